This design comes from an exercise in tuning for small area on the open sky130 flow, not from production work. At most, simulation tests tie the RTL to the original design; equivalence was not proved. Order is by start time. A run may have started before the one above it ended, and the first run may already hold edits. Some runs may be left out. An edit can pass the tests and still lose a function that they never use. The RTL of run 1 was laid out without a check of its function. No activity file was given, so power comes from the tool's default toggle rates.

===== design/flow/config.mk =====
export PLATFORM = sky130hd
export DESIGN_NAME = pdm_cic_bank
export DESIGN_NICKNAME = pdm_cic_bank
export VERILOG_FILES = /design/flow/design.v
export SDC_FILE = /design/flow/constraint.sdc
export NUM_CORES = 4
export LEC_CHECK = 0
export CAP_MARGIN = 20
export CORE_MARGIN = 2
export CORE_UTILIZATION = 40
export SLEW_MARGIN = 20

===== design/flow/constraint.sdc =====
create_clock -name core_clock -period 20.0 [get_ports {clk}]
set_input_delay 4.0000 -clock core_clock [delete_from_list [all_inputs] [get_ports {clk}]]
set_output_delay 4.0000 -clock core_clock [all_outputs]
set_load 0.01 [all_outputs]

===== design/flow/design.v =====
module cic5_channel (
    input  wire        clk,
    input  wire        clr,
    input  wire        bit_en,
    input  wire        bit_in,
    input  wire        dec_en,
    output wire [26:0] comb_out
);
  reg [26:0] i1, i2, i3, i4, i5;
  reg [26:0] c1, c2, c3, c4, c5;
  wire [26:0] x  = bit_in ? 27'd1 : 27'h7FFFFFF;
  wire [26:0] n1 = i1 + x;
  wire [26:0] n2 = i2 + n1;
  wire [26:0] n3 = i3 + n2;
  wire [26:0] n4 = i4 + n3;
  wire [26:0] n5 = i5 + n4;
  wire [26:0] y1 = n5 - c1;
  wire [26:0] y2 = y1 - c2;
  wire [26:0] y3 = y2 - c3;
  wire [26:0] y4 = y3 - c4;
  wire [26:0] y5 = y4 - c5;
  assign comb_out = y5;
  always @(posedge clk) begin
    if (clr) begin
      i1 <= 27'd0; i2 <= 27'd0; i3 <= 27'd0; i4 <= 27'd0; i5 <= 27'd0;
      c1 <= 27'd0; c2 <= 27'd0; c3 <= 27'd0; c4 <= 27'd0; c5 <= 27'd0;
    end else if (bit_en) begin
      i1 <= n1; i2 <= n2; i3 <= n3; i4 <= n4; i5 <= n5;
      if (dec_en) begin
        c1 <= n5; c2 <= y1; c3 <= y2; c4 <= y3; c5 <= y4;
      end
    end
  end
endmodule
module pdm_cic_bank (
    input  wire        clk,
    input  wire        rst,
    input  wire        ratio,       
    input  wire        bit_valid,
    input  wire [15:0] bits,
    output reg         out_valid,
    output reg  [3:0]  out_ch,
    output reg  [31:0] out_data
);
  reg [4:0] bit_cnt;
  wire      dec = bit_valid && (ratio ? (bit_cnt == 5'd31) : (bit_cnt[3:0] == 4'd15));
  wire [26:0] y [0:15];
  genvar c;
  generate
    for (c = 0; c < 16; c = c + 1) begin : g_ch
      cic5_channel u_ch (
        .clk(clk), .clr(rst), .bit_en(bit_valid), .bit_in(bits[c]),
        .dec_en(dec), .comb_out(y[c])
      );
    end
  endgenerate
  reg [26:0] hold [0:15];
  reg        busy;
  reg [3:0]  idx;
  integer    k;
  wire [26:0] h  = hold[idx];
  wire [31:0] hs = {{5{h[26]}}, h};
  wire [31:0] scaled = ratio ? (hs << 2) : (hs << 7);
  always @(posedge clk) begin
    if (rst) begin
      bit_cnt   <= 5'd0;
      busy      <= 1'b0;
      idx       <= 4'd0;
      out_valid <= 1'b0;
    end else begin
      if (bit_valid)
        bit_cnt <= ratio ? bit_cnt + 5'd1 : {1'b0, bit_cnt[3:0] + 4'd1};
      out_valid <= 1'b0;
      if (dec) begin
        for (k = 0; k < 16; k = k + 1)
          hold[k] <= y[k];
        busy <= 1'b1;
        idx  <= 4'd0;
      end else if (busy) begin
        out_valid <= 1'b1;
        out_ch    <= idx;
        out_data  <= scaled;
        idx       <= idx + 4'd1;
        if (idx == 4'd15) busy <= 1'b0;
      end
    end
  end
endmodule

===== design/flow/run.sh =====
#!/bin/bash
# synth_recipe.tcl (not shown) runs the flow's synth.tcl, then flattens the netlist and writes it again
# the make line also repeats each setting of config.mk as NAME=value (left out here)
make -C /OpenROAD-flow-scripts/flow DESIGN_CONFIG=/design/flow/config.mk WORK_HOME=/design/flow/orfs CLKGATE_MAP_FILE= SYNTH_SCRIPT=/design/flow/synth_recipe.tcl finish

==> results of run 1 <==
[flip-flops by register name, summed over array words and instances (netlist names), 5 cells and up]
register and count:
g_ch.u_ch.i4 432, g_ch.u_ch.i2 432, g_ch.u_ch.i5 432, g_ch.u_ch.c5 432, g_ch.u_ch.c4 432, g_ch.u_ch.c3 432
bit_cnt 5, out_data 30, g_ch.u_ch.c1 432, g_ch.u_ch.i1 432, g_ch.u_ch.c2 432, hold 432
g_ch.u_ch.i3 432
[metrics by stage]
stage	util	worst slack, ps	hold WS (ps)	std cells
6_report	0.4398	2260	454.8	52740
3_3_place_gp	0.4158	229.9	437.9	51640
4_1_cts	0.4397	2391	459.0	52730
5_1_grt	0.4397	918.5	480.1	52730
2_1_floorplan	-	2049	406.4	41210
3_5_place_dp	0.4158	1172	446.7	51640
[worst max-delay path, delay by kind of cell]
family | cells | cell delay (ps)
xor gates and xnor gates | 7 | 1240
AOI/OAI and AO/OA | 30 | 7050
and+or+nand+nor | 14 | 2010
adders and majority gates | 10 | 3170
buffers and inverters | 5 | 1090
[placed cells by master, fill, tap and decap left out, types with 399 or more instances in the layout]
| master | count |
|---|---|
| sky130_fd_sc_hd__clkbuf_16 | 611 |
| sky130_fd_sc_hd__a21oi_1 | 2731 |
| sky130_fd_sc_hd__nand3_1 | 501 |
| sky130_fd_sc_hd__a21o_1 | 1036 |
| sky130_fd_sc_hd__nor2b_1 | 497 |
| sky130_fd_sc_hd__nand2b_1 | 399 |
| sky130_fd_sc_hd__o21ai_0 | 3397 |
| sky130_fd_sc_hd__xnor2_1 | 2716 |
| sky130_fd_sc_hd__o21a_1 | 568 |
| sky130_fd_sc_hd__nor3_1 | 634 |
| sky130_fd_sc_hd__ha_1 | 4198 |
| sky130_fd_sc_hd__dfxtp_1 | 4331 |
| sky130_fd_sc_hd__edfxtp_1 | 466 |
| sky130_fd_sc_hd__nand2_1 | 3272 |
| sky130_fd_sc_hd__mux2i_1 | 1764 |
| sky130_fd_sc_hd__o21bai_1 | 541 |
| sky130_fd_sc_hd__nor2_1 | 4367 |
| sky130_fd_sc_hd__xor2_1 | 905 |
| sky130_fd_sc_hd__inv_1 | 3564 |
[final cells by class]
type,instances,share of cell area
Multi-Input combinational cell,31770,0.5973
Clock buffer,856,0.04633
Antenna cell,10,0.00006678
Tap cell,11250,0.03757
Sequential cell,4797,0.2687
Timing Repair Buffer,250,0.006204
Clock inverter,234,0.008047
Inverter,3569,0.03580
[logic make-up after synthesis]
group | share of synthesized area
DFF | 0.2945
xor gates and xnor gates | 0.09544
AOI/OAI and AO/OA | 0.2037
buffers and inverters | 0.05107
and+or+nand+nor | 0.1399
adders and majority gates | 0.1630
muxes | 0.05237
other | 0.00001097
[cell usage after synthesis, types with 166 or more instances]
cell type and n:
sky130_fd_sc_hd__nor2_1 4370, sky130_fd_sc_hd__dfxtp_1 4331, sky130_fd_sc_hd__ha_1 4198, sky130_fd_sc_hd__inv_1 3567, sky130_fd_sc_hd__o21ai_0 3397, sky130_fd_sc_hd__nand2_1 3274
sky130_fd_sc_hd__a21oi_1 2731, sky130_fd_sc_hd__xnor2_1 2718, sky130_fd_sc_hd__mux2i_1 1764, sky130_fd_sc_hd__a21o_1 1036, sky130_fd_sc_hd__clkbuf_1 953, sky130_fd_sc_hd__xor2_1 905
sky130_fd_sc_hd__nor3_1 634, sky130_fd_sc_hd__o21a_1 568, sky130_fd_sc_hd__o21bai_1 541, sky130_fd_sc_hd__nand3_1 501, sky130_fd_sc_hd__nor2b_1 497, sky130_fd_sc_hd__edfxtp_1 466
sky130_fd_sc_hd__nand2b_1 399, sky130_fd_sc_hd__a22o_1 341, sky130_fd_sc_hd__a211oi_1 318, sky130_fd_sc_hd__a21boi_0 288, sky130_fd_sc_hd__and3_1 258, sky130_fd_sc_hd__a31oi_1 248
sky130_fd_sc_hd__or3_1 199, sky130_fd_sc_hd__and2_1 175, sky130_fd_sc_hd__nand4_1 166
[metal layers]
layer,up-vias,track usage,share of wire
li1,143700,-,-
met1,131100,0.2542,0.48
met2,3774,0.3227,0.45
met3,1130,0.02096,0.037
met4,4,0.05914,0.033
met5,-,0,0.000025
[worst paths after layout]
check / startpoint / end / slack (ps)
max: bits[15] / hold[15][26]$_DFFE_PP_ / 2260
min: g_ch[15].u_ch.c5[26]$_SDFFE_PP0P_ / g_ch[15].u_ch.c5[26]$_SDFFE_PP0P_ / 450
max reg2reg: g_ch[15].u_ch.i1[1]$_SDFFE_PP0P_ / hold[15][26]$_DFFE_PP_ / 5660
min reg2reg: g_ch[15].u_ch.c5[26]$_SDFFE_PP0P_ / g_ch[15].u_ch.c5[26]$_SDFFE_PP0P_ / 450
==> notes.md, run 1 <==
Status:
- The run finished with no timing, DRC or antenna violations.

Final layout:
- Registers take 100700 um^2.
- In the final layout, the multi-input gates occupy 223800 um^2.
- After filler insertion, the fill cell instance count of the layout stands at 82830.
- Of the cells placed in the final design, the portion with a size suffix greater than 1 is 0.03554.
- The final standard cell area without fillers is 374700 um^2.
- The growth of design area from synthesis to finish is 9.603%.
- The final net count is 45360.

STA:
- The clock arrives with 57.42 ps of skew.
- In this run the tightest slew margin relative to its limit is 0.1868.
- Setup violations remaining at the end of the flow were counted as 0.
- The hold violation total from the final report is 0.
- Setup repair after global routing left no endpoint under its margin.
- The maximum clock frequency is 56.37 MHz.
- The count of final max-slew check failures came to 0.
- After routing, the total negative slack on setup checks comes to 0 ps.
- In the finished design, the share of the clock period the worst path needs comes to 0.8870.
- At the pin with the least slew margin, the transition time is 1215 ps.
- Counting I/O delays and the setup requirement, the final critical path takes 17740 ps.

Clock network:
- The clock tree buffer depth is 4.
- The number of H-tree levels is 6.
- The CTS tree is done.
- The clock transition time at the flip-flop clock pins of the worst setup and hold paths is 60 ps.
- CTS placed an instance of sky130_fd_sc_hd__clkbuf_16 at the clock tree root.
- The clock insertion delay at the later pin of the skew report is 1160 ps.
- The clock sink count is 4797.
- The cts-stage hold buffer count is 0.
- The number of buffers created by CTS is 599.
- Buffers added to address setup during post-CTS repair amount to 0.
- Gates resized during post-CTS repair numbered 0.

Critical path:
- The master of the slowest instance on the critical path is sky130_fd_sc_hd__clkdlybuf4s50_1.
- The maximum fanout count along the critical path is 25.
- By instance count, the cell type seen most on the critical path is sky130_fd_sc_hd__a21oi_1.
- The start-to-end type of the worst setup path is input port to flip-flop.
- The sort of element at the start of the critical path is an input port.
- The arrival time at the worst endpoint is 18600 ps.
- On the worst path, the slowest cell contributes a delay of 600 ps.
- The endpoint type of the worst setup path is a flip-flop.
- STA puts the critical path data required time at 20860 ps.
- Measured in cells, the most critical reg-to-reg path has a length of 64.

Routing:
- The post-detailed-route wirelength per cell is 16.20 um.
- In the routed layout, each cell is associated on average with a via count of 5.304.
- The via count is 279700.
- The number of DRC violations after detailed-routing iteration 0 is 15540.
- The number of iterations in the first detailed-routing pass is 6.
- The total DRC errors in the routed layout is 0.
- The detail route stage leaves a number of antenna-violating nets equal to 0.
- The routed design has 854500 um of wire.

Global route:
- The pin count of the biggest net entering global routing is 226.
- The total global routing overflow is 0.
- In the global route stage, overall resource usage came out at 0.1904.
- The first-pass GRT wire length is 1396000 um.
- The number of global-route vias before repair is 270400.
- The initial antenna violation count is 17.

Worst hold path:
- The worst hold path depth is 2.
- The min-delay analysis places its worst path in the category flip-flop to flip-flop.

Logic synthesis:
- Counting distinct cell types in the post-synthesis netlist gives 100.
- For this run, asynchronously set or reset flops after synthesis account for 0.
- The share of synthesized area in the top cell type comes to 0.2536.
- The flip-flop cell with the highest count after synthesis is sky130_fd_sc_hd__dfxtp_1.
- The average footprint of a synthesized cell is 8.296 um^2.
- The synthesized design contains 466 enable-type register cells.
- The number of storage elements in the synthesis netlist is 4797.
- The cell type with the largest total area after synthesis is sky130_fd_sc_hd__dfxtp_1.
- Counting every instance in the synthesized netlist gives 41210.
- The number of warnings issued by yosys is 4.
- Yosys attributes the largest share of cell area to sky130_fd_sc_hd__dfxtp_1 (25%), sky130_fd_sc_hd__ha_1 (15%), sky130_fd_sc_hd__xnor2_1 (7.0%).
- The post-synthesis sequential area ratio is 0.2945.
- The synthesized cell area is 341900 um^2.

Place:
- After detailed placement, the total cell area comes to 354300 um^2.
- The routability congestion estimate is 0.8838.
- The count of port buffers added during placement is 54.
- The post-DP HPWL is 626500 um.

Floorplanning:
- In this run the horizontal extent of the chip is 928.5 um.
- The row count is 339.
- The floorplan step defined a die boundary enclosing 862100 um^2.
- The core region is 852100 um^2.
- 57 I/O pins were placed.
- The initial utilization of the core area, before any placement, comes to 0.4012.
- The height of the die is 928.5 um.

Run:
- The number of max-cap violations is 0.
Power of run 1 is left out: the tool's default activity adds up to more than one toggle a clock period on the data nets, which glitch-free logic cannot reach.
==> inputs of run 2 (changes only) <==
==> design/flow/design.v (replaced) <==
module pdm_cic_bank (
    input  wire        clk,
    input  wire        rst,
    input  wire        ratio,       
    input  wire        bit_valid,
    input  wire [15:0] bits,
    output reg         out_valid,
    output wire [3:0]  out_ch,
    output wire [31:0] out_data
);
  localparam SW = 118;
  reg  [2:0]  phase;       
  reg         clr;         
  reg         act;         
  reg  [2:0]  acnt;
  reg  [15:0] blat;        
  reg  [4:0]  icur;        
  reg         fin;         
  reg         owait, ohalf;
  reg  [SW*8-1:0] ring_a, ring_b;
  wire [4:0] inext = ratio ? icur + 5'd1 : {1'b0, icur[3:0] + 4'd1};
  wire       shift = act && (icur == 5'd0);
  wire       ba = act && blat[{1'b0, phase}];
  wire       bb = act && blat[{1'b1, phase}];
  wire [5:0] cidx = {ratio, icur};
  wire [15:0] c0;
  assign c0[0] = 64'h3c3c3c3c00003c3c >> cidx;
  assign c0[1] = 64'h0ff00ff000000ff0 >> cidx;
  assign c0[2] = 64'h1b27e4d800001b27 >> cidx;
  assign c0[3] = 64'h097b216f0000097b >> cidx;
  assign c0[4] = 64'h01868c2300000186 >> cidx;
  assign c0[5] = 64'h0528f1a600000528 >> cidx;
  assign c0[6] = 64'h03fdb1b7000003fd >> cidx;
  assign c0[7] = 64'h00b8ae75000000b8 >> cidx;
  assign c0[8] = 64'h006fd3290000006f >> cidx;
  assign c0[9] = 64'h001af4ad0000001a >> cidx;
  assign c0[10] = 64'h0006587300000006 >> cidx;
  assign c0[11] = 64'h0001cabf00000001 >> cidx;
  assign c0[12] = 64'h0000399500000000 >> cidx;
  assign c0[13] = 64'h0000078c00000000 >> cidx;
  assign c0[14] = 64'h0000007c00000000 >> cidx;
  assign c0[15] = 64'h0000000300000000 >> cidx;
  wire [18:0] c1;
  assign c1[0] = 64'h0000000000000000 >> cidx;
  assign c1[1] = 64'h0000000000000000 >> cidx;
  assign c1[2] = 64'h3c3c3c3c0000c3c3 >> cidx;
  assign c1[3] = 64'hcc33cc3300003cc3 >> cidx;
  assign c1[4] = 64'h2424dbdb00008171 >> cidx;
  assign c1[5] = 64'h93c97b210000e702 >> cidx;
  assign c1[6] = 64'h1008fdad0000bdb7 >> cidx;
  assign c1[7] = 64'h566ab13a0000a51a >> cidx;
  assign c1[8] = 64'h93c987cb0000d409 >> cidx;
  assign c1[9] = 64'h2244b75a0000f1f8 >> cidx;
  assign c1[10] = 64'he007cd91000059f8 >> cidx;
  assign c1[11] = 64'h417d03480000cb52 >> cidx;
  assign c1[12] = 64'h80d600c7000038c9 >> cidx;
  assign c1[13] = 64'haa98003f000007c7 >> cidx;
  assign c1[14] = 64'h664aaaaa0000003f >> cidx;
  assign c1[15] = 64'he1c6666600000000 >> cidx;
  assign c1[16] = 64'h1fc1e1e100000000 >> cidx;
  assign c1[17] = 64'h003fe01f00000000 >> cidx;
  assign c1[18] = 64'h00001fff00000000 >> cidx;
  wire [19:0] c2;
  assign c2[0] = 64'h0000000000000000 >> cidx;
  assign c2[1] = 64'h3c3c3c3c00003c3c >> cidx;
  assign c2[2] = 64'h33cc33cc0000cc33 >> cidx;
  assign c2[3] = 64'he71818e700001818 >> cidx;
  assign c2[4] = 64'h36b81d6c000047e2 >> cidx;
  assign c2[5] = 64'h73c003ce000087e1 >> cidx;
  assign c2[6] = 64'h464ff2620000d18b >> cidx;
  assign c2[7] = 64'ha9aff59500006426 >> cidx;
  assign c2[8] = 64'hd029940b0000b5ad >> cidx;
  assign c2[9] = 64'h756c36ae00002814 >> cidx;
  assign c2[10] = 64'hbfddbbfd0000342c >> cidx;
  assign c2[11] = 64'h2ee00774000093c9 >> cidx;
  assign c2[12] = 64'hca0bd05300008ff1 >> cidx;
  assign c2[13] = 64'hf3581acf00008001 >> cidx;
  assign c2[14] = 64'ha9381c9500008001 >> cidx;
  assign c2[15] = 64'h6707e0e600007ffe >> cidx;
  assign c2[16] = 64'he0ffff0700000000 >> cidx;
  assign c2[17] = 64'he000000700000000 >> cidx;
  assign c2[18] = 64'he000000700000000 >> cidx;
  assign c2[19] = 64'h1ffffff800000000 >> cidx;
  wire [18:0] c3;
  assign c3[0] = 64'h0000000000000000 >> cidx;
  assign c3[1] = 64'h0000000000000000 >> cidx;
  assign c3[2] = 64'h3c3c3c3c0000c3c3 >> cidx;
  assign c3[3] = 64'hcc33cc330000c33c >> cidx;
  assign c3[4] = 64'hdbdb242400008e81 >> cidx;
  assign c3[5] = 64'h84de93c9000040e7 >> cidx;
  assign c3[6] = 64'hb5bf10080000edbd >> cidx;
  assign c3[7] = 64'h5c8d566a000058a5 >> cidx;
  assign c3[8] = 64'hd3e193c90000902b >> cidx;
  assign c3[9] = 64'h5aed224400001f8f >> cidx;
  assign c3[10] = 64'h89b3e00700001f9a >> cidx;
  assign c3[11] = 64'h12c0be8200004ad3 >> cidx;
  assign c3[12] = 64'he3006b010000931c >> cidx;
  assign c3[13] = 64'hfc0019550000e3e0 >> cidx;
  assign c3[14] = 64'h555552660000fc00 >> cidx;
  assign c3[15] = 64'h6666638700000000 >> cidx;
  assign c3[16] = 64'h878783f800000000 >> cidx;
  assign c3[17] = 64'hf807fc0000000000 >> cidx;
  assign c3[18] = 64'hfff8000000000000 >> cidx;
  wire [15:0] c4;
  assign c4[0] = 64'h3c3c3c3c00003c3c >> cidx;
  assign c4[1] = 64'h0ff00ff000000ff0 >> cidx;
  assign c4[2] = 64'h1b27e4d80000e4d8 >> cidx;
  assign c4[3] = 64'hf684de900000de90 >> cidx;
  assign c4[4] = 64'hc431618000006180 >> cidx;
  assign c4[5] = 64'h658f14a0000014a0 >> cidx;
  assign c4[6] = 64'hed8dbfc00000bfc0 >> cidx;
  assign c4[7] = 64'hae751d0000001d00 >> cidx;
  assign c4[8] = 64'h94cbf6000000f600 >> cidx;
  assign c4[9] = 64'hb52f580000005800 >> cidx;
  assign c4[10] = 64'hce1a600000006000 >> cidx;
  assign c4[11] = 64'hfd53800000008000 >> cidx;
  assign c4[12] = 64'ha99c000000000000 >> cidx;
  assign c4[13] = 64'h31e0000000000000 >> cidx;
  assign c4[14] = 64'h3e00000000000000 >> cidx;
  assign c4[15] = 64'hc000000000000000 >> cidx;
  wire [SW-1:0] head_a = ring_a[SW-1:0];
  wire [SW-1:0] head_b = ring_b[SW-1:0];
  wire [SW-1:0] new_a, new_b;
  wire [25:0] base_a0 = clr ? (ratio ? 26'd0 : 26'd0) : shift ? {1'd0, head_a[50:26]} : head_a[25:0];
  assign new_a[25:0] = base_a0 + (ba ? c0 : 16'd0);
  wire [24:0] base_a1 = clr ? (ratio ? 25'd16588720 : 25'd516536) : shift ? head_a[75:51] : head_a[50:26];
  assign new_a[50:26] = base_a1 + (ba ? c1 : 19'd0);
  wire [24:0] base_a2 = clr ? (ratio ? 25'd12507632 : 25'd374552) : shift ? {2'd0, head_a[98:76]} : head_a[75:51];
  assign new_a[75:51] = base_a2 + (ba ? c2 : 20'd0);
  wire [22:0] base_a3 = clr ? (ratio ? 23'd3308816 : 23'd89768) : shift ? {4'd0, head_a[117:99]} : head_a[98:76];
  assign new_a[98:76] = base_a3 + (ba ? c3 : 19'd0);
  wire [18:0] base_a4 = clr ? (ratio ? 19'd100688 : 19'd2184) : shift ? 19'd0 : head_a[117:99];
  assign new_a[117:99] = base_a4 + (ba ? c4 : 16'd0);
  wire [25:0] base_b0 = clr ? (ratio ? 26'd0 : 26'd0) : shift ? {1'd0, head_b[50:26]} : head_b[25:0];
  assign new_b[25:0] = base_b0 + (bb ? c0 : 16'd0);
  wire [24:0] base_b1 = clr ? (ratio ? 25'd16588720 : 25'd516536) : shift ? head_b[75:51] : head_b[50:26];
  assign new_b[50:26] = base_b1 + (bb ? c1 : 19'd0);
  wire [24:0] base_b2 = clr ? (ratio ? 25'd12507632 : 25'd374552) : shift ? {2'd0, head_b[98:76]} : head_b[75:51];
  assign new_b[75:51] = base_b2 + (bb ? c2 : 20'd0);
  wire [22:0] base_b3 = clr ? (ratio ? 23'd3308816 : 23'd89768) : shift ? {4'd0, head_b[117:99]} : head_b[98:76];
  assign new_b[98:76] = base_b3 + (bb ? c3 : 19'd0);
  wire [18:0] base_b4 = clr ? (ratio ? 19'd100688 : 19'd2184) : shift ? 19'd0 : head_b[117:99];
  assign new_b[117:99] = base_b4 + (bb ? c4 : 16'd0);
  always @(posedge clk) begin
    ring_a <= {new_a, ring_a[SW*8-1:SW]};
    ring_b <= {new_b, ring_b[SW*8-1:SW]};
    if (bit_valid) blat <= bits;
    if (rst) begin
      phase <= 3'd0;
      clr   <= 1'b1;
      act   <= 1'b0;
      acnt  <= 3'd0;
      icur  <= {ratio, 4'd13};
      fin   <= 1'b0;
      owait <= 1'b0;
      ohalf <= 1'b0;
      out_valid <= 1'b0;
    end else begin
      phase <= phase + 3'd1;
      if (phase == 3'd7) clr <= 1'b0;
      if (act && acnt == 3'd7) act <= 1'b0;
      if (act && acnt == 3'd6 && fin) owait <= 1'b1;
      acnt <= acnt + 3'd1;
      if (bit_valid) begin
        act  <= 1'b1;
        acnt <= 3'd0;
        icur <= inext;
        fin  <= (inext == {ratio, 4'd13});
      end
      if (phase == 3'd7) begin
        if (out_valid) begin
          if (ohalf) out_valid <= 1'b0;
          ohalf <= ~ohalf;
        end else if (owait) begin
          owait <= 1'b0;
          out_valid <= 1'b1;
        end
      end
    end
  end
  wire [25:0] u0 = ohalf ? head_b[25:0] : head_a[25:0];
  wire [31:0] us = ratio ? {3'd0, u0, 3'd0} : {3'd0, u0[20:0], 8'd0};
  assign out_data = us - 32'h0800_0000;
  assign out_ch   = {ohalf, phase};
endmodule
==> run 2 against run 1 <==
Against the previous run: utilization rose by 2.6 points; clock skew rose by 7.9 ps; die area fell by 84%; highest routed layer unchanged; still clean; cell count fell by 87%; hold slack got worse by 180 ps; register-to-register slack improved by 8200 ps; synthesized cell count fell by 89%; largest cell class is now registers; via count fell by 88%; first-iteration DRC count fell by 86%; sequential cell count fell by 2876; maximum frequency rose by 80%.
==> notes.md, run 2 <==
Status:
- The flow ran to the end and the layout has no timing, DRC or antenna violations.

Critical path:
- The sort of element at the start of the critical path is an input port.
- The startpoint identified for the worst register-to-register timing path is icur[0]$_SDFFE_PP1P_.
- Counting stages on the worst path, the most repeated cell is sky130_fd_sc_hd__buf_4.
- Traced cell by cell, the critical path runs through buf_4, buf_4, mux4_2, clkdlybuf4s50_1.
- The critical path's largest stage delay is 600 ps (about the same).
- The largest individual stage delay along the critical path comes from the cell sky130_fd_sc_hd__buf_4.
- The depth of the worst register-to-register path was 20 (-69%).
- The capture instance of the worst register-to-register path is ring_b[870]$_DFF_P_.
- The endpoint type of the worst setup path is an output port.
- In this run the worst setup path begins at ratio.
- The maximum fanout count along the critical path is 45 (+80%).
- The start-to-end type of the worst setup path is input port to output port.
- The register-to-register setup slack is 13860 ps (+8200 ps).
- The required time of the critical path is 16000 ps (-4860 ps).
- The arrival time at the worst endpoint came to 5850 ps (-12750 ps).

Final layout:
- The growth of design area from synthesis to finish is 15.79%.
- The final net count is 4980 (-89%).
- The final antenna diode count was 0 (-10).
- The share of cells above drive strength 1 is 0.08855 (+0.05301).
- Leaving out fill and tap cells, the most frequent cells in the layout are sky130_fd_sc_hd__dfxtp_1 (1900), sky130_fd_sc_hd__nand2_1 (558), sky130_fd_sc_hd__nor2_1 (320).
- The largest registers in the layout are ring_a: 944 flops, ring_b: 944 flops, blat: 16 flops.
- The leading cell type in the layout, fill and taps excluded is sky130_fd_sc_hd__dfxtp_1.

STA:
- The time the worst path needs with I/O delays and setup is 9855 ps (-7885 ps).
- The worst slack on hold paths came to 272.6 ps (-182.1 ps).
- Setup repair after global routing left no endpoint under its margin.
- The setup TNS after final layout is 0 ps (unchanged).
- The share of the cycle needed by the critical path after routing is 0.4927 (-0.3943).
- The maximum clock frequency is 101.5 MHz (+80%).
- The hold violation total from the final report is 0 (unchanged).
- The headroom to the max-slew limit is 0.2713 (+0.08455).
- The slew of the pin with the lowest slew margin is 1083 ps (-132.1 ps).
- The count of final max-slew check failures is 0 (unchanged).
- The count of endpoints failing setup in the final report came to 0 (unchanged).
- The worst clock skew on the final layout is 65.27 ps (+7.852 ps).

Place:
- The post-DP HPWL is 85340 um (-86%).
- The count of port buffers added during placement was 53 (-1.9%).
- The routability congestion estimate is 0.8787 (-0.58%).

Logic synthesis:
- The number of enable flip-flop cells after synthesis is 17 (-96%).
- The fraction of synthesis flops using an asynchronous set or reset pin is 0 (unchanged).
- The average footprint of a synthesized cell is 11.89 um^2 (+43%).
- By area the synthesized netlist is led by sky130_fd_sc_hd__dfxtp_1 (69%), sky130_fd_sc_hd__ha_1 (4.6%), sky130_fd_sc_hd__nand2_1 (3.8%).
- The number of standard cells after synthesis is 4650 (-89%).
- The cell type with the largest total area after synthesis is sky130_fd_sc_hd__dfxtp_1.
- The synthesized cell area came to 55290 um^2 (-84%).
- The most used standard cell by instance count after synthesis is sky130_fd_sc_hd__dfxtp_1.
- The number of warnings issued by yosys is 1 (-3).
- Sorting the synthesized cells by how often they occur yields sky130_fd_sc_hd__dfxtp_1 (1904), sky130_fd_sc_hd__nand2_1 (560), sky130_fd_sc_hd__nor2_1 (323).
- Among all flip-flop cells after synthesis, the most frequent one is sky130_fd_sc_hd__dfxtp_1.
- The count of cell types in the netlist is 92 (-8.0%).
- The number of storage elements in the synthesis netlist came to 1921 (-60%).
- The share of the synthesized area in the top cell type is 0.6894 (+0.4358).
- The post-synthesis sequential area ratio is 0.6986 (+0.4041).

Routing:
- The number of iterations in the first detailed-routing pass came to 5 (-1).
- The routed wire length is 124100 um (-85%).
- The post-route antenna net violation count is 0 (unchanged).
- The number of DRC violations after detailed-routing iteration 0 came to 2223 (-86%).
- The post-detailed-route wirelength per cell was 18.57 um (+15%).
- The via count is 32390 (-88%).
- The total DRC errors in the routed layout is 0 (unchanged).
- The vias per cell is 4.846 (-8.6%).

Global route:
- The first-pass GRT wire length is 187300 um (-87%).
- The pin count of the biggest net entering global routing came to 97 (-57%).
- The total global routing overflow is 0 (unchanged).
- The initial antenna violation count was 2 (-15).
- The number of global-route vias before repair is 31730 (-88%).
- The global-route usage over all layers came to 0.1750 (-0.01548).

Clock network:
- The number of H-tree levels came to 4 (-2).
- The post-cts gate resize count came to 0 (unchanged).
- The clock tree buffer depth is 3 (-1).
- The clock insertion delay at the later pin of the skew report came to 810 ps (-350 ps).
- The number of buffers created by CTS came to 175 (-71%).
- The clock sink count is 1921 (-60%).
- TritonCTS built the clock tree.
- The clock transition time at the flip-flop clock pins of the worst setup and hold paths is 60 ps (about the same).
- In this run the clock root is driven by a sky130_fd_sc_hd__clkbuf_16.
- The cts-stage hold buffer count came to 0 (unchanged).
- The post-CTS setup buffer count was 0 (unchanged).

Floorplanning:
- The overall die width is 375.8 um (-60%).
- The number of top-level pins is 57 (unchanged).
- The row count is 136 (-60%).
- The area of the core came to 137300 um^2 (-84%).
- The initial cell density of the core is 0.4027 (+0.001429).
- The height of the die is 375.8 um (-60%).
- The overall die area is 141200 um^2 (-84%).

Worst hold path:
- The worst hold path depth is 0 (-2).
- The path with the worst hold slack has its endpoint at ring_b[229]$_DFF_P_.
- The startpoint identified for the worst hold timing path is ring_b[347]$_DFF_P_.
- The classification of the worst-slack hold path is flip-flop to flip-flop.

Pwr:
- The power per unit of standard cell area is 130.8 nW/um^2.
- The maximum vdd drop is 0.08692 mV.
- The analysis attributes to cell leakage a power of 26.49 nW.
- Summing internal, switching and leakage power gives 8.377 mW.

Run:
- The number of max-cap violations is 0 (unchanged).
-- run 2: cell type report --
cell class	count	area (um^2)
Inverter	74	280.3
Clock inverter	83	1314
Fill cell	12290	73300
Timing Repair Buffer	97	858.3
Sequential cell	1921	38640
Multi-Input combinational cell	2477	15700
Clock buffer	238	4987
Tap cell	1794	2245
-- run 2: where the power goes --
group | switching (mW) | internal (mW) | leakage [nW] | total (mW)
logic | 0.335 | 0.167 | 7.55 | 0.502
clock network | 1.42 | 2.07 | 3.05 | 3.49
registers | 0.121 | 4.26 | 15.9 | 4.38
-- run 2: routing by layer --
metal | routed length, um | track usage | share of wire | vias to the layer above
li1 | - | - | - | 15860
met1 | 57130 | 0.2296 | 0.46 | 15420
met2 | 55550 | 0.2781 | 0.45 | 844
met3 | 6608 | 0.03394 | 0.053 | 263
met4 | 4823 | 0.08138 | 0.039 | 4
met5 | 29 | 0 | 0.00023 | -
-- run 2: worst max path at each step --
stage              endpoint  slack [ps]  cells past startpoint
3_3_place_gp   out_data[25]       10130                      4
4_1_cts        out_data[23]       10110                      4
3_5_place_dp   out_data[23]       10100                      4
6_report       out_data[23]       10150                      4
5_1_grt        out_data[23]       10050                      4
2_1_floorplan  out_data[30]       10200                      7
-- run 2: logic make-up (layout without fill, tap and decap cells) --
group,after synthesis,after routing,synth area share
mux,53,53,0.01577
xor+xnor,180,180,0.02851
fa+ha+maj,214,214,0.04978
flops,1921,1921,0.6986
other cells,1,3,0.00006782
simple gates,1218,1218,0.09565
compound gates,809,809,0.09343
buf+inv,254,492,0.01819
-- run 2: worst max-delay path: cells and delay by family --
kind	cells	cell delay [ps]
multiplexers	1	420
buffers and inverters	3	1430
-- run 2: through the flow --
| step | cell area, um^2 | instances | utilization | worst slack, ps |
|---|---|---|---|---|
| after floorplan | 55300 | 4652 | - | 10200 |
| after global placement | 57720 | 6363 | 0.4204 | 10130 |
| after detailed placement | 57720 | 6363 | 0.4204 | 10100 |
| after CTS | 64030 | 6684 | 0.4662 | 10110 |
| after global routing | 64030 | 6684 | 0.4662 | 10050 |
| final | 64030 | 6684 | 0.4662 | 10150 |
==> inputs of run 3 (changes only) <==
--- a/design/flow/design.v
+++ b/design/flow/design.v
@@ -122,25 +122,25 @@
   wire [SW-1:0] head_b = ring_b[SW-1:0];
   wire [SW-1:0] new_a, new_b;
   wire [25:0] base_a0 = clr ? (ratio ? 26'd0 : 26'd0) : shift ? {1'd0, head_a[50:26]} : head_a[25:0];
-  assign new_a[25:0] = base_a0 + (ba ? c0 : 16'd0);
+  cic_rca #(.W(26), .C(16)) u_add_a0 (.a(base_a0), .b(ba ? c0 : 16'd0), .s(new_a[25:0]));
   wire [24:0] base_a1 = clr ? (ratio ? 25'd16588720 : 25'd516536) : shift ? head_a[75:51] : head_a[50:26];
-  assign new_a[50:26] = base_a1 + (ba ? c1 : 19'd0);
+  cic_rca #(.W(25), .C(19)) u_add_a1 (.a(base_a1), .b(ba ? c1 : 19'd0), .s(new_a[50:26]));
   wire [24:0] base_a2 = clr ? (ratio ? 25'd12507632 : 25'd374552) : shift ? {2'd0, head_a[98:76]} : head_a[75:51];
-  assign new_a[75:51] = base_a2 + (ba ? c2 : 20'd0);
+  cic_rca #(.W(25), .C(20)) u_add_a2 (.a(base_a2), .b(ba ? c2 : 20'd0), .s(new_a[75:51]));
   wire [22:0] base_a3 = clr ? (ratio ? 23'd3308816 : 23'd89768) : shift ? {4'd0, head_a[117:99]} : head_a[98:76];
-  assign new_a[98:76] = base_a3 + (ba ? c3 : 19'd0);
+  cic_rca #(.W(23), .C(19)) u_add_a3 (.a(base_a3), .b(ba ? c3 : 19'd0), .s(new_a[98:76]));
   wire [18:0] base_a4 = clr ? (ratio ? 19'd100688 : 19'd2184) : shift ? 19'd0 : head_a[117:99];
-  assign new_a[117:99] = base_a4 + (ba ? c4 : 16'd0);
+  cic_rca #(.W(19), .C(16)) u_add_a4 (.a(base_a4), .b(ba ? c4 : 16'd0), .s(new_a[117:99]));
   wire [25:0] base_b0 = clr ? (ratio ? 26'd0 : 26'd0) : shift ? {1'd0, head_b[50:26]} : head_b[25:0];
-  assign new_b[25:0] = base_b0 + (bb ? c0 : 16'd0);
+  cic_rca #(.W(26), .C(16)) u_add_b0 (.a(base_b0), .b(bb ? c0 : 16'd0), .s(new_b[25:0]));
   wire [24:0] base_b1 = clr ? (ratio ? 25'd16588720 : 25'd516536) : shift ? head_b[75:51] : head_b[50:26];
-  assign new_b[50:26] = base_b1 + (bb ? c1 : 19'd0);
+  cic_rca #(.W(25), .C(19)) u_add_b1 (.a(base_b1), .b(bb ? c1 : 19'd0), .s(new_b[50:26]));
   wire [24:0] base_b2 = clr ? (ratio ? 25'd12507632 : 25'd374552) : shift ? {2'd0, head_b[98:76]} : head_b[75:51];
-  assign new_b[75:51] = base_b2 + (bb ? c2 : 20'd0);
+  cic_rca #(.W(25), .C(20)) u_add_b2 (.a(base_b2), .b(bb ? c2 : 20'd0), .s(new_b[75:51]));
   wire [22:0] base_b3 = clr ? (ratio ? 23'd3308816 : 23'd89768) : shift ? {4'd0, head_b[117:99]} : head_b[98:76];
-  assign new_b[98:76] = base_b3 + (bb ? c3 : 19'd0);
+  cic_rca #(.W(23), .C(19)) u_add_b3 (.a(base_b3), .b(bb ? c3 : 19'd0), .s(new_b[98:76]));
   wire [18:0] base_b4 = clr ? (ratio ? 19'd100688 : 19'd2184) : shift ? 19'd0 : head_b[117:99];
-  assign new_b[117:99] = base_b4 + (bb ? c4 : 16'd0);
+  cic_rca #(.W(19), .C(16)) u_add_b4 (.a(base_b4), .b(bb ? c4 : 16'd0), .s(new_b[117:99]));
   always @(posedge clk) begin
     ring_a <= {new_a, ring_a[SW*8-1:SW]};
     ring_b <= {new_b, ring_b[SW*8-1:SW]};
@@ -183,3 +183,23 @@
   assign out_data = us - 32'h0800_0000;
   assign out_ch   = {ohalf, phase};
 endmodule
+module cic_rca #(parameter W = 8, parameter C = 4) (
+    input  wire [W-1:0] a,
+    input  wire [C-1:0] b,
+    output wire [W-1:0] s
+);
+  wire [W:0] c;
+  assign c[0] = 1'b0;
+  genvar k;
+  generate
+    for (k = 0; k < W; k = k + 1) begin : g_bit
+      if (k < C) begin : g_fa
+        assign s[k]   = a[k] ^ b[k] ^ c[k];
+        assign c[k+1] = (a[k] & b[k]) | (c[k] & (a[k] ^ b[k]));
+      end else begin : g_ha
+        assign s[k]   = a[k] ^ c[k];
+        assign c[k+1] = a[k] & c[k];
+      end
+    end
+  endgenerate
+endmodule
--- a/design/flow/config.mk
+++ b/design/flow/config.mk
@@ -5,6 +5,7 @@
 export SDC_FILE = /design/flow/constraint.sdc
 export NUM_CORES = 4
 export LEC_CHECK = 0
+export ABC_AREA = 1
 export CAP_MARGIN = 20
 export CORE_MARGIN = 2
 export CORE_UTILIZATION = 40
==> run 3 against run 2 <==
Against the previous run: still clean; clock power fell by 3%; sequential power rose by 5%; sequential cell count did not move; critical path type is now input port to flip-flop; critical endpoint is now ring_a[901]$_DFF_P_; largest cell class unchanged; largest power group unchanged.
==> notes.md, run 3 <==
Logic synthesis:
- Ranked by total cell area, the synthesized netlist is headed by sky130_fd_sc_hd__dfxtp_1 (74%), sky130_fd_sc_hd__fa_1 (6.2%), sky130_fd_sc_hd__nand2_1 (5.2%).
- The largest total area in the synthesized netlist belongs to sky130_fd_sc_hd__dfxtp_1.
- The average footprint of a synthesized cell is 12.41 um^2 (+4.4%).
- The fraction of synthesis flops using an asynchronous set or reset pin is 0 (unchanged).
- The post-synthesis sequential area ratio is 0.7519 (+0.05332).
- The number of standard cells after synthesis is 4140 (-11%).
- The flip-flop cell with the highest count after synthesis is sky130_fd_sc_hd__dfxtp_1.
- The share of the synthesized area in the top cell type is 0.7420 (+0.05262).
- The synthesized cell area is 51370 um^2 (-7.1%).
- By count the netlist is led by sky130_fd_sc_hd__dfxtp_1 (1904), sky130_fd_sc_hd__nand2_1 (706), sky130_fd_sc_hd__inv_1 (325).
- The number of storage elements in the synthesis netlist was 1921 (unchanged).
- The number of warnings issued by yosys is 1 (unchanged).
- The most used standard cell by instance count after synthesis is sky130_fd_sc_hd__dfxtp_1.
- The number of enable flip-flop cells after synthesis came to 17 (unchanged).
- The count of cell types in the netlist is 37 (-60%).

Critical path:
- The worst setup path is launched from an input port.
- The depth of the worst register-to-register path is 34 (+70%).
- On the critical path the largest part of the delay comes from adder cells.
- The arrival time at the worst endpoint is 13810 ps (+7960 ps).
- In this run the critical register-to-register path is launched from icur[1]$_SDFFE_PP0P_.
- The register-to-register setup slack is 8300 ps (-5560 ps).
- STA classifies the critical path endpoint as a flip-flop.
- The slowest stage of the critical path is the sky130_fd_sc_hd__fa_1 cell.
- The required time of the critical path is 20720 ps (+4720 ps).
- The maximum fanout count along the critical path is 33 (-27%).
- The buffer and inverter count on the worst path came to 8 (+5).
- The cell that appears most often on the critical path is sky130_fd_sc_hd__fa_1.
- The critical path's largest stage delay came to 500 ps (-100 ps).
- The instance count on the critical path is 35 (+31).
- The start-to-end type of the worst setup path is input port to flip-flop.
- The capture instance of the worst register-to-register path is ring_a[851]$_DFF_P_.

Floorplanning:
- The row count came to 131 (-3.7%).
- The height of the die is 362.4 um (-3.6%).
- The area of the core was 127500 um^2 (-7.1%).
- The overall die area was 131300 um^2 (-7.0%).
- The number of top-level pins is 57 (unchanged).
- The initial cell density of the core is 0.4029 (about the same).
- The overall die width is 362.4 um (-3.6%).

Final layout:
- The final antenna diode count is 0 (unchanged).
- The filler cell count in the final layout is 11390 (-7.3%).
- The share of cells above drive strength 1 is 0.07841 (-0.01014).
- The library cell used most frequently in the layout, excluding fill and tap cells, is sky130_fd_sc_hd__dfxtp_1.
- Relative to the synthesized area, the layout overhead comes to 16.11%.
- The non-filler instance count after layout was 6062 (-9.3%).
- In the final layout, the registers with the most flip-flops are ring_a: 944 flops, ring_b: 944 flops, blat: 16 flops.
- The final cell utilization of the core is 0.4677 (+0.001507).
- The final net count is 4523 (-9.2%).
- In the layout the commonest cells are sky130_fd_sc_hd__dfxtp_1 (1902), sky130_fd_sc_hd__nand2_1 (706), sky130_fd_sc_hd__inv_1 (323).

Routing:
- The total DRC errors in the routed layout is 0 (unchanged).
- The number of DRC violations after detailed-routing iteration 0 was 1907 (-14%).
- The post-route antenna net violation count is 0 (unchanged).
- The routed wire length was 113600 um (-8.5%).
- The number of iterations in the first detailed-routing pass came to 5 (unchanged).
- The via count is 27030 (-17%).
- The post-detailed-route wirelength per cell is 18.74 um (+0.90%).
- The vias per cell is 4.459 (-8.0%).

STA:
- The minimum setup slack in the final design came to 6918 ps (-3228 ps).
- The time the worst path needs with I/O delays and setup is 13080 ps (+3228 ps).
- The worst clock skew on the final layout is 57.78 ps (-7.485 ps).
- The maximum clock frequency is 76.44 MHz (-25%).
- The slew of the pin with the lowest slew margin came to 911.8 ps (-171.5 ps).
- The headroom to the max-slew limit is 0.3907 (+0.1194).
- The setup TNS after final layout is 0 ps (unchanged).
- The share of the cycle needed by the critical path after routing is 0.6541 (+0.1614).
- Setup repair after global routing left no endpoint under its margin.
- The hold violation total from the final report was 0 (unchanged).
- The count of endpoints failing setup in the final report was 0 (unchanged).
- The count of final max-slew check failures was 0 (unchanged).

Global route:
- The first-pass GRT wire length is 167900 um (-10%).
- The number of global-route vias before repair was 26560 (-16%).
- The total global routing overflow is 0 (unchanged).
- The pin count of the biggest net entering global routing was 70 (-28%).
- The initial antenna violation count came to 2 (unchanged).
- The global-route usage over all layers came to 0.1743 (-0.0006330).

Clock network:
- The clock sink count is 1921 (unchanged).
- The clock transition time at the flip-flop clock pins of the worst setup and hold paths is 60 ps (about the same).
- The number of H-tree levels was 4 (unchanged).
- TritonCTS built the clock tree.
- The post-cts gate resize count is 0 (unchanged).
- The clock tree root driver cell is sky130_fd_sc_hd__clkbuf_16.
- The post-CTS setup buffer count is 0 (unchanged).
- The clock insertion delay at the later pin of the skew report is 810 ps (about the same).
- The number of buffers created by CTS is 172 (-1.7%).
- The cts-stage hold buffer count is 0 (unchanged).
- The clock tree buffer depth is 3 (unchanged).

Worst hold path:
- The startpoint of the most critical hold path is ring_b[908]$_DFF_P_.
- The worst hold path depth came to 0 (unchanged).
- The worst hold path terminates at ring_b[790]$_DFF_P_.
- The classification of the worst-slack hold path is flip-flop to flip-flop.

Place:
- The routability congestion estimate is 0.9333 (+6.2%).
- The worst setup timing slack at the placement stage is 6165 ps (-3939 ps).
- The post-DP HPWL is 79140 um (-7.3%).
- The count of port buffers added during placement is 53 (unchanged).
- The number of placed instances, taps included is 5747 (-9.7%).

Status:
- The run finished with no timing, DRC or antenna violations.

Pwr:
- The power per unit of standard cell area was 140.6 nW/um^2 (+7.5%).
- The static leakage power is 25.01 nW (-5.6%).
- The maximum vdd drop is 0.07268 mV (-16%).

Run:
- The number of max-cap violations is 0 (unchanged).
[run 3: where the power goes]
| group | internal (mW) | total, mW | switching [mW] |
|---|---|---|---|
| Sequential | 4.42 | 4.58 | 0.161 |
| Clock | 1.97 | 3.37 | 1.40 |
| Combinational | 0.125 | 0.439 | 0.314 |
| Total | 6.51 | 8.39 | 1.87 |
[run 3: final cells by class]
class / count / area, um^2 / area share
clock inverter: 87 / 1236 / 0.02073
sequential: 1921 / 38630 / 0.6477
multi-input combinational: 1742 / 10820 / 0.1814
inverter: 331 / 1245 / 0.02087
tap: 1662 / 2079 / 0.03486
timing repair buffer: 91 / 810.8 / 0.01359
clock buffer: 228 / 4825 / 0.08089
[run 3: metrics by stage]
step                instance area [um^2]  power [mW]  hold slack [ps]
detailed placement                 53590       5.100            312.1
global placement                   53590       5.076            309.5
global route                       59650       8.737            298.5
floorplan                          51380       4.839            309.6
CTS                                59650       8.484            295.2
finish                             59650       8.387            289.0
[run 3: how the worst max path moves through the flow]
stage               start                  end  slack [ps]
floorplan           ratio  ring_a[901]$_DFF_P_        7970
global placement    ratio  ring_a[901]$_DFF_P_        6260
detailed placement  ratio  ring_a[900]$_DFF_P_        6160
CTS                 ratio  ring_a[901]$_DFF_P_        7030
global route        ratio  ring_a[901]$_DFF_P_        6620
finish              ratio  ring_a[901]$_DFF_P_        6920
[run 3: layer usage]
layer / vias up / routed length, um / track usage
met2: 734 / 49190 / 0.2639
li1: 13100 / - / -
met3: 207 / 6735 / 0.03839
met5: - / 12 / 0
met1: 12990 / 53850 / 0.2415
met4: 2 / 3806 / 0.07184
[run 3: kinds of logic (layout without fill, tap and decap cells)]
logic type,after synthesis,count (layout),share of synthesized area
XOR/XNOR,12,12,0.002046
AO/OA/AOI/OAI,371,371,0.03729
flip-flops,1921,1921,0.7519
adder cells (fa/ha/maj),244,244,0.08281
other,1,3,0.00007300
AND/OR/NAND/NOR,1098,1098,0.08551
buffers and inverters,479,737,0.03763
multiplexers,14,14,0.002728
==> inputs of run 4 (changes only) <==
--- a/design/flow/config.mk
+++ b/design/flow/config.mk
@@ -9,4 +9,6 @@
 export CAP_MARGIN = 20
 export CORE_MARGIN = 2
 export CORE_UTILIZATION = 40
+export CTS_BUF_LIST = sky130_fd_sc_hd__clkbuf_4
+export CTS_CLUSTER_SIZE = 30
 export SLEW_MARGIN = 20
==> run 4 against run 3 <==
Against the previous run: sequential cell count did not move; largest power group unchanged; clock power fell by 14%; highest routed layer is now met4; utilization decreased by 0.46 points; clock skew increased by 71 ps; cell count grew 7.3%; synthesized cell count stayed put.
==> notes.md, run 4 <==
Logic synthesis:
- The number of warnings issued by yosys came to 1 (unchanged).
- The number of standard cells after synthesis is 4140 (unchanged).
- The synthesized cell area is 51370 um^2 (unchanged).
- By area the synthesized netlist is led by sky130_fd_sc_hd__dfxtp_1 (74%), sky130_fd_sc_hd__fa_1 (6.2%), sky130_fd_sc_hd__nand2_1 (5.2%).
- The fraction of synthesis flops using an asynchronous set or reset pin is 0 (unchanged).
- Summed over all instances, the cell type with the most area after synthesis is sky130_fd_sc_hd__dfxtp_1.
- The share of the synthesized area in the top cell type is 0.7420 (unchanged).
- The most used standard cell by instance count after synthesis is sky130_fd_sc_hd__dfxtp_1.
- The number of enable flip-flop cells after synthesis is 17 (unchanged).
- The flip-flop cell with the highest count after synthesis is sky130_fd_sc_hd__dfxtp_1.
- The number of storage elements in the synthesis netlist is 1921 (unchanged).
- In the synthesized netlist, the cells that appear most often are sky130_fd_sc_hd__dfxtp_1 (1904), sky130_fd_sc_hd__nand2_1 (706), sky130_fd_sc_hd__inv_1 (325).
- The count of cell types in the netlist is 37 (unchanged).
- The post-synthesis sequential area ratio was 0.7519 (unchanged).
- The average footprint of a synthesized cell came to 12.41 um^2 (unchanged).

Floorplanning:
- The overall die area is 131300 um^2 (unchanged).
- The row count is 131 (unchanged).
- The number of top-level pins came to 57 (unchanged).
- The overall die width came to 362.4 um (unchanged).
- The initial cell density of the core was 0.4029 (unchanged).
- The height of the die was 362.4 um (unchanged).
- The area of the core came to 127500 um^2 (unchanged).

Routing:
- The vias per cell is 4.374 (-1.9%).
- The routed wire length came to 114300 um (+0.64%).
- The post-route antenna net violation count came to 0 (unchanged).
- The post-detailed-route wirelength per cell is 17.58 um (-6.2%).
- The number of DRC violations after detailed-routing iteration 0 is 1662 (-13%).
- The number of iterations in the first detailed-routing pass is 5 (unchanged).
- The via count is 28450 (+5.2%).
- The total DRC errors in the routed layout is 0 (unchanged).

Final layout:
- The growth of design area from synthesis to finish is 14.96%.
- The non-filler instance count after layout was 6505 (+7.3%).
- The final cell utilization of the core was 0.4631 (-0.004641).
- The library cells used most frequently in the layout, excluding fill and tap cells, are sky130_fd_sc_hd__dfxtp_1 (1902), sky130_fd_sc_hd__nand2_1 (706), sky130_fd_sc_hd__clkbuf_4 (668).
- The final standard cell area without fillers is 59060 um^2 (-0.99%).
- The filler cell count in the final layout was 11690 (+2.6%).
- The share of cells above drive strength 1 is 0.1548 (+0.07637).
- The largest registers in the layout are ring_a: 944 flops, ring_b: 944 flops, blat: 16 flops.
- The library cell used most frequently in the layout, excluding fill and tap cells, is sky130_fd_sc_hd__dfxtp_1.
- The final net count was 4793 (+6.0%).

STA:
- The worst slack on hold paths is 222.0 ps (-67.03 ps).
- The setup TNS after final layout is 0 ps (unchanged).
- The share of the cycle needed by the critical path after routing is 0.6341 (-0.01999).
- The slew of the pin with the lowest slew margin is 979.6 ps (+67.80 ps).
- The hold violation total from the final report is 0 (unchanged).
- The minimum setup slack in the final design is 7317 ps (+399.8 ps).
- The count of endpoints failing setup in the final report is 0 (unchanged).
- The count of final max-slew check failures came to 0 (unchanged).
- The worst clock skew on the final layout is 129.1 ps (+71.30 ps).
- Setup repair after global routing left no endpoint under its margin.
- The time the worst path needs with I/O delays and setup came to 12680 ps (-399.8 ps).
- The headroom to the max-slew limit is 0.3455 (-0.04514).
- The maximum clock frequency is 78.85 MHz (+3.2%).

Critical path:
- The arrival time at the worst endpoint is 13770 ps (-40 ps).
- The critical path is of the input port to flip-flop type.
- The startpoint identified for the worst register-to-register timing path is icur[1]$_SDFFE_PP0P_.
- The master of the slowest instance on the critical path is sky130_fd_sc_hd__fa_1.
- The critical path's largest stage delay is 500 ps (about the same).
- The required time of the critical path is 21090 ps (+370 ps).
- The maximum fanout count along the critical path is 33 (unchanged).
- The worst setup path is launched from an input port.
- The register-to-register setup slack is 8280 ps (-20 ps).
- The capture instance of the worst register-to-register path is ring_a[901]$_DFF_P_.
- In this design, the critical path's most frequently occurring cell is sky130_fd_sc_hd__fa_1.
- STA classifies the critical path endpoint as a flip-flop.
- The depth of the worst register-to-register path is 33 (-2.9%).

Clock network:
- The cts-stage hold buffer count was 0 (unchanged).
- The clock sink count was 1921 (unchanged).
- The post-CTS setup buffer count came to 0 (unchanged).
- The CTS tree is done.
- The clock tree buffer depth is 4 (+1).
- The number of buffers created by CTS is 442 (+160%).
- The clock tree root driver cell is sky130_fd_sc_hd__clkbuf_4.
- The clock transition time at the flip-flop clock pins of the worst setup and hold paths came to 70 ps (about the same).
- The number of H-tree levels is 5 (+1).
- The clock insertion delay at the later pin of the skew report is 1250 ps (+440 ps).
- The post-cts gate resize count is 0 (unchanged).

Pwr:
- The cell internal power dissipation is 6.095 mW (-6.4%).
- The static leakage power is 25.34 nW (+1.3%).
- The maximum vdd drop is 0.05777 mV (-21%).
- The power consumption is 7.904 mW (-5.8%).
- The portion of total power attributed to the clock network is 0.365 (-0.036).
- The power per unit of standard cell area is 133.8 nW/um^2 (-4.8%).
- The sequential fraction of design power came to 0.579 (+0.033).
- The switching part of the total was 0.2288 (+0.005459).
- The switching power came to 1.808 mW (-3.5%).
- The combinational cell fraction of total power is 0.055 (+0.003).

Place:
- The routability congestion estimate is 0.9333 (unchanged).
- The total placed instance area is 53590 um^2 (unchanged).
- The post-DP HPWL came to 79140 um (unchanged).
- The count of port buffers added during placement is 53 (unchanged).
- The worst setup timing slack at the placement stage is 6165 ps (unchanged).
- The number of placed instances, taps included is 5747 (unchanged).

Global route:
- The first-pass GRT wire length is 171100 um (+1.9%).
- The pin count of the biggest net entering global routing is 70 (unchanged).
- The initial antenna violation count is 3 (+1).
- The total global routing overflow is 0 (unchanged).
- The number of global-route vias before repair is 28760 (+8.3%).
- The global-route usage over all layers was 0.1761 (+0.001758).

Status:
- The flow ran to the end and the layout has no timing, DRC or antenna violations.

Run:
- The number of max-cap violations is 0 (unchanged).

Worst hold path:
- The worst hold path depth is 0 (unchanged).
- The endpoint of the worst hold path is ring_b[72]$_DFF_P_.
- The classification of the worst-slack hold path is flip-flop to flip-flop.
- The startpoint identified for the worst hold timing path is ring_b[190]$_DFF_P_.
[run 4: changes by cell type in the layout (fill, tap and decap cells not counted), sizes merged]
cell      previous run  this run
clkinvlp            10         3
bufinv              19         3
clkbuf             228       668
inv                339       334
clkinv              50        77
diode                0         4
[run 4: cell type report]
cell class / instances / area, um^2 / area share
Multi-Input combinational cell: 1742 / 10820 / 0.1832
Clock buffer: 668 / 5015 / 0.08492
Timing Repair Buffer: 91 / 810.8 / 0.01373
Tap cell: 1662 / 2079 / 0.03521
Sequential cell: 1921 / 38630 / 0.6542
Clock inverter: 86 / 444.2 / 0.007521
Inverter: 331 / 1245 / 0.02108
Antenna cell: 4 / 10.01 / 0.0001695
[run 4: critical path: cells and delay by family]
| kind | cells | cell delay (ps) |
|---|---|---|
| buffers and inverters | 8 | 1430 |
| adder cells (fa/ha/maj) | 23 | 7670 |
| AND/OR/NAND/NOR | 3 | 530 |
| XOR/XNOR | 1 | 120 |
[run 4: cell families after synthesis]
kind of cell | after synthesis | share of synthesized area
AO/OA/AOI/OAI | 371 | 0.03729
AND/OR/NAND/NOR | 1098 | 0.08551
buffers and inverters | 479 | 0.03763
flip-flops | 1921 | 0.7519
multiplexers | 14 | 0.002728
adder cells (fa/ha/maj) | 244 | 0.08281
other | 1 | 0.00007300
XOR/XNOR | 12 | 0.002046
[run 4: per-layer routing]
| metal | vias up | wire length [um] | global-route usage |
|---|---|---|---|
| li1 | 13950 | - | - |
| met1 | 13550 | 53960 | 0.2358 |
| met2 | 779 | 50740 | 0.2668 |
| met3 | 176 | 6268 | 0.04213 |
| met4 | 0 | 3367 | 0.08697 |
| met5 | - | 0 | 0 |
[run 4: power by group through the flow]
stage	combinational (mW)	clock, mW	sequential [mW]
3_5_place_dp	0.430	0	4.67
6_report	0.437	2.89	4.58
2_1_floorplan	0.249	0	4.59
3_3_place_gp	0.432	0	4.64
4_1_cts	0.434	3.01	4.59
5_1_grt	0.482	3.21	4.63
[run 4: worst max-delay path by stage]
stage                                endpoint   from  depth (start not counted)  slack [ps]
after floorplan           ring_a[901]$_DFF_P_  ratio                         33        7970
after global placement    ring_a[901]$_DFF_P_  ratio                         35        6260
after detailed placement  ring_a[900]$_DFF_P_  ratio                         34        6160
after CTS                 ring_a[901]$_DFF_P_  ratio                         35        7560
after global routing      ring_a[901]$_DFF_P_  ratio                         35        7110
final                     ring_a[901]$_DFF_P_  ratio                         35        7320
==> inputs of run 5 (changes only) <==
--- a/design/flow/design.v
+++ b/design/flow/design.v
@@ -8,7 +8,7 @@
     output wire [3:0]  out_ch,
     output wire [31:0] out_data
 );
-  localparam SW = 118;
+  localparam SW = 117;
   reg  [2:0]  phase;       
   reg         clr;         
   reg         act;         
@@ -121,26 +121,26 @@
   wire [SW-1:0] head_a = ring_a[SW-1:0];
   wire [SW-1:0] head_b = ring_b[SW-1:0];
   wire [SW-1:0] new_a, new_b;
-  wire [25:0] base_a0 = clr ? (ratio ? 26'd0 : 26'd0) : shift ? {1'd0, head_a[50:26]} : head_a[25:0];
-  cic_rca #(.W(26), .C(16)) u_add_a0 (.a(base_a0), .b(ba ? c0 : 16'd0), .s(new_a[25:0]));
-  wire [24:0] base_a1 = clr ? (ratio ? 25'd16588720 : 25'd516536) : shift ? head_a[75:51] : head_a[50:26];
-  cic_rca #(.W(25), .C(19)) u_add_a1 (.a(base_a1), .b(ba ? c1 : 19'd0), .s(new_a[50:26]));
-  wire [24:0] base_a2 = clr ? (ratio ? 25'd12507632 : 25'd374552) : shift ? {2'd0, head_a[98:76]} : head_a[75:51];
-  cic_rca #(.W(25), .C(20)) u_add_a2 (.a(base_a2), .b(ba ? c2 : 20'd0), .s(new_a[75:51]));
-  wire [22:0] base_a3 = clr ? (ratio ? 23'd3308816 : 23'd89768) : shift ? {4'd0, head_a[117:99]} : head_a[98:76];
-  cic_rca #(.W(23), .C(19)) u_add_a3 (.a(base_a3), .b(ba ? c3 : 19'd0), .s(new_a[98:76]));
-  wire [18:0] base_a4 = clr ? (ratio ? 19'd100688 : 19'd2184) : shift ? 19'd0 : head_a[117:99];
-  cic_rca #(.W(19), .C(16)) u_add_a4 (.a(base_a4), .b(ba ? c4 : 16'd0), .s(new_a[117:99]));
-  wire [25:0] base_b0 = clr ? (ratio ? 26'd0 : 26'd0) : shift ? {1'd0, head_b[50:26]} : head_b[25:0];
-  cic_rca #(.W(26), .C(16)) u_add_b0 (.a(base_b0), .b(bb ? c0 : 16'd0), .s(new_b[25:0]));
-  wire [24:0] base_b1 = clr ? (ratio ? 25'd16588720 : 25'd516536) : shift ? head_b[75:51] : head_b[50:26];
-  cic_rca #(.W(25), .C(19)) u_add_b1 (.a(base_b1), .b(bb ? c1 : 19'd0), .s(new_b[50:26]));
-  wire [24:0] base_b2 = clr ? (ratio ? 25'd12507632 : 25'd374552) : shift ? {2'd0, head_b[98:76]} : head_b[75:51];
-  cic_rca #(.W(25), .C(20)) u_add_b2 (.a(base_b2), .b(bb ? c2 : 20'd0), .s(new_b[75:51]));
-  wire [22:0] base_b3 = clr ? (ratio ? 23'd3308816 : 23'd89768) : shift ? {4'd0, head_b[117:99]} : head_b[98:76];
-  cic_rca #(.W(23), .C(19)) u_add_b3 (.a(base_b3), .b(bb ? c3 : 19'd0), .s(new_b[98:76]));
-  wire [18:0] base_b4 = clr ? (ratio ? 19'd100688 : 19'd2184) : shift ? 19'd0 : head_b[117:99];
-  cic_rca #(.W(19), .C(16)) u_add_b4 (.a(base_b4), .b(bb ? c4 : 16'd0), .s(new_b[117:99]));
+  wire [24:0] base_a0 = clr ? (ratio ? 25'd0 : 25'd0) : shift ? head_a[49:25] : head_a[24:0];
+  cic_rca #(.W(25), .C(16)) u_add_a0 (.a(base_a0), .b(ba ? c0 : 16'd0), .s(new_a[24:0]));
+  wire [24:0] base_a1 = clr ? (ratio ? 25'd16588720 : 25'd516536) : shift ? head_a[74:50] : head_a[49:25];
+  cic_rca #(.W(25), .C(19)) u_add_a1 (.a(base_a1), .b(ba ? c1 : 19'd0), .s(new_a[49:25]));
+  wire [24:0] base_a2 = clr ? (ratio ? 25'd12507632 : 25'd374552) : shift ? {2'd0, head_a[97:75]} : head_a[74:50];
+  cic_rca #(.W(25), .C(20)) u_add_a2 (.a(base_a2), .b(ba ? c2 : 20'd0), .s(new_a[74:50]));
+  wire [22:0] base_a3 = clr ? (ratio ? 23'd3308816 : 23'd89768) : shift ? {4'd0, head_a[116:98]} : head_a[97:75];
+  cic_rca #(.W(23), .C(19)) u_add_a3 (.a(base_a3), .b(ba ? c3 : 19'd0), .s(new_a[97:75]));
+  wire [18:0] base_a4 = clr ? (ratio ? 19'd100688 : 19'd2184) : shift ? 19'd0 : head_a[116:98];
+  cic_rca #(.W(19), .C(16)) u_add_a4 (.a(base_a4), .b(ba ? c4 : 16'd0), .s(new_a[116:98]));
+  wire [24:0] base_b0 = clr ? (ratio ? 25'd0 : 25'd0) : shift ? head_b[49:25] : head_b[24:0];
+  cic_rca #(.W(25), .C(16)) u_add_b0 (.a(base_b0), .b(bb ? c0 : 16'd0), .s(new_b[24:0]));
+  wire [24:0] base_b1 = clr ? (ratio ? 25'd16588720 : 25'd516536) : shift ? head_b[74:50] : head_b[49:25];
+  cic_rca #(.W(25), .C(19)) u_add_b1 (.a(base_b1), .b(bb ? c1 : 19'd0), .s(new_b[49:25]));
+  wire [24:0] base_b2 = clr ? (ratio ? 25'd12507632 : 25'd374552) : shift ? {2'd0, head_b[97:75]} : head_b[74:50];
+  cic_rca #(.W(25), .C(20)) u_add_b2 (.a(base_b2), .b(bb ? c2 : 20'd0), .s(new_b[74:50]));
+  wire [22:0] base_b3 = clr ? (ratio ? 23'd3308816 : 23'd89768) : shift ? {4'd0, head_b[116:98]} : head_b[97:75];
+  cic_rca #(.W(23), .C(19)) u_add_b3 (.a(base_b3), .b(bb ? c3 : 19'd0), .s(new_b[97:75]));
+  wire [18:0] base_b4 = clr ? (ratio ? 19'd100688 : 19'd2184) : shift ? 19'd0 : head_b[116:98];
+  cic_rca #(.W(19), .C(16)) u_add_b4 (.a(base_b4), .b(bb ? c4 : 16'd0), .s(new_b[116:98]));
   always @(posedge clk) begin
     ring_a <= {new_a, ring_a[SW*8-1:SW]};
     ring_b <= {new_b, ring_b[SW*8-1:SW]};
@@ -178,8 +178,10 @@
       end
     end
   end
-  wire [25:0] u0 = ohalf ? head_b[25:0] : head_a[25:0];
-  wire [31:0] us = ratio ? {3'd0, u0, 3'd0} : {3'd0, u0[20:0], 8'd0};
+  wire [SW-1:0] head_o = ohalf ? head_b : head_a;
+  wire [24:0] u0l = head_o[24:0];
+  wire        u0h = ratio && (u0l == 25'd0) && head_o[49];
+  wire [31:0] us = ratio ? {3'd0, u0h, u0l, 3'd0} : {3'd0, u0l[20:0], 8'd0};
   assign out_data = us - 32'h0800_0000;
   assign out_ch   = {ohalf, phase};
 endmodule
--- a/design/flow/config.mk
+++ b/design/flow/config.mk
@@ -8,7 +8,8 @@
 export ABC_AREA = 1
 export CAP_MARGIN = 20
 export CORE_MARGIN = 2
-export CORE_UTILIZATION = 40
-export CTS_BUF_LIST = sky130_fd_sc_hd__clkbuf_4
+export CORE_UTILIZATION = 60
+export CTS_BUF_LIST = sky130_fd_sc_hd__clkbuf_16
+export CTS_CLUSTER_DIAMETER = 100
 export CTS_CLUSTER_SIZE = 30
 export SLEW_MARGIN = 20
==> run 5 against run 4 <==
Against the previous run: cell count is 19% lower; sequential cell count shrank 16; global-route usage up 6.8 points; largest power group unchanged; highest routed layer is now met5.
==> notes.md, run 5 <==
Routing:
- The routed wire length is 104900 um (-8.2%).
- The number of iterations in the first detailed-routing pass was 6 (+1).
- The post-route antenna net violation count is 0 (unchanged).
- The vias per cell is 4.895 (+12%).
- The total DRC errors in the routed layout is 0 (unchanged).
- The post-detailed-route wirelength per cell is 19.84 um (+13%).
- The number of DRC violations after detailed-routing iteration 0 was 1765 (+6.2%).
- The via count is 25900 (-9.0%).

Worst hold path:
- The classification of the worst-slack hold path is flip-flop to flip-flop.

Final layout:
- The share of cells above drive strength 1 is 0.03401 (-0.1208).
- The leading cell type in the layout, fill and taps excluded is sky130_fd_sc_hd__dfxtp_1.
- The largest registers in the layout are ring_a: 936 flops, ring_b: 936 flops, blat: 16 flops.
- The final standard cell area without fillers is 54580 um^2 (-7.6%).
- The growth of design area from synthesis to finish is 6.853%.
- The final antenna diode count is 0 (-4).
- Leaving out fill and tap cells, the most frequent cells in the layout are sky130_fd_sc_hd__dfxtp_1 (1886), sky130_fd_sc_hd__nand2_1 (669), sky130_fd_sc_hd__inv_1 (332).
- The final net count is 4400 (-8.2%).

Critical path:
- For this design, the slowest cell found on the critical path is sky130_fd_sc_hd__buf_4.
- The maximum fanout count along the critical path was 39 (+18%).
- The critical path's largest stage delay is 580 ps (+80 ps).
- The arrival time at the worst endpoint came to 13770 ps (about the same).
- The worst setup path is captured at a flip-flop.
- The required time of the critical path is 20590 ps (-500 ps).
- The cell seen most often among critical-path stages is sky130_fd_sc_hd__fa_1.
- STA classifies the critical path startpoint as an input port.
- The buffer and inverter count on the worst path is 7 (-1).
- The cell family contributing the most delay on the critical path is adder cells.
- The start-to-end type of the worst setup path is input port to flip-flop.

STA:
- The headroom to the max-slew limit is 0.3193 (-0.02624).
- The count of final max-slew check failures is 0 (unchanged).
- The time the worst path needs with I/O delays and setup is 13180 ps (+498.1 ps).
- The slew of the pin with the lowest slew margin was 1010 ps (+30.80 ps).
- The share of the cycle needed by the critical path after routing was 0.6590 (+0.02491).
- The count of endpoints failing setup in the final report is 0 (unchanged).
- The maximum clock frequency is 75.87 MHz (-3.8%).
- The hold violation total from the final report was 0 (unchanged).
- The setup TNS after final layout is 0 ps (unchanged).
- Setup repair after global routing left no endpoint under its margin.
- The worst clock skew on the final layout is 28.26 ps (-100.8 ps).
- The worst slack on hold paths is 312.9 ps (+90.91 ps).

Place:
- The count of port buffers added during placement came to 53 (unchanged).
- The routability congestion estimate is 0.9732 (+4.3%).
- The total placed instance area is 52580 um^2 (-1.9%).
- The post-DP HPWL came to 73340 um (-7.3%).

Logic synthesis:
- By area the synthesized netlist is led by sky130_fd_sc_hd__dfxtp_1 (74%), sky130_fd_sc_hd__fa_1 (6.3%), sky130_fd_sc_hd__nand2_1 (4.9%).
- The most used standard cell by instance count after synthesis is sky130_fd_sc_hd__dfxtp_1.
- The number of warnings issued by yosys came to 1 (unchanged).
- The average footprint of a synthesized cell is 12.42 um^2 (about the same).
- The count of cell types in the netlist is 37 (unchanged).
- The number of enable flip-flop cells after synthesis is 17 (unchanged).
- The number of storage elements in the synthesis netlist is 1905 (-0.83%).
- The flip-flop cell with the highest count after synthesis is sky130_fd_sc_hd__dfxtp_1.
- The cell type with the largest total area after synthesis is sky130_fd_sc_hd__dfxtp_1.
- The share of the synthesized area in the top cell type came to 0.7399 (-0.002072).
- The fraction of synthesis flops using an asynchronous set or reset pin is 0 (unchanged).
- Sorting the synthesized cells by how often they occur yields sky130_fd_sc_hd__dfxtp_1 (1888), sky130_fd_sc_hd__nand2_1 (669), sky130_fd_sc_hd__inv_1 (331).
- The number of standard cells after synthesis was 4114 (-0.63%).
- The synthesized cell area is 51080 um^2 (-0.56%).
- The post-synthesis sequential area ratio is 0.7499 (-0.002016).

Floorplanning:
- The height of the die is 295.8 um (-18%).
- The area of the core is 84750 um^2 (-34%).
- The number of top-level pins came to 57 (unchanged).
- The row count came to 107 (-18%).
- The overall die area came to 87490 um^2 (-33%).
- The initial cell density of the core is 0.6028 (+0.1999).
- The overall die width was 295.8 um (-18%).

Status:
- The flow ran to the end and the layout has no timing, DRC or antenna violations.

Global route:
- The number of global-route vias before repair is 25230 (-12%).
- The pin count of the biggest net entering global routing is 140 (+100%).
- The initial antenna violation count is 3 (unchanged).
- The total global routing overflow came to 0 (unchanged).
- The global-route usage over all layers is 0.2436 (+0.06751).
- The first-pass GRT wire length is 155600 um (-9.0%).

Clock network:
- The clock sink count was 1905 (-0.83%).
- The cts-stage hold buffer count was 0 (unchanged).
- Clock tree synthesis selected as its root buffer the cell sky130_fd_sc_hd__clkbuf_16.
- The clock transition time at the flip-flop clock pins of the worst setup and hold paths came to 100 ps (+30 ps).
- TritonCTS built the clock tree.
- The number of buffers created by CTS is 73 (-83%).
- The post-cts gate resize count was 0 (unchanged).
- The clock tree buffer depth is 3 (-1).
- The post-CTS setup buffer count came to 0 (unchanged).
- The clock insertion delay at the later pin of the skew report is 660 ps (-590 ps).
- The number of H-tree levels was 3 (-2).

Pwr:
- The maximum vdd drop came to 0.09160 mV (+59%).
- The static leakage power was 22.79 nW (-10%).
- The power per unit of standard cell area is 121.9 nW/um^2 (-8.9%).

Run:
- The number of max-cap violations is 0 (unchanged).
[run 5: changes by cell type after synthesis, moves of 6 or more]
cell,change
sky130_fd_sc_hd__buf_1,-7
sky130_fd_sc_hd__buf_2,-19
sky130_fd_sc_hd__buf_4,+23
sky130_fd_sc_hd__dfxtp_1,-16
sky130_fd_sc_hd__inv_1,+6
sky130_fd_sc_hd__mux2i_1,-13
sky130_fd_sc_hd__nand2_1,-37
sky130_fd_sc_hd__nand3_1,-32
sky130_fd_sc_hd__nor2_1,+14
sky130_fd_sc_hd__o211ai_1,+11
sky130_fd_sc_hd__o21ai_0,+31
[run 5: cell type report]
type	instances	area, um^2
clock buffers	76	1902
inverters	344	1299
fillers	6567	30160
clock inverters	7	97.59
repair buffers	91	823.3
multi-input cells	1723	10720
well taps	1144	1431
flip-flops and latches	1905	38310
[run 5: per-stage QoR]
stage               power (mW)  utilization  setup slack [ps]  std cells
CTS                      6.714       0.6441              6920       5290
floorplan                4.771            -              7981       4116
finish                   6.655       0.6441              6819       5290
global route             6.946       0.6441              6514       5290
detailed placement       5.001       0.6205              6208       5207
global placement         4.969       0.6205              6341       5207
[run 5: cells by family (layout without fill, tap and decap cells)]
family                     after synthesis  after routing  synth area share
AOI/OAI and AO/OA                      424            424           0.04360
xor gates and xnor gates                13             13          0.002229
adders and majority gates              242            242           0.08279
buffers and inverters                  488            518           0.04041
DFF                                   1905           1905            0.7499
muxes                                    1              1         0.0001960
other                                    1              3        0.00007341
and+or+nand+nor                       1040           1040           0.08080
[run 5: worst reg2reg max path, delay by kind of cell (launching register included)]
family | cells | cell delay [ps]
buf+inv | 9 | 1590
simple gates | 3 | 590
fa+ha+maj | 24 | 7990
xor+xnor | 1 | 110
flops | 1 | 310
[run 5: worst paths after layout]
kind                        start             endpoint  slack [ps]  depth (start not counted)
max                         ratio  ring_b[893]$_DFF_P_        6820                         34
min reg2reg   ring_b[824]$_DFF_P_  ring_b[707]$_DFF_P_         310                          0
max reg2reg  icur[1]$_SDFFE_PP0P_  ring_b[893]$_DFF_P_        9380                         37
min           ring_b[824]$_DFF_P_  ring_b[707]$_DFF_P_         310                          0
[run 5: report_power, final]
group	switching (mW)	leakage (nW)	internal [mW]	total, mW
logic	0.299	6.03	0.117	0.416
registers	0.143	15.8	4.36	4.50
clock network	1.04	0.982	0.695	1.74
total	1.49	22.8	5.17	6.65
[run 5: metal layers]
metal  share of wire  track usage  vias to the layer above
li1                -            -                    12710
met1            0.49       0.3654                    12430
met2            0.43       0.3606                      603
met3           0.056      0.04384                      151
met4           0.029      0.07552                        2
met5        0.000086            0                        -
==> inputs of run 6 (changes only) <==
--- a/design/flow/config.mk
+++ b/design/flow/config.mk
@@ -9,7 +9,7 @@
 export CAP_MARGIN = 20
 export CORE_MARGIN = 2
 export CORE_UTILIZATION = 60
-export CTS_BUF_LIST = sky130_fd_sc_hd__clkbuf_16
-export CTS_CLUSTER_DIAMETER = 100
-export CTS_CLUSTER_SIZE = 30
+export CTS_BUF_LIST = sky130_fd_sc_hd__clkbuf_8
+export CTS_CLUSTER_DIAMETER = 80
+export CTS_CLUSTER_SIZE = 20
 export SLEW_MARGIN = 20
==> run 6 against run 5 <==
Against the previous run: sequential cell count is the same; utilization shrank 0.48 points; register-to-register slack lost 20 ps; critical endpoint unchanged; largest cell class unchanged; largest power group unchanged.
==> notes.md, run 6 <==
Global route:
- The total global routing overflow was 0 (unchanged).
- The layer flagged by global routing as most heavily used is met1.
- The global-route usage over all layers was 0.2432 (-0.0004250).
- The pin count of the biggest net entering global routing is 140 (unchanged).
- The first-pass GRT wire length is 155000 um (-0.42%).
- The initial antenna violation count is 4 (+1).
- The met2 usage in global routing is 0.3595 (-0.001085).
- The number of global-route vias before repair is 25410 (+0.70%).
- The fraction of met3 tracks used by global routing was 0.04399 (+0.0001499).
- The met1 usage in global routing is 0.3605 (-0.004901).

Place:
- The worst setup timing slack at the placement stage came to 6208 ps (unchanged).
- The routability congestion estimate is 0.9732 (unchanged).
- The number of placed instances, taps included is 5207 (unchanged).
- The count of port buffers added during placement is 53 (unchanged).
- The post-DP HPWL is 73340 um (unchanged).
- The total placed instance area was 52580 um^2 (unchanged).

Clock network:
- The clock tree buffer depth is 3 (unchanged).
- The cts-stage hold buffer count is 0 (unchanged).
- The number of buffers created by CTS came to 106 (+45%).
- The tree is rooted in a sky130_fd_sc_hd__clkbuf_8.
- The number of H-tree levels came to 3 (unchanged).
- The clock transition time at the flip-flop clock pins of the worst setup and hold paths is 110 ps (about the same).
- The clock insertion delay at the later pin of the skew report is 800 ps (+140 ps).
- The post-CTS setup buffer count came to 0 (unchanged).
- The clock sink count was 1905 (unchanged).
- The post-cts gate resize count is 0 (unchanged).
- TritonCTS built the clock tree.

STA:
- The count of endpoints failing setup in the final report is 0 (unchanged).
- The minimum setup slack in the final design came to 6980 ps (+161.1 ps).
- The time the worst path needs with I/O delays and setup was 13020 ps (-161.1 ps).
- The hold violation total from the final report is 0 (unchanged).
- Setup repair after global routing left no endpoint under its margin.
- The headroom to the max-slew limit is 0.3619 (+0.04263).
- The count of final max-slew check failures is 0 (unchanged).
- The share of the cycle needed by the critical path after routing is 0.6510 (-0.008054).
- The slew of the pin with the lowest slew margin is 947.1 ps (-63.27 ps).
- The maximum clock frequency is 76.81 MHz (+1.2%).
- The setup TNS after final layout is 0 ps (unchanged).
- The worst clock skew on the final layout was 47.57 ps (+19.32 ps).

Floorplanning:
- The row count is 107 (unchanged).
- The overall die area is 87490 um^2 (unchanged).
- The initial cell density of the core is 0.6028 (unchanged).
- The area of the core is 84750 um^2 (unchanged).
- The overall die width is 295.8 um (unchanged).
- The number of top-level pins is 57 (unchanged).
- The height of the die is 295.8 um (unchanged).

Logic synthesis:
- The count of cell types in the netlist came to 37 (unchanged).
- The number of storage elements in the synthesis netlist is 1905 (unchanged).
- The share of the synthesized area in the top cell type is 0.7399 (unchanged).
- The fraction of synthesis flops using an asynchronous set or reset pin is 0 (unchanged).
- The number of warnings issued by yosys is 1 (unchanged).
- By area the synthesized netlist is led by sky130_fd_sc_hd__dfxtp_1 (74%), sky130_fd_sc_hd__fa_1 (6.3%), sky130_fd_sc_hd__nand2_1 (4.9%).
- The number of enable flip-flop cells after synthesis came to 17 (unchanged).
- The average footprint of a synthesized cell is 12.42 um^2 (unchanged).
- Of all cell types, the one taking the most synthesized area is sky130_fd_sc_hd__dfxtp_1.
- The post-synthesis sequential area ratio is 0.7499 (unchanged).
- The most used standard cell by instance count after synthesis is sky130_fd_sc_hd__dfxtp_1.
- The commonest cells after synthesis are sky130_fd_sc_hd__dfxtp_1 (1888), sky130_fd_sc_hd__nand2_1 (669), sky130_fd_sc_hd__inv_1 (331).
- The synthesized cell area is 51080 um^2 (unchanged).
- In the synthesized netlist the dominant register cell turns out to be sky130_fd_sc_hd__dfxtp_1.
- The number of standard cells after synthesis was 4114 (unchanged).

Routing:
- The number of DRC violations after detailed-routing iteration 0 is 1711 (-3.1%).
- The routed wire length was 104300 um (-0.58%).
- The number of iterations in the first detailed-routing pass is 5 (-1).
- The post-route antenna net violation count is 0 (unchanged).
- The total DRC errors in the routed layout came to 0 (unchanged).
- The via count is 26060 (+0.65%).
- The vias per cell is 4.892 (about the same).
- The post-detailed-route wirelength per cell is 19.58 um (-1.3%).

Final layout:
- The largest registers in the layout are ring_a: 936 flops, ring_b: 936 flops, blat: 16 flops.
- The final net count came to 4433 (+0.75%).
- In the layout the commonest cells are sky130_fd_sc_hd__dfxtp_1 (1886), sky130_fd_sc_hd__nand2_1 (669), sky130_fd_sc_hd__inv_1 (334).
- The non-filler instance count after layout was 5328 (+0.72%).
- From synthesis to final layout, the design area changed by 6.060%.
- The final standard cell area without fillers came to 54180 um^2 (-0.74%).
- The share of cells above drive strength 1 is 0.04209 (+0.008076).
- The library cell used most frequently in the layout, excluding fill and tap cells, is sky130_fd_sc_hd__dfxtp_1.

Critical path:
- The maximum fanout count along the critical path is 39 (unchanged).
- The critical path's largest stage delay is 580 ps (about the same).
- The endpoint type of the worst setup path is a flip-flop.
- The arrival time at the worst endpoint came to 13750 ps (-20 ps).
- The master of the slowest instance on the critical path is sky130_fd_sc_hd__buf_4.
- The sort of element at the start of the critical path is an input port.
- The required time of the critical path is 20730 ps (+140 ps).
- The critical path is of the input port to flip-flop type.
- The cell seen most often among critical-path stages is sky130_fd_sc_hd__fa_1.

Pwr:
- The sequential fraction of design power was 0.699 (+0.023).
- The switching part of the total was 0.2274 (+0.004133).
- The combinational cell fraction of total power was 0.064 (about the same).
- The cell internal power dissipation is 4.973 mW (-3.8%).
- The switching power was 1.464 mW (-1.5%).
- The portion of total power attributed to the clock network is 0.237 (-0.024).
- The static leakage power was 22.63 nW (-0.68%).
- The maximum vdd drop is 0.09746 mV (+6.4%).
- The power per unit of standard cell area is 118.8 nW/um^2 (-2.6%).

Worst hold path:
- The path class of the tightest hold or removal check is flip-flop to flip-flop.

Run:
- The number of max-cap violations is 0 (unchanged).

Status:
- The run finished with no timing, DRC or antenna violations.
## run 6: cell counts after synthesis
No cell type changed its count.
## run 6: path summary, 6_finish.rpt
kind	depth (start not counted)	from	end	slack [ps]
setup / recovery	34	ratio	ring_b[893]$_DFF_P_	6980
hold / removal	0	ring_a[340]$_DFF_P_	ring_a[223]$_DFF_P_	300
setup reg to reg	37	icur[1]$_SDFFE_PP0P_	ring_b[893]$_DFF_P_	9360
hold reg to reg	0	ring_a[340]$_DFF_P_	ring_a[223]$_DFF_P_	300
## run 6: cells by family after synthesis
family                     after synthesis  synth area share
and+or+nand+nor                       1040           0.08080
muxes                                    1         0.0001960
buffers and inverters                  488           0.04041
AOI/OAI and AO/OA                      424           0.04360
adders and majority gates              242           0.08279
DFF                                   1905            0.7499
other                                    1        0.00007341
xor gates and xnor gates                13          0.002229
## run 6: power by group through the flow
stage                     Sequential (mW)  Combinational (mW)  Clock [mW]
after floorplan                      4.53               0.243           0
after global placement               4.56               0.407           0
after detailed placement             4.59               0.408           0
after CTS                            4.50               0.411        1.58
after global routing                 4.55               0.460        1.72
final                                4.50               0.415        1.52
## run 6: area by class of cell
cell class,count,area (um^2)
Inverter,344,1299
Antenna cell,2,5.005
Fill cell,6614,30570
Sequential cell,1905,38310
Multi-Input combinational cell,1723,10720
Timing Repair Buffer,91,823.3
Tap cell,1144,1431
Clock buffer,109,1500
Clock inverter,10,88.84
## run 6: routing by layer
layer  wire length (um)  vias to the layer above
met5                  9                        -
met2              44260                      643
li1                   -                    12760
met4               3159                        2
met3               6225                      166
met1              50670                    12490
## run 6: worst max-delay path: cells and delay by family
kind                       cells  cell delay [ps]
adders and majority gates     23             7530
xor gates and xnor gates       1              110
and+or+nand+nor                3              550
buffers and inverters          7             1500
## run 6: stage by stage
stage	hold slack [ps]	power (mW)	utilization
after global placement	309.5	4.969	0.6205
after global routing	308.3	6.727	0.6393
after CTS	297.3	6.496	0.6392
after floorplan	309.6	4.771	-
after detailed placement	312.1	5.001	0.6205
final	303.3	6.436	0.6393
==> inputs of run 7 (changes only) <==
==> design/flow/flow/run.sh (new file) <==
#!/bin/bash
# The standard layout, with smaller port buffers and a clock tree of
# clkbuf_8 leaves without dummy loads.
set -euo pipefail
export BUFFER_PORTS_ARGS="-buffer_cell sky130_fd_sc_hd__buf_1"
export CTS_ARGS="-sink_clustering_enable -repair_clock_nets -sink_clustering_size 20 -sink_clustering_max_diameter 80 -buf_list sky130_fd_sc_hd__clkbuf_8 -dont_use_dummy_load"
bash standard.sh > orfs_make.log 2>&1
==> design/flow/standard.sh (new file) <==
#!/bin/bash
# synth_recipe.tcl (not shown) runs the flow's synth.tcl, then flattens the netlist and writes it again
# the make line also repeats each setting of config.mk as NAME=value (left out here)
make -C /OpenROAD-flow-scripts/flow DESIGN_CONFIG=/design/flow/config.mk WORK_HOME=/design/flow/orfs CLKGATE_MAP_FILE= SYNTH_SCRIPT=/design/flow/synth_recipe.tcl "${@:-finish}"
==> design/flow/config.mk (replaced) <==
export PLATFORM = sky130hd
export DESIGN_NAME = pdm_cic_bank
export DESIGN_NICKNAME = pdm_cic_bank
export VERILOG_FILES = /design/flow/design.v
export SDC_FILE = /design/flow/constraint.sdc
export NUM_CORES = 4
export LEC_CHECK = 0
export ABC_AREA = 1
export CAP_MARGIN = 0
export CORE_MARGIN = 2
export CORE_UTILIZATION = 60
export SLEW_MARGIN = 0
removed: design/flow/run.sh
==> run 7 against run 6 <==
Against the previous run: still clean on timing, DRC and antenna; cell count is 0.13% lower; count of clock-buffer cells in the layout down 3; area after synthesis stayed put; total power fell by 0.74%; largest cell class unchanged.
==> notes.md, run 7 <==
Status:
- The flow ran to the end and the layout has no timing, DRC or antenna violations.

Routing:
- The routed wire length is 103600 um (-0.67%).
- The via count is 26110 (+0.16%).
- The vias per cell is 4.906 (+0.30%).
- The number of DRC violations after detailed-routing iteration 0 is 1586 (-7.3%).
- The post-route antenna net violation count is 0 (unchanged).
- The number of iterations in the first detailed-routing pass was 6 (+1).
- The post-detailed-route wirelength per cell is 19.48 um (-0.54%).
- The total DRC errors in the routed layout is 0 (unchanged).

Critical path:
- The critical path's largest stage delay is 480 ps (-100 ps).
- The arrival time at the worst endpoint is 13730 ps (-20 ps).
- The sort of element at the start of the critical path is an input port.
- The maximum fanout count along the critical path is 26 (-33%).
- The start-to-end type of the worst setup path is input port to flip-flop.
- The slowest stage of the critical path belongs to the cell sky130_fd_sc_hd__buf_4.
- The capture instance of the worst register-to-register path is ring_b[893]$_DFF_P_.
- The most critical setup path has its startpoint at ratio.
- In this run the worst setup path terminates at ring_b[893]$_DFF_P_.
- The required time of the critical path is 20720 ps (about the same).
- The depth of the worst register-to-register path is 36 (-2.7%).
- The endpoint type of the worst setup path is a flip-flop.
- The startpoint of the lowest-slack register-to-register path is icur[1]$_SDFFE_PP0P_.
- The cell seen most often among critical-path stages is sky130_fd_sc_hd__fa_1.
- The register-to-register setup slack is 8910 ps (-450 ps).

Final layout:
- The largest registers in the layout are ring_a: 936 flops, ring_b: 936 flops, blat: 16 flops.
- The library cell used most frequently in the layout, excluding fill and tap cells, is sky130_fd_sc_hd__dfxtp_1.
- In the layout the commonest cells are sky130_fd_sc_hd__dfxtp_1 (1886), sky130_fd_sc_hd__nand2_1 (669), sky130_fd_sc_hd__inv_1 (331).
- The non-filler instance count after layout is 5321 (-0.13%).
- The growth of design area from synthesis to finish is 5.237%.
- The final net count came to 4437 (+0.090%).
- The filler cell count in the final layout is 6595 (-0.29%).
- The area of all sequential standard cells is 38310 um^2 (unchanged).
- The share of cells above drive strength 1 is 0.04074 (-0.001347).
- The area occupied by multi-input gates was 10720 um^2 (unchanged).

Logic synthesis:
- Ranked by total cell area, the synthesized netlist is headed by sky130_fd_sc_hd__dfxtp_1 (74%), sky130_fd_sc_hd__fa_1 (6.3%), sky130_fd_sc_hd__nand2_1 (4.9%).
- The compound-gate portion of the synthesized area came to 0.04360 (unchanged).
- The share of the synthesized area in the top cell type is 0.7399 (unchanged).
- The post-synthesis sequential area ratio is 0.7499 (unchanged).
- The number of enable flip-flop cells after synthesis came to 17 (unchanged).
- The number of warnings issued by yosys is 1 (unchanged).
- The average footprint of a synthesized cell is 12.42 um^2 (unchanged).
- The number of standard cells after synthesis was 4114 (unchanged).
- The dominant combinational cell family by area after synthesis is adder cells.
- The area share of fa/ha/maj cells after synthesis came to 0.08279 (unchanged).
- In the synthesized netlist the dominant register cell turns out to be sky130_fd_sc_hd__dfxtp_1.
- The synthesized-area fraction occupied by xor and xnor cells was 0.002229 (unchanged).
- The synthesized cell area is 51080 um^2 (unchanged).
- The multiplexer area fraction after synthesis came to 0.0001959 (unchanged).
- The number of storage elements in the synthesis netlist is 1905 (unchanged).
- In the synthesized netlist, the cells that appear most often are sky130_fd_sc_hd__dfxtp_1 (1888), sky130_fd_sc_hd__nand2_1 (669), sky130_fd_sc_hd__inv_1 (331).
- The area fraction in and, or, nand and nor cells after synthesis came to 0.08080 (unchanged).
- The most used standard cell by instance count after synthesis is sky130_fd_sc_hd__dfxtp_1.
- The count of cell types in the netlist is 37 (unchanged).
- The fraction of synthesis flops using an asynchronous set or reset pin is 0 (unchanged).
- The cell type with the largest total area after synthesis is sky130_fd_sc_hd__dfxtp_1.

Clock network:
- The clock transition time at the flip-flop clock pins of the worst setup and hold paths is 110 ps (about the same).
- The post-cts gate resize count is 0 (unchanged).
- The cts-stage hold buffer count is 0 (unchanged).
- The clock sink count came to 1905 (unchanged).
- The post-CTS setup buffer count is 0 (unchanged).
- The number of H-tree levels is 3 (unchanged).
- The clock tree buffer depth was 3 (unchanged).
- CTS placed an instance of sky130_fd_sc_hd__clkbuf_8 at the clock tree root.
- The CTS tree is done.
- The clock insertion delay at the later pin of the skew report is 790 ps (about the same).
- The number of buffers created by CTS was 106 (unchanged).

Floorplanning:
- The number of top-level pins is 57 (unchanged).
- The area of the core is 84750 um^2 (unchanged).
- The overall die width came to 295.8 um (unchanged).
- The row count came to 107 (unchanged).
- The initial cell density of the core is 0.6028 (unchanged).
- The overall die area is 87490 um^2 (unchanged).
- The height of the die came to 295.8 um (unchanged).

STA:
- The maximum clock frequency is 76.82 MHz (about the same).
- Setup repair after global routing left no endpoint under its margin.
- The setup TNS after final layout came to 0 ps (unchanged).
- The minimum setup slack in the final design is 6983 ps (+2.180 ps).
- The count of endpoints failing setup in the final report is 0 (unchanged).
- The count of final max-slew check failures is 0 (unchanged).
- The slew of the pin with the lowest slew margin is 921.6 ps (-25.46 ps).
- The time the worst path needs with I/O delays and setup is 13020 ps (-2.180 ps).
- The headroom to the max-slew limit is 0.3856 (+0.02365).
- The share of the cycle needed by the critical path after routing was 0.6509 (about the same).
- The hold violation total from the final report came to 0 (unchanged).
- The worst clock skew on the final layout is 93.69 ps (+46.12 ps).

Pwr:
- The maximum vdd drop was 0.09575 mV (-1.8%).
- The portion of total power attributed to the clock network is 0.232 (-0.005).
- The cell internal power dissipation came to 4.946 mW (-0.53%).
- The combinational cell fraction of total power came to 0.064 (about the same).
- The switching power is 1.442 mW (-1.4%).
- The static leakage power was 22.45 nW (-0.78%).
- The sequential fraction of design power was 0.704 (+0.005).
- The power per unit of standard cell area is 118.8 nW/um^2 (about the same).
- The power consumption was 6.389 mW (-0.74%).
- The switching part of the total is 0.2258 (-0.001619).

Global route:
- The number of global-route vias before repair is 24730 (-2.7%).
- The global-route usage over all layers is 0.2392 (-0.003956).
- The total global routing overflow is 0 (unchanged).
- The initial antenna violation count is 3 (-1).
- The pin count of the biggest net entering global routing is 132 (-5.7%).
- The first-pass GRT wire length was 152900 um (-1.4%).

Place:
- The post-DP HPWL was 73050 um (-0.39%).
- The routability congestion estimate is 0.9319 (-4.2%).
- The number of placed instances, taps included is 5211 (+0.077%).
- The count of port buffers added during placement came to 53 (unchanged).
- The worst setup timing slack at the placement stage is 6192 ps (-16.43 ps).

Worst hold path:
- The classification of the worst-slack hold path is flip-flop to flip-flop.
- The worst hold path begins at ring_a[227]$_DFF_P_.

Run:
- The number of max-cap violations is 0 (unchanged).
==> run 7: layer usage <==
metal  up-vias  part of all wire  track usage
met5         -           0.00026            0
met4         4             0.034      0.08592
li1      12750                 -            -
met1     12490              0.49       0.3535
met3       198             0.050      0.03755
met2       664              0.43       0.3591
==> run 7: cell families (layout without fill, tap and decap cells) <==
| kind of cell | after synthesis | after routing |
|---|---|---|
| AND/OR/NAND/NOR | 1040 | 1040 |
| XOR/XNOR | 13 | 13 |
| adder cells (fa/ha/maj) | 242 | 242 |
| flip-flops | 1905 | 1905 |
| multiplexers | 1 | 1 |
| buffers and inverters | 488 | 545 |
| other | 1 | 7 |
| AO/OA/AOI/OAI | 424 | 424 |
==> run 7: power by group through the flow <==
stage	logic [mW]	clock network, mW	registers [mW]
after floorplan	0.243	0	4.53
after global placement	0.404	0	4.56
after detailed placement	0.405	0	4.59
after CTS	0.408	1.54	4.50
after global routing	0.453	1.67	4.55
final	0.411	1.48	4.50
==> run 7: critical path, delay by kind of cell <==
family | cells | cell delay (ps)
XOR/XNOR | 1 | 110
buffers and inverters | 8 | 1470
adder cells (fa/ha/maj) | 23 | 7510
AND/OR/NAND/NOR | 3 | 580
==> run 7: how the worst min path moves through the flow <==
stage	cells after the start	slack, ps	endpoint
floorplan	0	310	ring_a[0]$_DFF_P_
global placement	0	310	ring_a[280]$_DFF_P_
detailed placement	0	310	ring_a[125]$_DFF_P_
CTS	0	260	ring_a[110]$_DFF_P_
global route	0	250	ring_a[110]$_DFF_P_
finish	0	270	ring_a[110]$_DFF_P_
==> run 7: metrics by stage <==
stage	hold slack (ps)	instance area [um^2]	utilization
after detailed placement	312.1	52290	0.6170
after global placement	309.5	52290	0.6170
after floorplan	309.6	51090	-
after global routing	251.4	53760	0.6343
after CTS	262.4	53750	0.6342
final	265.3	53760	0.6343
==> run 7: cell type report <==
type | count | share of cell area
Inverter | 344 | 0.02416
Clock buffer | 106 | 0.02714
Timing Repair Buffer | 95 | 0.009822
Sequential cell | 1905 | 0.7126
Multi-Input combinational cell | 1723 | 0.1994
Tap cell | 1144 | 0.02663
Antenna cell | 4 | 0.0001862
==> inputs of run 8 (changes only) <==
==> design/flow/design.v (replaced) <==
module pdm_cic_bank (
    input  wire        clk,
    input  wire        rst,
    input  wire        ratio,       
    input  wire        bit_valid,
    input  wire [15:0] bits,
    output reg         out_valid,
    output wire [3:0]  out_ch,
    output wire [31:0] out_data
);
  localparam SW = 116;
  reg  [2:0]  phase;       
  reg         clr;         
  reg         act;         
  reg  [2:0]  acnt;
  reg  [15:0] blat;        
  reg  [4:0]  icur;        
  reg         fin;         
  reg         ohalf;
  reg  [SW*8-1:0] ring_a, ring_b;
  wire [4:0] inext = ratio ? icur + 5'd1 : {1'b0, icur[3:0] + 4'd1};
  wire       shift = act && (icur == 5'd0);
  wire       sel_nxt = shift && !clr;
  wire       sel_cur = !shift && !clr;
  wire       ba = act && blat[{1'b0, phase}];
  wire [2:0] phm1 = phase - 3'd1;
  wire       bb = act && blat[{1'b1, phm1}];
  wire [5:0] cidx = {ratio, icur};
  wire [15:0] c0;
  assign c0[0] = 64'h7878787800007878 >> cidx;
  assign c0[1] = 64'h1fe01fe000001fe0 >> cidx;
  assign c0[2] = 64'h364fc9b00000364f >> cidx;
  assign c0[3] = 64'h12f642df000012f6 >> cidx;
  assign c0[4] = 64'h030d18460000030d >> cidx;
  assign c0[5] = 64'h0a51e34d00000a51 >> cidx;
  assign c0[6] = 64'h07fb636e000007fb >> cidx;
  assign c0[7] = 64'h01715cea00000171 >> cidx;
  assign c0[8] = 64'h00dfa653000000df >> cidx;
  assign c0[9] = 64'h0035e95a00000035 >> cidx;
  assign c0[10] = 64'h000cb0e70000000c >> cidx;
  assign c0[11] = 64'h0003957e00000003 >> cidx;
  assign c0[12] = 64'h0000732b00000000 >> cidx;
  assign c0[13] = 64'h00000f1900000000 >> cidx;
  assign c0[14] = 64'h000000f800000000 >> cidx;
  assign c0[15] = 64'h0000000700000000 >> cidx;
  wire [18:0] c1;
  assign c1[0] = 64'h0000000000000000 >> cidx;
  assign c1[1] = 64'h0000000000000000 >> cidx;
  assign c1[2] = 64'h7878787800008787 >> cidx;
  assign c1[3] = 64'h9867986700007986 >> cidx;
  assign c1[4] = 64'h4849b7b6000002e2 >> cidx;
  assign c1[5] = 64'h2792f6420000ce05 >> cidx;
  assign c1[6] = 64'h2011fb5a00007b6f >> cidx;
  assign c1[7] = 64'hacd5627500004a34 >> cidx;
  assign c1[8] = 64'h27930f970000a813 >> cidx;
  assign c1[9] = 64'h44896eb40000e3f0 >> cidx;
  assign c1[10] = 64'hc00f9b230000b3f0 >> cidx;
  assign c1[11] = 64'h82fa0690000096a5 >> cidx;
  assign c1[12] = 64'h01ac018f00007193 >> cidx;
  assign c1[13] = 64'h5530007f00000f8f >> cidx;
  assign c1[14] = 64'hcc9555550000007f >> cidx;
  assign c1[15] = 64'hc38ccccc00000000 >> cidx;
  assign c1[16] = 64'h3f83c3c300000000 >> cidx;
  assign c1[17] = 64'h007fc03f00000000 >> cidx;
  assign c1[18] = 64'h00003fff00000000 >> cidx;
  wire [19:0] c2;
  assign c2[0] = 64'h0000000000000000 >> cidx;
  assign c2[1] = 64'h7878787800007878 >> cidx;
  assign c2[2] = 64'h6798679800009867 >> cidx;
  assign c2[3] = 64'hce3031cf00003031 >> cidx;
  assign c2[4] = 64'h6d703ad900008fc5 >> cidx;
  assign c2[5] = 64'he780079d00000fc2 >> cidx;
  assign c2[6] = 64'h8c9fe4c50000a317 >> cidx;
  assign c2[7] = 64'h535feb2a0000c84c >> cidx;
  assign c2[8] = 64'ha053281700006b5b >> cidx;
  assign c2[9] = 64'head86d5c00005028 >> cidx;
  assign c2[10] = 64'h7fbb77fb00006858 >> cidx;
  assign c2[11] = 64'h5dc00ee800002792 >> cidx;
  assign c2[12] = 64'h9417a0a700001fe3 >> cidx;
  assign c2[13] = 64'he6b0359f00000003 >> cidx;
  assign c2[14] = 64'h5270392a00000003 >> cidx;
  assign c2[15] = 64'hce0fc1cc0000fffc >> cidx;
  assign c2[16] = 64'hc1fffe0f00000000 >> cidx;
  assign c2[17] = 64'hc000000f00000000 >> cidx;
  assign c2[18] = 64'hc000000f00000000 >> cidx;
  assign c2[19] = 64'h3ffffff000000000 >> cidx;
  wire [18:0] c3;
  assign c3[0] = 64'h0000000000000000 >> cidx;
  assign c3[1] = 64'h0000000000000000 >> cidx;
  assign c3[2] = 64'h7878787800008787 >> cidx;
  assign c3[3] = 64'h9867986700008679 >> cidx;
  assign c3[4] = 64'hb7b6484900001d02 >> cidx;
  assign c3[5] = 64'h09bd2792000081ce >> cidx;
  assign c3[6] = 64'h6b7e20110000db7b >> cidx;
  assign c3[7] = 64'hb91aacd50000b14a >> cidx;
  assign c3[8] = 64'ha7c3279300002057 >> cidx;
  assign c3[9] = 64'hb5da448900003f1e >> cidx;
  assign c3[10] = 64'h1367c00f00003f34 >> cidx;
  assign c3[11] = 64'h25817d05000095a7 >> cidx;
  assign c3[12] = 64'hc600d60300002638 >> cidx;
  assign c3[13] = 64'hf80032aa0000c7c0 >> cidx;
  assign c3[14] = 64'haaaaa4cc0000f800 >> cidx;
  assign c3[15] = 64'hccccc70f00000000 >> cidx;
  assign c3[16] = 64'h0f0f07f000000000 >> cidx;
  assign c3[17] = 64'hf00ff80000000000 >> cidx;
  assign c3[18] = 64'hfff0000000000000 >> cidx;
  wire [15:0] c4;
  assign c4[0] = 64'h7878787800007878 >> cidx;
  assign c4[1] = 64'h1fe01fe000001fe0 >> cidx;
  assign c4[2] = 64'h364fc9b00000c9b0 >> cidx;
  assign c4[3] = 64'hed09bd200000bd20 >> cidx;
  assign c4[4] = 64'h8862c3000000c300 >> cidx;
  assign c4[5] = 64'hcb1e294000002940 >> cidx;
  assign c4[6] = 64'hdb1b7f8000007f80 >> cidx;
  assign c4[7] = 64'h5cea3a0000003a00 >> cidx;
  assign c4[8] = 64'h2997ec000000ec00 >> cidx;
  assign c4[9] = 64'h6a5eb0000000b000 >> cidx;
  assign c4[10] = 64'h9c34c0000000c000 >> cidx;
  assign c4[11] = 64'hfaa7000000000000 >> cidx;
  assign c4[12] = 64'h5338000000000000 >> cidx;
  assign c4[13] = 64'h63c0000000000000 >> cidx;
  assign c4[14] = 64'h7c00000000000000 >> cidx;
  assign c4[15] = 64'h8000000000000000 >> cidx;
  wire [SW-1:0] head_a = ring_a[SW-1:0];
  wire [SW-1:0] head_b = ring_b[SW-1:0];
  wire [SW-1:0] new_a, new_b;
  wire [24:0] base_a0 = (head_a[24:0] & {25{sel_cur}}) | (head_a[49:25] & {25{sel_nxt}}) | ((ratio ? 25'd0 : 25'd0) & {25{clr}});
  cic_rca #(.W(25), .C(16)) u_add_a0 (.a(base_a0), .b(ba ? c0 : 16'd0), .s(new_a[24:0]));
  wire [24:0] base_a1 = (head_a[49:25] & {25{sel_cur}}) | (head_a[74:50] & {25{sel_nxt}}) | ((ratio ? 25'd16588720 : 25'd516536) & {25{clr}});
  cic_rca #(.W(25), .C(19)) u_add_a1 (.a(base_a1), .b(ba ? c1 : 19'd0), .s(new_a[49:25]));
  wire [24:0] base_a2 = (head_a[74:50] & {25{sel_cur}}) | ({2'd0, head_a[97:75]} & {25{sel_nxt}}) | ((ratio ? 25'd12507632 : 25'd374552) & {25{clr}});
  cic_rca #(.W(25), .C(20)) u_add_a2 (.a(base_a2), .b(ba ? c2 : 20'd0), .s(new_a[74:50]));
  wire [22:0] base_a3 = (head_a[97:75] & {23{sel_cur}}) | ({5'd0, head_a[115:98]} & {23{sel_nxt}}) | ((ratio ? 23'd3308816 : 23'd89768) & {23{clr}});
  cic_rca #(.W(23), .C(19)) u_add_a3 (.a(base_a3), .b(ba ? c3 : 19'd0), .s(new_a[97:75]));
  wire [17:0] base_a4 = (head_a[115:98] & {18{sel_cur}}) | (18'd0 & {18{sel_nxt}}) | ((ratio ? 18'd100688 : 18'd2184) & {18{clr}});
  cic_rca #(.W(18), .C(16)) u_add_a4 (.a(base_a4), .b(ba ? c4 : 16'd0), .s(new_a[115:98]));
  wire [24:0] base_b0 = (head_b[24:0] & {25{sel_cur}}) | (head_b[49:25] & {25{sel_nxt}}) | ((ratio ? 25'd0 : 25'd0) & {25{clr}});
  cic_rca #(.W(25), .C(16)) u_add_b0 (.a(base_b0), .b(bb ? c0 : 16'd0), .s(new_b[24:0]));
  wire [24:0] base_b1 = (head_b[49:25] & {25{sel_cur}}) | (head_b[74:50] & {25{sel_nxt}}) | ((ratio ? 25'd16588720 : 25'd516536) & {25{clr}});
  cic_rca #(.W(25), .C(19)) u_add_b1 (.a(base_b1), .b(bb ? c1 : 19'd0), .s(new_b[49:25]));
  wire [24:0] base_b2 = (head_b[74:50] & {25{sel_cur}}) | ({2'd0, head_b[97:75]} & {25{sel_nxt}}) | ((ratio ? 25'd12507632 : 25'd374552) & {25{clr}});
  cic_rca #(.W(25), .C(20)) u_add_b2 (.a(base_b2), .b(bb ? c2 : 20'd0), .s(new_b[74:50]));
  wire [22:0] base_b3 = (head_b[97:75] & {23{sel_cur}}) | ({5'd0, head_b[115:98]} & {23{sel_nxt}}) | ((ratio ? 23'd3308816 : 23'd89768) & {23{clr}});
  cic_rca #(.W(23), .C(19)) u_add_b3 (.a(base_b3), .b(bb ? c3 : 19'd0), .s(new_b[97:75]));
  wire [17:0] base_b4 = (head_b[115:98] & {18{sel_cur}}) | (18'd0 & {18{sel_nxt}}) | ((ratio ? 18'd100688 : 18'd2184) & {18{clr}});
  cic_rca #(.W(18), .C(16)) u_add_b4 (.a(base_b4), .b(bb ? c4 : 16'd0), .s(new_b[115:98]));
  always @(posedge clk) begin
    ring_a <= {new_a, ring_a[SW*8-1:SW]};
    ring_b <= {new_b, ring_b[SW*8-1:SW]};
    if (bit_valid) blat <= bits;
    if (rst) begin
      phase <= 3'd0;
      clr   <= 1'b1;
      act   <= 1'b0;
      acnt  <= 3'd0;
      icur  <= {ratio, 4'd14};
      fin   <= 1'b0;
      ohalf <= 1'b0;
      out_valid <= 1'b0;
    end else begin
      phase <= phase + 3'd1;
      if (phase == 3'd7) clr <= 1'b0;
      if (act && acnt == 3'd7) act <= 1'b0;
      acnt <= acnt + 3'd1;
      if (bit_valid) begin
        act  <= 1'b1;
        acnt <= 3'd0;
        icur <= inext;
        fin  <= (inext == {ratio, 4'd14});
      end
      if (phase == 3'd0) begin
        if (out_valid) begin
          if (ohalf) out_valid <= 1'b0;
          ohalf <= ~ohalf;
        end else if (act && fin) begin
          out_valid <= 1'b1;
        end
      end
    end
  end
  wire [SW-1:0] head_o = ohalf ? head_b : ring_a[SW*8-1:SW*7];
  wire [24:0] u0l = head_o[24:0];
  wire        u0h = ratio && (u0l == 25'd0) && head_o[49];
  wire [31:0] us = ratio ? {3'd0, u0h, u0l, 3'd0} : {3'd0, u0l[20:0], 8'd0};
  assign out_data = us - 32'h0800_0000;
  assign out_ch   = {ohalf, phm1};
endmodule
module cic_rca #(parameter W = 8, parameter C = 4) (
    input  wire [W-1:0] a,
    input  wire [C-1:0] b,
    output wire [W-1:0] s
);
  wire [W:0] c;
  assign c[0] = 1'b0;
  genvar k;
  generate
    for (k = 0; k < W; k = k + 1) begin : g_bit
      if (k < C) begin : g_fa
        assign s[k]   = a[k] ^ b[k] ^ c[k];
        assign c[k+1] = (a[k] & b[k]) | (c[k] & (a[k] ^ b[k]));
      end else begin : g_ha
        assign s[k]   = a[k] ^ c[k];
        assign c[k+1] = a[k] & c[k];
      end
    end
  endgenerate
endmodule
==> design/flow/flow/run.sh (replaced) <==
#!/bin/bash
# The standard layout, with smaller port buffers and a clock tree of
# clkbuf_8 leaves without dummy loads.
set -euo pipefail
export BUFFER_PORTS_ARGS="-buffer_cell sky130_fd_sc_hd__buf_1"
export CTS_ARGS="-sink_clustering_enable -repair_clock_nets -sink_clustering_size 16 -sink_clustering_max_diameter 70 -buf_list sky130_fd_sc_hd__clkbuf_8 -dont_use_dummy_load"
bash standard.sh > orfs_make.log 2>&1
--- a/design/flow/config.mk
+++ b/design/flow/config.mk
@@ -6,7 +6,7 @@
 export NUM_CORES = 4
 export LEC_CHECK = 0
 export ABC_AREA = 1
-export CAP_MARGIN = 0
+export CAP_MARGIN = 20
 export CORE_MARGIN = 2
 export CORE_UTILIZATION = 60
-export SLEW_MARGIN = 0
+export SLEW_MARGIN = 20
==> run 8 against run 7 <==
Against the previous run: sequential cell count shrank 17; largest power group unchanged; worst setup slack lost 530 ps; wire length grew 6.5%; register-to-register slack lost 380 ps; via count shrank 1.6%; cell count shrank 4.3%; clock skew shrank 23 ps; still clean; sequential share of layout area grew 0.059 points; non-clock buffer count shrank 2; hold slack gained 0.72 ps; combinational power shrank 2%; total power grew 1.3%.
==> notes.md, run 8 <==
Clock network:
- The clock tree root driver cell is sky130_fd_sc_hd__clkbuf_8.
- The clock insertion delay at the later pin of the skew report was 850 ps (+60 ps).
- TritonCTS built the clock tree.
- The number of H-tree levels was 4 (+1).
- The clock sink count came to 1888 (-0.89%).
- The cts-stage hold buffer count is 0 (unchanged).
- The clock tree buffer depth is 3 (unchanged).
- The number of buffers created by CTS is 136 (+28%).
- The clock transition time at the flip-flop clock pins of the worst setup and hold paths is 100 ps (about the same).
- The post-cts gate resize count is 0 (unchanged).
- The post-CTS setup buffer count is 0 (unchanged).

STA:
- The count of endpoints failing setup in the final report is 0 (unchanged).
- The worst slack on hold paths is 266.0 ps (+0.7170 ps).
- The slew of the pin with the lowest slew margin is 1098 ps (+176.4 ps).
- The share of the cycle needed by the critical path after routing was 0.6775 (+0.02660).
- The hold violation total from the final report is 0 (unchanged).
- The minimum setup slack in the final design came to 6450 ps (-532.1 ps).
- The count of final max-slew check failures is 0 (unchanged).
- The time the worst path needs with I/O delays and setup is 13550 ps (+532.1 ps).
- The maximum clock frequency came to 73.80 MHz (-3.9%).
- The headroom to the max-slew limit is 0.2634 (-0.1221).
- The setup TNS after final layout is 0 ps (unchanged).
- The worst clock skew on the final layout is 70.74 ps (-22.95 ps).
- Setup repair after global routing left no endpoint under its margin.

Routing:
- The vias per cell came to 5.047 (+2.9%).
- The detailed route wirelength on metal3 is 6416 um (+24%).
- The total DRC errors in the routed layout was 0 (unchanged).
- In this run the top signal layer used is met4.
- The post-route antenna net violation count is 0 (unchanged).
- The number of DRC violations after detailed-routing iteration 0 is 1781 (+12%).
- The post-detailed-route wirelength per cell is 21.68 um (+11%).
- The via count is 25700 (-1.6%).
- The number of iterations in the first detailed-routing pass is 5 (-1).
- The routed length on met1 is 51890 um (+3.1%).
- The length of routed met2 wiring is 48870 um (+9.6%).
- The routed wire length came to 110400 um (+6.5%).

Logic synthesis:
- The number of standard cells after synthesis is 3905 (-5.1%).
- The synthesized cell area was 50130 um^2 (-1.9%).
- The cell type with the largest total area after synthesis is sky130_fd_sc_hd__dfxtp_1.
- The average footprint of a synthesized cell is 12.84 um^2 (+3.4%).
- The fraction of synthesis flops using an asynchronous set or reset pin is 0 (unchanged).
- Yosys instantiated no cell more often than sky130_fd_sc_hd__dfxtp_1.
- By area the synthesized netlist is led by sky130_fd_sc_hd__dfxtp_1 (75%), sky130_fd_sc_hd__fa_1 (6.4%), sky130_fd_sc_hd__nand2_1 (4.1%).
- Counting instances in the post-synthesis netlist gives the leading cell types as sky130_fd_sc_hd__dfxtp_1 (1871), sky130_fd_sc_hd__nand2_1 (551), sky130_fd_sc_hd__inv_1 (396).
- The number of storage elements in the synthesis netlist was 1888 (-0.89%).
- The number of enable flip-flop cells after synthesis is 17 (unchanged).
- The share of the synthesized area in the top cell type is 0.7471 (+0.007246).
- The post-synthesis sequential area ratio is 0.7573 (+0.007436).
- The flip-flop cell with the highest count after synthesis is sky130_fd_sc_hd__dfxtp_1.
- The count of cell types in the netlist came to 45 (+22%).
- The number of warnings issued by yosys is 1 (unchanged).

Pwr:
- The maximum vdd drop is 0.08573 mV (-10%).
- The static leakage power is 22.37 nW (-0.39%).
- The power per unit of standard cell area is 121.6 nW/um^2 (+2.3%).

Global route:
- The total global routing overflow is 0 (unchanged).
- The number of global-route vias before repair is 26330 (+6.4%).
- The first-pass GRT wire length is 162700 um (+6.4%).
- The global-route usage over all layers was 0.2606 (+0.02138).
- The pin count of the biggest net entering global routing is 60 (-55%).
- The initial antenna violation count is 1 (-2).

Floorplanning:
- The initial cell density of the core is 0.6029 (about the same).
- The number of top-level pins is 57 (unchanged).
- The overall die width is 293.1 um (-0.92%).
- The height of the die came to 293.1 um (-0.92%).
- The row count is 106 (-0.93%).
- The overall die area is 85880 um^2 (-1.8%).
- The area of the core is 83160 um^2 (-1.9%).

Critical path:
- The setup path with the least slack is of type input port to flip-flop.
- The buffer and inverter count on the worst path was 5 (-3).
- The slowest stage of the critical path is the sky130_fd_sc_hd__clkbuf_2 cell.
- The critical path's largest stage delay is 560 ps (+80 ps).
- The startpoint identified for the worst register-to-register timing path is icur[4]$_DFFE_PP_.
- The endpoint type of the worst setup path is a flip-flop.
- The family with the most delay on the worst path is adder cells.
- The maximum fanout count along the critical path is 31 (+19%).
- The start point of the critical path is ratio.
- The worst setup path is launched from an input port.
- The required time of the critical path came to 20720 ps (about the same).
- The most numerous cell type found on the critical path is sky130_fd_sc_hd__fa_1.
- The register-to-register setup slack is 8530 ps (-380 ps).
- The arrival time at the worst endpoint came to 14270 ps (+540 ps).

Final layout:
- In the final layout, the registers with the most flip-flops are ring_a: 928 flops, ring_b: 928 flops, blat: 16 flops.
- The final net count is 4279 (-3.6%).
- The final cell utilization of the core came to 0.6402 (+0.005837).
- The share of cells above drive strength 1 is 0.04887 (+0.008128).
- In the layout the commonest cells are sky130_fd_sc_hd__dfxtp_1 (1869), sky130_fd_sc_hd__nand2_1 (550), sky130_fd_sc_hd__inv_1 (395).
- Relative to the synthesized area, the layout overhead comes to 6.192%.
- The leading cell type in the layout, fill and taps excluded is sky130_fd_sc_hd__dfxtp_1.

Status:
- The run finished with no timing, DRC or antenna violations.

Place:
- The routability congestion estimate came to 0.8975 (-3.7%).
- The count of port buffers added during placement came to 53 (unchanged).
- The worst setup timing slack at the placement stage is 5661 ps (-531.1 ps).
- The post-DP HPWL is 78120 um (+6.9%).

Run:
- The number of max-cap violations was 0 (unchanged).

Worst hold path:
- The startpoint identified for the worst hold timing path is ring_b[609]$_DFF_P_.
- The worst hold path belongs to the class flip-flop to flip-flop.
[run 8: cell count changes after synthesis, sizes merged, moves of 17 or more]
cell   before   now
inv       343   401
a21oi     140   113
o21ai     235   202
nand3     137    67
nor2      223   143
dfxtp    1888  1871
o22ai       8    68
a22o        0    17
nand2     670   553
[run 8: cell families (layout without fill, tap and decap cells)]
group | count (synthesis) | in the layout | synth area share
and+or+nand+nor | 779 | 779 | 0.06130
xor gates and xnor gates | 12 | 12 | 0.002096
muxes | 2 | 2 | 0.0003993
adders and majority gates | 246 | 246 | 0.08536
other | 1 | 4 | 0.00007480
buffers and inverters | 528 | 632 | 0.04318
DFF | 1888 | 1888 | 0.7573
AOI/OAI and AO/OA | 449 | 449 | 0.05027
[run 8: cell type report]
type	instances	area (um^2)
inverter	403	1518
clock buffer	136	1872
sequential	1888	37970
timing repair buffer	93	500.5
multi-input combinational	1491	10020
fill	6068	29920
antenna	1	2.502
tap	1080	1351
[run 8: metrics by stage]
step                      instance area [um^2]  power (mW)  instances
after floorplan                          50140       4.659       3907
after global placement                   51360       4.878       4955
after detailed placement                 51360       4.911       4955
after CTS                                53230       6.529       5091
after global routing                     53240       6.733       5092
final                                    53240       6.474       5092
[run 8: report_power, final]
part | internal, mW | switching [mW]
clock network | 0.611 | 1.03
logic | 0.106 | 0.297
registers | 4.27 | 0.155
[run 8: path summary, 6_finish.rpt]
kind	cells after the start	to
worst max-delay path	32	ring_a[886]$_DFF_P_
worst max register to register	35	ring_a[886]$_DFF_P_
worst min-delay path	0	ring_b[493]$_DFF_P_
worst min register to register	0	ring_b[493]$_DFF_P_
[run 8: worst register-to-register path, delay by kind of cell (launching register included)]
family / cells / cell delay, ps
AO/OA/AOI/OAI: 1 / 440
XOR/XNOR: 1 / 120
adder cells (fa/ha/maj): 23 / 7810
buffers and inverters: 8 / 2260
flip-flops: 1 / 370
AND/OR/NAND/NOR: 2 / 400
[run 8: metal layers]
layer / global-route usage / vias to the layer above
met5: 0 / -
met1: 0.3789 / 12560
met4: 0.09844 / 0
li1: - / 12210
met3: 0.04228 / 184
met2: 0.3954 / 739
==> inputs of run 9 (changes only) <==
==> design/flow/flow/run.sh (replaced) <==
#!/bin/bash
# The standard layout, with smaller port buffers and a clock tree of
# clkbuf_8 leaves without dummy loads.
set -euo pipefail
export BUFFER_PORTS_ARGS="-buffer_cell sky130_fd_sc_hd__buf_1"
export CTS_ARGS="-sink_clustering_enable -repair_clock_nets -sink_clustering_size 18 -sink_clustering_max_diameter 60 -buf_list sky130_fd_sc_hd__clkbuf_8 -dont_use_dummy_load"
bash standard.sh > orfs_make.log 2>&1
--- a/design/flow/config.mk
+++ b/design/flow/config.mk
@@ -6,7 +6,7 @@
 export NUM_CORES = 4
 export LEC_CHECK = 0
 export ABC_AREA = 1
-export CAP_MARGIN = 20
+export CAP_MARGIN = 0
 export CORE_MARGIN = 2
 export CORE_UTILIZATION = 60
-export SLEW_MARGIN = 20
+export SLEW_MARGIN = 0
==> run 9 against run 8 <==
Against the previous run: largest power group unchanged; register-to-register slack worse by 60 ps; maximum frequency is 0.11% lower; via count is 0.40% lower; clock power is 7% lower; sequential power hardly changed; cell count is 0.31% lower; clock skew is 46 ps higher; design area is 0.46% lower; sequential cell count stayed put.
==> notes.md, run 9 <==
Status:
- The run finished with no timing, DRC or antenna violations.

Critical path:
- The end of the critical path is ring_a[886]$_DFF_P_.
- The arrival time at the worst endpoint is 14270 ps (about the same).
- The register-to-register setup slack is 8470 ps (-60 ps).
- The slowest stage of the critical path belongs to the cell sky130_fd_sc_hd__clkbuf_2.
- The setup path with the least slack is of type input port to flip-flop.
- The buffer and inverter count on the worst path was 5 (unchanged).
- The cell seen most often among critical-path stages is sky130_fd_sc_hd__fa_1.
- The endpoint identified for the worst register-to-register timing path is ring_a[886]$_DFF_P_.
- The required time of the critical path is 20710 ps (about the same).
- The family with the most delay on the worst path is adder cells.
- The worst setup path is launched from an input port.
- The instance count on the critical path came to 32 (unchanged).
- The critical path's largest stage delay is 550 ps (about the same).
- In this run the critical register-to-register path is launched from icur[4]$_DFFE_PP_.
- The depth of the worst register-to-register path came to 35 (unchanged).
- The maximum fanout count along the critical path is 31 (unchanged).
- The start point of the critical path is ratio.
- The worst setup path is captured at a flip-flop.

Routing:
- The number of DRC violations after detailed-routing iteration 0 is 1869 (+4.9%).
- The via count came to 25600 (-0.40%).
- The routed wire length is 109400 um (-0.89%).
- The vias per cell is 5.043 (about the same).
- The post-detailed-route wirelength per cell is 21.56 um (-0.58%).
- The total DRC errors in the routed layout is 0 (unchanged).
- The post-route antenna net violation count is 0 (unchanged).
- The number of iterations in the first detailed-routing pass is 6 (+1).

Final layout:
- The leading cell type in the layout, fill and taps excluded is sky130_fd_sc_hd__dfxtp_1.
- The growth of design area from synthesis to finish is 5.708%.
- The final cell utilization of the core came to 0.6373 (-0.002919).
- In the layout the commonest cells are sky130_fd_sc_hd__dfxtp_1 (1869), sky130_fd_sc_hd__nand2_1 (550), sky130_fd_sc_hd__inv_1 (396).
- The final net count was 4261 (-0.42%).
- The share of cells above drive strength 1 is 0.04458 (-0.004288).
- The non-filler instance count after layout was 5076 (-0.31%).
- The largest registers in the layout are ring_a: 928 flops, ring_b: 928 flops, blat: 16 flops.

Logic synthesis:
- In the post-synthesis netlist, the cell with the most instances is sky130_fd_sc_hd__dfxtp_1.
- The post-synthesis sequential area ratio was 0.7573 (unchanged).
- The share of the synthesized area in the top cell type came to 0.7471 (unchanged).
- The number of storage elements in the synthesis netlist is 1888 (unchanged).
- The fraction of synthesis flops using an asynchronous set or reset pin is 0 (unchanged).
- The number of warnings issued by yosys is 1 (unchanged).
- The number of enable flip-flop cells after synthesis came to 17 (unchanged).
- After synthesis, the cell types taking the most area are sky130_fd_sc_hd__dfxtp_1 (75%), sky130_fd_sc_hd__fa_1 (6.4%), sky130_fd_sc_hd__nand2_1 (4.1%).
- The average footprint of a synthesized cell is 12.84 um^2 (unchanged).
- The count of cell types in the netlist was 45 (unchanged).
- The cell type with the largest total area after synthesis is sky130_fd_sc_hd__dfxtp_1.
- In the synthesized netlist the dominant register cell turns out to be sky130_fd_sc_hd__dfxtp_1.
- The commonest cells after synthesis are sky130_fd_sc_hd__dfxtp_1 (1871), sky130_fd_sc_hd__nand2_1 (551), sky130_fd_sc_hd__inv_1 (396).
- The synthesized cell area was 50130 um^2 (unchanged).
- The number of standard cells after synthesis came to 3905 (unchanged).

STA:
- The share of the cycle needed by the critical path after routing is 0.6782 (+0.0007610).
- The worst clock skew on the final layout is 116.8 ps (+46.02 ps).
- The maximum clock frequency is 73.72 MHz (-0.11%).
- The slew of the pin with the lowest slew margin was 1167 ps (+68.93 ps).
- The headroom to the max-slew limit is 0.2211 (-0.04228).
- Setup repair after global routing left no endpoint under its margin.
- The count of endpoints failing setup in the final report is 0 (unchanged).
- The hold violation total from the final report is 0 (unchanged).
- The count of final max-slew check failures is 0 (unchanged).
- The setup TNS after final layout is 0 ps (unchanged).
- The time the worst path needs with I/O delays and setup was 13560 ps (+15.22 ps).

Clock network:
- The clock insertion delay at the later pin of the skew report came to 790 ps (-60 ps).
- The post-cts gate resize count came to 0 (unchanged).
- The number of buffers created by CTS is 118 (-13%).
- The clock sink count is 1888 (unchanged).
- TritonCTS built the clock tree.
- The cts-stage hold buffer count is 0 (unchanged).
- The clock tree root driver cell is sky130_fd_sc_hd__clkbuf_8.
- The clock transition time at the flip-flop clock pins of the worst setup and hold paths is 100 ps (about the same).
- The number of H-tree levels is 3 (-1).
- The post-CTS setup buffer count is 0 (unchanged).
- The clock tree buffer depth is 3 (unchanged).

Run:
- The number of max-cap violations is 0 (unchanged).

Floorplanning:
- The overall die width came to 293.1 um (unchanged).
- The height of the die is 293.1 um (unchanged).
- The row count was 106 (unchanged).
- The area of the core came to 83160 um^2 (unchanged).
- The initial cell density of the core is 0.6029 (unchanged).
- The overall die area came to 85880 um^2 (unchanged).
- The number of top-level pins was 57 (unchanged).

Global route:
- The first-pass GRT wire length is 161100 um (-1.0%).
- The pin count of the biggest net entering global routing came to 60 (unchanged).
- The global-route usage over all layers is 0.2566 (-0.003943).
- The total global routing overflow is 0 (unchanged).
- The initial antenna violation count is 3 (+2).
- The number of global-route vias before repair was 25890 (-1.7%).

Worst hold path:
- The classification of the worst-slack hold path is flip-flop to flip-flop.

Place:
- The number of placed instances, taps included is 4955 (unchanged).
- The routability congestion estimate was 0.8975 (unchanged).
- The post-DP HPWL was 78120 um (unchanged).
- The count of port buffers added during placement came to 53 (unchanged).

Pwr:
- The power per unit of standard cell area is 120.1 nW/um^2 (-1.2%).
- The maximum vdd drop was 0.09134 mV (+6.6%).
- The static leakage power was 22.24 nW (-0.58%).
run 9: cell counts after synthesis:
No cell type changed its count.
run 9: cell type report:
cell class | instances | area [um^2]
timing repair buffer | 93 | 500.5
inverter | 403 | 1518
sequential | 1888 | 37970
tap | 1080 | 1351
fill | 6083 | 30160
antenna | 3 | 7.507
clock buffer | 118 | 1624
multi-input combinational | 1491 | 10020
run 9: per-stage QoR:
| stage | setup slack [ps] | instance area, um^2 | total power [mW] | hold slack, ps |
|---|---|---|---|---|
| 6_report | 6435 | 52990 | 6.365 | 275.4 |
| 4_1_cts | 6542 | 52990 | 6.414 | 270.3 |
| 3_3_place_gp | 5814 | 51360 | 4.878 | 309.5 |
| 3_5_place_dp | 5661 | 51360 | 4.911 | 312.1 |
| 5_1_grt | 6132 | 52990 | 6.616 | 267.1 |
| 2_1_floorplan | 7706 | 50140 | 4.659 | 309.6 |
run 9: power by group:
part           leakage [nW]  switching [mW]  internal (mW)
Sequential             15.6           0.153           4.27
Clock                 0.848            1.01          0.527
Combinational          5.76           0.297          0.106
Total                  22.2            1.46           4.90
run 9: cells by family (layout without fill, tap and decap cells):
family	after synthesis	after routing	share of synthesized area
AO/OA/AOI/OAI	449	449	0.05027
buffers and inverters	528	614	0.04318
XOR/XNOR	12	12	0.002096
other	1	6	0.00007480
adder cells (fa/ha/maj)	246	246	0.08536
multiplexers	2	2	0.0003993
flip-flops	1888	1888	0.7573
AND/OR/NAND/NOR	779	779	0.06130
run 9: how the worst min path moves through the flow:
stage                        startpoint                  end  cells past startpoint
finish              ring_b[891]$_DFF_P_  ring_b[775]$_DFF_P_                      0
floorplan           ring_a[116]$_DFF_P_    ring_a[0]$_DFF_P_                      0
global route        ring_b[891]$_DFF_P_  ring_b[775]$_DFF_P_                      0
global placement    ring_b[736]$_DFF_P_  ring_b[620]$_DFF_P_                      0
detailed placement  ring_a[259]$_DFF_P_  ring_a[143]$_DFF_P_                      0
CTS                 ring_b[891]$_DFF_P_  ring_b[775]$_DFF_P_                      0
run 9: per-layer routing:
layer,track usage,vias to the layer above,share of wire
li1,-,12190,-
met1,0.3783,12480,0.47
met2,0.3910,736,0.44
met3,0.04418,186,0.059
met4,0.07680,2,0.027
met5,0,-,0.00012
==> inputs of run 10 (changes only) <==
==> design/flow/flow/run.sh (replaced) <==
#!/bin/bash
# The standard layout, with three changes:
#  - synthesis maps the logic with a stronger ABC area script (flow/abc_area.script);
#    the rest of the standard synthesis (synth_recipe.tcl) is unchanged, so the
#    registers and their names are the standard synthesis's;
#  - port buffers are buf_1;
#  - the clock tree uses clkbuf_8 with sink clusters of at most 18, no dummy loads.
set -euo pipefail
W=$PWD
cat > "$W/area_synth.tcl" <<EOT
# ABC with flow/abc_area.script in place of the ABC_AREA script; everything else
# is synth_recipe.tcl.
proc abc {args} {
  set i [lsearch -exact \$args -script]
  if {\$i >= 0} { lset args [expr {\$i + 1}] $W/flow/abc_area.script }
  yosys abc {*}\$args
}
source $W/synth_recipe.tcl
EOT
export BUFFER_PORTS_ARGS="-buffer_cell sky130_fd_sc_hd__buf_1"
export CTS_ARGS="-sink_clustering_enable -repair_clock_nets -sink_clustering_size 18 -sink_clustering_max_diameter 60 -buf_list sky130_fd_sc_hd__clkbuf_8 -dont_use_dummy_load"
bash standard.sh SYNTH_SCRIPT="$W/area_synth.tcl" finish > orfs_make.log 2>&1
==> design/flow/flow/abc_area.script (new file) <==
strash
dch -f
map -a -B 0.9
mfs2
strash
dch -f
map -a -B 0.9
mfs2
strash
dch -f
map -a -B 0.9
topo
stime -c
==> run 10 against run 9 <==
Against the previous run: combinational power fell by 5.2%; global-route usage rose by 1.6 points; cell count fell by 6.3%.
==> notes.md, run 10 <==
Routing:
- The total DRC errors in the routed layout is 0 (unchanged).
- The post-detailed-route wirelength per cell is 23.62 um (+9.6%).
- The number of iterations in the first detailed-routing pass is 5 (-1).
- The routed wire length is 112300 um (+2.7%).
- The number of DRC violations after detailed-routing iteration 0 came to 1595 (-15%).
- The post-route antenna net violation count is 0 (unchanged).
- The via count is 24630 (-3.8%).
- The vias per cell is 5.179 (+2.7%).

Floorplanning:
- The row count came to 104 (-1.9%).
- The overall die width is 289.0 um (-1.4%).
- The initial cell density of the core is 0.6058 (+0.002991).
- The height of the die is 289.0 um (-1.4%).
- The number of top-level pins was 57 (unchanged).
- The overall die area was 83500 um^2 (-2.8%).
- The area of the core is 80420 um^2 (-3.3%).

STA:
- The setup TNS after final layout is 0 ps (unchanged).
- Setup repair after global routing left no endpoint under its margin.
- The hold violation total from the final report was 0 (unchanged).
- The worst slack on hold paths is 263.0 ps (-12.36 ps).
- The maximum clock frequency is 74.02 MHz (+0.41%).
- The count of endpoints failing setup in the final report is 0 (unchanged).
- The worst clock skew on the final layout is 136.2 ps (+19.45 ps).
- The headroom to the max-slew limit was 0.1666 (-0.05457).
- The slew of the pin with the lowest slew margin was 1219 ps (+51.63 ps).
- The share of the cycle needed by the critical path after routing is 0.6755 (-0.002751).
- The time the worst path needs with I/O delays and setup is 13510 ps (-55.02 ps).
- The count of final max-slew check failures is 0 (unchanged).

Final layout:
- The non-filler instance count after layout is 4756 (-6.3%).
- The growth of design area from synthesis to finish is 7.068%.
- In the final layout, the registers with the most flip-flops are ring_a: 928 flops, ring_b: 928 flops, blat: 16 flops.
- The filler cell count in the final layout is 5735 (-5.7%).
- The final net count was 3961 (-7.0%).
- The library cell used most frequently in the layout, excluding fill and tap cells, is sky130_fd_sc_hd__dfxtp_1.
- In the layout the commonest cells are sky130_fd_sc_hd__dfxtp_1 (1870), sky130_fd_sc_hd__clkinv_1 (329), sky130_fd_sc_hd__nand2_1 (316).
- The share of cells above drive strength 1 is 0.04793 (+0.003351).

Global route:
- The met2 usage in global routing is 0.4629 (+0.07186).
- The total global routing overflow is 0 (unchanged).
- The pin count of the biggest net entering global routing is 77 (+28%).
- The initial antenna violation count was 4 (+1).
- The global-route usage over all layers is 0.2727 (+0.01610).
- The first-pass GRT wire length is 165400 um (+2.7%).
- The fraction of met3 tracks used by global routing came to 0.04008 (-0.004097).
- The met1 usage in global routing came to 0.3566 (-0.02165).
- The global-route layer with the greatest usage is met2.
- The number of global-route vias before repair is 25810 (-0.29%).

Critical path:
- The required time of the critical path was 20720 ps (about the same).
- The start-to-end type of the worst setup path is input port to flip-flop.
- The capture instance of the worst register-to-register path is ring_b[886]$_DFF_P_.
- The critical path's largest stage delay was 450 ps (-100 ps).
- The startpoint of the lowest-slack register-to-register path is icur[2]$_SDFFE_PP1P_.
- The cell seen most often among critical-path stages is sky130_fd_sc_hd__fa_1.
- The arrival time at the worst endpoint is 14230 ps (-40 ps).
- The maximum fanout count along the critical path is 26 (-16%).
- The sort of element at the start of the critical path is an input port.
- The worst setup path is captured at a flip-flop.
- The slowest stage of the critical path belongs to the cell sky130_fd_sc_hd__buf_4.
- The register-to-register setup slack came to 8120 ps (-350 ps).
- The depth of the worst register-to-register path is 35 (unchanged).

Place:
- The post-DP HPWL is 79070 um (+1.2%).
- The number of placed instances, taps included is 4636 (-6.4%).
- The routability congestion estimate came to 0.9551 (+6.4%).
- The count of port buffers added during placement is 53 (unchanged).

Logic synthesis:
- The number of storage elements in the synthesis netlist was 1888 (unchanged).
- The number of warnings issued by yosys is 1 (unchanged).
- The count of cell types in the netlist is 37 (-18%).
- The number of enable flip-flop cells after synthesis is 17 (unchanged).
- The number of standard cells after synthesis is 3488 (-11%).
- The average footprint of a synthesized cell is 13.97 um^2 (+8.8%).
- The post-synthesis sequential area ratio is 0.7793 (+0.02194).
- The share of the synthesized area in the top cell type is 0.7688 (+0.02164).
- The fraction of synthesis flops using an asynchronous set or reset pin is 0 (unchanged).
- The synthesized cell area is 48720 um^2 (-2.8%).
- By area the synthesized netlist is led by sky130_fd_sc_hd__dfxtp_1 (77%), sky130_fd_sc_hd__fa_1 (6.6%), sky130_fd_sc_hd__clkinv_1 (2.6%).
- The commonest cells after synthesis are sky130_fd_sc_hd__dfxtp_1 (1871), sky130_fd_sc_hd__clkinv_1 (333), sky130_fd_sc_hd__nand2_1 (317).
- The flip-flop cell with the highest count after synthesis is sky130_fd_sc_hd__dfxtp_1.
- The cell type with the largest total area after synthesis is sky130_fd_sc_hd__dfxtp_1.
- Among all cell types in the netlist, the one instantiated most often is sky130_fd_sc_hd__dfxtp_1.

Worst hold path:
- The worst hold path depth is 0 (unchanged).
- The endpoint of the worst hold path is ring_a[275]$_DFF_P_.
- The startpoint of the most critical hold path is ring_a[391]$_DFF_P_.
- The classification of the worst-slack hold path is flip-flop to flip-flop.

Clock network:
- The post-cts gate resize count was 0 (unchanged).
- The CTS tree is done.
- The clock transition time at the flip-flop clock pins of the worst setup and hold paths is 100 ps (about the same).
- The cts-stage hold buffer count came to 0 (unchanged).
- The number of buffers created by CTS was 117 (-0.85%).
- The clock tree root driver cell is sky130_fd_sc_hd__clkbuf_8.
- The clock insertion delay at the later pin of the skew report is 760 ps (-30 ps).
- The post-CTS setup buffer count is 0 (unchanged).
- The clock sink count is 1888 (unchanged).
- The number of H-tree levels came to 3 (unchanged).
- The clock tree buffer depth is 3 (unchanged).

Pwr:
- The portion of total power attributed to the clock network is 0.243 (about the same).
- The combinational cell fraction of total power is 0.060 (-0.003).
- The cell internal power dissipation is 4.882 mW (-0.46%).
- The power consumption is 6.351 mW (-0.22%).
- The sequential fraction of design power was 0.697 (+0.002).
- The switching power came to 1.469 mW (+0.59%).
- The maximum vdd drop is 0.08961 mV (-1.9%).
- The power per unit of standard cell area is 121.7 nW/um^2 (+1.4%).
- The static leakage power is 20.25 nW (-8.9%).
- The switching part of the total is 0.2314 (+0.001852).

Run:
- The number of max-cap violations is 0 (unchanged).

Status:
- The flow ran to the end and the layout has no timing, DRC or antenna violations.
-- run 10: changes by cell type in the layout (fill, tap and decap cells not counted), moves of 45 or more --
cell and delta:
sky130_fd_sc_hd__inv_1 -396, sky130_fd_sc_hd__clkinv_1 +327, sky130_fd_sc_hd__nand2_1 -234, sky130_fd_sc_hd__a221oi_1 +65, sky130_fd_sc_hd__nand3_1 -45
-- run 10: logic make-up (layout without fill, tap and decap cells) --
family | Yosys count | in the layout | share of synthesized area
other | 1 | 6 | 0.00007697
AOI/OAI and AO/OA | 463 | 463 | 0.05986
adders and majority gates | 246 | 246 | 0.08783
DFF | 1888 | 1888 | 0.7793
xor gates and xnor gates | 12 | 12 | 0.002157
muxes | 7 | 7 | 0.001490
buffers and inverters | 339 | 542 | 0.02658
and+or+nand+nor | 532 | 532 | 0.04273
-- run 10: per-stage QoR --
step / worst slack [ps] / instance area, um^2 / utilization
after floorplan: 3926 / 48730 / -
after global placement: 5865 / 50550 / 0.6285
after detailed placement: 5688 / 50550 / 0.6285
after CTS: 6533 / 52160 / 0.6486
after global routing: 6172 / 52160 / 0.6486
final: 6490 / 52160 / 0.6487
-- run 10: power groups by stage --
stage	logic, mW	registers [mW]	clock network (mW)
after floorplan	0.202	4.42	0
after global placement	0.376	4.49	0
after detailed placement	0.374	4.51	0
after CTS	0.379	4.43	1.58
after global routing	0.410	4.47	1.70
final	0.382	4.43	1.54
-- run 10: cell type report --
| type | count | area, um^2 | area share |
|---|---|---|---|
| antenna | 3 | 7.507 | 0.0001439 |
| clock buffer | 117 | 1610 | 0.03087 |
| inverter | 333 | 1255 | 0.02406 |
| multi-input combinational | 1263 | 9492 | 0.1820 |
| sequential | 1888 | 37970 | 0.7279 |
| tap | 1060 | 1326 | 0.02543 |
| timing repair buffer | 92 | 505.5 | 0.009690 |
-- run 10: how the worst max path moves through the flow --
stage	slack (ps)	startpoint	to
after floorplan	3930	icur[3]$_SDFFE_PP1P_	ring_b[886]$_DFF_P_
after global placement	5860	ratio	ring_b[886]$_DFF_P_
after detailed placement	5690	ratio	ring_b[886]$_DFF_P_
after CTS	6530	ratio	ring_b[886]$_DFF_P_
after global routing	6170	ratio	ring_b[886]$_DFF_P_
final	6490	ratio	ring_a[886]$_DFF_P_
-- run 10: critical path: cells and delay by family --
kind | cells | cell delay (ps)
buffers and inverters | 7 | 2060
XOR/XNOR | 1 | 140
AO/OA/AOI/OAI | 2 | 470
adder cells (fa/ha/maj) | 20 | 7240
AND/OR/NAND/NOR | 2 | 290
-- run 10: per-layer routing --
metal  share of wire  vias up
met5         0.00024        -
met4           0.038        4
met3           0.046      224
met2            0.48      655
met1            0.43    12200
li1                -    11550
==> inputs of run 11 (changes only) <==
--- a/design/flow/flow/run.sh
+++ b/design/flow/flow/run.sh
@@ -4,7 +4,7 @@
 #    the rest of the standard synthesis (synth_recipe.tcl) is unchanged, so the
 #    registers and their names are the standard synthesis's;
 #  - port buffers are buf_1;
-#  - the clock tree uses clkbuf_8 with sink clusters of at most 18, no dummy loads.
+#  - the clock tree uses clkbuf_4 and clkbuf_8 with sink clusters of at most 12, no dummy loads.
 set -euo pipefail
 W=$PWD
 cat > "$W/area_synth.tcl" <<EOT
@@ -18,5 +18,5 @@
 source $W/synth_recipe.tcl
 EOT
 export BUFFER_PORTS_ARGS="-buffer_cell sky130_fd_sc_hd__buf_1"
-export CTS_ARGS="-sink_clustering_enable -repair_clock_nets -sink_clustering_size 18 -sink_clustering_max_diameter 60 -buf_list sky130_fd_sc_hd__clkbuf_8 -dont_use_dummy_load"
+export CTS_ARGS='-sink_clustering_enable -repair_clock_nets -sink_clustering_size 12 -sink_clustering_max_diameter 50 -buf_list {sky130_fd_sc_hd__clkbuf_4 sky130_fd_sc_hd__clkbuf_8} -dont_use_dummy_load'
 bash standard.sh SYNTH_SCRIPT="$W/area_synth.tcl" finish > orfs_make.log 2>&1
==> run 11 against run 10 <==
Against the previous run: still clean on timing, DRC and antenna; wire length up 0.97%; clock power rose by 21%; total power is 5.2% higher; global-route usage is 0.52 points higher; design area grew 1.6%; highest routed layer unchanged; maximum frequency rose by 0.91%; die area stayed put; worst setup slack gained 120 ps; hold slack better by 4.4 ps; critical endpoint unchanged.
==> notes.md, run 11 <==
Status:
- The run finished with no timing, DRC or antenna violations.

STA:
- The maximum clock frequency is 74.70 MHz (+0.91%).
- The setup TNS after final layout is 0 ps (unchanged).
- The count of final max-slew check failures was 0 (unchanged).
- The count of endpoints failing setup in the final report is 0 (unchanged).
- The time the worst path needs with I/O delays and setup is 13390 ps (-122.5 ps).
- Setup repair after global routing left no endpoint under its margin.
- The minimum setup slack in the final design was 6613 ps (+122.5 ps).
- The share of the cycle needed by the critical path after routing came to 0.6694 (-0.006124).
- The headroom to the max-slew limit came to 0.2364 (+0.06987).
- The hold violation total from the final report was 0 (unchanged).
- The worst clock skew on the final layout came to 81.37 ps (-54.85 ps).
- The worst slack on hold paths is 267.4 ps (+4.419 ps).
- The slew of the pin with the lowest slew margin was 1116 ps (-102.2 ps).

Logic synthesis:
- The most used standard cell by instance count after synthesis is sky130_fd_sc_hd__dfxtp_1.
- The synthesized cell area is 48720 um^2 (unchanged).
- After synthesis, the most frequently instantiated cells are sky130_fd_sc_hd__dfxtp_1 (1871), sky130_fd_sc_hd__clkinv_1 (333), sky130_fd_sc_hd__nand2_1 (317).
- Among all flip-flop cells after synthesis, the most frequent one is sky130_fd_sc_hd__dfxtp_1.
- The synthesized-area fraction occupied by xor and xnor cells is 0.002157 (unchanged).
- The count of cell types in the netlist is 37 (unchanged).
- The compound-gate portion of the synthesized area was 0.05986 (unchanged).
- The dominant combinational cell family by area after synthesis is adder cells.
- The multiplexer area fraction after synthesis came to 0.001490 (unchanged).
- The average footprint of a synthesized cell is 13.97 um^2 (unchanged).
- The cell type with the largest total area after synthesis is sky130_fd_sc_hd__dfxtp_1.
- The number of warnings issued by yosys is 1 (unchanged).
- The number of storage elements in the synthesis netlist is 1888 (unchanged).
- The post-synthesis sequential area ratio is 0.7793 (unchanged).
- Ranked by total cell area, the synthesized netlist is headed by sky130_fd_sc_hd__dfxtp_1 (77%), sky130_fd_sc_hd__fa_1 (6.6%), sky130_fd_sc_hd__clkinv_1 (2.6%).
- The area share of fa/ha/maj cells after synthesis came to 0.08783 (unchanged).
- The share of the synthesized area in the top cell type is 0.7688 (unchanged).
- The number of standard cells after synthesis is 3488 (unchanged).
- The number of enable flip-flop cells after synthesis is 17 (unchanged).
- The area fraction in and, or, nand and nor cells after synthesis is 0.04273 (unchanged).
- The fraction of synthesis flops using an asynchronous set or reset pin is 0 (unchanged).

Clock network:
- The clock insertion delay at the later pin of the skew report is 860 ps (+100 ps).
- The post-cts gate resize count came to 0 (unchanged).
- The clock tree buffer depth was 3 (unchanged).
- The cts-stage hold buffer count came to 0 (unchanged).
- TritonCTS built the clock tree.
- The number of H-tree levels is 4 (+1).
- The clock transition time at the flip-flop clock pins of the worst setup and hold paths came to 70 ps (-30 ps).
- The number of buffers created by CTS was 177 (+51%).
- The post-CTS setup buffer count is 0 (unchanged).
- The clock sink count is 1888 (unchanged).
- CTS placed an instance of sky130_fd_sc_hd__clkbuf_8 at the clock tree root.

Floorplanning:
- The row count is 104 (unchanged).
- The initial cell density of the core came to 0.6058 (unchanged).
- The overall die area is 83500 um^2 (unchanged).
- The height of the die came to 289.0 um (unchanged).
- The area of the core is 80420 um^2 (unchanged).
- The overall die width came to 289.0 um (unchanged).
- The number of top-level pins was 57 (unchanged).

Global route:
- The global-route layer with the greatest usage is met2.
- The global-route usage over all layers is 0.2780 (+0.005215).
- The initial antenna violation count is 3 (-1).
- The number of global-route vias before repair is 26390 (+2.2%).
- The fraction of met3 tracks used by global routing is 0.05520 (+0.01512).
- The first-pass GRT wire length is 167700 um (+1.4%).
- The pin count of the biggest net entering global routing is 77 (unchanged).
- The total global routing overflow is 0 (unchanged).
- The met2 usage in global routing is 0.4660 (+0.003170).
- The met1 usage in global routing came to 0.3586 (+0.001992).

Place:
- The worst setup timing slack at the placement stage was 5688 ps (unchanged).
- The count of port buffers added during placement is 53 (unchanged).
- The routability congestion estimate is 0.9551 (unchanged).
- The post-DP HPWL was 79070 um (unchanged).
- The total placed instance area is 50550 um^2 (unchanged).

Final layout:
- The final standard cell area without fillers is 52990 um^2 (+1.6%).
- The leading cell type in the layout, fill and taps excluded is sky130_fd_sc_hd__dfxtp_1.
- The area growth from synthesis to layout is 8.762%.
- The area occupied by multi-input gates is 9492 um^2 (unchanged).
- The filler cell count in the final layout is 5592 (-2.5%).
- The largest registers in the layout are ring_a: 928 flops, ring_b: 928 flops, blat: 16 flops.
- In the layout the commonest cells are sky130_fd_sc_hd__dfxtp_1 (1870), sky130_fd_sc_hd__clkinv_1 (329), sky130_fd_sc_hd__nand2_1 (316).
- The final net count was 4021 (+1.5%).
- The share of cells above drive strength 1 came to 0.06315 (+0.01522).
- The area of all sequential standard cells came to 37970 um^2 (unchanged).
- The final cell utilization of the core was 0.6589 (+0.01027).

Pwr:
- The switching power is 1.534 mW (+4.4%).
- The switching part of the total is 0.2296 (-0.001736).
- The maximum vdd drop is 0.1001 mV (+12%).
- The cell internal power dissipation is 5.146 mW (+5.4%).
- The power per unit of standard cell area is 126.1 nW/um^2 (+3.5%).
- The static leakage power is 20.68 nW (+2.1%).
- The sequential fraction of design power is 0.663 (-0.034).
- The portion of total power attributed to the clock network is 0.280 (+0.037).
- The combinational cell fraction of total power is 0.057 (-0.003).

Critical path:
- The start-to-end type of the worst setup path is input port to flip-flop.
- The critical path's largest stage delay is 460 ps (about the same).
- The most numerous cell type found on the critical path is sky130_fd_sc_hd__fa_1.
- The required time of the critical path came to 20750 ps (+30 ps).
- The endpoint type of the worst setup path is a flip-flop.
- The arrival time at the worst endpoint is 14140 ps (-90 ps).
- The slowest stage of the critical path is the sky130_fd_sc_hd__buf_4 cell.
- STA classifies the critical path startpoint as an input port.
- The maximum fanout count along the critical path is 26 (unchanged).

Routing:
- The via count came to 25010 (+1.5%).
- The number of DRC violations after detailed-routing iteration 0 is 1572 (-1.4%).
- The post-route antenna net violation count came to 0 (unchanged).
- The vias per cell is 5.192 (+0.25%).
- The total DRC errors in the routed layout is 0 (unchanged).
- The number of iterations in the first detailed-routing pass is 7 (+2).
- The post-detailed-route wirelength per cell is 23.55 um (-0.29%).
- The routed wire length was 113400 um (+0.97%).

Run:
- The number of max-cap violations was 0 (unchanged).

Worst hold path:
- The min-delay analysis places its worst path in the category flip-flop to flip-flop.
==> run 11: cell counts after synthesis <==
No cell type changed its count.
==> run 11: logic make-up (layout without fill, tap and decap cells) <==
family,after synthesis,count (layout)
xor+xnor,12,12
buf+inv,339,602
simple gates,532,532
fa+ha+maj,246,246
compound gates,463,463
flops,1888,1888
mux,7,7
other cells,1,6
==> run 11: per-stage QoR <==
step / total power, mW / cells
3_5_place_dp: 4.887 / 4636
3_3_place_gp: 4.867 / 4636
6_report: 6.680 / 4816
2_1_floorplan: 4.619 / 3490
5_1_grt: 6.936 / 4815
4_1_cts: 6.736 / 4813
==> run 11: power groups by stage <==
| stage | Sequential, mW | Combinational [mW] | Clock, mW |
|---|---|---|---|
| after floorplan | 4.42 | 0.202 | 0 |
| after global placement | 4.49 | 0.376 | 0 |
| after detailed placement | 4.51 | 0.374 | 0 |
| after CTS | 4.44 | 0.379 | 1.92 |
| after global routing | 4.47 | 0.410 | 2.06 |
| final | 4.43 | 0.381 | 1.87 |
==> run 11: metal layers <==
layer  wire length, um  share of wire
met3              5635          0.050
met5                13        0.00011
met1             48640           0.43
met2             55260           0.49
met4              3852          0.034
==> run 11: worst paths after layout <==
| check | startpoint | endpoint | slack (ps) | cells past startpoint |
|---|---|---|---|---|
| setup / recovery | ratio | ring_a[886]$_DFF_P_ | 6610 | 32 |
| hold / removal | ring_a[267]$_DFF_P_ | ring_a[151]$_DFF_P_ | 270 | 0 |
| setup reg to reg | icur[2]$_SDFFE_PP1P_ | ring_b[886]$_DFF_P_ | 8100 | 35 |
| hold reg to reg | ring_a[267]$_DFF_P_ | ring_a[151]$_DFF_P_ | 270 | 0 |
==> run 11: area by class of cell <==
type	instances	share of cell area
flip-flops and latches	1888	0.7165
multi-input cells	1263	0.1791
clock buffers	177	0.04597
well taps	1060	0.02503
inverters	333	0.02368
repair buffers	92	0.009539
diodes	3	0.0001417
==> run 11: worst max-delay path: cells and delay by family <==
kind | cells | cell delay [ps]
xor+xnor | 1 | 140
compound gates | 2 | 470
simple gates | 2 | 290
buf+inv | 7 | 2050
fa+ha+maj | 20 | 7170
==> inputs of run 12 (changes only) <==
==> design/flow/flow/run.sh (replaced) <==
#!/bin/bash
# The standard layout, with three changes:
#  - synthesis maps the logic with a stronger ABC area script (flow/abc_area.script);
#    the rest of the standard synthesis (synth_recipe.tcl) is unchanged, so the
#    registers and their names are the standard synthesis's;
#  - port buffers are buf_1;
#  - the clock tree uses clkbuf_8 with sink clusters of at most 18, no dummy loads.
set -euo pipefail
W=$PWD
cat > "$W/area_synth.tcl" <<EOT
# ABC with flow/abc_area.script in place of the ABC_AREA script; everything else
# is synth_recipe.tcl.
proc abc {args} {
  set i [lsearch -exact \$args -script]
  if {\$i >= 0} { lset args [expr {\$i + 1}] $W/flow/abc_area.script }
  yosys abc {*}\$args
}
source $W/synth_recipe.tcl
EOT
export BUFFER_PORTS_ARGS="-buffer_cell sky130_fd_sc_hd__buf_1"
export CTS_ARGS="-sink_clustering_enable -repair_clock_nets -sink_clustering_size 18 -sink_clustering_max_diameter 60 -buf_list sky130_fd_sc_hd__clkbuf_8 -dont_use_dummy_load"
bash standard.sh SYNTH_SCRIPT="$W/area_synth.tcl" finish > orfs_make.log 2>&1
--- a/design/flow/config.mk
+++ b/design/flow/config.mk
@@ -8,5 +8,5 @@
 export ABC_AREA = 1
 export CAP_MARGIN = 0
 export CORE_MARGIN = 2
-export CORE_UTILIZATION = 60
+export CORE_UTILIZATION = 50
 export SLEW_MARGIN = 0
==> run 12 against run 11 <==
Against the previous run: largest cell class unchanged; highest routed layer is now met4; wire length shrank 8.0%; sequential cell count is the same; clock power shrank 17%; total power shrank 5.2%; non-clock buffer count is the same; synthesized cell count is the same; count of clock-buffer cells in the layout shrank 58; register-to-register slack gained 150 ps; cell count grew 3.3%; still clean on timing, DRC and antenna; area after synthesis is the same; combinational power shrank 3%; die area grew 20%.
==> notes.md, run 12 <==
Clock network:
- The CTS tree is done.
- The root buffer cell chosen for the clock tree is sky130_fd_sc_hd__clkbuf_8.
- The clock insertion delay at the later pin of the skew report is 800 ps (-60 ps).
- The number of H-tree levels is 3 (-1).
- The number of buffers created by CTS is 119 (-33%).
- The clock tree buffer depth is 3 (unchanged).
- The clock sink count is 1888 (unchanged).
- The cts-stage hold buffer count is 0 (unchanged).
- The post-CTS setup buffer count is 0 (unchanged).
- The post-cts gate resize count came to 0 (unchanged).
- The clock transition time at the flip-flop clock pins of the worst setup and hold paths was 100 ps (+30 ps).

Logic synthesis:
- The number of storage elements in the synthesis netlist is 1888 (unchanged).
- The flip-flop cell with the highest count after synthesis is sky130_fd_sc_hd__dfxtp_1.
- Yosys attributes the largest share of cell area to sky130_fd_sc_hd__dfxtp_1 (77%), sky130_fd_sc_hd__fa_1 (6.6%), sky130_fd_sc_hd__clkinv_1 (2.6%).
- The number of warnings issued by yosys was 1 (unchanged).
- The fraction of synthesis flops using an asynchronous set or reset pin is 0 (unchanged).
- Counting instances in the post-synthesis netlist gives the leading cell types as sky130_fd_sc_hd__dfxtp_1 (1871), sky130_fd_sc_hd__clkinv_1 (333), sky130_fd_sc_hd__nand2_1 (317).
- The number of standard cells after synthesis is 3488 (unchanged).
- The most used standard cell by instance count after synthesis is sky130_fd_sc_hd__dfxtp_1.
- The share of the synthesized area in the top cell type is 0.7688 (unchanged).
- The cell type with the largest total area after synthesis is sky130_fd_sc_hd__dfxtp_1.
- The synthesized cell area is 48720 um^2 (unchanged).
- The post-synthesis sequential area ratio is 0.7793 (unchanged).
- The count of cell types in the netlist was 37 (unchanged).
- The average footprint of a synthesized cell is 13.97 um^2 (unchanged).
- The number of enable flip-flop cells after synthesis is 17 (unchanged).

Final layout:
- The growth of design area from synthesis to finish is 7.663%.
- The final net count was 3963 (-1.4%).
- The area of all sequential standard cells is 37970 um^2 (unchanged).
- The largest registers in the layout are ring_a: 928 flops, ring_b: 928 flops, blat: 16 flops.
- In the layout the commonest cells are sky130_fd_sc_hd__dfxtp_1 (1870), sky130_fd_sc_hd__clkinv_1 (328), sky130_fd_sc_hd__nand2_1 (316).
- Leaving out fill and tap cells, the most frequent cell in the layout is sky130_fd_sc_hd__dfxtp_1.
- The area occupied by multi-input gates is 9492 um^2 (unchanged).
- The filler cell count in the final layout was 8050 (+44%).
- The share of cells above drive strength 1 was 0.04871 (-0.01444).
- The final standard cell area without fillers is 52450 um^2 (-1.0%).

Floorplanning:
- The overall die width is 316.2 um (+9.4%).
- The overall die area is 99950 um^2 (+20%).
- The row count is 114 (+9.6%).
- The area of the core came to 96570 um^2 (+20%).
- The number of top-level pins came to 57 (unchanged).
- The initial cell density of the core is 0.5045 (-0.1013).
- The height of the die is 316.2 um (+9.4%).

Pwr:
- The power consumption is 6.335 mW (-5.2%).
- The maximum vdd drop is 0.07003 mV (-30%).
- The power per unit of standard cell area is 120.8 nW/um^2 (-4.2%).
- The static leakage power is 20.26 nW (-2.0%).

Routing:
- The routed wire length is 104300 um (-8.0%).
- The vias per cell was 4.815 (-7.3%).
- The post-route antenna net violation count came to 0 (unchanged).
- The via count is 23960 (-4.2%).
- The total DRC errors in the routed layout came to 0 (unchanged).
- The number of iterations in the first detailed-routing pass is 5 (-2).
- The post-detailed-route wirelength per cell is 20.97 um (-11%).
- The number of DRC violations after detailed-routing iteration 0 was 1842 (+17%).

Place:
- The post-DP HPWL is 74540 um (-5.7%).
- The total placed instance area was 50800 um^2 (+0.51%).
- The routability congestion estimate is 0.9614 (+0.66%).
- The worst setup timing slack at the placement stage was 5967 ps (+278.8 ps).
- The count of port buffers added during placement was 53 (unchanged).

Worst hold path:
- The worst hold path depth is 0 (unchanged).
- The endpoint of the worst hold path is ring_b[174]$_DFF_P_.
- The worst hold path begins at ring_b[290]$_DFF_P_.
- The classification of the worst-slack hold path is flip-flop to flip-flop.

Global route:
- The met1 usage in global routing is 0.3209 (-0.03777).
- The global-route usage over all layers is 0.2105 (-0.06747).
- The number of global-route vias before repair is 23100 (-12%).
- The total global routing overflow is 0 (unchanged).
- The met2 usage in global routing is 0.3094 (-0.1566).
- The global-route layer with the greatest usage is met1.
- The fraction of met3 tracks used by global routing came to 0.03303 (-0.02217).
- The first-pass GRT wire length is 152200 um (-9.2%).
- The pin count of the biggest net entering global routing is 57 (-26%).
- The initial antenna violation count was 3 (unchanged).

Critical path:
- In this run the critical register-to-register path is launched from icur[3]$_SDFFE_PP1P_.
- The worst setup path is of the input port to flip-flop kind.
- The maximum fanout count along the critical path is 30 (+15%).
- STA classifies the critical path endpoint as a flip-flop.
- The endpoint identified for the worst register-to-register timing path is ring_b[886]$_DFF_P_.
- The depth of the worst register-to-register path is 35 (unchanged).
- The sort of element at the start of the critical path is an input port.
- The cell seen most often among critical-path stages is sky130_fd_sc_hd__fa_1.
- The required time of the critical path was 20730 ps (-20 ps).
- The largest individual stage delay along the critical path comes from the cell sky130_fd_sc_hd__fa_1.
- The arrival time at the worst endpoint is 13900 ps (-240 ps).
- The critical path's largest stage delay is 500 ps (+40 ps).
- The register-to-register setup slack is 8250 ps (+150 ps).

STA:
- The count of endpoints failing setup in the final report is 0 (unchanged).
- The count of final max-slew check failures is 0 (unchanged).
- The slew of the pin with the lowest slew margin is 1135 ps (+18.34 ps).
- The minimum setup slack in the final design is 6827 ps (+214.5 ps).
- The maximum clock frequency is 75.91 MHz (+1.6%).
- The setup TNS after final layout is 0 ps (unchanged).
- The share of the cycle needed by the critical path after routing came to 0.6586 (-0.01072).
- The hold violation total from the final report is 0 (unchanged).
- The headroom to the max-slew limit is 0.2435 (+0.007020).
- Setup repair after global routing left no endpoint under its margin.
- The worst clock skew on the final layout is 70.03 ps (-11.33 ps).
- The time the worst path needs with I/O delays and setup was 13170 ps (-214.5 ps).

Status:
- The flow ran to the end and the layout has no timing, DRC or antenna violations.

Run:
- The number of max-cap violations is 0 (unchanged).
run 12: cell counts after synthesis:
No cell type changed its count.
run 12: per-stage QoR:
stage	util	cells	hold slack, ps
2_1_floorplan	-	3490	309.6
3_5_place_dp	0.5261	4852	312.1
5_1_grt	0.5431	4974	252.9
3_3_place_gp	0.5261	4852	309.5
6_report	0.5432	4976	264.9
4_1_cts	0.5431	4971	261.4
run 12: worst max-delay path by stage:
stage	depth (start not counted)	start	to	slack, ps
floorplan	31	icur[3]$_SDFFE_PP1P_	ring_b[886]$_DFF_P_	3930
global placement	32	ratio	ring_a[885]$_DFF_P_	6100
detailed placement	33	ratio	ring_a[886]$_DFF_P_	5970
CTS	33	ratio	ring_a[886]$_DFF_P_	6900
global route	33	ratio	ring_a[886]$_DFF_P_	6550
finish	33	ratio	ring_a[886]$_DFF_P_	6830
run 12: area by class of cell:
| class | count | area share |
|---|---|---|
| diodes | 5 | 0.0002385 |
| clock buffers | 119 | 0.03122 |
| inverters | 333 | 0.02392 |
| multi-input cells | 1263 | 0.1810 |
| flip-flops and latches | 1888 | 0.7238 |
| well taps | 1276 | 0.03044 |
| repair buffers | 92 | 0.009398 |
run 12: power breakdown:
part | leakage (nW) | total, mW | switching, mW | internal (mW)
sequential | 15.6 | 4.41 | 0.158 | 4.25
combinational | 3.78 | 0.370 | 0.265 | 0.105
clock | 0.856 | 1.56 | 1.02 | 0.532
run 12: worst max-delay path, delay by kind of cell:
kind            cells  cell delay [ps]
xor+xnor            1              110
buf+inv             6             1160
fa+ha+maj          23             7920
simple gates        2              500
compound gates      1              160
run 12: routing by layer:
| layer | wire length, um | vias to the layer above |
|---|---|---|
| met5 | 0 | - |
| met4 | 2762 | 0 |
| met3 | 5126 | 157 |
| met2 | 44220 | 553 |
| met1 | 52220 | 11690 |
| li1 | - | 11560 |
run 12: kinds of logic after synthesis:
family	synth area share
DFF	0.7793
and+or+nand+nor	0.04273
AOI/OAI and AO/OA	0.05986
buffers and inverters	0.02658
adders and majority gates	0.08783
xor gates and xnor gates	0.002157
muxes	0.001490
other	0.00007697
==> inputs of run 13 (changes only) <==
--- a/design/flow/flow/run.sh
+++ b/design/flow/flow/run.sh
@@ -4,7 +4,7 @@
 #    the rest of the standard synthesis (synth_recipe.tcl) is unchanged, so the
 #    registers and their names are the standard synthesis's;
 #  - port buffers are buf_1;
-#  - the clock tree uses clkbuf_8 with sink clusters of at most 18, no dummy loads.
+#  - the clock tree uses clkbuf_8 with sink clusters of at most 20, no dummy loads.
 set -euo pipefail
 W=$PWD
 cat > "$W/area_synth.tcl" <<EOT
@@ -18,5 +18,5 @@
 source $W/synth_recipe.tcl
 EOT
 export BUFFER_PORTS_ARGS="-buffer_cell sky130_fd_sc_hd__buf_1"
-export CTS_ARGS="-sink_clustering_enable -repair_clock_nets -sink_clustering_size 18 -sink_clustering_max_diameter 60 -buf_list sky130_fd_sc_hd__clkbuf_8 -dont_use_dummy_load"
+export CTS_ARGS="-sink_clustering_enable -repair_clock_nets -sink_clustering_size 20 -sink_clustering_max_diameter 60 -buf_list sky130_fd_sc_hd__clkbuf_8 -dont_use_dummy_load"
 bash standard.sh SYNTH_SCRIPT="$W/area_synth.tcl" finish > orfs_make.log 2>&1
--- a/design/flow/config.mk
+++ b/design/flow/config.mk
@@ -8,5 +8,5 @@
 export ABC_AREA = 1
 export CAP_MARGIN = 0
 export CORE_MARGIN = 2
-export CORE_UTILIZATION = 50
+export CORE_UTILIZATION = 60
 export SLEW_MARGIN = 0
==> run 13 against run 12 <==
Against the previous run: global-route usage up 6.0 points; critical endpoint unchanged; still clean on timing, DRC and antenna; via count up 2.7%; combinational power up 2%.
==> notes.md, run 13 <==
Run:
- The number of max-cap violations was 0 (unchanged).

Global route:
- The first-pass GRT wire length is 163900 um (+7.6%).
- The fraction of met3 tracks used by global routing is 0.04008 (+0.007051).
- The met2 usage in global routing came to 0.4537 (+0.1443).
- The initial antenna violation count is 3 (unchanged).
- The global-route usage over all layers is 0.2700 (+0.05952).
- The number of global-route vias before repair is 25510 (+10%).
- met2 is the most crowded layer.
- The total global routing overflow is 0 (unchanged).
- The met1 usage in global routing is 0.3575 (+0.03663).
- The pin count of the biggest net entering global routing is 77 (+35%).

Logic synthesis:
- By count the netlist is led by sky130_fd_sc_hd__dfxtp_1 (1871), sky130_fd_sc_hd__clkinv_1 (333), sky130_fd_sc_hd__nand2_1 (317).
- The count of cell types in the netlist is 37 (unchanged).
- The average footprint of a synthesized cell is 13.97 um^2 (unchanged).
- The number of storage elements in the synthesis netlist came to 1888 (unchanged).
- The share of the synthesized area in the top cell type is 0.7688 (unchanged).
- For this run, the leading register cell type out of synthesis is sky130_fd_sc_hd__dfxtp_1.
- The post-synthesis sequential area ratio is 0.7793 (unchanged).
- sky130_fd_sc_hd__dfxtp_1 is the most common cell in the netlist.
- The synthesized cell area came to 48720 um^2 (unchanged).
- The number of warnings issued by yosys was 1 (unchanged).
- The number of enable flip-flop cells after synthesis was 17 (unchanged).
- The fraction of synthesis flops using an asynchronous set or reset pin is 0 (unchanged).
- The number of standard cells after synthesis was 3488 (unchanged).
- The cell type with the largest total area after synthesis is sky130_fd_sc_hd__dfxtp_1.
- After synthesis, the cell types taking the most area are sky130_fd_sc_hd__dfxtp_1 (77%), sky130_fd_sc_hd__fa_1 (6.6%), sky130_fd_sc_hd__clkinv_1 (2.6%).

Critical path:
- The master of the slowest instance on the critical path is sky130_fd_sc_hd__fa_1.
- The maximum fanout count along the critical path is 26 (-13%).
- Among cell families on the critical path, the largest total delay comes from adder cells.
- The required time of the critical path is 20710 ps (-20 ps).
- The critical path in this run is classified as input port to flip-flop.
- The critical path's largest stage delay is 460 ps (-40 ps).
- The buffer and inverter count on the worst path is 7 (+1).
- The worst setup path is launched from an input port.
- The arrival time at the worst endpoint is 14140 ps (+240 ps).
- The worst setup path is captured at a flip-flop.
- The cell seen most often among critical-path stages is sky130_fd_sc_hd__fa_1.

Final layout:
- The final net count is 3950 (-0.33%).
- From synthesis to final layout, the design area changed by 6.762%.
- The leading cell type in the layout, fill and taps excluded is sky130_fd_sc_hd__dfxtp_1.
- In the layout the commonest cells are sky130_fd_sc_hd__dfxtp_1 (1870), sky130_fd_sc_hd__clkinv_1 (329), sky130_fd_sc_hd__nand2_1 (316).
- The final cell utilization of the core is 0.6468 (+0.1036).
- The share of cells above drive strength 1 is 0.04508 (-0.003630).
- In the final layout, the registers with the most flip-flops are ring_a: 928 flops, ring_b: 928 flops, blat: 16 flops.

Place:
- The worst setup timing slack at the placement stage is 5688 ps (-278.8 ps).
- The post-DP HPWL came to 79070 um (+6.1%).
- The count of port buffers added during placement is 53 (unchanged).
- The routability congestion estimate is 0.9551 (-0.66%).

Floorplanning:
- The area of the core is 80420 um^2 (-17%).
- The overall die width is 289.0 um (-8.6%).
- The height of the die is 289.0 um (-8.6%).
- The row count is 104 (-8.8%).
- The overall die area is 83500 um^2 (-16%).
- The initial cell density of the core is 0.6058 (+0.1013).
- The number of top-level pins is 57 (unchanged).

STA:
- The slew of the pin with the lowest slew margin was 1222 ps (+87.19 ps).
- Setup repair after global routing left no endpoint under its margin.
- The count of final max-slew check failures is 0 (unchanged).
- The setup TNS after final layout is 0 ps (unchanged).
- The time the worst path needs with I/O delays and setup is 13430 ps (+257.2 ps).
- The share of the cycle needed by the critical path after routing was 0.6715 (+0.01286).
- The hold violation total from the final report came to 0 (unchanged).
- The maximum clock frequency is 74.46 MHz (-1.9%).
- The count of endpoints failing setup in the final report is 0 (unchanged).
- The minimum setup slack in the final design is 6570 ps (-257.2 ps).
- The headroom to the max-slew limit is 0.1643 (-0.07919).
- The worst clock skew on the final layout is 113.7 ps (+43.66 ps).

Worst hold path:
- The worst hold path belongs to the class flip-flop to flip-flop.

Clock network:
- The number of buffers created by CTS came to 106 (-11%).
- The post-cts gate resize count is 0 (unchanged).
- The post-CTS setup buffer count is 0 (unchanged).
- The clock tree buffer depth is 3 (unchanged).
- The number of H-tree levels is 3 (unchanged).
- The clock insertion delay at the later pin of the skew report is 790 ps (about the same).
- The clock sink count is 1888 (unchanged).
- The CTS tree is done.
- The cts-stage hold buffer count was 0 (unchanged).
- The clock transition time at the flip-flop clock pins of the worst setup and hold paths is 110 ps (about the same).
- The clock tree root driver cell is sky130_fd_sc_hd__clkbuf_8.

Pwr:
- The power consumption is 6.280 mW (-0.87%).
- The static leakage power is 20.17 nW (-0.45%).
- The maximum vdd drop is 0.09763 mV (+39%).
- The power per unit of standard cell area is 120.7 nW/um^2 (about the same).

Routing:
- The number of iterations in the first detailed-routing pass was 5 (unchanged).
- The via count came to 24600 (+2.7%).
- The number of DRC violations after detailed-routing iteration 0 was 1546 (-16%).
- The post-detailed-route wirelength per cell was 23.34 um (+11%).
- The vias per cell is 5.182 (+7.6%).
- The routed wire length is 110800 um (+6.2%).
- The total DRC errors in the routed layout is 0 (unchanged).
- The post-route antenna net violation count is 0 (unchanged).

Status:
- The run finished with no timing, DRC or antenna violations.
==> run 13: cell types whose count changed in the layout (fill, tap and decap cells not counted) <==
cell and change:
sky130_fd_sc_hd__diode_2 -1, sky130_fd_sc_hd__buf_12 +1, sky130_fd_sc_hd__clkinv_1 +1, sky130_fd_sc_hd__buf_4 -1, sky130_fd_sc_hd__clkbuf_8 -13, sky130_fd_sc_hd__inv_2 -1
==> run 13: routing by layer <==
metal / wire length (um) / vias to the layer above
met3: 5311 / 199
li1: - / 11520
met2: 53420 / 652
met5: 13 / -
met4: 4142 / 2
met1: 47880 / 12220
==> run 13: layout make-up <==
class	count	area (um^2)
sequential	1888	37970
multi-input combinational	1263	9492
tap	1060	1326
fill	5758	28400
clock buffer	106	1459
timing repair buffer	92	505.5
antenna	4	10.01
inverter	333	1255
==> run 13: worst paths after layout <==
path                   startpoint                   to  slack (ps)  depth (start not counted)
min           ring_b[827]$_DFF_P_  ring_b[711]$_DFF_P_         260                          0
min reg2reg   ring_b[827]$_DFF_P_  ring_b[711]$_DFF_P_         260                          0
max reg2reg  icur[2]$_SDFFE_PP1P_  ring_b[886]$_DFF_P_        8160                         35
max                         ratio  ring_a[886]$_DFF_P_        6570                         32
==> run 13: worst register-to-register path, delay by kind of cell, from the launching register on <==
family                   cells  cell delay [ps]
AO/OA/AOI/OAI                1              380
XOR/XNOR                     1              110
adder cells (fa/ha/maj)     24             8370
buffers and inverters        7             1240
flip-flops                   1              330
AND/OR/NAND/NOR              2             1410
==> run 13: where the power goes <==
group	internal, mW	switching [mW]	total, mW
Sequential	4.25	0.172	4.42
Combinational	0.105	0.274	0.379
Clock	0.477	0.998	1.48
Total	4.84	1.44	6.28
==> run 13: through the flow <==
stage | instances | area [um^2] | hold WS, ps
6_report | 4746 | 52010 | 258.5
5_1_grt | 4745 | 52010 | 251.2
4_1_cts | 4742 | 52000 | 242.5
3_5_place_dp | 4636 | 50550 | 312.1
3_3_place_gp | 4636 | 50550 | 309.6
2_1_floorplan | 3490 | 48730 | 309.6
==> run 13: cells by family (layout without fill, tap and decap cells) <==
family / count (synthesis) / in the layout / share of synthesized area
other cells: 1 / 7 / 0.00007697
buf+inv: 339 / 531 / 0.02658
fa+ha+maj: 246 / 246 / 0.08783
compound gates: 463 / 463 / 0.05986
simple gates: 532 / 532 / 0.04273
xor+xnor: 12 / 12 / 0.002157
mux: 7 / 7 / 0.001490
flops: 1888 / 1888 / 0.7793
==> inputs of run 14 (changes only) <==
--- a/design/flow/design.v
+++ b/design/flow/design.v
@@ -15,11 +15,11 @@
   reg  [2:0]  acnt;
   reg  [15:0] blat;        
   reg  [4:0]  icur;        
-  reg         fin;         
   reg         ohalf;
   reg  [SW*8-1:0] ring_a, ring_b;
   wire [4:0] inext = ratio ? icur + 5'd1 : {1'b0, icur[3:0] + 4'd1};
   wire       shift = act && (icur == 5'd0);
+  wire       fin   = (icur == {ratio, 4'd14});    
   wire       sel_nxt = shift && !clr;
   wire       sel_cur = !shift && !clr;
   wire       ba = act && blat[{1'b0, phase}];
@@ -154,7 +154,6 @@
       act   <= 1'b0;
       acnt  <= 3'd0;
       icur  <= {ratio, 4'd14};
-      fin   <= 1'b0;
       ohalf <= 1'b0;
       out_valid <= 1'b0;
     end else begin
@@ -166,7 +165,6 @@
         act  <= 1'b1;
         acnt <= 3'd0;
         icur <= inext;
-        fin  <= (inext == {ratio, 4'd14});
       end
       if (phase == 3'd0) begin
         if (out_valid) begin
==> run 14 against run 13 <==
Against the previous run: still clean on timing, DRC and antenna; sequential power down 0.9%; global-route usage is 1.3 points higher; synthesized cell count about the same; sequential share of layout area shrank 0.15 points; wire length rose by 4.8%; via count increased by 0.67%; first-iteration DRC count is 9.3% lower; worst setup slack better by 190 ps; count of clock-buffer cells in the layout increased by 1; maximum frequency increased by 1.4%; critical path type unchanged.
==> notes.md, run 14 <==
Critical path:
- The start-to-end type of the worst setup path is input port to flip-flop.
- The required time of the critical path is 20630 ps (-80 ps).
- The cell seen most often among critical-path stages is sky130_fd_sc_hd__fa_1.
- The critical path's largest stage delay is 580 ps (+120 ps).
- The arrival time at the worst endpoint came to 13870 ps (-270 ps).
- STA classifies the critical path startpoint as an input port.
- STA classifies the critical path endpoint as a flip-flop.
- The master of the slowest instance on the critical path is sky130_fd_sc_hd__nor2_1.
- The maximum fanout count along the critical path was 34 (+31%).
- The register-to-register setup slack is 8730 ps (+570 ps).

Clock network:
- The clock tree root driver cell is sky130_fd_sc_hd__clkbuf_8.
- The cts-stage hold buffer count is 0 (unchanged).
- The clock transition time at the flip-flop clock pins of the worst setup and hold paths is 110 ps (about the same).
- The number of buffers created by CTS is 107 (+0.94%).
- The post-cts gate resize count is 0 (unchanged).
- The post-CTS setup buffer count came to 0 (unchanged).
- The clock tree buffer depth is 3 (unchanged).
- The clock insertion delay at the later pin of the skew report is 790 ps (about the same).
- The CTS tree is done.
- The number of H-tree levels was 3 (unchanged).
- The clock sink count is 1887 (-0.053%).

STA:
- The slew of the pin with the lowest slew margin is 1265 ps (+42.95 ps).
- The worst slack on hold paths is 255.3 ps (-3.171 ps).
- The count of final max-slew check failures is 0 (unchanged).
- The maximum clock frequency is 75.53 MHz (+1.4%).
- The headroom to the max-slew limit is 0.1516 (-0.01266).
- The worst clock skew on the final layout is 157.4 ps (+43.75 ps).
- The share of the cycle needed by the critical path after routing is 0.6620 (-0.009521).
- Setup repair after global routing left no endpoint under its margin.
- The count of endpoints failing setup in the final report came to 0 (unchanged).
- The setup TNS after final layout is 0 ps (unchanged).
- The time the worst path needs with I/O delays and setup is 13240 ps (-190.4 ps).
- The hold violation total from the final report is 0 (unchanged).

Logic synthesis:
- For this run, the leading register cell type out of synthesis is sky130_fd_sc_hd__dfxtp_1.
- Yosys instantiated no cell more often than sky130_fd_sc_hd__dfxtp_1.
- The share of the synthesized area in the top cell type is 0.7690 (about the same).
- The number of storage elements in the synthesis netlist is 1887 (-0.053%).
- By area the synthesized netlist is led by sky130_fd_sc_hd__dfxtp_1 (77%), sky130_fd_sc_hd__fa_1 (6.6%), sky130_fd_sc_hd__clkinv_1 (2.5%).
- The number of standard cells after synthesis was 3487 (-0.029%).
- The number of warnings issued by yosys came to 1 (unchanged).
- The number of enable flip-flop cells after synthesis is 17 (unchanged).
- The synthesized cell area is 48680 um^2 (about the same).
- The cell type with the largest total area after synthesis is sky130_fd_sc_hd__dfxtp_1.
- The count of cell types in the netlist came to 39 (+5.4%).
- The average footprint of a synthesized cell is 13.96 um^2 (about the same).
- The post-synthesis sequential area ratio is 0.7794 (about the same).
- Sorting the synthesized cells by how often they occur yields sky130_fd_sc_hd__dfxtp_1 (1870), sky130_fd_sc_hd__clkinv_1 (329), sky130_fd_sc_hd__nand2_1 (317).
- The fraction of synthesis flops using an asynchronous set or reset pin is 0 (unchanged).

Place:
- The post-DP HPWL is 83130 um (+5.1%).
- The count of port buffers added during placement was 53 (unchanged).
- The routability congestion estimate is 0.9825 (+2.9%).

Final layout:
- The largest registers in the layout are ring_a: 928 flops, ring_b: 928 flops, blat: 16 flops.
- Leaving out fill and tap cells, the most frequent cell in the layout is sky130_fd_sc_hd__dfxtp_1.
- The final net count is 3965 (+0.38%).
- In the layout the commonest cells are sky130_fd_sc_hd__dfxtp_1 (1868), sky130_fd_sc_hd__clkinv_1 (325), sky130_fd_sc_hd__nand2_1 (315).
- The share of cells above drive strength 1 is 0.05058 (+0.005497).
- The area growth from synthesis to layout is 7.006%.

Routing:
- The number of DRC violations after detailed-routing iteration 0 is 1402 (-9.3%).
- The routed wire length is 116100 um (+4.8%).
- The post-route antenna net violation count is 0 (unchanged).
- The post-detailed-route wirelength per cell came to 24.38 um (+4.5%).
- The number of iterations in the first detailed-routing pass is 5 (unchanged).
- The via count is 24760 (+0.67%).
- The total DRC errors in the routed layout is 0 (unchanged).
- The vias per cell came to 5.200 (+0.34%).

Pwr:
- The switching part of the total is 0.2311 (+0.001018).
- The switching power was 1.449 mW (+0.29%).
- The cell internal power dissipation came to 4.822 mW (-0.28%).
- The maximum vdd drop is 0.09567 mV (-2.0%).
- The power per unit of standard cell area is 120.4 nW/um^2 (-0.30%).
- The portion of total power attributed to the clock network is 0.238 (+0.003).
- The static leakage power was 20.24 nW (+0.32%).
- The sequential fraction of design power is 0.699 (-0.006).
- The combinational cell fraction of total power came to 0.063 (+0.003).

Global route:
- The fraction of met3 tracks used by global routing is 0.03614 (-0.003937).
- The total global routing overflow is 0 (unchanged).
- The initial antenna violation count came to 4 (+1).
- The number of global-route vias before repair is 26090 (+2.3%).
- The met1 usage in global routing is 0.3732 (+0.01573).
- The pin count of the biggest net entering global routing is 51 (-34%).
- The met2 usage in global routing is 0.4705 (+0.01675).
- The global-route usage over all layers is 0.2829 (+0.01291).
- The first-pass GRT wire length is 170600 um (+4.1%).
- The global-route layer with the greatest usage is met2.

Floorplanning:
- The number of top-level pins was 57 (unchanged).
- The overall die width came to 288.9 um (about the same).
- The height of the die is 288.9 um (about the same).
- The initial cell density of the core is 0.6054 (about the same).
- The area of the core is 80420 um^2 (unchanged).
- The overall die area was 83430 um^2 (about the same).
- The row count is 104 (unchanged).

Status:
- The run finished with no timing, DRC or antenna violations.

Worst hold path:
- The classification of the worst-slack hold path is flip-flop to flip-flop.

Run:
- The number of max-cap violations is 0 (unchanged).
-- run 14: cell types whose count changed after synthesis, moves of 3 or more --
| cell | previous run | this run |
|---|---|---|
| sky130_fd_sc_hd__xor2_1 | 8 | 5 |
| sky130_fd_sc_hd__a311oi_1 | 1 | 6 |
| sky130_fd_sc_hd__a31oi_1 | 11 | 7 |
| sky130_fd_sc_hd__nand3_1 | 21 | 30 |
| sky130_fd_sc_hd__a32o_1 | 5 | 0 |
| sky130_fd_sc_hd__nor3_1 | 25 | 28 |
| sky130_fd_sc_hd__xnor2_1 | 4 | 7 |
| sky130_fd_sc_hd__a211oi_1 | 8 | 5 |
| sky130_fd_sc_hd__clkinv_1 | 333 | 329 |
| sky130_fd_sc_hd__a221oi_1 | 65 | 60 |
| sky130_fd_sc_hd__a21oi_1 | 103 | 95 |
| sky130_fd_sc_hd__a22o_2 | 4 | 7 |
| sky130_fd_sc_hd__nor2_1 | 158 | 164 |
-- run 14: cell type report --
class,instances,area [um^2]
Sequential cell,1887,37950
Timing Repair Buffer,107,605.6
Clock buffer,107,1473
Fill cell,5553,28320
Antenna cell,5,12.51
Inverter,329,1237
Multi-Input combinational cell,1267,9492
Tap cell,1060,1326
-- run 14: logic make-up after synthesis --
family | count (synthesis) | share of synthesized area
buffers and inverters | 335 | 0.02629
xor gates and xnor gates | 12 | 0.002159
DFF | 1887 | 0.7794
and+or+nand+nor | 551 | 0.04472
AOI/OAI and AO/OA | 450 | 0.05839
other | 1 | 0.00007703
adders and majority gates | 246 | 0.08790
muxes | 5 | 0.001028
-- run 14: through the flow --
step	instances	instance area, um^2	util	power, mW	setup WS, ps
after floorplan	3489	48690	-	4.591	1185
after global routing	4760	52090	0.6477	6.485	6492
after global placement	4650	50610	0.6293	4.830	6198
after detailed placement	4650	50610	0.6293	4.855	5953
final	4762	52100	0.6478	6.271	6760
after CTS	4757	52080	0.6477	6.303	6739
-- run 14: layer usage --
layer,vias up,part of all wire
met5,-,0.00011
met2,665,0.48
met4,2,0.049
met1,12310,0.44
met3,240,0.039
li1,11550,-
-- run 14: path summary, 6_finish.rpt --
check	start	end	depth (start not counted)
setup / recovery	ratio	ring_b[836]$_DFF_P_	33
setup reg to reg	icur[2]$_SDFFE_PP1P_	ring_a[886]$_DFF_P_	35
hold / removal	ring_b[393]$_DFF_P_	ring_b[277]$_DFF_P_	0
hold reg to reg	ring_b[393]$_DFF_P_	ring_b[277]$_DFF_P_	0
-- run 14: worst max-delay path, delay by kind of cell --
kind,cells,cell delay (ps)
adders and majority gates,22,6980
and+or+nand+nor,3,740
AOI/OAI and AO/OA,1,320
xor gates and xnor gates,1,140
buffers and inverters,6,1670
-- run 14: power by group through the flow --
stage	clock (mW)	combinational, mW	sequential [mW]
3_5_place_dp	0	0.389	4.47
3_3_place_gp	0	0.390	4.44
6_report	1.49	0.395	4.38
2_1_floorplan	0	0.196	4.40
5_1_grt	1.64	0.424	4.42
4_1_cts	1.52	0.394	4.39

-- static timing again, ports no longer ideal --
In the flow no input, the clock included, has a driving cell. The finished layouts below were timed again as built, in two steps.
Step 1: set_driving_cell puts a clkbuf_16 on clk and a buf_2 on each other input, an assumption about the parent block.
Step 2 also shifts input and output timing later by t, the mid clock arrival at the registers, as if the neighbouring blocks saw the same clock.
Three values: no drivers, after step 1, after step 2; two values: the first two.
run | t, ns | setup slack, ns | worst setup path after step 2 | worst register clock-pin slew, ns
run 1 | 1.287 | 2.260 / 2.394 / 1.107 | input to register | 0.08 / 0.08
run 2 | 0.855 | 10.145 / 10.122 / 10.122 | input to output | 0.07 / 0.07
run 3 | 0.853 | 6.918 / 6.966 / 6.112 | input to register | 0.07 / 0.07
run 4 | 1.250 | 7.317 / 7.362 / 6.111 | input to register | 0.08 / 0.08
run 5 | 0.716 | 6.819 / 6.864 / 6.147 | input to register | 0.11 / 0.11
run 6 | 0.835 | 6.980 / 7.016 / 6.181 | input to register | 0.12 / 0.12
run 7 | 0.803 | 6.983 / 7.023 / 6.220 | input to register | 0.12 / 0.12
run 8 | 0.873 | 6.450 / 6.476 / 5.602 | input to register | 0.10 / 0.10
run 9 | 0.805 | 6.435 / 6.462 / 5.657 | input to register | 0.11 / 0.11
run 10 | 0.778 | 6.490 / 6.538 / 5.759 | input to register | 0.11 / 0.11
run 11 | 0.875 | 6.613 / 6.664 / 5.789 | input to register | 0.08 / 0.08
run 12 | 0.812 | 6.827 / 6.860 / 6.047 | input to register | 0.11 / 0.11
run 13 | 0.802 | 6.570 / 6.614 / 5.812 | input to register | 0.12 / 0.12
run 14 | 0.775 | 6.760 / 6.793 / 6.017 | input to register | 0.12 / 0.12
After both steps setup and hold are still met in every run listed. The setup slack of run 4, which loses most, moves by +0.045 ns with the drivers and by -1.206 ns with both steps.
